This design comes from an exercise in tuning for small area and a short achievable clock period on the open sky130 flow, not from production work.
RTL that was checked went through simulation tests only; none was proved equivalent to the original.
The runs stand in the order in which they began. Some may have run side by side, so a run need not build on the results above it, and the first need not be the original design.
Some runs may be left out. An edit can pass the tests and still lose a function that they never use.
Function not checked in runs 2 and 3: the RTL went through the layout flow alone.
Power and IR drop assume default switching activity.

<file path="design/flow/design.v">
module block_quantiser (
    input  wire         clk,
    input  wire         rst,            
    input  wire         in_valid,
    input  wire [511:0] in_data,        
    input  wire [1:0]   in_fmt,         
    input  wire [2:0]   in_esc_shift,   
    input  wire [31:0]  in_outlier,     
    input  wire         in_blight,
    output reg          out_valid,
    output reg  [15:0]  out_scale,      
    output reg  [255:0] out_codes,      
    output reg  [1:0]   out_esc_count,
    output reg  [4:0]   out_esc0_pos,
    output reg  [15:0]  out_esc0_val,
    output reg  [4:0]   out_esc1_pos,
    output reg  [15:0]  out_esc1_val
);
    reg         s0_valid;
    reg [511:0] s0_data;
    reg [1:0]   s0_fmt;
    reg [2:0]   s0_shift;
    reg [31:0]  s0_outlier;
    reg         s0_blight;
    always @(posedge clk) begin
        if (rst) s0_valid <= 1'b0;
        else     s0_valid <= in_valid;
        s0_data    <= in_data;
        s0_fmt     <= in_fmt;
        s0_shift   <= in_esc_shift;
        s0_outlier <= in_outlier;
        s0_blight  <= in_blight;
    end
    reg [14:0] mag    [0:31];
    reg [31:0] live;        
    reg [31:0] nonfin;      
    reg [31:0] cand;        
    integer i;
    always @* begin
        for (i = 0; i < 32; i = i + 1) begin
            live[i]   = ~s0_outlier[i];
            nonfin[i] = live[i] & (s0_data[16*i+14 -: 8] == 8'hFF);
            cand[i]   = live[i] & ~nonfin[i];
            if (s0_data[16*i+14 -: 8] == 8'h00)
                mag[i] = 15'd0;
            else
                mag[i] = s0_data[16*i+14 -: 15];
        end
    end
    function [5:0] popcount32(input [31:0] v);
        integer k;
        begin
            popcount32 = 6'd0;
            for (k = 0; k < 32; k = k + 1)
                popcount32 = popcount32 + {5'd0, v[k]};
        end
    endfunction
    wire [5:0] nf_count   = popcount32(nonfin);
    wire [5:0] cand_count = popcount32(cand);
    wire [14:0] top_mag [0:3];
    wire [4:0]  top_idx [0:3];
    wire        top_ok  [0:3];
    wire [31:0] avail   [0:4];
    wire [479:0] mag_flat;
    genvar g;
    generate
        for (g = 0; g < 32; g = g + 1) begin : g_flat
            assign mag_flat[15*g +: 15] = mag[g];
        end
    endgenerate
    assign avail[0] = cand;
    generate
        for (g = 0; g < 4; g = g + 1) begin : g_rank
            wire [14:0] best_mag;
            bq_max32 u_max (
                .mags  (mag_flat),
                .ok    (avail[g]),
                .mag   (best_mag),
                .idx   (top_idx[g]),
                .valid (top_ok[g])
            );
            assign top_mag[g] = top_ok[g] ? best_mag : 15'd0;
            assign avail[g+1] = avail[g] & ~(top_ok[g] ? (32'd1 << top_idx[g]) : 32'd0);
        end
    endgenerate
    function exceeds(input [14:0] big, input [14:0] nxt, input [2:0] shift);
        reg [9:0] nexp;
        begin
            if (nxt == 15'd0)
                exceeds = (big != 15'd0);
            else begin
                nexp = {2'b00, nxt[14:7]} + {6'd0, shift} + 10'd1;
                exceeds = ({2'b00, big[14:7], big[6:0]} > {nexp, nxt[6:0]});
            end
        end
    endfunction
    reg        nonfinite_block;
    reg        promote;
    reg [1:0]  added;           
    reg [31:0] esc_set;
    reg [14:0] amax;            
    reg        stop;
    integer    k;
    always @* begin
        nonfinite_block = (nf_count > 6'd2);
        promote = 1'b0;
        added   = 2'd0;
        stop    = 1'b0;
        for (k = 0; k < 3; k = k + 1) begin
            if (!stop && !promote) begin
                if (cand_count < k + 2)
                    stop = 1'b1;
                else if (exceeds(top_mag[k], top_mag[k+1], s0_shift)) begin
                    if (nf_count + k < 2)
                        added = added + 2'd1;
                    else
                        promote = 1'b1;
                end else
                    stop = 1'b1;
            end
        end
        esc_set = nonfin;
        if (!promote) begin
            if (added >= 2'd1) esc_set[top_idx[0]] = 1'b1;
            if (added >= 2'd2) esc_set[top_idx[1]] = 1'b1;
        end
        if (promote)
            amax = top_mag[0];
        else
            amax = top_mag[added];
    end
    reg [6:0]  qmax;
    reg [1:0]  fmt_eff;
    wire [7:0] sc_e;
    wire [3:0] sc_m;
    always @* begin
        fmt_eff = promote ? 2'd3 : s0_fmt;
        case (fmt_eff)
            2'd0: qmax = 7'd7;
            2'd1: qmax = 7'd3;
            2'd2: qmax = 7'd1;
            default: qmax = 7'd127;
        endcase
    end
    bq_scale u_scale (
        .amax (amax),
        .qmax (qmax),
        .e    (sc_e),
        .m    (sc_m)
    );
    reg         s1_valid;
    reg [511:0] s1_data;
    reg [31:0]  s1_live;
    reg [31:0]  s1_esc;
    reg [1:0]   s1_fmt;
    reg         s1_promote;
    reg         s1_nonfinite;
    reg         s1_blight;
    reg [7:0]   s1_e;
    reg [3:0]   s1_m;
    always @(posedge clk) begin
        if (rst) s1_valid <= 1'b0;
        else     s1_valid <= s0_valid;
        s1_data      <= s0_data;
        s1_live      <= live;
        s1_esc       <= esc_set;
        s1_fmt       <= fmt_eff;
        s1_promote   <= promote;
        s1_nonfinite <= nonfinite_block;
        s1_blight    <= s0_blight;
        s1_e         <= sc_e;
        s1_m         <= sc_m;
    end
    wire [6:0] qmag [0:31];
    generate
        for (g = 0; g < 32; g = g + 1) begin : g_code
            bq_code u_code (
                .x (s1_data[16*g+14 -: 15]),
                .e (s1_e),
                .m (s1_m),
                .q (qmag[g])
            );
        end
    endgenerate
    reg [255:0] codes;
    reg [7:0]   code8;
    integer     j;
    always @* begin
        codes = 256'd0;
        for (j = 0; j < 32; j = j + 1) begin
            if (!s1_live[j] || s1_nonfinite)
                code8 = 8'h00;
            else if (s1_esc[j])
                code8 = 8'h80;                        
            else
                code8 = s1_data[16*j+15] ? -{1'b0, qmag[j]} : {1'b0, qmag[j]};
            case (s1_fmt)
                2'd0: codes[4*j +: 4] = {code8[7], code8[2:0]};
                2'd1: codes[3*j +: 3] = {code8[7], code8[1:0]};
                2'd2: codes[2*j +: 2] = {code8[7], code8[0]};
                default: codes[8*j +: 8] = code8;
            endcase
        end
    end
    reg [1:0]  esc_n;
    reg [4:0]  p0, p1;
    reg [15:0] v0, v1;
    function [15:0] esc_value(input [15:0] x);
        begin
            if (x[14:7] == 8'hFF && x[6:0] != 7'd0)
                esc_value = 16'h7FC0;                 
            else
                esc_value = x;
        end
    endfunction
    always @* begin
        esc_n = 2'd0;
        p0 = 5'd0;
        p1 = 5'd0;
        if (!s1_nonfinite) begin
            for (j = 31; j >= 0; j = j - 1) begin
                if (s1_esc[j]) begin
                    p1 = p0;
                    p0 = j[4:0];
                    esc_n = esc_n + 2'd1;
                end
            end
        end
        v0 = (esc_n >= 2'd1) ? esc_value(s1_data[16*p0 +: 16]) : 16'd0;
        v1 = (esc_n >= 2'd2) ? esc_value(s1_data[16*p1 +: 16]) : 16'd0;
        if (esc_n < 2'd2) p1 = 5'd0;
    end
    always @(posedge clk) begin
        if (rst) out_valid <= 1'b0;
        else     out_valid <= s1_valid;
        if (s1_nonfinite) begin
            out_scale <= {8'hFF, 4'd0, 1'b0, 1'b0, s1_blight, 1'b0};
            out_codes <= 256'd0;
        end else begin
            out_scale <= {s1_e, s1_m, (esc_n != 2'd0), s1_promote, s1_blight, 1'b0};
            out_codes <= codes;
        end
        out_esc_count <= esc_n;
        out_esc0_pos  <= p0;
        out_esc0_val  <= v0;
        out_esc1_pos  <= p1;
        out_esc1_val  <= v1;
    end
endmodule
module bq_max32 (
    input  wire [479:0] mags,
    input  wire [31:0]  ok,
    output wire [14:0]  mag,
    output wire [4:0]   idx,
    output wire         valid
);
    wire [14:0] t_mag [0:62];
    wire [4:0]  t_idx [0:62];
    wire        t_ok  [0:62];
    genvar g, l;
    generate
        for (g = 0; g < 32; g = g + 1) begin : g_leaf
            assign t_mag[g] = mags[15*g +: 15];
            assign t_idx[g] = g;
            assign t_ok[g]  = ok[g];
        end
        for (l = 1; l < 6; l = l + 1) begin : g_level
            for (g = 0; g < (32 >> l); g = g + 1) begin : g_node
                localparam integer N = 64 - (64 >> l) + g;
                localparam integer A = 64 - (128 >> l) + 2 * g;
                wire right = t_ok[A+1] && (!t_ok[A] || t_mag[A+1] > t_mag[A]);
                assign t_mag[N] = right ? t_mag[A+1] : t_mag[A];
                assign t_idx[N] = right ? t_idx[A+1] : t_idx[A];
                assign t_ok[N]  = t_ok[A] | t_ok[A+1];
            end
        end
    endgenerate
    assign mag   = t_mag[62];
    assign idx   = t_idx[62];
    assign valid = t_ok[62];
endmodule
module bq_scale (
    input  wire [14:0] amax,
    input  wire [6:0]  qmax,
    output reg  [7:0]  e,
    output reg  [3:0]  m
);
    wire [22:0]  rhs = {8'd0, 1'b1, amax[6:0], 7'd0};    
    wire [143:0] ok;                                     
    genvar gd, gm;
    generate
        for (gd = 0; gd < 9; gd = gd + 1) begin : g_d
            for (gm = 0; gm < 16; gm = gm + 1) begin : g_m
                wire [11:0] prod = (12'd16 + gm) * {5'd0, qmax};
                assign ok[16*gd + gm] = ({11'd0, prod} << (gd + 3)) >= rhs;
            end
        end
    endgenerate
    reg [3:0]  dsel;
    reg [4:0]  msel;
    reg [15:0] row;
    reg signed [10:0] e_new;
    integer k;
    always @* begin
        dsel = 4'd0;
        for (k = 0; k < 9; k = k + 1)
            dsel = dsel + {3'd0, ~ok[16*k + 15]};
        row  = ok[16*dsel +: 16];
        msel = 5'd0;
        for (k = 0; k < 16; k = k + 1)
            msel = msel + {4'd0, ~row[k]};
        e_new = $signed({3'b000, amax[14:7]}) + $signed({7'd0, dsel}) - 11'sd7;
        e = 8'd0;
        m = 4'd0;
        if (amax[14:7] != 8'd0) begin
            if (e_new > 11'sd254) begin
                e = 8'd254;
                m = 4'd15;
            end else if (e_new < 11'sd1) begin
                e = 8'd1;
                m = 4'd0;
            end else begin
                e = e_new[7:0];
                m = msel[3:0];
            end
        end
    end
endmodule
module bq_code (
    input  wire [14:0] x,       
    input  wire [7:0]  e,
    input  wire [3:0]  m,
    output reg  [6:0]  q
);
    reg signed [10:0] t;
    reg [17:0] rem;
    reg [17:0] trial;
    reg [4:0]  den;
    integer b;
    always @* begin
        q     = 7'd0;
        den   = 5'd16 + {1'b0, m};
        t     = $signed({3'b000, x[14:7]}) - $signed({3'b000, e}) + 11'sd2;
        rem   = 18'd0;
        trial = 18'd0;
        if (x[14:7] != 8'd0 && e != 8'd0 && t >= 0) begin
            rem = ({10'd0, 1'b1, x[6:0]} << t) + {9'd0, den, 4'd0};
            for (b = 6; b >= 0; b = b - 1) begin
                trial = {8'd0, den, 5'd0} << b;
                if (rem >= trial) begin
                    rem  = rem - trial;
                    q[b] = 1'b1;
                end
            end
        end
    end
endmodule
</file>
<file path="design/flow/run.sh">
#!/bin/bash
# synth_recipe.tcl (not shown) runs the flow's synth.tcl, then flattens the netlist and writes it again
# the make line also repeats each setting of config.mk as NAME=value (left out here)
make -C /OpenROAD-flow-scripts/flow DESIGN_CONFIG=/design/flow/config.mk WORK_HOME=/design/flow/orfs CLKGATE_MAP_FILE= SYNTH_SCRIPT=/design/flow/synth_recipe.tcl finish
</file>
<file path="design/flow/config.mk">
export PLATFORM = sky130hd
export DESIGN_NAME = block_quantiser
export DESIGN_NICKNAME = block_quantiser
export VERILOG_FILES = /design/flow/design.v
export SDC_FILE = /design/flow/constraint.sdc
export NUM_CORES = 8
export LEC_CHECK = 0
export CAP_MARGIN = 20
export CORE_MARGIN = 2
export CORE_UTILIZATION = 25
export PLACE_DENSITY = 0.45
export SLEW_MARGIN = 20
</file>
<file path="design/flow/constraint.sdc">
create_clock -name core_clock -period 75.0 [get_ports {clk}]
set_input_delay 15.0000 -clock core_clock [delete_from_list [all_inputs] [get_ports {clk}]]
set_output_delay 15.0000 -clock core_clock [all_outputs]
set_load 0.01 [all_outputs]
</file>
==> out/qor.yml, run 1 <==
status:
  status: "timing/DRC/antenna clean"
critical_path:
  cpMaxStageDelayCell: "nor4_2"
  critPathArrivalTime_ns: 72.79
  required_ns: 75.95
  rr_startpoint: "s0_data[455]$_DFF_P_"
  r2r_setup_slack_ns: 3.17
  max_stage_delay_ns: 0.97
  crit_top_cell: "o21ai_0"
  crit_buf_inv: 28
  cp-end-kind: "flip-flop"
  critical_path_class: "reg2reg"
  rr_worst_depth: 286
  cpLargestDelayFamily: "compound AO/OA/AOI/OAI gates"
  crit_path_max_fanout: 29
  reg2reg_to: "s1_m[1]$_SDFF_PP0_"
  worst_setup_path_start_kind: "flip-flop"
sta:
  timing.final.ws_setup_ns: 3.17
  period_share: 0.958
  skew_ns: 0.138
  setup_viol: 0
  rsz0062_at_grt: "no"
  slew_viol_final: 0
  min_period_ns: 71.83
  slew_headroom: 0.00146
  fmax_mhz: 13.9
  finalHoldViolations: 0
  tightest_slew_ns: 1.50
  tns_ns: 0
hold_path:
  hold_class: "reg2reg"
  whs_endpoint: "s1_data[367]$_DFF_P_"
  min-delay-start: "s0_data[367]$_DFF_P_"
  hold_depth: 0
grt:
  antenna_found_initial: 447
  grt_use_total: 0.310
  grt_pass1_wl_um: 2110000
  grt_pass1_vias: 250000
  grt-ovfl-total: 0
  grt_max_degree: 117
floorplanning:
  rows: 360
  start_util: 0.251
  io_pins: 870
  dieArea_um2: 970000
  die_x_um: 985
  core_um2: 960000
  fp.dieH_um: 985
clocking:
  hold_buffers: 0
  cts_root_buf: "clkbuf_16"
  numCtsBuffers: 197
  cts-htree-levels: 4
  cts.path.max_buffers: 4
  cts.sinks: 1461
  cts_tree: "done"
  clk_pin_slew_ns: 0.06
  insertion_delay_ns: 1.08
yosys:
  syn_area_um2: 241000
  yosys_register_bits: 1461
  synth-edff-count: 0
  netlist_instances: 32200
  synth.distinct_cells: 134
  ys.flop_type: "dfxtp_1"
  ys_seq_area_frac: 0.122
  async_reset_ff_frac: 0
  yosys_warnings: 6
  syn_avg_cell_area_um2: 7.47
finish:
  fin_nets: 36600
  final_core_util: 0.291
  drive_gt1_frac: 0.0860
  area_growth_syn_to_layout_pct: 16.0
detailed_routing:
  vias: 276000
  routedWlPerCell_um: 33.9
  first_pass_iters: 10
  antenna_left: 0
  vias_per_cell: 5.88
  route.detailed.drc: 0
  totalWireLength_um: 1590000
  drtIter0Drc: 36000
run:
  cap_violations: 0
placement:
  post-dp-hpwl_um: 1340000
  gp_congestion: 1.10
  place_ws_ns: 2.89
  port_buffers: 868
## sequential cells by signal (all words and copies together) (netlist names), 3 cells and up
signal	flops
out_esc1_pos	5
out_codes	256
out_esc0_val	16
out_esc0_pos	5
s1_e	8
s0_shift	3
s0_outlier	32
out_scale	15
s1_m	4
out_esc1_val	16
s0_data	512
s1_data	512
s1_esc	32
s1_live	32
## per-layer routing
| layer | global-route usage | part of all wire | vias to the layer above | wire length [um] |
|---|---|---|---|---|
| met5 | 0 | 0.00051 | - | 805 |
| met3 | 0.0818 | 0.10 | 3450 | 161000 |
| met4 | 0.241 | 0.088 | 106 | 141000 |
| met2 | 0.441 | 0.40 | 15700 | 642000 |
| met1 | 0.396 | 0.41 | 135000 | 648000 |
| li1 | - | - | 122000 | - |
## cell usage after synthesis (826+ instances only)
master	count	area (um2)
o21ai_0	2018	10100
a21oi_1	2175	10900
a21o_1	826	6200
clkbuf_1	1097	4120
nor2b_1	829	5190
nand3_1	925	4630
mux2i_1	1683	16800
nand2_1	2846	10700
ha_1	2700	33800
inv_1	2102	7890
dfxtp_1	1461	29200
nor2_1	2168	8140
## stage by stage
step / hold WS [ns] / instances / instance area (um2)
floorplan: 0.310 / 32200 / 241000
global placement: 0.312 / 45700 / 269000
detailed placement: 0.312 / 45700 / 269000
CTS: 0.326 / 46000 / 277000
global route: 0.333 / 46600 / 278000
finish: 0.325 / 46900 / 279000
## logic make-up after synthesis
group / after synthesis / share of synthesized area
and+or+nand+nor: 11000 / 0.231
AOI/OAI and AO/OA: 9472 / 0.261
buffers and inverters: 3406 / 0.0536
adders and majority gates: 3029 / 0.168
muxes: 2437 / 0.112
DFF: 1461 / 0.122
xor gates and xnor gates: 1401 / 0.0530
other: 1 / 0.0000156
## layout make-up
type	instances	area, um2
flip-flops and latches	1461	29300
diodes	881	2200
multi-input cells	27300	200000
clock inverters	125	1670
clock buffers	241	5390
inverters	2120	8000
repair buffers	1905	16600
fillers	104000	681000
well taps	12900	16100
## worst reg2reg max path: cells and delay by family, from the launching register on
| family | cells | cell delay [ns] |
|---|---|---|
| fa+ha+maj | 38 | 14.14 |
| buf+inv | 28 | 5.51 |
| compound gates | 134 | 29.49 |
| xor+xnor | 1 | 0.09 |
| flops | 1 | 0.48 |
| simple gates | 70 | 14.02 |
| mux | 15 | 7.91 |
## layout by cell type (no fill, tap or decap), types with 133 or more instances in the layout
| master | instances |
|---|---|
| o31ai_1 | 233 |
| a211oi_1 | 434 |
| diode_2 | 881 |
| inv_1 | 2089 |
| a21boi_0 | 150 |
| nand3_1 | 923 |
| o21ai_0 | 1990 |
| o22ai_1 | 212 |
| clkdlybuf4s50_1 | 866 |
| a311oi_1 | 154 |
| buf_4 | 1017 |
| clkbuf_16 | 198 |
| xnor2_1 | 787 |
| mux2i_1 | 1670 |
| o211ai_1 | 415 |
| o21a_1 | 500 |
| o21bai_1 | 137 |
| dfxtp_1 | 1446 |
| nor2b_1 | 825 |
| a31oi_1 | 376 |
| nor4_1 | 350 |
| nand2b_1 | 712 |
| a21o_1 | 825 |
| and4_1 | 133 |
| nand2_1 | 2841 |
| ha_1 | 2697 |
| mux4_2 | 140 |
| or2_2 | 218 |
| and3_1 | 299 |
| nor2_1 | 2141 |
| nand4_1 | 614 |
| a21oi_1 | 2155 |
| mux2_2 | 610 |
| or3_1 | 231 |
| fa_1 | 323 |
| nor3_1 | 701 |
| xor2_1 | 569 |
| and2_1 | 415 |
## worst max path at each step
stage	from	endpoint	slack, ns	depth (start not counted)
4_1_cts	s0_data[284]$_DFF_P_	s1_m[1]$_SDFF_PP0_	2.74	303
2_1_floorplan	s0_data[380]$_DFF_P_	s1_m[1]$_SDFF_PP0_	11.46	330
3_5_place_dp	s0_data[284]$_DFF_P_	s1_m[1]$_SDFF_PP0_	2.89	303
3_3_place_gp	s0_data[284]$_DFF_P_	s1_m[1]$_SDFF_PP0_	1.18	298
6_report	s0_data[455]$_DFF_P_	s1_m[1]$_SDFF_PP0_	3.17	286
5_1_grt	s0_data[284]$_DFF_P_	s1_m[1]$_SDFF_PP0_	0.28	319
## timing repair
| item | CTS | global route |
|---|---|---|
| setup buffers | 0 | 6 |
| endpoints found under the setup margin | 0 | 7 |
| gates resized for setup | 0 | 20 |
| hold endpoints to repair | 0 | 0 |
Power of run 1 is not shown: default switching activity piles up to over one toggle a cycle in this logic, so the estimate is an artifact.
==> run 2, diff against run 1 <==
==> design/flow/design.v (replaced) <==
module block_quantiser (
    input  wire         clk,
    input  wire         rst,            
    input  wire         in_valid,
    input  wire [511:0] in_data,        
    input  wire [1:0]   in_fmt,         
    input  wire [2:0]   in_esc_shift,   
    input  wire [31:0]  in_outlier,     
    input  wire         in_blight,
    output reg          out_valid,
    output reg  [15:0]  out_scale,      
    output reg  [255:0] out_codes,      
    output reg  [1:0]   out_esc_count,
    output reg  [4:0]   out_esc0_pos,
    output reg  [15:0]  out_esc0_val,
    output reg  [4:0]   out_esc1_pos,
    output reg  [15:0]  out_esc1_val
);
    integer i, b;
    function [31:0] kbit(input [479:0] keys, input integer bb);
        integer k;
        begin
            for (k = 0; k < 32; k = k + 1) kbit[k] = keys[15*k + bb];
        end
    endfunction
    function automatic [1:0] cnt2_r(input [31:0] v, input integer lo, input integer n);
        reg [1:0] x, y;
        begin
            if (n == 1) cnt2_r = {1'b0, v[lo]};
            else begin
                x = cnt2_r(v, lo, n / 2);
                y = cnt2_r(v, lo + n / 2, n - n / 2);
                cnt2_r = {x[1] | y[1] | (x[0] & y[0]), x[0] | y[0]};
            end
        end
    endfunction
    function [1:0] cnt2(input [31:0] v);
        cnt2 = cnt2_r(v, 0, 32);
    endfunction
    function automatic [2:0] cnt4_r(input [31:0] v, input integer lo, input integer n);
        reg [2:0] x, y;
        reg [3:0] z;
        begin
            if (n == 1) cnt4_r = {2'b00, v[lo]};
            else begin
                x = cnt4_r(v, lo, n / 2);
                y = cnt4_r(v, lo + n / 2, n - n / 2);
                z = {1'b0, x} + {1'b0, y};
                cnt4_r = (z > 4'd4) ? 3'd4 : z[2:0];
            end
        end
    endfunction
    function [2:0] cnt4(input [31:0] v);
        cnt4 = cnt4_r(v, 0, 32);
    endfunction
    function [4:0] enc32(input [31:0] v);
        integer k;
        reg [4:0] p;
        begin
            p = 5'd0;
            for (k = 0; k < 32; k = k + 1)
                if (v[k]) p = p | k[4:0];
            enc32 = p;
        end
    endfunction
    function automatic [32:0] first1_r(input [31:0] v, input integer lo, input integer n);
        reg [32:0] x, y;
        begin
            first1_r = 33'd0;
            if (n == 1) first1_r = {v[lo], 31'd0, v[lo]};
            else begin
                x = first1_r(v, lo, n / 2);
                y = first1_r(v, lo + n / 2, n - n / 2);
                first1_r[32] = x[32] | y[32];
                first1_r[31:0] = x[31:0] | ((x[32] ? 32'd0 : y[31:0]) << (n / 2));
            end
        end
    endfunction
    function [31:0] first1(input [31:0] v);
        reg [32:0] f;
        begin
            f = first1_r(v, 0, 32);
            first1 = f[31:0];
        end
    endfunction
    function exceeds(input [14:0] big, input [14:0] nxt, input [2:0] sh);
        reg [8:0] ne;
        begin
            ne = {1'b0, nxt[14:7]} + {5'd0, sh} + 9'd1;
            if (nxt[14:7] == 8'd0)
                exceeds = (big[14:7] != 8'd0);
            else
                exceeds = ({1'b0, big} > {ne, nxt[6:0]});
        end
    endfunction
    function [7:0] bq_dm(input [8:0] idx);
        begin
            case (idx)
            9'd0: bq_dm = 8'h53;
            9'd1: bq_dm = 8'h53;
            9'd2: bq_dm = 8'h53;
            9'd3: bq_dm = 8'h53;
            9'd4: bq_dm = 8'h53;
            9'd5: bq_dm = 8'h53;
            9'd6: bq_dm = 8'h54;
            9'd7: bq_dm = 8'h54;
            9'd8: bq_dm = 8'h54;
            9'd9: bq_dm = 8'h54;
            9'd10: bq_dm = 8'h54;
            9'd11: bq_dm = 8'h54;
            9'd12: bq_dm = 8'h54;
            9'd13: bq_dm = 8'h55;
            9'd14: bq_dm = 8'h55;
            9'd15: bq_dm = 8'h55;
            9'd16: bq_dm = 8'h55;
            9'd17: bq_dm = 8'h55;
            9'd18: bq_dm = 8'h55;
            9'd19: bq_dm = 8'h55;
            9'd20: bq_dm = 8'h56;
            9'd21: bq_dm = 8'h56;
            9'd22: bq_dm = 8'h56;
            9'd23: bq_dm = 8'h56;
            9'd24: bq_dm = 8'h56;
            9'd25: bq_dm = 8'h56;
            9'd26: bq_dm = 8'h56;
            9'd27: bq_dm = 8'h57;
            9'd28: bq_dm = 8'h57;
            9'd29: bq_dm = 8'h57;
            9'd30: bq_dm = 8'h57;
            9'd31: bq_dm = 8'h57;
            9'd32: bq_dm = 8'h57;
            9'd33: bq_dm = 8'h57;
            9'd34: bq_dm = 8'h58;
            9'd35: bq_dm = 8'h58;
            9'd36: bq_dm = 8'h58;
            9'd37: bq_dm = 8'h58;
            9'd38: bq_dm = 8'h58;
            9'd39: bq_dm = 8'h58;
            9'd40: bq_dm = 8'h58;
            9'd41: bq_dm = 8'h59;
            9'd42: bq_dm = 8'h59;
            9'd43: bq_dm = 8'h59;
            9'd44: bq_dm = 8'h59;
            9'd45: bq_dm = 8'h59;
            9'd46: bq_dm = 8'h59;
            9'd47: bq_dm = 8'h59;
            9'd48: bq_dm = 8'h5a;
            9'd49: bq_dm = 8'h5a;
            9'd50: bq_dm = 8'h5a;
            9'd51: bq_dm = 8'h5a;
            9'd52: bq_dm = 8'h5a;
            9'd53: bq_dm = 8'h5a;
            9'd54: bq_dm = 8'h5a;
            9'd55: bq_dm = 8'h5b;
            9'd56: bq_dm = 8'h5b;
            9'd57: bq_dm = 8'h5b;
            9'd58: bq_dm = 8'h5b;
            9'd59: bq_dm = 8'h5b;
            9'd60: bq_dm = 8'h5b;
            9'd61: bq_dm = 8'h5b;
            9'd62: bq_dm = 8'h5c;
            9'd63: bq_dm = 8'h5c;
            9'd64: bq_dm = 8'h5c;
            9'd65: bq_dm = 8'h5c;
            9'd66: bq_dm = 8'h5c;
            9'd67: bq_dm = 8'h5c;
            9'd68: bq_dm = 8'h5c;
            9'd69: bq_dm = 8'h5d;
            9'd70: bq_dm = 8'h5d;
            9'd71: bq_dm = 8'h5d;
            9'd72: bq_dm = 8'h5d;
            9'd73: bq_dm = 8'h5d;
            9'd74: bq_dm = 8'h5d;
            9'd75: bq_dm = 8'h5d;
            9'd76: bq_dm = 8'h5e;
            9'd77: bq_dm = 8'h5e;
            9'd78: bq_dm = 8'h5e;
            9'd79: bq_dm = 8'h5e;
            9'd80: bq_dm = 8'h5e;
            9'd81: bq_dm = 8'h5e;
            9'd82: bq_dm = 8'h5e;
            9'd83: bq_dm = 8'h5f;
            9'd84: bq_dm = 8'h5f;
            9'd85: bq_dm = 8'h5f;
            9'd86: bq_dm = 8'h5f;
            9'd87: bq_dm = 8'h5f;
            9'd88: bq_dm = 8'h5f;
            9'd89: bq_dm = 8'h5f;
            9'd90: bq_dm = 8'h60;
            9'd91: bq_dm = 8'h60;
            9'd92: bq_dm = 8'h60;
            9'd93: bq_dm = 8'h60;
            9'd94: bq_dm = 8'h60;
            9'd95: bq_dm = 8'h60;
            9'd96: bq_dm = 8'h60;
            9'd97: bq_dm = 8'h61;
            9'd98: bq_dm = 8'h61;
            9'd99: bq_dm = 8'h61;
            9'd100: bq_dm = 8'h61;
            9'd101: bq_dm = 8'h61;
            9'd102: bq_dm = 8'h61;
            9'd103: bq_dm = 8'h61;
            9'd104: bq_dm = 8'h61;
            9'd105: bq_dm = 8'h61;
            9'd106: bq_dm = 8'h61;
            9'd107: bq_dm = 8'h61;
            9'd108: bq_dm = 8'h61;
            9'd109: bq_dm = 8'h61;
            9'd110: bq_dm = 8'h61;
            9'd111: bq_dm = 8'h62;
            9'd112: bq_dm = 8'h62;
            9'd113: bq_dm = 8'h62;
            9'd114: bq_dm = 8'h62;
            9'd115: bq_dm = 8'h62;
            9'd116: bq_dm = 8'h62;
            9'd117: bq_dm = 8'h62;
            9'd118: bq_dm = 8'h62;
            9'd119: bq_dm = 8'h62;
            9'd120: bq_dm = 8'h62;
            9'd121: bq_dm = 8'h62;
            9'd122: bq_dm = 8'h62;
            9'd123: bq_dm = 8'h62;
            9'd124: bq_dm = 8'h62;
            9'd125: bq_dm = 8'h63;
            9'd126: bq_dm = 8'h63;
            9'd127: bq_dm = 8'h63;
            9'd128: bq_dm = 8'h66;
            9'd129: bq_dm = 8'h66;
            9'd130: bq_dm = 8'h66;
            9'd131: bq_dm = 8'h66;
            9'd132: bq_dm = 8'h66;
            9'd133: bq_dm = 8'h67;
            9'd134: bq_dm = 8'h67;
            9'd135: bq_dm = 8'h67;
            9'd136: bq_dm = 8'h67;
            9'd137: bq_dm = 8'h67;
            9'd138: bq_dm = 8'h67;
            9'd139: bq_dm = 8'h68;
            9'd140: bq_dm = 8'h68;
            9'd141: bq_dm = 8'h68;
            9'd142: bq_dm = 8'h68;
            9'd143: bq_dm = 8'h68;
            9'd144: bq_dm = 8'h68;
            9'd145: bq_dm = 8'h69;
            9'd146: bq_dm = 8'h69;
            9'd147: bq_dm = 8'h69;
            9'd148: bq_dm = 8'h69;
            9'd149: bq_dm = 8'h69;
            9'd150: bq_dm = 8'h69;
            9'd151: bq_dm = 8'h6a;
            9'd152: bq_dm = 8'h6a;
            9'd153: bq_dm = 8'h6a;
            9'd154: bq_dm = 8'h6a;
            9'd155: bq_dm = 8'h6a;
            9'd156: bq_dm = 8'h6a;
            9'd157: bq_dm = 8'h6b;
            9'd158: bq_dm = 8'h6b;
            9'd159: bq_dm = 8'h6b;
            9'd160: bq_dm = 8'h6b;
            9'd161: bq_dm = 8'h6b;
            9'd162: bq_dm = 8'h6b;
            9'd163: bq_dm = 8'h6c;
            9'd164: bq_dm = 8'h6c;
            9'd165: bq_dm = 8'h6c;
            9'd166: bq_dm = 8'h6c;
            9'd167: bq_dm = 8'h6c;
            9'd168: bq_dm = 8'h6c;
            9'd169: bq_dm = 8'h6d;
            9'd170: bq_dm = 8'h6d;
            9'd171: bq_dm = 8'h6d;
            9'd172: bq_dm = 8'h6d;
            9'd173: bq_dm = 8'h6d;
            9'd174: bq_dm = 8'h6d;
            9'd175: bq_dm = 8'h6e;
            9'd176: bq_dm = 8'h6e;
            9'd177: bq_dm = 8'h6e;
            9'd178: bq_dm = 8'h6e;
            9'd179: bq_dm = 8'h6e;
            9'd180: bq_dm = 8'h6e;
            9'd181: bq_dm = 8'h6f;
            9'd182: bq_dm = 8'h6f;
            9'd183: bq_dm = 8'h6f;
            9'd184: bq_dm = 8'h6f;
            9'd185: bq_dm = 8'h6f;
            9'd186: bq_dm = 8'h6f;
            9'd187: bq_dm = 8'h70;
            9'd188: bq_dm = 8'h70;
            9'd189: bq_dm = 8'h70;
            9'd190: bq_dm = 8'h70;
            9'd191: bq_dm = 8'h70;
            9'd192: bq_dm = 8'h70;
            9'd193: bq_dm = 8'h71;
            9'd194: bq_dm = 8'h71;
            9'd195: bq_dm = 8'h71;
            9'd196: bq_dm = 8'h71;
            9'd197: bq_dm = 8'h71;
            9'd198: bq_dm = 8'h71;
            9'd199: bq_dm = 8'h71;
            9'd200: bq_dm = 8'h71;
            9'd201: bq_dm = 8'h71;
            9'd202: bq_dm = 8'h71;
            9'd203: bq_dm = 8'h71;
            9'd204: bq_dm = 8'h71;
            9'd205: bq_dm = 8'h72;
            9'd206: bq_dm = 8'h72;
            9'd207: bq_dm = 8'h72;
            9'd208: bq_dm = 8'h72;
            9'd209: bq_dm = 8'h72;
            9'd210: bq_dm = 8'h72;
            9'd211: bq_dm = 8'h72;
            9'd212: bq_dm = 8'h72;
            9'd213: bq_dm = 8'h72;
            9'd214: bq_dm = 8'h72;
            9'd215: bq_dm = 8'h72;
            9'd216: bq_dm = 8'h72;
            9'd217: bq_dm = 8'h73;
            9'd218: bq_dm = 8'h73;
            9'd219: bq_dm = 8'h73;
            9'd220: bq_dm = 8'h73;
            9'd221: bq_dm = 8'h73;
            9'd222: bq_dm = 8'h73;
            9'd223: bq_dm = 8'h73;
            9'd224: bq_dm = 8'h73;
            9'd225: bq_dm = 8'h73;
            9'd226: bq_dm = 8'h73;
            9'd227: bq_dm = 8'h73;
            9'd228: bq_dm = 8'h73;
            9'd229: bq_dm = 8'h74;
            9'd230: bq_dm = 8'h74;
            9'd231: bq_dm = 8'h74;
            9'd232: bq_dm = 8'h74;
            9'd233: bq_dm = 8'h74;
            9'd234: bq_dm = 8'h74;
            9'd235: bq_dm = 8'h74;
            9'd236: bq_dm = 8'h74;
            9'd237: bq_dm = 8'h74;
            9'd238: bq_dm = 8'h74;
            9'd239: bq_dm = 8'h74;
            9'd240: bq_dm = 8'h74;
            9'd241: bq_dm = 8'h75;
            9'd242: bq_dm = 8'h75;
            9'd243: bq_dm = 8'h75;
            9'd244: bq_dm = 8'h75;
            9'd245: bq_dm = 8'h75;
            9'd246: bq_dm = 8'h75;
            9'd247: bq_dm = 8'h75;
            9'd248: bq_dm = 8'h75;
            9'd249: bq_dm = 8'h75;
            9'd250: bq_dm = 8'h75;
            9'd251: bq_dm = 8'h75;
            9'd252: bq_dm = 8'h75;
            9'd253: bq_dm = 8'h76;
            9'd254: bq_dm = 8'h76;
            9'd255: bq_dm = 8'h76;
            9'd256: bq_dm = 8'h80;
            9'd257: bq_dm = 8'h81;
            9'd258: bq_dm = 8'h81;
            9'd259: bq_dm = 8'h81;
            9'd260: bq_dm = 8'h81;
            9'd261: bq_dm = 8'h81;
            9'd262: bq_dm = 8'h81;
            9'd263: bq_dm = 8'h81;
            9'd264: bq_dm = 8'h81;
            9'd265: bq_dm = 8'h82;
            9'd266: bq_dm = 8'h82;
            9'd267: bq_dm = 8'h82;
            9'd268: bq_dm = 8'h82;
            9'd269: bq_dm = 8'h82;
            9'd270: bq_dm = 8'h82;
            9'd271: bq_dm = 8'h82;
            9'd272: bq_dm = 8'h82;
            9'd273: bq_dm = 8'h83;
            9'd274: bq_dm = 8'h83;
            9'd275: bq_dm = 8'h83;
            9'd276: bq_dm = 8'h83;
            9'd277: bq_dm = 8'h83;
            9'd278: bq_dm = 8'h83;
            9'd279: bq_dm = 8'h83;
            9'd280: bq_dm = 8'h83;
            9'd281: bq_dm = 8'h84;
            9'd282: bq_dm = 8'h84;
            9'd283: bq_dm = 8'h84;
            9'd284: bq_dm = 8'h84;
            9'd285: bq_dm = 8'h84;
            9'd286: bq_dm = 8'h84;
            9'd287: bq_dm = 8'h84;
            9'd288: bq_dm = 8'h84;
            9'd289: bq_dm = 8'h85;
            9'd290: bq_dm = 8'h85;
            9'd291: bq_dm = 8'h85;
            9'd292: bq_dm = 8'h85;
            9'd293: bq_dm = 8'h85;
            9'd294: bq_dm = 8'h85;
            9'd295: bq_dm = 8'h85;
            9'd296: bq_dm = 8'h85;
            9'd297: bq_dm = 8'h86;
            9'd298: bq_dm = 8'h86;
            9'd299: bq_dm = 8'h86;
            9'd300: bq_dm = 8'h86;
            9'd301: bq_dm = 8'h86;
            9'd302: bq_dm = 8'h86;
            9'd303: bq_dm = 8'h86;
            9'd304: bq_dm = 8'h86;
            9'd305: bq_dm = 8'h87;
            9'd306: bq_dm = 8'h87;
            9'd307: bq_dm = 8'h87;
            9'd308: bq_dm = 8'h87;
            9'd309: bq_dm = 8'h87;
            9'd310: bq_dm = 8'h87;
            9'd311: bq_dm = 8'h87;
            9'd312: bq_dm = 8'h87;
            9'd313: bq_dm = 8'h88;
            9'd314: bq_dm = 8'h88;
            9'd315: bq_dm = 8'h88;
            9'd316: bq_dm = 8'h88;
            9'd317: bq_dm = 8'h88;
            9'd318: bq_dm = 8'h88;
            9'd319: bq_dm = 8'h88;
            9'd320: bq_dm = 8'h88;
            9'd321: bq_dm = 8'h89;
            9'd322: bq_dm = 8'h89;
            9'd323: bq_dm = 8'h89;
            9'd324: bq_dm = 8'h89;
            9'd325: bq_dm = 8'h89;
            9'd326: bq_dm = 8'h89;
            9'd327: bq_dm = 8'h89;
            9'd328: bq_dm = 8'h89;
            9'd329: bq_dm = 8'h8a;
            9'd330: bq_dm = 8'h8a;
            9'd331: bq_dm = 8'h8a;
            9'd332: bq_dm = 8'h8a;
            9'd333: bq_dm = 8'h8a;
            9'd334: bq_dm = 8'h8a;
            9'd335: bq_dm = 8'h8a;
            9'd336: bq_dm = 8'h8a;
            9'd337: bq_dm = 8'h8b;
            9'd338: bq_dm = 8'h8b;
            9'd339: bq_dm = 8'h8b;
            9'd340: bq_dm = 8'h8b;
            9'd341: bq_dm = 8'h8b;
            9'd342: bq_dm = 8'h8b;
            9'd343: bq_dm = 8'h8b;
            9'd344: bq_dm = 8'h8b;
            9'd345: bq_dm = 8'h8c;
            9'd346: bq_dm = 8'h8c;
            9'd347: bq_dm = 8'h8c;
            9'd348: bq_dm = 8'h8c;
            9'd349: bq_dm = 8'h8c;
            9'd350: bq_dm = 8'h8c;
            9'd351: bq_dm = 8'h8c;
            9'd352: bq_dm = 8'h8c;
            9'd353: bq_dm = 8'h8d;
            9'd354: bq_dm = 8'h8d;
            9'd355: bq_dm = 8'h8d;
            9'd356: bq_dm = 8'h8d;
            9'd357: bq_dm = 8'h8d;
            9'd358: bq_dm = 8'h8d;
            9'd359: bq_dm = 8'h8d;
            9'd360: bq_dm = 8'h8d;
            9'd361: bq_dm = 8'h8e;
            9'd362: bq_dm = 8'h8e;
            9'd363: bq_dm = 8'h8e;
            9'd364: bq_dm = 8'h8e;
            9'd365: bq_dm = 8'h8e;
            9'd366: bq_dm = 8'h8e;
            9'd367: bq_dm = 8'h8e;
            9'd368: bq_dm = 8'h8e;
            9'd369: bq_dm = 8'h8f;
            9'd370: bq_dm = 8'h8f;
            9'd371: bq_dm = 8'h8f;
            9'd372: bq_dm = 8'h8f;
            9'd373: bq_dm = 8'h8f;
            9'd374: bq_dm = 8'h8f;
            9'd375: bq_dm = 8'h8f;
            9'd376: bq_dm = 8'h8f;
            9'd377: bq_dm = 8'h90;
            9'd378: bq_dm = 8'h90;
            9'd379: bq_dm = 8'h90;
            9'd380: bq_dm = 8'h90;
            9'd381: bq_dm = 8'h90;
            9'd382: bq_dm = 8'h90;
            9'd383: bq_dm = 8'h90;
            9'd384: bq_dm = 8'h11;
            9'd385: bq_dm = 8'h11;
            9'd386: bq_dm = 8'h11;
            9'd387: bq_dm = 8'h11;
            9'd388: bq_dm = 8'h11;
            9'd389: bq_dm = 8'h11;
            9'd390: bq_dm = 8'h11;
            9'd391: bq_dm = 8'h12;
            9'd392: bq_dm = 8'h12;
            9'd393: bq_dm = 8'h12;
            9'd394: bq_dm = 8'h12;
            9'd395: bq_dm = 8'h12;
            9'd396: bq_dm = 8'h12;
            9'd397: bq_dm = 8'h12;
            9'd398: bq_dm = 8'h12;
            9'd399: bq_dm = 8'h13;
            9'd400: bq_dm = 8'h13;
            9'd401: bq_dm = 8'h13;
            9'd402: bq_dm = 8'h13;
            9'd403: bq_dm = 8'h13;
            9'd404: bq_dm = 8'h13;
            9'd405: bq_dm = 8'h13;
            9'd406: bq_dm = 8'h13;
            9'd407: bq_dm = 8'h14;
            9'd408: bq_dm = 8'h14;
            9'd409: bq_dm = 8'h14;
            9'd410: bq_dm = 8'h14;
            9'd411: bq_dm = 8'h14;
            9'd412: bq_dm = 8'h14;
            9'd413: bq_dm = 8'h14;
            9'd414: bq_dm = 8'h14;
            9'd415: bq_dm = 8'h15;
            9'd416: bq_dm = 8'h15;
            9'd417: bq_dm = 8'h15;
            9'd418: bq_dm = 8'h15;
            9'd419: bq_dm = 8'h15;
            9'd420: bq_dm = 8'h15;
            9'd421: bq_dm = 8'h15;
            9'd422: bq_dm = 8'h15;
            9'd423: bq_dm = 8'h16;
            9'd424: bq_dm = 8'h16;
            9'd425: bq_dm = 8'h16;
            9'd426: bq_dm = 8'h16;
            9'd427: bq_dm = 8'h16;
            9'd428: bq_dm = 8'h16;
            9'd429: bq_dm = 8'h16;
            9'd430: bq_dm = 8'h16;
            9'd431: bq_dm = 8'h17;
            9'd432: bq_dm = 8'h17;
            9'd433: bq_dm = 8'h17;
            9'd434: bq_dm = 8'h17;
            9'd435: bq_dm = 8'h17;
            9'd436: bq_dm = 8'h17;
            9'd437: bq_dm = 8'h17;
            9'd438: bq_dm = 8'h17;
            9'd439: bq_dm = 8'h18;
            9'd440: bq_dm = 8'h18;
            9'd441: bq_dm = 8'h18;
            9'd442: bq_dm = 8'h18;
            9'd443: bq_dm = 8'h18;
            9'd444: bq_dm = 8'h18;
            9'd445: bq_dm = 8'h18;
            9'd446: bq_dm = 8'h18;
            9'd447: bq_dm = 8'h19;
            9'd448: bq_dm = 8'h19;
            9'd449: bq_dm = 8'h19;
            9'd450: bq_dm = 8'h19;
            9'd451: bq_dm = 8'h19;
            9'd452: bq_dm = 8'h19;
            9'd453: bq_dm = 8'h19;
            9'd454: bq_dm = 8'h19;
            9'd455: bq_dm = 8'h1a;
            9'd456: bq_dm = 8'h1a;
            9'd457: bq_dm = 8'h1a;
            9'd458: bq_dm = 8'h1a;
            9'd459: bq_dm = 8'h1a;
            9'd460: bq_dm = 8'h1a;
            9'd461: bq_dm = 8'h1a;
            9'd462: bq_dm = 8'h1a;
            9'd463: bq_dm = 8'h1b;
            9'd464: bq_dm = 8'h1b;
            9'd465: bq_dm = 8'h1b;
            9'd466: bq_dm = 8'h1b;
            9'd467: bq_dm = 8'h1b;
            9'd468: bq_dm = 8'h1b;
            9'd469: bq_dm = 8'h1b;
            9'd470: bq_dm = 8'h1b;
            9'd471: bq_dm = 8'h1c;
            9'd472: bq_dm = 8'h1c;
            9'd473: bq_dm = 8'h1c;
            9'd474: bq_dm = 8'h1c;
            9'd475: bq_dm = 8'h1c;
            9'd476: bq_dm = 8'h1c;
            9'd477: bq_dm = 8'h1c;
            9'd478: bq_dm = 8'h1c;
            9'd479: bq_dm = 8'h1d;
            9'd480: bq_dm = 8'h1d;
            9'd481: bq_dm = 8'h1d;
            9'd482: bq_dm = 8'h1d;
            9'd483: bq_dm = 8'h1d;
            9'd484: bq_dm = 8'h1d;
            9'd485: bq_dm = 8'h1d;
            9'd486: bq_dm = 8'h1d;
            9'd487: bq_dm = 8'h1e;
            9'd488: bq_dm = 8'h1e;
            9'd489: bq_dm = 8'h1e;
            9'd490: bq_dm = 8'h1e;
            9'd491: bq_dm = 8'h1e;
            9'd492: bq_dm = 8'h1e;
            9'd493: bq_dm = 8'h1e;
            9'd494: bq_dm = 8'h1e;
            9'd495: bq_dm = 8'h1f;
            9'd496: bq_dm = 8'h1f;
            9'd497: bq_dm = 8'h1f;
            9'd498: bq_dm = 8'h1f;
            9'd499: bq_dm = 8'h1f;
            9'd500: bq_dm = 8'h1f;
            9'd501: bq_dm = 8'h1f;
            9'd502: bq_dm = 8'h1f;
            9'd503: bq_dm = 8'h20;
            9'd504: bq_dm = 8'h20;
            9'd505: bq_dm = 8'h20;
            9'd506: bq_dm = 8'h20;
            9'd507: bq_dm = 8'h20;
            9'd508: bq_dm = 8'h20;
            9'd509: bq_dm = 8'h20;
            9'd510: bq_dm = 8'h20;
            9'd511: bq_dm = 8'h21;
            default: bq_dm = 8'h00;
            endcase
        end
    endfunction
    reg         r0_valid;
    reg [511:0] r0_data;
    reg [1:0]   r0_fmt;
    reg [2:0]   r0_shift;
    reg [31:0]  r0_outlier;
    reg         r0_blight;
    always @(posedge clk) begin
        if (rst) r0_valid <= 1'b0;
        else     r0_valid <= in_valid;
        r0_data    <= in_data;
        r0_fmt     <= in_fmt;
        r0_shift   <= in_esc_shift;
        r0_outlier <= in_outlier;
        r0_blight  <= in_blight;
    end
    reg [479:0] a_key;
    reg [31:0]  a_sign;
    reg [31:0]  a_nf;
    reg [31:0]  a_live;
    always @* begin
        for (i = 0; i < 32; i = i + 1) begin
            a_live[i] = ~r0_outlier[i];
            a_sign[i] = r0_data[16*i+15];
            a_nf[i]   = a_live[i] & (r0_data[16*i+14 -: 8] == 8'hFF);
            if (!a_live[i] || r0_data[16*i+14 -: 8] == 8'h00)
                a_key[15*i +: 15] = 15'd0;
            else
                a_key[15*i +: 15] = r0_data[16*i+14 -: 15];
        end
    end
    wire [2:0] a_nfc = cnt4(a_nf);                  
    wire [2:0] a_cc  = cnt4(a_live & ~a_nf);        
    reg [14:0] a_t0;
    reg [31:0] a_al0, a_L0;
    reg [7:0]  a_E1;
    reg [31:0] a_al1, a_L1;
    reg [31:0] hit;
    always @* begin
        a_al0 = ~a_nf;
        for (b = 14; b >= 7; b = b - 1) begin
            hit = a_al0 & kbit(a_key, b);
            a_t0[b] = |hit;
            if (a_t0[b]) a_al0 = hit;
        end
        a_L0 = a_al0;
        for (b = 6; b >= 0; b = b - 1) begin
            hit = a_al0 & kbit(a_key, b);
            a_t0[b] = |hit;
            if (a_t0[b]) a_al0 = hit;
        end
        a_al1 = ~a_nf & ~a_L0;
        for (b = 14; b >= 7; b = b - 1) begin
            hit = a_al1 & kbit(a_key, b);
            a_E1[b-7] = |hit;
            if (a_E1[b-7]) a_al1 = hit;
        end
        a_L1 = a_al1;
    end
    reg         ra_valid;
    reg [479:0] ra_key;
    reg [31:0]  ra_sign;
    reg [31:0]  ra_nf;
    reg [2:0]   ra_nfc;
    reg [2:0]   ra_cc;
    reg [14:0]  ra_t0;
    reg [31:0]  ra_L0;
    reg [7:0]   ra_E1;
    reg [31:0]  ra_L1;
    reg [1:0]   ra_fmt;
    reg [2:0]   ra_shift;
    reg         ra_blight;
    always @(posedge clk) begin
        if (rst) ra_valid <= 1'b0;
        else     ra_valid <= r0_valid;
        ra_key    <= a_key;
        ra_sign   <= a_sign;
        ra_nf     <= a_nf;
        ra_nfc    <= a_nfc;
        ra_cc     <= a_cc;
        ra_t0     <= a_t0;
        ra_L0     <= a_L0;
        ra_E1     <= a_E1;
        ra_L1     <= a_L1;
        ra_fmt    <= r0_fmt;
        ra_shift  <= r0_shift;
        ra_blight <= r0_blight;
    end
    reg [6:0]  b_F1;
    reg [31:0] b_al1;
    reg [14:0] b_t2;
    reg [31:0] b_al2, b_L2;
    reg [31:0] b_ok3;
    reg [31:0] hit2;
    always @* begin
        b_al1 = ra_L1;
        for (b = 6; b >= 0; b = b - 1) begin
            hit2 = b_al1 & kbit(ra_key, b);
            b_F1[b] = |hit2;
            if (b_F1[b]) b_al1 = hit2;
        end
        b_al2 = ~ra_nf & ~ra_L0 & ~ra_L1;
        for (b = 14; b >= 7; b = b - 1) begin
            hit2 = b_al2 & kbit(ra_key, b);
            b_t2[b] = |hit2;
            if (b_t2[b]) b_al2 = hit2;
        end
        b_L2 = b_al2;
        for (b = 6; b >= 0; b = b - 1) begin
            hit2 = b_al2 & kbit(ra_key, b);
            b_t2[b] = |hit2;
            if (b_t2[b]) b_al2 = hit2;
        end
        b_ok3 = ~ra_nf & ~ra_L0 & ~ra_L1 & ~b_L2;
    end
    wire [14:0] b_t1 = {ra_E1, b_F1};
    reg  [8:0]  b_thr_e;
    reg         b_low;
    reg  [31:0] b_reach;
    always @* begin
        b_thr_e = {1'b0, b_t2[14:7]} - {5'd0, ra_shift} - 9'd1;    
        b_low   = b_thr_e[8] || b_thr_e == 9'd0;                  
        for (i = 0; i < 32; i = i + 1)
            b_reach[i] = b_ok3[i] && (ra_key[15*i+14 -: 8] != 8'd0) &&
                         (b_low || ra_key[15*i +: 15] >= {b_thr_e[7:0], b_t2[6:0]});
    end
    wire [1:0] b_n0 = cnt2(ra_L0);
    wire [1:0] b_n1 = cnt2(ra_L1);
    wire [1:0] b_n2 = cnt2(b_L2);
    wire b_e01 = (ra_cc >= 3'd2) && b_n0[0] && !b_n0[1] && exceeds(ra_t0, b_t1, ra_shift);
    wire b_e12 = (ra_cc >= 3'd3) && b_n1[0] && !b_n1[1] && exceeds(b_t1, b_t2, ra_shift);
    wire b_e23 = (ra_cc >= 3'd4) && b_n2[0] && !b_n2[1] && (b_t2[14:7] != 8'd0) && !(|b_reach);
    reg         rb_valid;
    reg [479:0] rb_key;
    reg [31:0]  rb_sign;
    reg [31:0]  rb_nf;
    reg [2:0]   rb_nfc;
    reg [14:0]  rb_t0, rb_t1, rb_t2;
    reg [31:0]  rb_L0, rb_L1;
    reg         rb_e01, rb_e12, rb_e23;
    reg [1:0]   rb_fmt;
    reg         rb_blight;
    always @(posedge clk) begin
        if (rst) rb_valid <= 1'b0;
        else     rb_valid <= ra_valid;
        rb_key    <= ra_key;
        rb_sign   <= ra_sign;
        rb_nf     <= ra_nf;
        rb_nfc    <= ra_nfc;
        rb_t0     <= ra_t0;
        rb_t1     <= b_t1;
        rb_t2     <= b_t2;
        rb_L0     <= ra_L0;
        rb_L1     <= ra_L1;
        rb_e01    <= b_e01;
        rb_e12    <= b_e12;
        rb_e23    <= b_e23;
        rb_fmt    <= ra_fmt;
        rb_blight <= ra_blight;
    end
    wire c_nonfinite = (rb_nfc >= 3'd3);
    wire c_add0 = rb_e01 && (rb_nfc <= 3'd1);
    wire c_add1 = c_add0 && rb_e12 && (rb_nfc == 3'd0);
    wire c_promote = (rb_e01 && rb_nfc == 3'd2) ||
                     (c_add0 && rb_e12 && rb_nfc == 3'd1) ||
                     (c_add1 && rb_e23);
    wire c_x0 = c_add0 && !c_promote;               
    wire c_x1 = c_add1 && !c_promote;               
    wire [14:0] c_amax = c_x1 ? rb_t2 : (c_x0 ? rb_t1 : rb_t0);
    wire [1:0]  c_fmt  = c_promote ? 2'd3 : rb_fmt;
    wire [7:0] c_dm = bq_dm({c_fmt, c_amax[6:0]});
    reg  [9:0] c_en;
    reg  [7:0] c_e;
    reg  [3:0] c_m;
    always @* begin
        c_en = {2'b00, c_amax[14:7]} + {6'd0, c_dm[7:4]} - 10'd8;
        if (c_amax[14:7] == 8'd0) begin
            c_e = 8'd0;   c_m = 4'd0;
        end else if (c_en[9] || c_en == 10'd0) begin
            c_e = 8'd1;   c_m = 4'd0;
        end else if (c_en > 10'd254) begin
            c_e = 8'd254; c_m = 4'd15;
        end else begin
            c_e = c_en[7:0]; c_m = c_dm[3:0];
        end
    end
    wire [31:0] c_esc = rb_nf | (c_x0 ? rb_L0 : 32'd0) | (c_x1 ? rb_L1 : 32'd0);
    wire [31:0] c_nfa  = first1(rb_nf);
    wire [31:0] c_nfb  = first1(rb_nf & ~c_nfa);
    function [15:0] nfval(input [31:0] sel, input [31:0] sg, input [479:0] keys);
        integer k;
        reg s, n;
        begin
            s = 1'b0;
            n = 1'b0;
            for (k = 0; k < 32; k = k + 1) begin
                s = s | (sel[k] & sg[k]);
                n = n | (sel[k] & (keys[15*k +: 7] != 7'd0));
            end
            nfval = n ? 16'h7FC0 : {s, 15'h7F80};
        end
    endfunction
    reg [1:0]  c_cnt;
    reg [4:0]  c_pa, c_pb;
    reg [15:0] c_va, c_vb;
    reg        c_hasb;
    reg [4:0]  c_p0, c_p1;
    reg [15:0] c_v0, c_v1;
    always @* begin
        c_p0 = enc32(rb_L0);
        c_p1 = enc32(rb_L1);
        c_v0 = {|(rb_L0 & rb_sign), rb_t0};
        c_v1 = {|(rb_L1 & rb_sign), rb_t1};
        c_pa = enc32(c_nfa); c_va = nfval(c_nfa, rb_sign, rb_key);
        c_pb = enc32(c_nfb); c_vb = nfval(c_nfb, rb_sign, rb_key);
        c_hasb = 1'b0;
        if (c_x1) begin
            c_pa = c_p0; c_va = c_v0;
            c_pb = c_p1; c_vb = c_v1;
            c_hasb = 1'b1;
        end else if (c_x0) begin
            c_pb = c_p0; c_vb = c_v0;
            c_hasb = (rb_nfc == 3'd1);
            if (rb_nfc == 3'd0) begin
                c_pa = c_p0; c_va = c_v0;
            end
        end
        c_cnt = c_nonfinite ? 2'd0 : (c_x1 ? 2'd2 : (rb_nfc[1:0] + {1'b0, c_x0}));
        if (c_hasb && c_pb < c_pa) begin
            {c_pa, c_va, c_pb, c_vb} = {c_pb, c_vb, c_pa, c_va};
        end
        if (c_cnt < 2'd2) begin
            c_pb = 5'd0; c_vb = 16'd0;
        end
        if (c_cnt == 2'd0) begin
            c_pa = 5'd0; c_va = 16'd0;
        end
    end
    localparam integer CSTEPS = 3;
    wire [7:0] c_em1 = c_e - 8'd1;
    wire [3:0] c_c4  = c_e[3:0] + 4'd7;
    wire [4:0] c_dv  = {1'b1, c_m};
    reg [12:0] c_r   [0:31];
    reg [6:0]  c_q   [0:31];
    reg [12:0] r;
    reg [6:0]  t;
    reg [3:0]  u;
    reg        okq;
    always @* begin
        for (i = 0; i < 32; i = i + 1) begin
            okq = (rb_key[15*i+14 -: 8] >= c_em1) && (rb_key[15*i+14 -: 8] != 8'd0) &&
                  (c_e != 8'd0) && !c_esc[i];
            u   = c_c4 - rb_key[15*i+10 -: 4];
            r   = okq ? ({1'b1, rb_key[15*i +: 7], 5'd0} >> u) : 13'd0;
            c_q[i] = 7'd0;
            for (b = 6; b > 6 - CSTEPS; b = b - 1) begin
                t = {1'b0, r[b+1 +: 6]} - {2'b0, c_dv};
                c_q[i][b] = ~t[6];
                if (~t[6]) r[b+1 +: 6] = {1'b0, t[4:0]};
            end
            c_r[i] = r;
        end
    end
    reg         rc_valid;
    reg [12:0]  rc_r    [0:31];
    reg [6:0]   rc_q    [0:31];
    reg [31:0]  rc_sign;
    reg [31:0]  rc_esc;
    reg [7:0]   rc_e;
    reg [3:0]   rc_m;
    reg [1:0]   rc_fmt;
    reg         rc_nonfinite;
    reg         rc_promote;
    reg         rc_blight;
    reg [1:0]   rc_cnt;
    reg [4:0]   rc_p0, rc_p1;
    reg [15:0]  rc_v0, rc_v1;
    always @(posedge clk) begin
        if (rst) rc_valid <= 1'b0;
        else     rc_valid <= rb_valid;
        for (i = 0; i < 32; i = i + 1) begin
            rc_r[i] <= c_r[i] & ((13'd1 << (13 - CSTEPS)) - 13'd1);
            rc_q[i] <= c_q[i] & ~((7'd1 << (7 - CSTEPS)) - 7'd1);
        end
        rc_sign      <= rb_sign;
        rc_esc       <= c_esc;
        rc_e         <= c_e;
        rc_m         <= c_m;
        rc_fmt       <= c_fmt;
        rc_nonfinite <= c_nonfinite;
        rc_promote   <= c_promote;
        rc_blight    <= rb_blight;
        rc_cnt       <= c_cnt;
        rc_p0        <= c_pa;
        rc_v0        <= c_va;
        rc_p1        <= c_pb;
        rc_v1        <= c_vb;
    end
    wire [4:0] d_dv = {1'b1, rc_m};
    reg [7:0]  code8 [0:31];
    reg [6:0]  q;
    reg        rbit;
    always @* begin
        for (i = 0; i < 32; i = i + 1) begin
            r = rc_r[i];
            q = rc_q[i];
            for (b = 6 - CSTEPS; b >= 0; b = b - 1) begin
                t = {1'b0, r[b+1 +: 6]} - {2'b0, d_dv};
                q[b] = ~t[6];
                if (~t[6]) r[b+1 +: 6] = {1'b0, t[4:0]};
            end
            t    = {1'b0, r[5:0]} - {2'b0, d_dv};
            rbit = ~t[6];
            if (rc_esc[i])
                code8[i] = 8'h80;
            else
                code8[i] = ({1'b0, q} ^ {8{rc_sign[i]}}) + {7'd0, rc_sign[i] ^ rbit};
        end
    end
    reg [255:0] codes;
    always @* begin
        codes = 256'd0;
        for (i = 0; i < 32; i = i + 1) begin
            case (rc_fmt)
                2'd0: codes[4*i +: 4] = {code8[i][7], code8[i][2:0]};
                2'd1: codes[3*i +: 3] = {code8[i][7], code8[i][1:0]};
                2'd2: codes[2*i +: 2] = {code8[i][7], code8[i][0]};
                default: codes[8*i +: 8] = code8[i];
            endcase
        end
    end
    always @(posedge clk) begin
        if (rst) out_valid <= 1'b0;
        else     out_valid <= rc_valid;
        if (rc_nonfinite) begin
            out_scale <= {8'hFF, 4'd0, 1'b0, 1'b0, rc_blight, 1'b0};
            out_codes <= 256'd0;
        end else begin
            out_scale <= {rc_e, rc_m, (rc_cnt != 2'd0), rc_promote, rc_blight, 1'b0};
            out_codes <= codes;
        end
        out_esc_count <= rc_cnt;
        out_esc0_pos  <= rc_p0;
        out_esc0_val  <= rc_v0;
        out_esc1_pos  <= rc_p1;
        out_esc1_val  <= rc_v1;
    end
endmodule
--- a/design/flow/config.mk
+++ b/design/flow/config.mk
@@ -6,7 +6,8 @@
 export NUM_CORES = 8
 export LEC_CHECK = 0
-export CAP_MARGIN = 20
+export ABC_AREA = 1
+export CAP_MARGIN = 80
 export CORE_MARGIN = 2
-export CORE_UTILIZATION = 25
-export PLACE_DENSITY = 0.45
-export SLEW_MARGIN = 20
+export CORE_UTILIZATION = 55
+export PLACE_DENSITY = 0.7
+export SLEW_MARGIN = 80
==> run 2 against run 1 <==
  * The run now fails in global routing (5_1_grt)
  * Synthesized area shrank 23%
  * Synthesized cell count shrank 18%
==> out/qor.yml, run 2 <==
status:
  lastStage: "global routing (5_1_grt)"
  toolErrorMsg: "[ERROR GRT-0116] Global routing finished with congestion. Check the congestion regions in the DRC Viewer."
  status: "stopped before the end"
placement:
  port_buffers: 863  # -0.58%
  post-dp-hpwl_um: 890000  # -34%
  gp_congestion: 1.30  # +18%
  place_ws_ns: 51.94  # +49.05 ns
floorplanning:
  rows: 213  # -41%
  start_util: 0.553  # +0.302
  io_pins: 870  # unchanged
  fp.dieH_um: 586  # -41%
  die_x_um: 586  # -41%
grt:
  grt-ovfl-total: 21
  grt_pass1_wl_um: 1570000
  grt_pass1_vias: 207000
  grt_use_total: 0.649
  grt_max_degree: 51
clocking:
  cts_resized: 0  # unchanged
  cts-htree-levels: 5  # +1
  cts.sinks: 2700  # +85%
  postCtsSetupBuffers: 0  # unchanged
  cts.path.max_buffers: 4  # unchanged
  numCtsBuffers: 298  # +51%
  hold_buffers: 0  # unchanged
  cts_root_buf: "clkbuf_16"
yosys:
  yosys_warnings: 32  # +26
  yosysMostFrequentCell: "nand2_1"
  synth.distinct_cells: 77  # -43%
  async_reset_ff_frac: 0  # unchanged
  syn_avg_cell_area_um2: 7.08  # -5.2%
  synth.area.top_cells: "dfxtp_1, ha_1, nand2_1, o21ai_0, inv_1"
  netlist_instances: 26300  # -18%
  syn_area_um2: 186000  # -23%
  yosys_register_bits: 2700  # +85%
  netlist.top_cell.by_area: "dfxtp_1"
  synth-edff-count: 0  # unchanged
  synth_top_area_frac: 0.290  # +0.150
  ys.flop_type: "dfxtp_1"
  ys_seq_area_frac: 0.290  # +0.169
  synth_common_cells: "nand2_1, inv_1, dfxtp_1"
[run 2: cells by family after synthesis]
logic type	after synthesis	share of synthesized area
compound gates	4701	0.143
buf+inv	3680	0.0809
xor+xnor	774	0.0364
other cells	1	0.0000201
fa+ha+maj	2302	0.166
simple gates	12100	0.280
mux	71	0.00382
flops	2700	0.290
[run 2: worst max path at each step]
stage	endpoint	slack, ns	cells past startpoint
after floorplan	out_codes[86]$_SDFF_PP0_	54.30	52
after global placement	rb_e23$_DFF_P_	47.50	137
after detailed placement	rb_e23$_DFF_P_	51.94	143
after CTS	rb_e23$_DFF_P_	51.89	143
[run 2: metrics by stage]
stage / util / hold WS, ns / instance area [um2] / instances
4_1_cts: 0.678 / 0.321 / 228000 / 32800
3_5_place_dp: 0.647 / 0.312 / 218000 / 32300
3_3_place_gp: 0.598 / 0.310 / 201000 / 31600
2_1_floorplan: - / 0.310 / 186000 / 26300
[run 2: routing by layer]
metal / GRT overflow / global-route usage
met5: 0 / 0.0616
met4: 9 / 0.638
met3: 1 / 0.394
met2: 11 / 0.855
met1: 0 / 0.691
==> run 3, diff against run 2 <==
--- a/design/flow/design.v
+++ b/design/flow/design.v
@@ -24,4 +24,30 @@
         end
     endfunction
+    function [47:0] elim(input [31:0] al_in, input [479:0] keys,
+                         input integer hb, input integer lb);
+        reg [31:0] al, x1, x0;
+        reg [15:0] v;
+        reg d1, d0;
+        integer bb;
+        begin
+            al = al_in;
+            v  = 16'd0;
+            for (bb = hb; bb > lb; bb = bb - 2) begin
+                x1 = kbit(keys, bb);
+                x0 = kbit(keys, bb - 1);
+                d1 = |(al & x1);
+                d0 = d1 ? |(al & x1 & x0) : |(al & x0);
+                al = al & (x1 | {32{~d1}}) & (x0 | {32{~d0}});
+                v  = {v[13:0], d1, d0};
+            end
+            if (((hb - lb) % 2) == 0) begin
+                x1 = kbit(keys, lb);
+                d1 = |(al & x1);
+                al = al & (x1 | {32{~d1}});
+                v  = {v[14:0], d1};
+            end
+            elim = {v, al};
+        end
+    endfunction
     function automatic [1:0] cnt2_r(input [31:0] v, input integer lo, input integer n);
         reg [1:0] x, y;
@@ -646,28 +672,15 @@
     wire [2:0] a_cc  = cnt4(a_live & ~a_nf);        
     reg [14:0] a_t0;
-    reg [31:0] a_al0, a_L0;
+    reg [31:0] a_L0, a_L1;
     reg [7:0]  a_E1;
-    reg [31:0] a_al1, a_L1;
-    reg [31:0] hit;
+    reg [47:0] ea, fa, e1;
     always @* begin
-        a_al0 = ~a_nf;
-        for (b = 14; b >= 7; b = b - 1) begin
-            hit = a_al0 & kbit(a_key, b);
-            a_t0[b] = |hit;
-            if (a_t0[b]) a_al0 = hit;
-        end
-        a_L0 = a_al0;
-        for (b = 6; b >= 0; b = b - 1) begin
-            hit = a_al0 & kbit(a_key, b);
-            a_t0[b] = |hit;
-            if (a_t0[b]) a_al0 = hit;
-        end
-        a_al1 = ~a_nf & ~a_L0;
-        for (b = 14; b >= 7; b = b - 1) begin
-            hit = a_al1 & kbit(a_key, b);
-            a_E1[b-7] = |hit;
-            if (a_E1[b-7]) a_al1 = hit;
-        end
-        a_L1 = a_al1;
+        ea   = elim(~a_nf, a_key, 14, 7);
+        a_L0 = ea[31:0];
+        fa   = elim(a_L0, a_key, 6, 0);
+        a_t0 = {ea[39:32], fa[38:32]};
+        e1   = elim(~a_nf & ~a_L0, a_key, 14, 7);
+        a_E1 = e1[39:32];
+        a_L1 = e1[31:0];
     end
     reg         ra_valid;
@@ -701,28 +714,15 @@
     end
     reg [6:0]  b_F1;
-    reg [31:0] b_al1;
     reg [14:0] b_t2;
-    reg [31:0] b_al2, b_L2;
+    reg [31:0] b_L2;
     reg [31:0] b_ok3;
-    reg [31:0] hit2;
+    reg [47:0] f1, e2, f2;
     always @* begin
-        b_al1 = ra_L1;
-        for (b = 6; b >= 0; b = b - 1) begin
-            hit2 = b_al1 & kbit(ra_key, b);
-            b_F1[b] = |hit2;
-            if (b_F1[b]) b_al1 = hit2;
-        end
-        b_al2 = ~ra_nf & ~ra_L0 & ~ra_L1;
-        for (b = 14; b >= 7; b = b - 1) begin
-            hit2 = b_al2 & kbit(ra_key, b);
-            b_t2[b] = |hit2;
-            if (b_t2[b]) b_al2 = hit2;
-        end
-        b_L2 = b_al2;
-        for (b = 6; b >= 0; b = b - 1) begin
-            hit2 = b_al2 & kbit(ra_key, b);
-            b_t2[b] = |hit2;
-            if (b_t2[b]) b_al2 = hit2;
-        end
+        f1   = elim(ra_L1, ra_key, 6, 0);
+        b_F1 = f1[38:32];
+        e2   = elim(~ra_nf & ~ra_L0 & ~ra_L1, ra_key, 14, 7);
+        b_L2 = e2[31:0];
+        f2   = elim(b_L2, ra_key, 6, 0);
+        b_t2 = {e2[39:32], f2[38:32]};
         b_ok3 = ~ra_nf & ~ra_L0 & ~ra_L1 & ~b_L2;
     end
==> design/flow/flow/run.sh (new file) <==
#!/bin/bash
# Layout flow: the standard ORFS flow (standard.sh), with a setup slack
# margin for ORFS's timing repair (repair_timing in floorplan, CTS and global
# route) so that repair works on paths well inside the 75 ns clock period.
# Gate cloning is skipped. All of make's output, including every tool's log,
# goes to flow_make.log here; ORFS keeps each step's log under orfs/logs.
set -uo pipefail
bash standard.sh SETUP_SLACK_MARGIN=57 SKIP_GATE_CLONING=1 finish > flow_make.log 2>&1
==> design/flow/standard.sh (new file) <==
#!/bin/bash
# synth_recipe.tcl (not shown) runs the flow's synth.tcl, then flattens the netlist and writes it again
# the make line also repeats each setting of config.mk as NAME=value (left out here)
make -C /OpenROAD-flow-scripts/flow DESIGN_CONFIG=/design/flow/config.mk WORK_HOME=/design/flow/orfs CLKGATE_MAP_FILE= SYNTH_SCRIPT=/design/flow/synth_recipe.tcl "${@:-finish}"
==> design/flow/config.mk (replaced) <==
export PLATFORM = sky130hd
export DESIGN_NAME = block_quantiser
export DESIGN_NICKNAME = block_quantiser
export VERILOG_FILES = /design/flow/design.v
export SDC_FILE = /design/flow/constraint.sdc
export NUM_CORES = 8
export LEC_CHECK = 0
export CAP_MARGIN = 20
export CORE_MARGIN = 2
export CORE_UTILIZATION = 40
export PLACE_DENSITY = 0.6
export SLEW_MARGIN = 20
removed: design/flow/run.sh
==> run 3 against run 2 <==
  * Now clean on timing, DRC and antenna
  * Synthesized area is 0.37% lower
  * Synthesized cell count shrank 17%
==> out/qor.yml, run 3 <==
status:
  status: "timing/DRC/antenna clean"
critical_path:
  max_stage_delay_ns: 0.72
  critical_path_class: "reg2reg"
  cpLargestDelayFamily: "simple AND/OR/NAND/NOR gates"
  worst_setup_path_start_kind: "flip-flop"
  crit_top_cell: "buf_12"
  crit_buf_inv: 27
  critPathArrivalTime_ns: 20.70
  required_ns: 75.93
  rr_startpoint: "ra_L1[15]$_DFF_P_"
  crit_start: "ra_L1[15]$_DFF_P_"
  crit_path_max_fanout: 20
  cpMaxStageDelayCell: "a2111oi_1"
  cp-end-kind: "flip-flop"
finish:
  final_cell_area_um2: 224000
  fin_nets: 26500
  top_regs: "r0_data: 512 flops, ra_key: 480 flops, rb_key: 480 flops"
  fill_cells: 44200
  largest_reg_flops: 512
  final_core_util: 0.483
  drive_gt1_frac: 0.119
  layoutNonFillerInstCount: 30200
  final_common_cell: "dfxtp_1"
  regMostFlops: "r0_data"
  area_growth_syn_to_layout_pct: 20.6
  layout_common_cells: "dfxtp_1, ha_1, nor2_1, inv_1, a21oi_1"
detailed_routing:
  routedWlPerCell_um: 43.9
  highest_layer: "met5"
  drtIter0Drc: 32200
  antenna_left: 0
  totalWireLength_um: 1330000
  vias: 203000
  first_pass_iters: 10
  route.detailed.drc: 0
  wl_met2_um: 501000
  wl_met1_um: 489000
  vias_per_cell: 6.72
  route.met3.wl_um: 175000
clocking:
  insertion_delay_ns: 1.11
  cts_tree: "done"
  cts-htree-levels: 5  # unchanged
  cts_root_buf: "clkbuf_16"
  cts.sinks: 2700  # unchanged
  cts.path.max_buffers: 4  # unchanged
  numCtsBuffers: 314  # +5.4%
  clk_pin_slew_ns: 0.07
sta:
  skew_ns: 0.107
  finalHoldViolations: 0
  slew_viol_final: 0
  slew_headroom: 0.0655
  rsz0062_at_grt: "yes"
  period_share: 0.264
  tightest_slew_ns: 1.39
  setup_viol: 0
  tns_ns: 0
  timing.final.ws_setup_ns: 55.24
  holdWs_ns: 0.286
  fmax_mhz: 50.6
  min_period_ns: 19.76
grt:
  grt_max_degree: 90
  grt_use_total: 0.543
  antenna_found_initial: 337
  grt_pass1_wl_um: 1710000
  grt_pass1_vias: 181000
  grt-ovfl-total: 0
yosys:
  syn_area_um2: 186000  # -0.37%
  syn_avg_cell_area_um2: 8.52  # +20%
  synth-edff-count: 0  # unchanged
  ys_seq_area_frac: 0.291  # +0.00109
  ys.flop_type: "dfxtp_1"
  yosys_warnings: 33  # +3.1%
  synth_common_cells: "dfxtp_1, ha_1, nor2_1"
  netlist_instances: 21800  # -17%
  synth_top_area_frac: 0.291  # +0.00109
  synth.distinct_cells: 118  # +53%
  synth.area.top_cells: "dfxtp_1, ha_1, a21oi_1, nor2_1, inv_1"
  yosysMostFrequentCell: "dfxtp_1"
  yosys_register_bits: 2700  # unchanged
  async_reset_ff_frac: 0  # unchanged
  netlist.top_cell.by_area: "dfxtp_1"
placement:
  place_area_um2: 208000  # -4.7%
  place_ws_ns: 48.48  # -3.47 ns
  post-dp-hpwl_um: 1070000  # +20%
  port_buffers: 863  # unchanged
  gp_congestion: 1.21  # -6.9%
  dp_cells: 29100  # -9.8%
floorplanning:
  io_pins: 870  # unchanged
  fp.dieH_um: 685  # +17%
  core_um2: 463000
  rows: 250  # +17%
  die_x_um: 685  # +17%
  start_util: 0.401  # -0.152
  dieArea_um2: 469000
power_and_ir_drop:
  irDropWorstVdd_mv: 0.0988
  power_density_nw_per_um2: 56.9
  p_total_mw: 12.7
  leakagePower_nw: 101
run:
  cap_violations: 0
hold_path:
  hold_class: "reg2reg"
  min-delay-start: "r0_shift[0]$_DFF_P_"
==> run 3: worst paths after layout <==
check / to / slack (ns) / cells past startpoint
max: rb_e23$_DFF_P_ / 55.24 / 91
min: ra_shift[0]$_DFF_P_ / 0.29 / 0
max reg2reg: rb_e23$_DFF_P_ / 55.24 / 91
min reg2reg: ra_shift[0]$_DFF_P_ / 0.29 / 0
==> run 3: power by group <==
part           switching (mW)  internal (mW)
logic                    5.99           3.29
clock network           0.723          0.951
registers               0.187           1.59
total                    6.90           5.83
==> run 3: final cells by class <==
type / count / area (um2) / area share
sequential: 2700 / 54100 / 0.242
timing repair buffer: 2001 / 17900 / 0.0800
multi-input combinational: 16800 / 126000 / 0.562
antenna: 345 / 863 / 0.00386
inverter: 1660 / 6320 / 0.0282
clock inverter: 160 / 2290 / 0.0103
tap: 6174 / 7720 / 0.0345
clock buffer: 404 / 8670 / 0.0387
==> run 3: logic make-up after synthesis <==
logic type               share of synthesized area
XOR/XNOR                                    0.0450
AND/OR/NAND/NOR                              0.174
multiplexers                                0.0417
adder cells (fa/ha/maj)                      0.180
other                                    0.0000202
AO/OA/AOI/OAI                                0.217
buffers and inverters                       0.0506
flip-flops                                   0.291
==> run 3: metal layers <==
| layer | track usage | up-vias |
|---|---|---|
| met3 | 0.247 | 5261 |
| met5 | 0.0102 | - |
| met1 | 0.631 | 97800 |
| met2 | 0.721 | 17100 |
| met4 | 0.526 | 84 |
| li1 | - | 82800 |
==> run 3: repair_timing <==
action | CTS | global route
endpoints found under the setup margin | 46 | 59
pin swaps | 85 | 55
hold buffers | 0 | 0
setup buffers | 142 | 40
endpoints found under the hold margin | 0 | 0
resized for setup | 414 | 114
cloned | 0 | 0
==> run 3: worst register-to-register path: cells and delay by family (launching register included) <==
family / cells / cell delay (ns)
AND/OR/NAND/NOR: 33 / 7.12
AO/OA/AOI/OAI: 25 / 6.56
buffers and inverters: 27 / 4.31
adder cells (fa/ha/maj): 4 / 0.79
flip-flops: 1 / 0.46
multiplexers: 2 / 0.37
==> run 4, diff against run 3 <==
--- a/design/flow/design.v
+++ b/design/flow/design.v
@@ -50,4 +50,29 @@
         end
     endfunction
+    function ge15(input [14:0] a, input [14:0] b);
+        integer k;
+        reg r;
+        begin
+            r = 1'b1;
+            for (k = 0; k < 15; k = k + 1)
+                r = (a[k] & ~b[k]) | (~(~a[k] & b[k]) & r);
+            ge15 = r;
+        end
+    endfunction
+    function [5:0] dstep(input [5:0] h, input [4:0] dv);
+        integer k;
+        reg [5:0] bw;
+        reg [4:0] df;
+        reg g;
+        begin
+            bw[0] = 1'b0;
+            for (k = 0; k < 5; k = k + 1) begin
+                df[k]   = h[k] ^ dv[k] ^ bw[k];
+                bw[k+1] = (~h[k] & dv[k]) | (~h[k] & bw[k]) | (dv[k] & bw[k]);
+            end
+            g = h[5] | ~bw[5];
+            dstep = {g, g ? df : h[4:0]};
+        end
+    endfunction
     function automatic [1:0] cnt2_r(input [31:0] v, input integer lo, input integer n);
         reg [1:0] x, y;
@@ -639,4 +664,41 @@
         end
     endfunction
+    function [479:0] keys_of(input [511:0] d);
+        integer k;
+        begin
+            for (k = 0; k < 32; k = k + 1) keys_of[15*k +: 15] = d[16*k +: 15];
+        end
+    endfunction
+    function [31:0] signs_of(input [511:0] d);
+        integer k;
+        begin
+            for (k = 0; k < 32; k = k + 1) signs_of[k] = d[16*k + 15];
+        end
+    endfunction
+    function [31:0] exp_ff(input [511:0] d);
+        integer k;
+        begin
+            for (k = 0; k < 32; k = k + 1) exp_ff[k] = (d[16*k+14 -: 8] == 8'hFF);
+        end
+    endfunction
+    function [31:0] exp_nz(input [511:0] d);
+        integer k;
+        begin
+            for (k = 0; k < 32; k = k + 1) exp_nz[k] = (d[16*k+14 -: 8] != 8'h00);
+        end
+    endfunction
+    function [15:0] nfval(input [31:0] sel, input [511:0] d);
+        integer k;
+        reg s, n;
+        begin
+            s = 1'b0;
+            n = 1'b0;
+            for (k = 0; k < 32; k = k + 1) begin
+                s = s | (sel[k] & d[16*k+15]);
+                n = n | (sel[k] & (d[16*k +: 7] != 7'd0));
+            end
+            nfval = n ? 16'h7FC0 : {s, 15'h7F80};
+        end
+    endfunction
     reg         r0_valid;
     reg [511:0] r0_data;
@@ -654,279 +716,239 @@
         r0_blight  <= in_blight;
     end
-    reg [479:0] a_key;
-    reg [31:0]  a_sign;
-    reg [31:0]  a_nf;
-    reg [31:0]  a_live;
-    always @* begin
-        for (i = 0; i < 32; i = i + 1) begin
-            a_live[i] = ~r0_outlier[i];
-            a_sign[i] = r0_data[16*i+15];
-            a_nf[i]   = a_live[i] & (r0_data[16*i+14 -: 8] == 8'hFF);
-            if (!a_live[i] || r0_data[16*i+14 -: 8] == 8'h00)
-                a_key[15*i +: 15] = 15'd0;
-            else
-                a_key[15*i +: 15] = r0_data[16*i+14 -: 15];
-        end
-    end
-    wire [2:0] a_nfc = cnt4(a_nf);                  
-    wire [2:0] a_cc  = cnt4(a_live & ~a_nf);        
-    reg [14:0] a_t0;
-    reg [31:0] a_L0, a_L1;
-    reg [7:0]  a_E1;
-    reg [47:0] ea, fa, e1;
-    always @* begin
-        ea   = elim(~a_nf, a_key, 14, 7);
-        a_L0 = ea[31:0];
-        fa   = elim(a_L0, a_key, 6, 0);
-        a_t0 = {ea[39:32], fa[38:32]};
-        e1   = elim(~a_nf & ~a_L0, a_key, 14, 7);
-        a_E1 = e1[39:32];
-        a_L1 = e1[31:0];
-    end
-    reg         ra_valid;
-    reg [479:0] ra_key;
-    reg [31:0]  ra_sign;
-    reg [31:0]  ra_nf;
-    reg [2:0]   ra_nfc;
-    reg [2:0]   ra_cc;
-    reg [14:0]  ra_t0;
-    reg [31:0]  ra_L0;
-    reg [7:0]   ra_E1;
-    reg [31:0]  ra_L1;
-    reg [1:0]   ra_fmt;
-    reg [2:0]   ra_shift;
-    reg         ra_blight;
+    wire [479:0] s1_key = keys_of(r0_data);
+    wire [31:0]  s1_ff  = exp_ff(r0_data);
+    wire [31:0]  s1_nf  = ~r0_outlier & s1_ff;
+    wire [31:0]  s1_ok  = ~r0_outlier & ~s1_ff & exp_nz(r0_data);
+    wire [2:0]   s1_nfc = cnt4(s1_nf);                   
+    wire [2:0]   s1_cc  = cnt4(~r0_outlier & ~s1_ff);    
+    wire [47:0]  s1_e0  = elim(s1_ok, s1_key, 14, 7);
+    wire [31:0]  s1_L0  = s1_e0[31:0];
+    wire [47:0]  s1_f0  = elim(s1_L0, s1_key, 6, 0);
+    wire [47:0]  s1_e1  = elim(s1_ok & ~s1_L0, s1_key, 14, 7);
+    reg         r2_valid;
+    reg [511:0] r2_data;
+    reg [31:0]  r2_ok, r2_nf;
+    reg [2:0]   r2_nfc, r2_cc;
+    reg [14:0]  r2_t0;
+    reg [31:0]  r2_L0, r2_L1;
+    reg [7:0]   r2_E1;
+    reg [1:0]   r2_fmt;
+    reg [2:0]   r2_shift;
+    reg         r2_blight;
     always @(posedge clk) begin
-        if (rst) ra_valid <= 1'b0;
-        else     ra_valid <= r0_valid;
-        ra_key    <= a_key;
-        ra_sign   <= a_sign;
-        ra_nf     <= a_nf;
-        ra_nfc    <= a_nfc;
-        ra_cc     <= a_cc;
-        ra_t0     <= a_t0;
-        ra_L0     <= a_L0;
-        ra_E1     <= a_E1;
-        ra_L1     <= a_L1;
-        ra_fmt    <= r0_fmt;
-        ra_shift  <= r0_shift;
-        ra_blight <= r0_blight;
-    end
-    reg [6:0]  b_F1;
-    reg [14:0] b_t2;
-    reg [31:0] b_L2;
-    reg [31:0] b_ok3;
-    reg [47:0] f1, e2, f2;
+        if (rst) r2_valid <= 1'b0;
+        else     r2_valid <= r0_valid;
+        r2_data   <= r0_data;
+        r2_ok     <= s1_ok;
+        r2_nf     <= s1_nf;
+        r2_nfc    <= s1_nfc;
+        r2_cc     <= s1_cc;
+        r2_t0     <= {s1_e0[39:32], s1_f0[38:32]};
+        r2_L0     <= s1_L0;
+        r2_L1     <= s1_e1[31:0];
+        r2_E1     <= s1_e1[39:32];
+        r2_fmt    <= r0_fmt;
+        r2_shift  <= r0_shift;
+        r2_blight <= r0_blight;
+    end
+    wire [479:0] s3_key = keys_of(r2_data);
+    wire [47:0]  s3_f1  = elim(r2_L1, s3_key, 6, 0);
+    wire [14:0]  r2_t1  = {r2_E1, s3_f1[38:32]};
+    wire [47:0]  s3_e2  = elim(r2_ok & ~r2_L0 & ~r2_L1, s3_key, 14, 7);
+    wire [31:0]  r2_L2  = s3_e2[31:0];
+    wire [7:0]   r2_E2  = s3_e2[39:32];
+    wire [47:0]  s3_f2  = elim(r2_L2, s3_key, 6, 0);
+    wire [14:0]  s3_t2  = {r2_E2, s3_f2[38:32]};
+    wire [31:0]  s3_ok3 = r2_ok & ~r2_L0 & ~r2_L1 & ~r2_L2;
+    reg  [8:0]  s3_thr_e;
+    reg         s3_low;
+    reg  [31:0] s3_reach;
     always @* begin
-        f1   = elim(ra_L1, ra_key, 6, 0);
-        b_F1 = f1[38:32];
-        e2   = elim(~ra_nf & ~ra_L0 & ~ra_L1, ra_key, 14, 7);
-        b_L2 = e2[31:0];
-        f2   = elim(b_L2, ra_key, 6, 0);
-        b_t2 = {e2[39:32], f2[38:32]};
-        b_ok3 = ~ra_nf & ~ra_L0 & ~ra_L1 & ~b_L2;
-    end
-    wire [14:0] b_t1 = {ra_E1, b_F1};
-    reg  [8:0]  b_thr_e;
-    reg         b_low;
-    reg  [31:0] b_reach;
-    always @* begin
-        b_thr_e = {1'b0, b_t2[14:7]} - {5'd0, ra_shift} - 9'd1;    
-        b_low   = b_thr_e[8] || b_thr_e == 9'd0;                  
+        s3_thr_e = {1'b0, r2_E2} - {6'd0, r2_shift} - 9'd1;      
+        s3_low   = s3_thr_e[8] || s3_thr_e == 9'd0;             
         for (i = 0; i < 32; i = i + 1)
-            b_reach[i] = b_ok3[i] && (ra_key[15*i+14 -: 8] != 8'd0) &&
-                         (b_low || ra_key[15*i +: 15] >= {b_thr_e[7:0], b_t2[6:0]});
+            s3_reach[i] = s3_ok3[i] && (s3_low || ge15(s3_key[15*i +: 15], {s3_thr_e[7:0], s3_t2[6:0]}));
     end
-    wire [1:0] b_n0 = cnt2(ra_L0);
-    wire [1:0] b_n1 = cnt2(ra_L1);
-    wire [1:0] b_n2 = cnt2(b_L2);
-    wire b_e01 = (ra_cc >= 3'd2) && b_n0[0] && !b_n0[1] && exceeds(ra_t0, b_t1, ra_shift);
-    wire b_e12 = (ra_cc >= 3'd3) && b_n1[0] && !b_n1[1] && exceeds(b_t1, b_t2, ra_shift);
-    wire b_e23 = (ra_cc >= 3'd4) && b_n2[0] && !b_n2[1] && (b_t2[14:7] != 8'd0) && !(|b_reach);
-    reg         rb_valid;
-    reg [479:0] rb_key;
-    reg [31:0]  rb_sign;
-    reg [31:0]  rb_nf;
-    reg [2:0]   rb_nfc;
-    reg [14:0]  rb_t0, rb_t1, rb_t2;
-    reg [31:0]  rb_L0, rb_L1;
-    reg         rb_e01, rb_e12, rb_e23;
-    reg [1:0]   rb_fmt;
-    reg         rb_blight;
-    always @(posedge clk) begin
-        if (rst) rb_valid <= 1'b0;
-        else     rb_valid <= ra_valid;
-        rb_key    <= ra_key;
-        rb_sign   <= ra_sign;
-        rb_nf     <= ra_nf;
-        rb_nfc    <= ra_nfc;
-        rb_t0     <= ra_t0;
-        rb_t1     <= b_t1;
-        rb_t2     <= b_t2;
-        rb_L0     <= ra_L0;
-        rb_L1     <= ra_L1;
-        rb_e01    <= b_e01;
-        rb_e12    <= b_e12;
-        rb_e23    <= b_e23;
-        rb_fmt    <= ra_fmt;
-        rb_blight <= ra_blight;
-    end
-    wire c_nonfinite = (rb_nfc >= 3'd3);
-    wire c_add0 = rb_e01 && (rb_nfc <= 3'd1);
-    wire c_add1 = c_add0 && rb_e12 && (rb_nfc == 3'd0);
-    wire c_promote = (rb_e01 && rb_nfc == 3'd2) ||
-                     (c_add0 && rb_e12 && rb_nfc == 3'd1) ||
-                     (c_add1 && rb_e23);
-    wire c_x0 = c_add0 && !c_promote;               
-    wire c_x1 = c_add1 && !c_promote;               
-    wire [14:0] c_amax = c_x1 ? rb_t2 : (c_x0 ? rb_t1 : rb_t0);
-    wire [1:0]  c_fmt  = c_promote ? 2'd3 : rb_fmt;
-    wire [7:0] c_dm = bq_dm({c_fmt, c_amax[6:0]});
-    reg  [9:0] c_en;
-    reg  [7:0] c_e;
-    reg  [3:0] c_m;
+    wire [1:0] s3_n0 = cnt2(r2_L0);
+    wire [1:0] s3_n1 = cnt2(r2_L1);
+    wire [1:0] s3_n2 = cnt2(r2_L2);
+    wire s3_e01 = (r2_cc >= 3'd2) && s3_n0[0] && !s3_n0[1] && exceeds(r2_t0, r2_t1, r2_shift);
+    wire s3_e12 = (r2_cc >= 3'd3) && s3_n1[0] && !s3_n1[1] && exceeds(r2_t1, s3_t2, r2_shift);
+    wire s3_e23 = (r2_cc >= 3'd4) && s3_n2[0] && !s3_n2[1] && !(|s3_reach);
+    wire s3_nonfinite = (r2_nfc >= 3'd3);
+    wire s3_add0 = s3_e01 && (r2_nfc <= 3'd1);
+    wire s3_add1 = s3_add0 && s3_e12 && (r2_nfc == 3'd0);
+    wire s3_promote = (s3_e01 && r2_nfc == 3'd2) ||
+                      (s3_add0 && s3_e12 && r2_nfc == 3'd1) ||
+                      (s3_add1 && s3_e23);
+    wire s3_x0 = s3_add0 && !s3_promote;            
+    wire s3_x1 = s3_add1 && !s3_promote;            
+    wire [14:0] s3_amax = s3_x1 ? s3_t2 : (s3_x0 ? r2_t1 : r2_t0);
+    wire [1:0]  s3_fmt  = s3_promote ? 2'd3 : r2_fmt;
+    wire [31:0] s3_esc  = r2_nf | (s3_x0 ? r2_L0 : 32'd0) | (s3_x1 ? r2_L1 : 32'd0);
+    wire [31:0] s3_nfa  = first1(r2_nf);
+    wire [31:0] s3_nfb  = first1(r2_nf & ~s3_nfa);
+    wire [4:0]  s3_pnfa = enc32(s3_nfa);
+    wire [4:0]  s3_pnfb = enc32(s3_nfb);
+    wire [4:0]  s3_p0   = enc32(r2_L0);
+    wire [4:0]  s3_p1   = enc32(r2_L1);
+    wire [15:0] s3_vnfa = nfval(s3_nfa, r2_data);
+    wire [15:0] s3_vnfb = nfval(s3_nfb, r2_data);
+    wire [15:0] s3_v0   = {|(r2_L0 & signs_of(r2_data)), r2_t0};
+    wire [15:0] s3_v1   = {|(r2_L1 & signs_of(r2_data)), r2_t1};
+    reg [1:0]  s3_cnt;
+    reg [4:0]  s3_pa, s3_pb;
+    reg [15:0] s3_va, s3_vb;
     always @* begin
-        c_en = {2'b00, c_amax[14:7]} + {6'd0, c_dm[7:4]} - 10'd8;
-        if (c_amax[14:7] == 8'd0) begin
-            c_e = 8'd0;   c_m = 4'd0;
-        end else if (c_en[9] || c_en == 10'd0) begin
-            c_e = 8'd1;   c_m = 4'd0;
-        end else if (c_en > 10'd254) begin
-            c_e = 8'd254; c_m = 4'd15;
+        s3_cnt = s3_nonfinite ? 2'd0 : (s3_x1 ? 2'd2 : (r2_nfc[1:0] + {1'b0, s3_x0}));
+        if (s3_x1) begin
+            if (s3_p1 < s3_p0) begin
+                s3_pa = s3_p1; s3_va = s3_v1; s3_pb = s3_p0; s3_vb = s3_v0;
+            end else begin
+                s3_pa = s3_p0; s3_va = s3_v0; s3_pb = s3_p1; s3_vb = s3_v1;
+            end
+        end else if (s3_x0 && r2_nfc == 3'd1) begin
+            if (s3_p0 < s3_pnfa) begin
+                s3_pa = s3_p0; s3_va = s3_v0; s3_pb = s3_pnfa; s3_vb = s3_vnfa;
+            end else begin
+                s3_pa = s3_pnfa; s3_va = s3_vnfa; s3_pb = s3_p0; s3_vb = s3_v0;
+            end
+        end else if (s3_x0) begin
+            s3_pa = s3_p0; s3_va = s3_v0; s3_pb = s3_p0; s3_vb = s3_v0;
         end else begin
-            c_e = c_en[7:0]; c_m = c_dm[3:0];
+            s3_pa = s3_pnfa; s3_va = s3_vnfa; s3_pb = s3_pnfb; s3_vb = s3_vnfb;
         end
-    end
-    wire [31:0] c_esc = rb_nf | (c_x0 ? rb_L0 : 32'd0) | (c_x1 ? rb_L1 : 32'd0);
-    wire [31:0] c_nfa  = first1(rb_nf);
-    wire [31:0] c_nfb  = first1(rb_nf & ~c_nfa);
-    function [15:0] nfval(input [31:0] sel, input [31:0] sg, input [479:0] keys);
-        integer k;
-        reg s, n;
-        begin
-            s = 1'b0;
-            n = 1'b0;
-            for (k = 0; k < 32; k = k + 1) begin
-                s = s | (sel[k] & sg[k]);
-                n = n | (sel[k] & (keys[15*k +: 7] != 7'd0));
-            end
-            nfval = n ? 16'h7FC0 : {s, 15'h7F80};
+        if (s3_cnt < 2'd2) begin
+            s3_pb = 5'd0; s3_vb = 16'd0;
         end
-    endfunction
-    reg [1:0]  c_cnt;
-    reg [4:0]  c_pa, c_pb;
-    reg [15:0] c_va, c_vb;
-    reg        c_hasb;
-    reg [4:0]  c_p0, c_p1;
-    reg [15:0] c_v0, c_v1;
+        if (s3_cnt == 2'd0) begin
+            s3_pa = 5'd0; s3_va = 16'd0;
+        end
+    end
+    reg         r3_valid;
+    reg [511:0] r3_data;
+    reg [31:0]  r3_ok;
+    reg [31:0]  r3_esc;
+    reg [14:0]  r3_amax;
+    reg [1:0]   r3_fmt;
+    reg         r3_nonfinite;
+    reg         r3_promote;
+    reg         r3_blight;
+    reg [1:0]   r3_cnt;
+    reg [4:0]   r3_p0, r3_p1;
+    reg [15:0]  r3_v0, r3_v1;
+    always @(posedge clk) begin
+        if (rst) r3_valid <= 1'b0;
+        else     r3_valid <= r2_valid;
+        r3_data      <= r2_data;
+        r3_ok        <= r2_ok & ~s3_esc;
+        r3_esc       <= s3_esc;
+        r3_amax      <= s3_amax;
+        r3_fmt       <= s3_fmt;
+        r3_nonfinite <= s3_nonfinite;
+        r3_promote   <= s3_promote;
+        r3_blight    <= r2_blight;
+        r3_cnt       <= s3_cnt;
+        r3_p0        <= s3_pa;
+        r3_v0        <= s3_va;
+        r3_p1        <= s3_pb;
+        r3_v1        <= s3_vb;
+    end
+    localparam integer CSTEPS = 2;
+    wire [7:0] s4_dm = bq_dm({r3_fmt, r3_amax[6:0]});
+    reg  [9:0] s4_en;
+    reg  [7:0] s4_e;
+    reg  [3:0] s4_m;
     always @* begin
-        c_p0 = enc32(rb_L0);
-        c_p1 = enc32(rb_L1);
-        c_v0 = {|(rb_L0 & rb_sign), rb_t0};
-        c_v1 = {|(rb_L1 & rb_sign), rb_t1};
-        c_pa = enc32(c_nfa); c_va = nfval(c_nfa, rb_sign, rb_key);
-        c_pb = enc32(c_nfb); c_vb = nfval(c_nfb, rb_sign, rb_key);
-        c_hasb = 1'b0;
-        if (c_x1) begin
-            c_pa = c_p0; c_va = c_v0;
-            c_pb = c_p1; c_vb = c_v1;
-            c_hasb = 1'b1;
-        end else if (c_x0) begin
-            c_pb = c_p0; c_vb = c_v0;
-            c_hasb = (rb_nfc == 3'd1);
-            if (rb_nfc == 3'd0) begin
-                c_pa = c_p0; c_va = c_v0;
-            end
+        s4_en = {2'b00, r3_amax[14:7]} + {6'd0, s4_dm[7:4]} - 10'd8;
+        if (r3_amax[14:7] == 8'd0) begin
+            s4_e = 8'd0;   s4_m = 4'd0;
+        end else if (s4_en[9] || s4_en == 10'd0) begin
+            s4_e = 8'd1;   s4_m = 4'd0;
+        end else if (s4_en > 10'd254) begin
+            s4_e = 8'd254; s4_m = 4'd15;
+        end else begin
+            s4_e = s4_en[7:0]; s4_m = s4_dm[3:0];
         end
-        c_cnt = c_nonfinite ? 2'd0 : (c_x1 ? 2'd2 : (rb_nfc[1:0] + {1'b0, c_x0}));
-        if (c_hasb && c_pb < c_pa) begin
-            {c_pa, c_va, c_pb, c_vb} = {c_pb, c_vb, c_pa, c_va};
-        end
-        if (c_cnt < 2'd2) begin
-            c_pb = 5'd0; c_vb = 16'd0;
-        end
-        if (c_cnt == 2'd0) begin
-            c_pa = 5'd0; c_va = 16'd0;
-        end
-    end
-    localparam integer CSTEPS = 3;
-    wire [7:0] c_em1 = c_e - 8'd1;
-    wire [3:0] c_c4  = c_e[3:0] + 4'd7;
-    wire [4:0] c_dv  = {1'b1, c_m};
-    reg [12:0] c_r   [0:31];
-    reg [6:0]  c_q   [0:31];
+    end
+    wire [7:0] s4_em1 = s4_e - 8'd1;
+    wire [3:0] s4_c4  = s4_e[3:0] + 4'd7;
+    wire [4:0] s4_dv  = {1'b1, s4_m};
+    reg [12:0] s4_r [0:31];
+    reg [6:0]  s4_q [0:31];
     reg [12:0] r;
-    reg [6:0]  t;
+    reg [5:0]  st;
     reg [3:0]  u;
     reg        okq;
     always @* begin
         for (i = 0; i < 32; i = i + 1) begin
-            okq = (rb_key[15*i+14 -: 8] >= c_em1) && (rb_key[15*i+14 -: 8] != 8'd0) &&
-                  (c_e != 8'd0) && !c_esc[i];
-            u   = c_c4 - rb_key[15*i+10 -: 4];
-            r   = okq ? ({1'b1, rb_key[15*i +: 7], 5'd0} >> u) : 13'd0;
-            c_q[i] = 7'd0;
+            okq = r3_ok[i] && ge15({r3_data[16*i+14 -: 8], 7'd0}, {s4_em1, 7'd0}) && (s4_e != 8'd0);
+            u   = s4_c4 - r3_data[16*i+10 -: 4];
+            r   = okq ? ({1'b1, r3_data[16*i +: 7], 5'd0} >> u) : 13'd0;
+            s4_q[i] = 7'd0;
             for (b = 6; b > 6 - CSTEPS; b = b - 1) begin
-                t = {1'b0, r[b+1 +: 6]} - {2'b0, c_dv};
-                c_q[i][b] = ~t[6];
-                if (~t[6]) r[b+1 +: 6] = {1'b0, t[4:0]};
+                st = dstep(r[b+1 +: 6], s4_dv);
+                s4_q[i][b] = st[5];
+                r[b+1 +: 6] = {1'b0, st[4:0]};
             end
-            c_r[i] = r;
+            s4_r[i] = r;
         end
     end
-    reg         rc_valid;
-    reg [12:0]  rc_r    [0:31];
-    reg [6:0]   rc_q    [0:31];
-    reg [31:0]  rc_sign;
-    reg [31:0]  rc_esc;
-    reg [7:0]   rc_e;
-    reg [3:0]   rc_m;
-    reg [1:0]   rc_fmt;
-    reg         rc_nonfinite;
-    reg         rc_promote;
-    reg         rc_blight;
-    reg [1:0]   rc_cnt;
-    reg [4:0]   rc_p0, rc_p1;
-    reg [15:0]  rc_v0, rc_v1;
+    reg         r4_valid;
+    reg [12:0]  r4_r [0:31];
+    reg [6:0]   r4_q [0:31];
+    reg [31:0]  r4_sign;
+    reg [31:0]  r4_esc;
+    reg [7:0]   r4_e;
+    reg [3:0]   r4_m;
+    reg [1:0]   r4_fmt;
+    reg         r4_nonfinite;
+    reg         r4_promote;
+    reg         r4_blight;
+    reg [1:0]   r4_cnt;
+    reg [4:0]   r4_p0, r4_p1;
+    reg [15:0]  r4_v0, r4_v1;
     always @(posedge clk) begin
-        if (rst) rc_valid <= 1'b0;
-        else     rc_valid <= rb_valid;
+        if (rst) r4_valid <= 1'b0;
+        else     r4_valid <= r3_valid;
         for (i = 0; i < 32; i = i + 1) begin
-            rc_r[i] <= c_r[i] & ((13'd1 << (13 - CSTEPS)) - 13'd1);
-            rc_q[i] <= c_q[i] & ~((7'd1 << (7 - CSTEPS)) - 7'd1);
+            r4_r[i] <= s4_r[i] & ((13'd1 << (13 - CSTEPS)) - 13'd1);
+            r4_q[i] <= s4_q[i] & ~((7'd1 << (7 - CSTEPS)) - 7'd1);
         end
-        rc_sign      <= rb_sign;
-        rc_esc       <= c_esc;
-        rc_e         <= c_e;
-        rc_m         <= c_m;
-        rc_fmt       <= c_fmt;
-        rc_nonfinite <= c_nonfinite;
-        rc_promote   <= c_promote;
-        rc_blight    <= rb_blight;
-        rc_cnt       <= c_cnt;
-        rc_p0        <= c_pa;
-        rc_v0        <= c_va;
-        rc_p1        <= c_pb;
-        rc_v1        <= c_vb;
+        r4_sign      <= signs_of(r3_data);
+        r4_esc       <= r3_esc;
+        r4_e         <= s4_e;
+        r4_m         <= s4_m;
+        r4_fmt       <= r3_fmt;
+        r4_nonfinite <= r3_nonfinite;
+        r4_promote   <= r3_promote;
+        r4_blight    <= r3_blight;
+        r4_cnt       <= r3_cnt;
+        r4_p0        <= r3_p0;
+        r4_v0        <= r3_v0;
+        r4_p1        <= r3_p1;
+        r4_v1        <= r3_v1;
     end
-    wire [4:0] d_dv = {1'b1, rc_m};
+    wire [4:0] s5_dv = {1'b1, r4_m};
     reg [7:0]  code8 [0:31];
+    reg [12:0] r5;
+    reg [5:0]  st5;
     reg [6:0]  q;
     reg        rbit;
     always @* begin
         for (i = 0; i < 32; i = i + 1) begin
-            r = rc_r[i];
-            q = rc_q[i];
+            r5 = r4_r[i];
+            q = r4_q[i];
             for (b = 6 - CSTEPS; b >= 0; b = b - 1) begin
-                t = {1'b0, r[b+1 +: 6]} - {2'b0, d_dv};
-                q[b] = ~t[6];
-                if (~t[6]) r[b+1 +: 6] = {1'b0, t[4:0]};
+                st5 = dstep(r5[b+1 +: 6], s5_dv);
+                q[b] = st5[5];
+                r5[b+1 +: 6] = {1'b0, st5[4:0]};
             end
-            t    = {1'b0, r[5:0]} - {2'b0, d_dv};
-            rbit = ~t[6];
-            if (rc_esc[i])
+            st5  = dstep(r5[5:0], s5_dv);
+            rbit = st5[5];
+            if (r4_esc[i])
                 code8[i] = 8'h80;
             else
-                code8[i] = ({1'b0, q} ^ {8{rc_sign[i]}}) + {7'd0, rc_sign[i] ^ rbit};
+                code8[i] = ({1'b0, q} ^ {8{r4_sign[i]}}) + {7'd0, r4_sign[i] ^ rbit};
         end
     end
@@ -935,5 +957,5 @@
         codes = 256'd0;
         for (i = 0; i < 32; i = i + 1) begin
-            case (rc_fmt)
+            case (r4_fmt)
                 2'd0: codes[4*i +: 4] = {code8[i][7], code8[i][2:0]};
                 2'd1: codes[3*i +: 3] = {code8[i][7], code8[i][1:0]};
@@ -945,17 +967,17 @@
     always @(posedge clk) begin
         if (rst) out_valid <= 1'b0;
-        else     out_valid <= rc_valid;
-        if (rc_nonfinite) begin
-            out_scale <= {8'hFF, 4'd0, 1'b0, 1'b0, rc_blight, 1'b0};
+        else     out_valid <= r4_valid;
+        if (r4_nonfinite) begin
+            out_scale <= {8'hFF, 4'd0, 1'b0, 1'b0, r4_blight, 1'b0};
             out_codes <= 256'd0;
         end else begin
-            out_scale <= {rc_e, rc_m, (rc_cnt != 2'd0), rc_promote, rc_blight, 1'b0};
+            out_scale <= {r4_e, r4_m, (r4_cnt != 2'd0), r4_promote, r4_blight, 1'b0};
             out_codes <= codes;
         end
-        out_esc_count <= rc_cnt;
-        out_esc0_pos  <= rc_p0;
-        out_esc0_val  <= rc_v0;
-        out_esc1_pos  <= rc_p1;
-        out_esc1_val  <= rc_v1;
+        out_esc_count <= r4_cnt;
+        out_esc0_pos  <= r4_p0;
+        out_esc0_val  <= r4_v0;
+        out_esc1_pos  <= r4_p1;
+        out_esc1_val  <= r4_v1;
     end
 endmodule
==> design/flow/flow/run.sh (replaced) <==
#!/bin/bash
# Layout flow: the standard ORFS flow (standard.sh) with two changes:
#  - a setup slack margin for ORFS's timing repair (repair_timing in
#    floorplan, CTS and global route), so that repair works on the paths of
#    the design well inside the 75 ns clock period;
#  - port buffers (one buffer on every input and output port, as the standard
#    flow inserts them) of the smallest buffer cell.
# Gate cloning is skipped. All of make's output, including every tool's log,
# goes to flow_make.log here; ORFS keeps each step's log under orfs/logs.
set -uo pipefail
bash standard.sh SETUP_SLACK_MARGIN=58.5 SKIP_GATE_CLONING=1 \
    "BUFFER_PORTS_ARGS=-buffer_cell sky130_fd_sc_hd__buf_1" finish > flow_make.log 2>&1
--- a/design/flow/config.mk
+++ b/design/flow/config.mk
@@ -6,4 +6,5 @@
 export NUM_CORES = 8
 export LEC_CHECK = 0
+export ABC_AREA = 1
 export CAP_MARGIN = 20
 export CORE_MARGIN = 2
==> run 4 against run 3 <==
  * The layout now fails its checks (max-capacitance violations, max-slew violations)
  * Routed wire length is 5.6% lower
  * Die area fell by 7.3%
  * Critical path depth shrank 8
  * Utilization is 0.66 points lower
  * Maximum frequency increased by 12%
  * Sequential share of layout area up 2.8 points
  * Worst setup slack improved by 2.1 ns
  * First-iteration DRC count is 2.7% higher
  * Synthesized area is 7.4% lower
==> out/qor.yml, run 4 <==
grt:
  grt_max_degree: 112  # +24%
  grt-ovfl-total: 0  # unchanged
  grt_use_total: 0.551  # +0.00838
  grt_pass1_vias: 177000  # -2.5%
  grt_pass1_wl_um: 1610000  # -6.3%
  antenna_found_initial: 303  # -10%
floorplanning:
  die_x_um: 659  # -3.7%
  core_um2: 428000  # -7.6%
  dieArea_um2: 435000  # -7.3%
  io_pins: 870  # unchanged
  fp.dieH_um: 659  # -3.7%
  start_util: 0.402  # +0.00106
  rows: 240  # -4.0%
yosys:
  netlist_instances: 23900  # +9.7%
  netlist.top_cell.by_area: "dfxtp_1"
  yosys_register_bits: 2726  # +0.96%
  yosys_warnings: 6  # -82%
  ys_seq_area_frac: 0.318  # +0.0263
  synth_common_cells: "nand2_1, inv_1, dfxtp_1"
  synth.area.top_cells: "dfxtp_1, nand2_1, fa_1, inv_1, ha_1"
  synth.distinct_cells: 74  # -37%
  ys.flop_type: "dfxtp_1"
  syn_area_um2: 172000  # -7.4%
  async_reset_ff_frac: 0  # unchanged
  synth-edff-count: 0  # unchanged
  yosysMostFrequentCell: "nand2_1"
  syn_avg_cell_area_um2: 7.19  # -16%
  synth_top_area_frac: 0.318  # +0.0263
critical_path:
  rr_worst_depth: 83  # -8.8%
  rr_startpoint: "r0_data[110]$_DFF_P_"
  required_ns: 75.95  # +0.02 ns
  cpMaxStageDelayCell: "nand4_1"
  cp-end-kind: "flip-flop"
  worst_setup_path_start_kind: "flip-flop"
  critical_path_class: "reg2reg"
  cp-endpoint: "r2_L1[13]$_DFF_P_"
  crit_start: "r0_data[110]$_DFF_P_"
  max_stage_delay_ns: 1.27  # +0.55 ns
  crit_path_max_fanout: 34  # +70%
  crit_top_cell: "nand2_1"
  critPathArrivalTime_ns: 18.59  # -2.11 ns
  reg2reg_to: "r2_L1[13]$_DFF_P_"
  r2r_setup_slack_ns: 57.36  # +2.13 ns
clocking:
  cts.path.max_buffers: 4  # unchanged
  cts_tree: "done"
  insertion_delay_ns: 1.05  # -0.06 ns
  cts.sinks: 2726  # +0.96%
  hold_buffers: 0  # unchanged
  clk_pin_slew_ns: 0.07  # about the same
  numCtsBuffers: 313  # -0.32%
  cts_root_buf: "clkbuf_16"
  cts-htree-levels: 5  # unchanged
detailed_routing:
  first_pass_iters: 14  # +4
  route.detailed.drc: 0  # unchanged
  antenna_left: 0  # unchanged
  vias_per_cell: 6.26  # -6.9%
  routedWlPerCell_um: 39.7  # -9.7%
  totalWireLength_um: 1250000  # -5.6%
  vias: 198000  # -2.7%
  drtIter0Drc: 33000  # +2.7%
finish:
  top_regs: "r0_data: 512 flops, r2_data: 512 flops, r3_data: 512 flops"
  final_common_cell: "nand2_1"
  layout_common_cells: "nand2_1, inv_1, dfxtp_1, nor2_1, nand3_1"
  fin_nets: 27500  # +3.6%
  final_cell_area_um2: 204000  # -8.9%
  area_growth_syn_to_layout_pct: 18.6
  drive_gt1_frac: 0.104  # -0.0144
  final_core_util: 0.477  # -0.00662
sta:
  slew_viol_final: 2  # +2
  rsz0062_at_grt: "yes"
  slew_headroom: -0.131  # -0.196
  fmax_mhz: 56.7  # +12%
  setup_viol: 0  # unchanged
  period_share: 0.235  # -0.0284
  tightest_slew_ns: 1.69  # +0.301 ns
  tns_ns: 0  # unchanged
  min_period_ns: 17.64  # -2.13 ns
  skew_ns: 0.104  # -0.00363 ns
  finalHoldViolations: 0  # unchanged
placement:
  port_buffers: 868  # +0.58%
  post-dp-hpwl_um: 1030000  # -4.1%
  place_area_um2: 184000  # -11%
  gp_congestion: 1.25  # +3.4%
status:
  so_faults: "max-capacitance violations, max-slew violations"
  status: "failed layout checks"
run:
  cap_violations: 1  # +1
hold_path:
  hold_class: "reg2reg"
==> run 4: changes by cell type in the layout (fill, tap and decap cells not counted), moves of 463 or more <==
cell	delta
inv_1	+1968
nand2_1	+3939
ha_1	-1321
buf_1	+678
nor2b_1	-520
nand2b_1	-636
nand3_1	+1225
a21o_1	-586
a21oi_1	-487
xnor2_1	-463
clkdlybuf4s50_1	-863
==> run 4: worst min path at each step <==
stage	startpoint	endpoint	slack (ns)	cells after the start
CTS	r4_v0[6]$_DFF_P_	out_esc0_val[6]$_DFF_P_	0.32	0
finish	r4_v0[6]$_DFF_P_	out_esc0_val[6]$_DFF_P_	0.31	0
floorplan	r4_p0[0]$_DFF_P_	out_esc0_pos[0]$_DFF_P_	0.31	0
global placement	r0_shift[0]$_DFF_P_	r2_shift[0]$_DFF_P_	0.31	0
detailed placement	r0_data[239]$_DFF_P_	r2_data[239]$_DFF_P_	0.31	0
global route	r4_v0[6]$_DFF_P_	out_esc0_val[6]$_DFF_P_	0.32	0
==> run 4: repair_timing <==
item	in CTS	in global routing
setup buffers	84	132
pin swaps	36	65
resized for setup	852	589
endpoints found under the setup margin	358	176
==> run 4: cell type report <==
type / count / area, um2
multi-input cells: 16900 / 105000
diodes: 341 / 853
well taps: 5687 / 7120
clock buffers: 401 / 8630
repair buffers: 1646 / 11100
inverters: 3667 / 13900
fillers: 42100 / 224000
clock inverters: 173 / 2600
flip-flops and latches: 2726 / 55000
==> run 4: worst max-delay path: cells and delay by family, from the launching register on <==
| family | cells | cell delay (ns) |
|---|---|---|
| compound gates | 6 | 1.70 |
| buf+inv | 18 | 3.09 |
| flops | 1 | 0.53 |
| simple gates | 59 | 11.93 |
==> run 4: kinds of logic (layout without fill, tap and decap cells) <==
group / Yosys count / after routing / share of synthesized area
AOI/OAI and AO/OA: 3791 / 3791 / 0.125
xor gates and xnor gates: 333 / 333 / 0.0170
adders and majority gates: 1659 / 1659 / 0.152
buffers and inverters: 4237 / 5887 / 0.0951
DFF: 2726 / 2726 / 0.318
muxes: 395 / 395 / 0.0233
other: 1 / 342 / 0.0000218
and+or+nand+nor: 10800 / 10800 / 0.269
==> run 4: through the flow <==
stage                     hold slack (ns)  setup WS [ns]  cells
final                               0.314          57.36  31600
after global routing                0.324          57.50  31300
after CTS                           0.322          58.48  31100
after detailed placement            0.312          50.32  30400
after global placement              0.311          50.00  30400
after floorplan                     0.310          59.52  23900
==> run 4: per-layer routing <==
metal | global-route usage | share of wire | wire length [um]
met1 | 0.628 | 0.35 | 441000
met2 | 0.745 | 0.38 | 479000
met3 | 0.245 | 0.14 | 175000
met4 | 0.553 | 0.12 | 156000
met5 | 0.00931 | 0.0012 | 1440
Power of run 4 is not shown: the default activity estimate is doubtful for this run.
==> run 5, diff against run 4 <==
--- a/design/flow/design.v
+++ b/design/flow/design.v
@@ -716,239 +716,239 @@
         r0_blight  <= in_blight;
     end
-    wire [479:0] s1_key = keys_of(r0_data);
-    wire [31:0]  s1_ff  = exp_ff(r0_data);
-    wire [31:0]  s1_nf  = ~r0_outlier & s1_ff;
-    wire [31:0]  s1_ok  = ~r0_outlier & ~s1_ff & exp_nz(r0_data);
-    wire [2:0]   s1_nfc = cnt4(s1_nf);                   
-    wire [2:0]   s1_cc  = cnt4(~r0_outlier & ~s1_ff);    
-    wire [47:0]  s1_e0  = elim(s1_ok, s1_key, 14, 7);
-    wire [31:0]  s1_L0  = s1_e0[31:0];
-    wire [47:0]  s1_f0  = elim(s1_L0, s1_key, 6, 0);
-    wire [47:0]  s1_e1  = elim(s1_ok & ~s1_L0, s1_key, 14, 7);
-    reg         r2_valid;
-    reg [511:0] r2_data;
-    reg [31:0]  r2_ok, r2_nf;
-    reg [2:0]   r2_nfc, r2_cc;
-    reg [14:0]  r2_t0;
-    reg [31:0]  r2_L0, r2_L1;
-    reg [7:0]   r2_E1;
-    reg [1:0]   r2_fmt;
-    reg [2:0]   r2_shift;
-    reg         r2_blight;
+    wire [479:0] a_key = keys_of(r0_data);
+    wire [31:0]  a_ff  = exp_ff(r0_data);
+    wire [31:0]  a_nf  = ~r0_outlier & a_ff;
+    wire [31:0]  a_ok  = ~r0_outlier & ~a_ff & exp_nz(r0_data);
+    wire [2:0]   a_nfc = cnt4(a_nf);                   
+    wire [2:0]   a_cc  = cnt4(~r0_outlier & ~a_ff);    
+    wire [47:0]  a_e0  = elim(a_ok, a_key, 14, 7);
+    wire [31:0]  a_L0  = a_e0[31:0];
+    wire [47:0]  a_f0  = elim(a_L0, a_key, 6, 0);
+    wire [47:0]  a_e1  = elim(a_ok & ~a_L0, a_key, 14, 7);
+    reg         ra_valid;
+    reg [511:0] ra_data;
+    reg [31:0]  ra_ok, ra_nf;
+    reg [2:0]   ra_nfc, ra_cc;
+    reg [14:0]  ra_t0;
+    reg [31:0]  ra_L0, ra_L1;
+    reg [7:0]   ra_E1;
+    reg [1:0]   ra_fmt;
+    reg [2:0]   ra_shift;
+    reg         ra_blight;
     always @(posedge clk) begin
-        if (rst) r2_valid <= 1'b0;
-        else     r2_valid <= r0_valid;
-        r2_data   <= r0_data;
-        r2_ok     <= s1_ok;
-        r2_nf     <= s1_nf;
-        r2_nfc    <= s1_nfc;
-        r2_cc     <= s1_cc;
-        r2_t0     <= {s1_e0[39:32], s1_f0[38:32]};
-        r2_L0     <= s1_L0;
-        r2_L1     <= s1_e1[31:0];
-        r2_E1     <= s1_e1[39:32];
-        r2_fmt    <= r0_fmt;
-        r2_shift  <= r0_shift;
-        r2_blight <= r0_blight;
-    end
-    wire [479:0] s3_key = keys_of(r2_data);
-    wire [47:0]  s3_f1  = elim(r2_L1, s3_key, 6, 0);
-    wire [14:0]  r2_t1  = {r2_E1, s3_f1[38:32]};
-    wire [47:0]  s3_e2  = elim(r2_ok & ~r2_L0 & ~r2_L1, s3_key, 14, 7);
-    wire [31:0]  r2_L2  = s3_e2[31:0];
-    wire [7:0]   r2_E2  = s3_e2[39:32];
-    wire [47:0]  s3_f2  = elim(r2_L2, s3_key, 6, 0);
-    wire [14:0]  s3_t2  = {r2_E2, s3_f2[38:32]};
-    wire [31:0]  s3_ok3 = r2_ok & ~r2_L0 & ~r2_L1 & ~r2_L2;
-    reg  [8:0]  s3_thr_e;
-    reg         s3_low;
-    reg  [31:0] s3_reach;
+        if (rst) ra_valid <= 1'b0;
+        else     ra_valid <= r0_valid;
+        ra_data   <= r0_data;
+        ra_ok     <= a_ok;
+        ra_nf     <= a_nf;
+        ra_nfc    <= a_nfc;
+        ra_cc     <= a_cc;
+        ra_t0     <= {a_e0[39:32], a_f0[38:32]};
+        ra_L0     <= a_L0;
+        ra_L1     <= a_e1[31:0];
+        ra_E1     <= a_e1[39:32];
+        ra_fmt    <= r0_fmt;
+        ra_shift  <= r0_shift;
+        ra_blight <= r0_blight;
+    end
+    wire [479:0] b_key = keys_of(ra_data);
+    wire [47:0]  b_f1  = elim(ra_L1, b_key, 6, 0);
+    wire [14:0]  b_t1  = {ra_E1, b_f1[38:32]};
+    wire [47:0]  b_e2  = elim(ra_ok & ~ra_L0 & ~ra_L1, b_key, 14, 7);
+    wire [31:0]  b_L2  = b_e2[31:0];
+    wire [7:0]   b_E2  = b_e2[39:32];
+    wire [47:0]  b_f2  = elim(b_L2, b_key, 6, 0);
+    wire [14:0]  b_t2  = {b_E2, b_f2[38:32]};
+    wire [31:0]  b_ok3 = ra_ok & ~ra_L0 & ~ra_L1 & ~b_L2;
+    reg  [8:0]  b_thr_e;
+    reg         b_low;
+    reg  [31:0] b_reach;
     always @* begin
-        s3_thr_e = {1'b0, r2_E2} - {6'd0, r2_shift} - 9'd1;      
-        s3_low   = s3_thr_e[8] || s3_thr_e == 9'd0;             
+        b_thr_e = {1'b0, b_E2} - {6'd0, ra_shift} - 9'd1;    
+        b_low   = b_thr_e[8] || b_thr_e == 9'd0;           
         for (i = 0; i < 32; i = i + 1)
-            s3_reach[i] = s3_ok3[i] && (s3_low || ge15(s3_key[15*i +: 15], {s3_thr_e[7:0], s3_t2[6:0]}));
+            b_reach[i] = b_ok3[i] && (b_low || ge15(b_key[15*i +: 15], {b_thr_e[7:0], b_t2[6:0]}));
     end
-    wire [1:0] s3_n0 = cnt2(r2_L0);
-    wire [1:0] s3_n1 = cnt2(r2_L1);
-    wire [1:0] s3_n2 = cnt2(r2_L2);
-    wire s3_e01 = (r2_cc >= 3'd2) && s3_n0[0] && !s3_n0[1] && exceeds(r2_t0, r2_t1, r2_shift);
-    wire s3_e12 = (r2_cc >= 3'd3) && s3_n1[0] && !s3_n1[1] && exceeds(r2_t1, s3_t2, r2_shift);
-    wire s3_e23 = (r2_cc >= 3'd4) && s3_n2[0] && !s3_n2[1] && !(|s3_reach);
-    wire s3_nonfinite = (r2_nfc >= 3'd3);
-    wire s3_add0 = s3_e01 && (r2_nfc <= 3'd1);
-    wire s3_add1 = s3_add0 && s3_e12 && (r2_nfc == 3'd0);
-    wire s3_promote = (s3_e01 && r2_nfc == 3'd2) ||
-                      (s3_add0 && s3_e12 && r2_nfc == 3'd1) ||
-                      (s3_add1 && s3_e23);
-    wire s3_x0 = s3_add0 && !s3_promote;            
-    wire s3_x1 = s3_add1 && !s3_promote;            
-    wire [14:0] s3_amax = s3_x1 ? s3_t2 : (s3_x0 ? r2_t1 : r2_t0);
-    wire [1:0]  s3_fmt  = s3_promote ? 2'd3 : r2_fmt;
-    wire [31:0] s3_esc  = r2_nf | (s3_x0 ? r2_L0 : 32'd0) | (s3_x1 ? r2_L1 : 32'd0);
-    wire [31:0] s3_nfa  = first1(r2_nf);
-    wire [31:0] s3_nfb  = first1(r2_nf & ~s3_nfa);
-    wire [4:0]  s3_pnfa = enc32(s3_nfa);
-    wire [4:0]  s3_pnfb = enc32(s3_nfb);
-    wire [4:0]  s3_p0   = enc32(r2_L0);
-    wire [4:0]  s3_p1   = enc32(r2_L1);
-    wire [15:0] s3_vnfa = nfval(s3_nfa, r2_data);
-    wire [15:0] s3_vnfb = nfval(s3_nfb, r2_data);
-    wire [15:0] s3_v0   = {|(r2_L0 & signs_of(r2_data)), r2_t0};
-    wire [15:0] s3_v1   = {|(r2_L1 & signs_of(r2_data)), r2_t1};
-    reg [1:0]  s3_cnt;
-    reg [4:0]  s3_pa, s3_pb;
-    reg [15:0] s3_va, s3_vb;
+    wire [1:0] b_n0 = cnt2(ra_L0);
+    wire [1:0] b_n1 = cnt2(ra_L1);
+    wire [1:0] b_n2 = cnt2(b_L2);
+    wire b_e01 = (ra_cc >= 3'd2) && b_n0[0] && !b_n0[1] && exceeds(ra_t0, b_t1, ra_shift);
+    wire b_e12 = (ra_cc >= 3'd3) && b_n1[0] && !b_n1[1] && exceeds(b_t1, b_t2, ra_shift);
+    wire b_e23 = (ra_cc >= 3'd4) && b_n2[0] && !b_n2[1] && !(|b_reach);
+    wire b_nonfinite = (ra_nfc >= 3'd3);
+    wire b_add0 = b_e01 && (ra_nfc <= 3'd1);
+    wire b_add1 = b_add0 && b_e12 && (ra_nfc == 3'd0);
+    wire b_promote = (b_e01 && ra_nfc == 3'd2) ||
+                     (b_add0 && b_e12 && ra_nfc == 3'd1) ||
+                     (b_add1 && b_e23);
+    wire b_x0 = b_add0 && !b_promote;            
+    wire b_x1 = b_add1 && !b_promote;            
+    wire [14:0] b_amax = b_x1 ? b_t2 : (b_x0 ? b_t1 : ra_t0);
+    wire [1:0]  b_fmt  = b_promote ? 2'd3 : ra_fmt;
+    wire [31:0] b_esc  = ra_nf | (b_x0 ? ra_L0 : 32'd0) | (b_x1 ? ra_L1 : 32'd0);
+    wire [31:0] b_nfa  = first1(ra_nf);
+    wire [31:0] b_nfb  = first1(ra_nf & ~b_nfa);
+    wire [4:0]  b_pnfa = enc32(b_nfa);
+    wire [4:0]  b_pnfb = enc32(b_nfb);
+    wire [4:0]  b_p0   = enc32(ra_L0);
+    wire [4:0]  b_p1   = enc32(ra_L1);
+    wire [15:0] b_vnfa = nfval(b_nfa, ra_data);
+    wire [15:0] b_vnfb = nfval(b_nfb, ra_data);
+    wire [15:0] b_v0   = {|(ra_L0 & signs_of(ra_data)), ra_t0};
+    wire [15:0] b_v1   = {|(ra_L1 & signs_of(ra_data)), b_t1};
+    reg [1:0]  b_cnt;
+    reg [4:0]  b_pa, b_pb;
+    reg [15:0] b_va, b_vb;
     always @* begin
-        s3_cnt = s3_nonfinite ? 2'd0 : (s3_x1 ? 2'd2 : (r2_nfc[1:0] + {1'b0, s3_x0}));
-        if (s3_x1) begin
-            if (s3_p1 < s3_p0) begin
-                s3_pa = s3_p1; s3_va = s3_v1; s3_pb = s3_p0; s3_vb = s3_v0;
+        b_cnt = b_nonfinite ? 2'd0 : (b_x1 ? 2'd2 : (ra_nfc[1:0] + {1'b0, b_x0}));
+        if (b_x1) begin
+            if (b_p1 < b_p0) begin
+                b_pa = b_p1; b_va = b_v1; b_pb = b_p0; b_vb = b_v0;
             end else begin
-                s3_pa = s3_p0; s3_va = s3_v0; s3_pb = s3_p1; s3_vb = s3_v1;
+                b_pa = b_p0; b_va = b_v0; b_pb = b_p1; b_vb = b_v1;
             end
-        end else if (s3_x0 && r2_nfc == 3'd1) begin
-            if (s3_p0 < s3_pnfa) begin
-                s3_pa = s3_p0; s3_va = s3_v0; s3_pb = s3_pnfa; s3_vb = s3_vnfa;
+        end else if (b_x0 && ra_nfc == 3'd1) begin
+            if (b_p0 < b_pnfa) begin
+                b_pa = b_p0; b_va = b_v0; b_pb = b_pnfa; b_vb = b_vnfa;
             end else begin
-                s3_pa = s3_pnfa; s3_va = s3_vnfa; s3_pb = s3_p0; s3_vb = s3_v0;
+                b_pa = b_pnfa; b_va = b_vnfa; b_pb = b_p0; b_vb = b_v0;
             end
-        end else if (s3_x0) begin
-            s3_pa = s3_p0; s3_va = s3_v0; s3_pb = s3_p0; s3_vb = s3_v0;
+        end else if (b_x0) begin
+            b_pa = b_p0; b_va = b_v0; b_pb = b_p0; b_vb = b_v0;
         end else begin
-            s3_pa = s3_pnfa; s3_va = s3_vnfa; s3_pb = s3_pnfb; s3_vb = s3_vnfb;
+            b_pa = b_pnfa; b_va = b_vnfa; b_pb = b_pnfb; b_vb = b_vnfb;
         end
-        if (s3_cnt < 2'd2) begin
-            s3_pb = 5'd0; s3_vb = 16'd0;
+        if (b_cnt < 2'd2) begin
+            b_pb = 5'd0; b_vb = 16'd0;
         end
-        if (s3_cnt == 2'd0) begin
-            s3_pa = 5'd0; s3_va = 16'd0;
+        if (b_cnt == 2'd0) begin
+            b_pa = 5'd0; b_va = 16'd0;
         end
     end
-    reg         r3_valid;
-    reg [511:0] r3_data;
-    reg [31:0]  r3_ok;
-    reg [31:0]  r3_esc;
-    reg [14:0]  r3_amax;
-    reg [1:0]   r3_fmt;
-    reg         r3_nonfinite;
-    reg         r3_promote;
-    reg         r3_blight;
-    reg [1:0]   r3_cnt;
-    reg [4:0]   r3_p0, r3_p1;
-    reg [15:0]  r3_v0, r3_v1;
+    reg         rb_valid;
+    reg [511:0] rb_data;
+    reg [31:0]  rb_ok;
+    reg [31:0]  rb_esc;
+    reg [14:0]  rb_amax;
+    reg [1:0]   rb_fmt;
+    reg         rb_nonfinite;
+    reg         rb_promote;
+    reg         rb_blight;
+    reg [1:0]   rb_cnt;
+    reg [4:0]   rb_p0, rb_p1;
+    reg [15:0]  rb_v0, rb_v1;
     always @(posedge clk) begin
-        if (rst) r3_valid <= 1'b0;
-        else     r3_valid <= r2_valid;
-        r3_data      <= r2_data;
-        r3_ok        <= r2_ok & ~s3_esc;
-        r3_esc       <= s3_esc;
-        r3_amax      <= s3_amax;
-        r3_fmt       <= s3_fmt;
-        r3_nonfinite <= s3_nonfinite;
-        r3_promote   <= s3_promote;
-        r3_blight    <= r2_blight;
-        r3_cnt       <= s3_cnt;
-        r3_p0        <= s3_pa;
-        r3_v0        <= s3_va;
-        r3_p1        <= s3_pb;
-        r3_v1        <= s3_vb;
+        if (rst) rb_valid <= 1'b0;
+        else     rb_valid <= ra_valid;
+        rb_data      <= ra_data;
+        rb_ok        <= ra_ok & ~b_esc;
+        rb_esc       <= b_esc;
+        rb_amax      <= b_amax;
+        rb_fmt       <= b_fmt;
+        rb_nonfinite <= b_nonfinite;
+        rb_promote   <= b_promote;
+        rb_blight    <= ra_blight;
+        rb_cnt       <= b_cnt;
+        rb_p0        <= b_pa;
+        rb_v0        <= b_va;
+        rb_p1        <= b_pb;
+        rb_v1        <= b_vb;
     end
     localparam integer CSTEPS = 2;
-    wire [7:0] s4_dm = bq_dm({r3_fmt, r3_amax[6:0]});
-    reg  [9:0] s4_en;
-    reg  [7:0] s4_e;
-    reg  [3:0] s4_m;
+    wire [7:0] c_dm = bq_dm({rb_fmt, rb_amax[6:0]});
+    reg  [9:0] c_en;
+    reg  [7:0] c_e;
+    reg  [3:0] c_m;
     always @* begin
-        s4_en = {2'b00, r3_amax[14:7]} + {6'd0, s4_dm[7:4]} - 10'd8;
-        if (r3_amax[14:7] == 8'd0) begin
-            s4_e = 8'd0;   s4_m = 4'd0;
-        end else if (s4_en[9] || s4_en == 10'd0) begin
-            s4_e = 8'd1;   s4_m = 4'd0;
-        end else if (s4_en > 10'd254) begin
-            s4_e = 8'd254; s4_m = 4'd15;
+        c_en = {2'b00, rb_amax[14:7]} + {6'd0, c_dm[7:4]} - 10'd8;
+        if (rb_amax[14:7] == 8'd0) begin
+            c_e = 8'd0;   c_m = 4'd0;
+        end else if (c_en[9] || c_en == 10'd0) begin
+            c_e = 8'd1;   c_m = 4'd0;
+        end else if (c_en > 10'd254) begin
+            c_e = 8'd254; c_m = 4'd15;
         end else begin
-            s4_e = s4_en[7:0]; s4_m = s4_dm[3:0];
+            c_e = c_en[7:0]; c_m = c_dm[3:0];
         end
     end
-    wire [7:0] s4_em1 = s4_e - 8'd1;
-    wire [3:0] s4_c4  = s4_e[3:0] + 4'd7;
-    wire [4:0] s4_dv  = {1'b1, s4_m};
-    reg [12:0] s4_r [0:31];
-    reg [6:0]  s4_q [0:31];
-    reg [12:0] r;
-    reg [5:0]  st;
+    wire [7:0] c_em1 = c_e - 8'd1;
+    wire [3:0] c_c4  = c_e[3:0] + 4'd7;
+    wire [4:0] c_dv  = {1'b1, c_m};
+    reg [12:0] c_r [0:31];
+    reg [6:0]  c_q [0:31];
+    reg [12:0] cr;
+    reg [5:0]  cst;
     reg [3:0]  u;
     reg        okq;
     always @* begin
         for (i = 0; i < 32; i = i + 1) begin
-            okq = r3_ok[i] && ge15({r3_data[16*i+14 -: 8], 7'd0}, {s4_em1, 7'd0}) && (s4_e != 8'd0);
-            u   = s4_c4 - r3_data[16*i+10 -: 4];
-            r   = okq ? ({1'b1, r3_data[16*i +: 7], 5'd0} >> u) : 13'd0;
-            s4_q[i] = 7'd0;
+            okq = rb_ok[i] && ge15({rb_data[16*i+14 -: 8], 7'd0}, {c_em1, 7'd0}) && (c_e != 8'd0);
+            u   = c_c4 - rb_data[16*i+10 -: 4];
+            cr   = okq ? ({1'b1, rb_data[16*i +: 7], 5'd0} >> u) : 13'd0;
+            c_q[i] = 7'd0;
             for (b = 6; b > 6 - CSTEPS; b = b - 1) begin
-                st = dstep(r[b+1 +: 6], s4_dv);
-                s4_q[i][b] = st[5];
-                r[b+1 +: 6] = {1'b0, st[4:0]};
+                cst = dstep(cr[b+1 +: 6], c_dv);
+                c_q[i][b] = cst[5];
+                cr[b+1 +: 6] = {1'b0, cst[4:0]};
             end
-            s4_r[i] = r;
+            c_r[i] = cr;
         end
     end
-    reg         r4_valid;
-    reg [12:0]  r4_r [0:31];
-    reg [6:0]   r4_q [0:31];
-    reg [31:0]  r4_sign;
-    reg [31:0]  r4_esc;
-    reg [7:0]   r4_e;
-    reg [3:0]   r4_m;
-    reg [1:0]   r4_fmt;
-    reg         r4_nonfinite;
-    reg         r4_promote;
-    reg         r4_blight;
-    reg [1:0]   r4_cnt;
-    reg [4:0]   r4_p0, r4_p1;
-    reg [15:0]  r4_v0, r4_v1;
+    reg         rc_valid;
+    reg [12:0]  rc_r [0:31];
+    reg [6:0]   rc_q [0:31];
+    reg [31:0]  rc_sign;
+    reg [31:0]  rc_esc;
+    reg [7:0]   rc_e;
+    reg [3:0]   rc_m;
+    reg [1:0]   rc_fmt;
+    reg         rc_nonfinite;
+    reg         rc_promote;
+    reg         rc_blight;
+    reg [1:0]   rc_cnt;
+    reg [4:0]   rc_p0, rc_p1;
+    reg [15:0]  rc_v0, rc_v1;
     always @(posedge clk) begin
-        if (rst) r4_valid <= 1'b0;
-        else     r4_valid <= r3_valid;
+        if (rst) rc_valid <= 1'b0;
+        else     rc_valid <= rb_valid;
         for (i = 0; i < 32; i = i + 1) begin
-            r4_r[i] <= s4_r[i] & ((13'd1 << (13 - CSTEPS)) - 13'd1);
-            r4_q[i] <= s4_q[i] & ~((7'd1 << (7 - CSTEPS)) - 7'd1);
+            rc_r[i] <= c_r[i] & ((13'd1 << (13 - CSTEPS)) - 13'd1);
+            rc_q[i] <= c_q[i] & ~((7'd1 << (7 - CSTEPS)) - 7'd1);
         end
-        r4_sign      <= signs_of(r3_data);
-        r4_esc       <= r3_esc;
-        r4_e         <= s4_e;
-        r4_m         <= s4_m;
-        r4_fmt       <= r3_fmt;
-        r4_nonfinite <= r3_nonfinite;
-        r4_promote   <= r3_promote;
-        r4_blight    <= r3_blight;
-        r4_cnt       <= r3_cnt;
-        r4_p0        <= r3_p0;
-        r4_v0        <= r3_v0;
-        r4_p1        <= r3_p1;
-        r4_v1        <= r3_v1;
+        rc_sign      <= signs_of(rb_data);
+        rc_esc       <= rb_esc;
+        rc_e         <= c_e;
+        rc_m         <= c_m;
+        rc_fmt       <= rb_fmt;
+        rc_nonfinite <= rb_nonfinite;
+        rc_promote   <= rb_promote;
+        rc_blight    <= rb_blight;
+        rc_cnt       <= rb_cnt;
+        rc_p0        <= rb_p0;
+        rc_v0        <= rb_v0;
+        rc_p1        <= rb_p1;
+        rc_v1        <= rb_v1;
     end
-    wire [4:0] s5_dv = {1'b1, r4_m};
+    wire [4:0] d_dv = {1'b1, rc_m};
     reg [7:0]  code8 [0:31];
-    reg [12:0] r5;
-    reg [5:0]  st5;
+    reg [12:0] dr;
+    reg [5:0]  dst;
     reg [6:0]  q;
     reg        rbit;
     always @* begin
         for (i = 0; i < 32; i = i + 1) begin
-            r5 = r4_r[i];
-            q = r4_q[i];
+            dr = rc_r[i];
+            q = rc_q[i];
             for (b = 6 - CSTEPS; b >= 0; b = b - 1) begin
-                st5 = dstep(r5[b+1 +: 6], s5_dv);
-                q[b] = st5[5];
-                r5[b+1 +: 6] = {1'b0, st5[4:0]};
+                dst = dstep(dr[b+1 +: 6], d_dv);
+                q[b] = dst[5];
+                dr[b+1 +: 6] = {1'b0, dst[4:0]};
             end
-            st5  = dstep(r5[5:0], s5_dv);
-            rbit = st5[5];
-            if (r4_esc[i])
+            dst  = dstep(dr[5:0], d_dv);
+            rbit = dst[5];
+            if (rc_esc[i])
                 code8[i] = 8'h80;
             else
-                code8[i] = ({1'b0, q} ^ {8{r4_sign[i]}}) + {7'd0, r4_sign[i] ^ rbit};
+                code8[i] = ({1'b0, q} ^ {8{rc_sign[i]}}) + {7'd0, rc_sign[i] ^ rbit};
         end
     end
@@ -957,5 +957,5 @@
         codes = 256'd0;
         for (i = 0; i < 32; i = i + 1) begin
-            case (r4_fmt)
+            case (rc_fmt)
                 2'd0: codes[4*i +: 4] = {code8[i][7], code8[i][2:0]};
                 2'd1: codes[3*i +: 3] = {code8[i][7], code8[i][1:0]};
@@ -967,17 +967,17 @@
     always @(posedge clk) begin
         if (rst) out_valid <= 1'b0;
-        else     out_valid <= r4_valid;
-        if (r4_nonfinite) begin
-            out_scale <= {8'hFF, 4'd0, 1'b0, 1'b0, r4_blight, 1'b0};
+        else     out_valid <= rc_valid;
+        if (rc_nonfinite) begin
+            out_scale <= {8'hFF, 4'd0, 1'b0, 1'b0, rc_blight, 1'b0};
             out_codes <= 256'd0;
         end else begin
-            out_scale <= {r4_e, r4_m, (r4_cnt != 2'd0), r4_promote, r4_blight, 1'b0};
+            out_scale <= {rc_e, rc_m, (rc_cnt != 2'd0), rc_promote, rc_blight, 1'b0};
             out_codes <= codes;
         end
-        out_esc_count <= r4_cnt;
-        out_esc0_pos  <= r4_p0;
-        out_esc0_val  <= r4_v0;
-        out_esc1_pos  <= r4_p1;
-        out_esc1_val  <= r4_v1;
+        out_esc_count <= rc_cnt;
+        out_esc0_pos  <= rc_p0;
+        out_esc0_val  <= rc_v0;
+        out_esc1_pos  <= rc_p1;
+        out_esc1_val  <= rc_v1;
     end
 endmodule
==> design/flow/flow/run.sh (replaced) <==
#!/bin/bash
# Layout flow: the standard ORFS flow (standard.sh, which reads the
# settings of config.mk) with two changes:
#  - a setup slack margin for ORFS's timing repair (repair_timing in
#    floorplan, CTS and global route): the repair then works on every path
#    longer than 75 - 58.5 = 16.5 ns, so it shortens the stages of this
#    design rather than stopping at the 75 ns clock period. The clock period
#    and the constraints stay the design's; gate cloning is skipped;
#  - the port buffers that the standard flow puts on every input and output
#    port are of the smallest buffer cell.
# All of make's output, including every tool's log, goes to flow_make.log
# here; ORFS keeps each step's own log under orfs/logs.
set -uo pipefail
bash standard.sh SETUP_SLACK_MARGIN=58.5 SKIP_GATE_CLONING=1 \
    "BUFFER_PORTS_ARGS=-buffer_cell sky130_fd_sc_hd__buf_1" finish > flow_make.log 2>&1
--- a/design/flow/config.mk
+++ b/design/flow/config.mk
@@ -7,7 +7,9 @@
 export LEC_CHECK = 0
 export ABC_AREA = 1
-export CAP_MARGIN = 20
+export CAP_MARGIN = 40
 export CORE_MARGIN = 2
-export CORE_UTILIZATION = 40
-export PLACE_DENSITY = 0.6
-export SLEW_MARGIN = 20
+export CORE_UTILIZATION = 46
+export CTS_CLUSTER_DIAMETER = 120
+export CTS_CLUSTER_SIZE = 22
+export PLACE_DENSITY = 0.66
+export SLEW_MARGIN = 40
==> run 5 against run 4 <==
  * The run now finishes clean
  * Count of clock-buffer cells in the layout shrank 238
  * Maximum frequency rose by 1.6%
  * Global-route usage is 4.9 points higher
  * Synthesized area increased by 0.23%
  * Worst setup slack improved by 0.27 ns
  * Register-to-register slack better by 0.27 ns
  * Sequential share of layout area grew 0.91 points
  * Final cell count down 2.5%
  * Highest routed layer unchanged
==> out/qor.yml, run 5 <==
yosys:
  synth-edff-count: 0  # unchanged
  synth-simple-area-share: 0.274  # +0.00448
  syn_area_um2: 172000  # +0.23%
  synth_common_cells: "nand2_1, inv_1, dfxtp_1"
  netlist.top_cell.by_area: "dfxtp_1"
  muxShareOfSynthArea: 0.0228  # -0.000468
  netlist_instances: 24100  # +0.86%
  yosys_register_bits: 2726  # unchanged
  syn_avg_cell_area_um2: 7.14  # -0.62%
  synth_compound_gate_area_share: 0.123  # -0.00219
  synthAdderAreaFrac: 0.150  # -0.00181
  yosys_warnings: 6  # unchanged
  yosysMostFrequentCell: "nand2_1"
  synth.distinct_cells: 73  # -1.4%
  ys.flop_type: "dfxtp_1"
  synth_xor_xnor_area_share: 0.0173  # +0.000367
  synth_top_area_frac: 0.317  # -0.000738
  ys_seq_area_frac: 0.317  # -0.000738
  async_reset_ff_frac: 0  # unchanged
  synth.area.top_cells: "dfxtp_1, nand2_1, fa_1, inv_1, ha_1"
  synth_comb_area_leader: "simple AND/OR/NAND/NOR gates"
detailed_routing:
  totalWireLength_um: 1190000  # -4.9%
  vias: 202000  # +2.3%
  antenna_left: 0  # unchanged
  first_pass_iters: 17  # +3
  route.detailed.drc: 0  # unchanged
  drtIter0Drc: 37600  # +14%
  routedWlPerCell_um: 38.7  # -2.5%
  vias_per_cell: 6.57  # +5.0%
floorplanning:
  io_pins: 870  # unchanged
  fp.dieH_um: 616  # -6.6%
  core_um2: 372000  # -13%
  dieArea_um2: 379000  # -13%
  die_x_um: 616  # -6.6%
  rows: 224  # -6.7%
  start_util: 0.462  # +0.0606
clocking:
  cts.path.max_buffers: 4  # unchanged
  insertion_delay_ns: 1.02  # -0.03 ns
  cts-htree-levels: 4  # -1
  cts_root_buf: "clkbuf_16"
  cts_tree: "done"
  hold_buffers: 0  # unchanged
  numCtsBuffers: 153  # -51%
  cts.sinks: 2726  # unchanged
  clk_pin_slew_ns: 0.09  # +0.02 ns
critical_path:
  crit_top_cell: "nand2_1"
  cp-end-kind: "flip-flop"
  cpMaxStageDelayCell: "nor3_2"
  cpLargestDelayFamily: "simple AND/OR/NAND/NOR gates"
  critPathArrivalTime_ns: 18.25  # -0.34 ns
  required_ns: 75.88  # -0.07 ns
  critical_path_class: "reg2reg"
  crit_cells: 83  # unchanged
  rr_worst_depth: 83  # unchanged
  max_stage_delay_ns: 0.80  # -0.47 ns
  worst_setup_path_start_kind: "flip-flop"
  r2r_setup_slack_ns: 57.64  # +0.27 ns
  crit_path_max_fanout: 33  # -2.9%
  crit_buf_inv: 18  # unchanged
sta:
  tightest_slew_ns: 1.17  # -0.524 ns
  min_period_ns: 17.36  # -0.271 ns
  skew_ns: 0.0847  # -0.0189 ns
  period_share: 0.232  # -0.00361
  tns_ns: 0  # unchanged
  fmax_mhz: 57.6  # +1.6%
  rsz0062_at_grt: "yes"
  finalHoldViolations: 0  # unchanged
  slew_headroom: 0.217  # +0.347
  setup_viol: 0  # unchanged
  slew_viol_final: 0  # -2
placement:
  place_area_um2: 184000  # -0.13%
  post-dp-hpwl_um: 956000  # -7.0%
  port_buffers: 868  # unchanged
  gp_congestion: 1.23  # -1.9%
finish:
  top_regs: "r0_data: 512 flops, ra_data: 512 flops, rb_data: 512 flops"
  final_cell_area_um2: 197000  # -3.3%
  layout_common_cells: "nand2_1, inv_1, dfxtp_1, nor2_1, nand3_1"
  final_core_util: 0.529  # +0.0525
  final_common_cell: "nand2_1"
  fin_nets: 27500  # +0.26%
  drive_gt1_frac: 0.0893  # -0.0150
  area_growth_syn_to_layout_pct: 14.4
grt:
  grt-ovfl-total: 0  # unchanged
  antenna_found_initial: 282  # -6.9%
  grt_pass1_wl_um: 1560000  # -3.2%
  grt_max_degree: 95  # -15%
  grt_use_total: 0.600  # +0.0488
  grt_pass1_vias: 182000  # +2.9%
run:
  cap_violations: 0  # -1
hold_path:
  hold_class: "reg2reg"
  hold_depth: 0  # unchanged
status:
  status: "timing/DRC/antenna clean"
## run 5: metrics by stage
stage                     setup WS (ns)  cells  hold slack, ns
after floorplan                   59.47  24100           0.310
after global placement            49.71  29900           0.310
after detailed placement          51.02  29900           0.312
after CTS                         58.49  30200           0.320
after global routing              57.95  30500           0.326
final                             57.64  30800           0.296
## run 5: cell type report
class | instances | area, um2
flip-flops and latches | 2726 | 55000
clock inverters | 29 | 365
fillers | 34700 | 175000
well taps | 4972 | 6220
inverters | 3707 | 14000
diodes | 416 | 1040
multi-input cells | 17100 | 105000
repair buffers | 1671 | 11400
clock buffers | 163 | 3940
## run 5: final timing paths
check	end	from
worst max-delay path	ra_t0[0]$_DFF_P_	r0_data[345]$_DFF_P_
worst min-delay path	ra_data[287]$_DFF_P_	r0_data[287]$_DFF_P_
worst max register to register	ra_t0[0]$_DFF_P_	r0_data[345]$_DFF_P_
worst min register to register	ra_data[287]$_DFF_P_	r0_data[287]$_DFF_P_
## run 5: metal layers
| metal | GRT usage | share of wire |
|---|---|---|
| met2 | 0.797 | 0.37 |
| met4 | 0.602 | 0.13 |
| met3 | 0.313 | 0.16 |
| met5 | 0.0356 | 0.0020 |
| met1 | 0.664 | 0.34 |
## run 5: worst register-to-register path: cells and delay by family (launching register included)
kind / cells / cell delay (ns)
DFF: 1 / 0.68
buffers and inverters: 18 / 4.10
AOI/OAI and AO/OA: 7 / 1.29
and+or+nand+nor: 58 / 11.20
## run 5: logic make-up after synthesis
logic type                 Yosys count
buffers and inverters             4277
AOI/OAI and AO/OA                 3749
other                                1
muxes                              388
adders and majority gates         1634
and+or+nand+nor                  11000
xor gates and xnor gates           341
DFF                               2726
## run 5: what timing repair did
action | 4_1_cts | 5_1_grt
pin swaps | 25 | 78
setup buffers | 90 | 191
endpoints found under the setup margin | 254 | 217
gates resized for setup | 593 | 648
Power of run 5 is not shown: the default activity estimate is doubtful for this run.
==> run 6, diff against run 5 <==
--- a/design/flow/config.mk
+++ b/design/flow/config.mk
@@ -9,7 +9,5 @@
 export CAP_MARGIN = 40
 export CORE_MARGIN = 2
-export CORE_UTILIZATION = 46
-export CTS_CLUSTER_DIAMETER = 120
-export CTS_CLUSTER_SIZE = 22
-export PLACE_DENSITY = 0.66
+export CORE_UTILIZATION = 40
+export PLACE_DENSITY = 0.6
 export SLEW_MARGIN = 40
==> run 6 against run 5 <==
  * Via count fell by 4.4%
  * Routed wire length fell by 0.77%
  * Non-clock buffer count fell by 63
  * Synthesized area unchanged
  * Critical path depth up 5
  * Still clean
  * Maximum frequency increased by 2.0%
==> out/qor.yml, run 6 <==
status:
  status: "timing/DRC/antenna clean"
floorplanning:
  io_pins: 870  # unchanged
  fp.dieH_um: 660  # +7.2%
  core_um2: 430000  # +15%
  dieArea_um2: 436000  # +15%
  rows: 241  # +7.6%
  die_x_um: 660  # +7.2%
  start_util: 0.401  # -0.0616
clocking:
  cts.path.max_buffers: 4  # unchanged
  cts.sinks: 2726  # unchanged
  clk_pin_slew_ns: 0.06  # -0.03 ns
  cts-htree-levels: 5  # +1
  numCtsBuffers: 316  # +110%
  cts_root_buf: "clkbuf_16"
  cts_tree: "done"
  insertion_delay_ns: 1.06  # +0.04 ns
finish:
  fill_cells: 43500  # +26%
  top_regs: "r0_data: 512 flops, ra_data: 512 flops, rb_data: 512 flops"
  final_common_cell: "nand2_1"
  layout_common_cells: "nand2_1, inv_1, dfxtp_1, nor2_1, nand3_1"
  drive_gt1_frac: 0.102  # +0.0132
  fin_nets: 27600  # +0.36%
  area_growth_syn_to_layout_pct: 18.6
grt:
  grt_max_degree: 71  # -25%
  grt_use_total: 0.520  # -0.0799
  grt_pass1_vias: 172000  # -5.6%
  antenna_found_initial: 268  # -5.0%
  grt-ovfl-total: 0  # unchanged
  grt_pass1_wl_um: 1530000  # -1.6%
detailed_routing:
  vias_per_cell: 6.08  # -7.4%
  routedWlPerCell_um: 37.2  # -3.9%
  route.detailed.drc: 0  # unchanged
  totalWireLength_um: 1180000  # -0.77%
  highest_layer: "met5"
  wl_met2_um: 449000  # +1.0%
  antenna_left: 0  # unchanged
  vias: 193000  # -4.4%
  wl_met1_um: 432000  # +8.0%
  first_pass_iters: 14  # -3
  drtIter0Drc: 29200  # -22%
  route.met3.wl_um: 160000  # -16%
placement:
  gp_congestion: 1.21  # -1.3%
  post-dp-hpwl_um: 965000  # +0.88%
  port_buffers: 868  # unchanged
critical_path:
  critical_path_class: "reg2reg"
  crit_buf_inv: 21  # +3
  max_stage_delay_ns: 0.74  # -0.06 ns
  required_ns: 75.94  # +0.06 ns
  worst_setup_path_start_kind: "flip-flop"
  crit_path_max_fanout: 35  # +6.1%
  cpMaxStageDelayCell: "nor4_4"
  crit_top_cell: "nand2_1"
  cpLargestDelayFamily: "simple AND/OR/NAND/NOR gates"
  cp-end-kind: "flip-flop"
  critPathArrivalTime_ns: 17.97  # -0.28 ns
yosys:
  yosysMostFrequentCell: "nand2_1"
  netlist_instances: 24100  # unchanged
  syn_avg_cell_area_um2: 7.14  # unchanged
  synth.area.top_cells: "dfxtp_1, nand2_1, fa_1, inv_1, ha_1"
  syn_area_um2: 172000  # unchanged
  synth.distinct_cells: 73  # unchanged
  synth_common_cells: "nand2_1, inv_1, dfxtp_1"
  ys.flop_type: "dfxtp_1"
  yosys_register_bits: 2726  # unchanged
  async_reset_ff_frac: 0  # unchanged
  synth_top_area_frac: 0.317  # unchanged
  synth-edff-count: 0  # unchanged
  yosys_warnings: 6  # unchanged
  ys_seq_area_frac: 0.317  # unchanged
  netlist.top_cell.by_area: "dfxtp_1"
sta:
  skew_ns: 0.103  # +0.0182 ns
  tightest_slew_ns: 1.14  # -0.0222 ns
  finalHoldViolations: 0  # unchanged
  fmax_mhz: 58.7  # +2.0%
  min_period_ns: 17.03  # -0.338 ns
  period_share: 0.227  # -0.00451
  slew_viol_final: 0  # unchanged
  rsz0062_at_grt: "yes"
  slew_headroom: 0.234  # +0.0174
  setup_viol: 0  # unchanged
  tns_ns: 0  # unchanged
hold_path:
  hold_class: "reg2reg"
run:
  cap_violations: 0  # unchanged
## run 6: changes by cell type in the layout (fill, tap and decap cells not counted), moves of 34 or more
cell | previous run | this run
clkbuf_16 | 158 | 322
dfxtp_2 | 138 | 215
dfxtp_1 | 2531 | 2459
buf_4 | 659 | 599
diode_2 | 416 | 358
clkinvlp_4 | 14 | 63
clkbuf_8 | 4 | 45
buf_2 | 60 | 98
clkinv_2 | 9 | 45
buf_1 | 747 | 712
bufinv_16 | 1 | 36
buf_6 | 35 | 69
## run 6: area by class of cell
class	count	area, um2	area share
Tap cell	5710	7140	0.0350
Multi-Input combinational cell	17100	105000	0.513
Timing Repair Buffer	1608	11000	0.0537
Antenna cell	358	896	0.00438
Inverter	3707	14100	0.0690
Clock inverter	187	2590	0.0127
Sequential cell	2726	55000	0.269
Clock buffer	398	8740	0.0428
## run 6: layer usage
metal | vias to the layer above | track usage
li1 | 82100 | -
met1 | 91600 | 0.608
met2 | 15200 | 0.698
met3 | 4403 | 0.227
met4 | 106 | 0.499
met5 | - | 0.00676
## run 6: cells by family (layout without fill, tap and decap cells)
group / after synthesis / count (layout) / share of synthesized area
AOI/OAI and AO/OA: 3749 / 3749 / 0.123
xor gates and xnor gates: 341 / 341 / 0.0173
adders and majority gates: 1634 / 1634 / 0.150
buffers and inverters: 4277 / 5900 / 0.0954
DFF: 2726 / 2726 / 0.317
muxes: 388 / 388 / 0.0228
other: 1 / 359 / 0.0000218
and+or+nand+nor: 11000 / 11000 / 0.274
## run 6: path summary, 6_finish.rpt
kind / startpoint / to / slack (ns) / cells after the start
worst min register to register: rc_v0[15]$_DFF_P_ / out_esc0_val[15]$_DFF_P_ / 0.32 / 0
worst max register to register: r0_data[296]$_DFF_P_ / ra_L1[8]$_DFF_P_ / 57.97 / 88
worst max-delay path: r0_data[296]$_DFF_P_ / ra_L1[8]$_DFF_P_ / 57.97 / 88
worst min-delay path: rc_v0[15]$_DFF_P_ / out_esc0_val[15]$_DFF_P_ / 0.32 / 0
## run 6: repair_timing
| action | 4_1_cts | 5_1_grt |
|---|---|---|
| pin swaps | 42 | 79 |
| setup buffers | 111 | 125 |
| resized for setup | 790 | 491 |
| endpoints found under the hold margin | 0 | 0 |
| hold buffers | 0 | 0 |
| setup endpoints to repair | 319 | 174 |
## run 6: per-stage QoR
| stage | hold slack [ns] | setup slack, ns | instances | area, um2 | utilization |
|---|---|---|---|---|---|
| after floorplan | 0.310 | 59.47 | 24100 | 172000 | - |
| after global placement | 0.310 | 48.40 | 30600 | 184000 | 0.429 |
| after detailed placement | 0.312 | 49.91 | 30600 | 185000 | 0.430 |
| after CTS | 0.322 | 58.47 | 31300 | 200000 | 0.465 |
| after global routing | 0.323 | 58.35 | 31500 | 204000 | 0.474 |
| final | 0.322 | 57.97 | 31800 | 204000 | 0.476 |
## run 6: worst reg2reg max path, delay by kind of cell (launching register included)
kind | cells | cell delay, ns
AO/OA/AOI/OAI | 6 | 1.34
flip-flops | 1 | 0.52
buffers and inverters | 21 | 3.90
AND/OR/NAND/NOR | 61 | 11.27
Power of run 6 is not shown: the default activity estimate is doubtful for this run.
==> run 7, diff against run 6 <==
--- a/design/flow/design.v
+++ b/design/flow/design.v
@@ -705,5 +705,7 @@
     reg [1:0]   r0_fmt;
     reg [2:0]   r0_shift;
-    reg [31:0]  r0_outlier;
+    reg [31:0]  r0_ok;          
+    reg [31:0]  r0_nf;          
+    reg [31:0]  r0_fin;         
     reg         r0_blight;
     always @(posedge clk) begin
@@ -713,13 +715,14 @@
         r0_fmt     <= in_fmt;
         r0_shift   <= in_esc_shift;
-        r0_outlier <= in_outlier;
+        r0_ok      <= ~in_outlier & ~exp_ff(in_data) & exp_nz(in_data);
+        r0_nf      <= ~in_outlier & exp_ff(in_data);
+        r0_fin     <= ~in_outlier & ~exp_ff(in_data);
         r0_blight  <= in_blight;
     end
     wire [479:0] a_key = keys_of(r0_data);
-    wire [31:0]  a_ff  = exp_ff(r0_data);
-    wire [31:0]  a_nf  = ~r0_outlier & a_ff;
-    wire [31:0]  a_ok  = ~r0_outlier & ~a_ff & exp_nz(r0_data);
-    wire [2:0]   a_nfc = cnt4(a_nf);                   
-    wire [2:0]   a_cc  = cnt4(~r0_outlier & ~a_ff);    
+    wire [31:0]  a_nf  = r0_nf;
+    wire [31:0]  a_ok  = r0_ok;
+    wire [2:0]   a_nfc = cnt4(r0_nf);                  
+    wire [2:0]   a_cc  = cnt4(r0_fin);                 
     wire [47:0]  a_e0  = elim(a_ok, a_key, 14, 7);
     wire [31:0]  a_L0  = a_e0[31:0];
@@ -776,91 +779,95 @@
     wire b_e12 = (ra_cc >= 3'd3) && b_n1[0] && !b_n1[1] && exceeds(b_t1, b_t2, ra_shift);
     wire b_e23 = (ra_cc >= 3'd4) && b_n2[0] && !b_n2[1] && !(|b_reach);
-    wire b_nonfinite = (ra_nfc >= 3'd3);
-    wire b_add0 = b_e01 && (ra_nfc <= 3'd1);
-    wire b_add1 = b_add0 && b_e12 && (ra_nfc == 3'd0);
-    wire b_promote = (b_e01 && ra_nfc == 3'd2) ||
-                     (b_add0 && b_e12 && ra_nfc == 3'd1) ||
-                     (b_add1 && b_e23);
-    wire b_x0 = b_add0 && !b_promote;            
-    wire b_x1 = b_add1 && !b_promote;            
-    wire [14:0] b_amax = b_x1 ? b_t2 : (b_x0 ? b_t1 : ra_t0);
-    wire [1:0]  b_fmt  = b_promote ? 2'd3 : ra_fmt;
-    wire [31:0] b_esc  = ra_nf | (b_x0 ? ra_L0 : 32'd0) | (b_x1 ? ra_L1 : 32'd0);
     wire [31:0] b_nfa  = first1(ra_nf);
     wire [31:0] b_nfb  = first1(ra_nf & ~b_nfa);
-    wire [4:0]  b_pnfa = enc32(b_nfa);
-    wire [4:0]  b_pnfb = enc32(b_nfb);
-    wire [4:0]  b_p0   = enc32(ra_L0);
-    wire [4:0]  b_p1   = enc32(ra_L1);
-    wire [15:0] b_vnfa = nfval(b_nfa, ra_data);
-    wire [15:0] b_vnfb = nfval(b_nfb, ra_data);
-    wire [15:0] b_v0   = {|(ra_L0 & signs_of(ra_data)), ra_t0};
-    wire [15:0] b_v1   = {|(ra_L1 & signs_of(ra_data)), b_t1};
-    reg [1:0]  b_cnt;
-    reg [4:0]  b_pa, b_pb;
-    reg [15:0] b_va, b_vb;
+    reg         rb_valid;
+    reg [511:0] rb_data;
+    reg [31:0]  rb_ok, rb_nf;
+    reg [2:0]   rb_nfc;
+    reg [14:0]  rb_t0, rb_t1, rb_t2;
+    reg [31:0]  rb_L0, rb_L1;
+    reg         rb_e01, rb_e12, rb_e23;
+    reg [4:0]   rb_pnfa, rb_pnfb, rb_p0, rb_p1;
+    reg [15:0]  rb_vnfa, rb_vnfb;
+    reg         rb_s0, rb_s1;
+    reg [1:0]   rb_fmt;
+    reg         rb_blight;
+    always @(posedge clk) begin
+        if (rst) rb_valid <= 1'b0;
+        else     rb_valid <= ra_valid;
+        rb_data   <= ra_data;
+        rb_ok     <= ra_ok;
+        rb_nf     <= ra_nf;
+        rb_nfc    <= ra_nfc;
+        rb_t0     <= ra_t0;
+        rb_t1     <= b_t1;
+        rb_t2     <= b_t2;
+        rb_L0     <= ra_L0;
+        rb_L1     <= ra_L1;
+        rb_e01    <= b_e01;
+        rb_e12    <= b_e12;
+        rb_e23    <= b_e23;
+        rb_pnfa   <= enc32(b_nfa);
+        rb_pnfb   <= enc32(b_nfb);
+        rb_p0     <= enc32(ra_L0);
+        rb_p1     <= enc32(ra_L1);
+        rb_vnfa   <= nfval(b_nfa, ra_data);
+        rb_vnfb   <= nfval(b_nfb, ra_data);
+        rb_s0     <= |(ra_L0 & signs_of(ra_data));
+        rb_s1     <= |(ra_L1 & signs_of(ra_data));
+        rb_fmt    <= ra_fmt;
+        rb_blight <= ra_blight;
+    end
+    wire c_nonfinite = (rb_nfc >= 3'd3);
+    wire c_add0 = rb_e01 && (rb_nfc <= 3'd1);
+    wire c_add1 = c_add0 && rb_e12 && (rb_nfc == 3'd0);
+    wire c_promote = (rb_e01 && rb_nfc == 3'd2) ||
+                     (c_add0 && rb_e12 && rb_nfc == 3'd1) ||
+                     (c_add1 && rb_e23);
+    wire c_x0 = c_add0 && !c_promote;            
+    wire c_x1 = c_add1 && !c_promote;            
+    wire [14:0] c_amax = c_x1 ? rb_t2 : (c_x0 ? rb_t1 : rb_t0);
+    wire [1:0]  c_fmt  = c_promote ? 2'd3 : rb_fmt;
+    wire [31:0] c_esc  = rb_nf | (c_x0 ? rb_L0 : 32'd0) | (c_x1 ? rb_L1 : 32'd0);
+    wire [31:0] c_ok   = rb_ok & ~c_esc;
+    wire [15:0] c_v0 = {rb_s0, rb_t0};
+    wire [15:0] c_v1 = {rb_s1, rb_t1};
+    reg [1:0]  c_cnt;
+    reg [4:0]  c_pa, c_pb;
+    reg [15:0] c_va, c_vb;
     always @* begin
-        b_cnt = b_nonfinite ? 2'd0 : (b_x1 ? 2'd2 : (ra_nfc[1:0] + {1'b0, b_x0}));
-        if (b_x1) begin
-            if (b_p1 < b_p0) begin
-                b_pa = b_p1; b_va = b_v1; b_pb = b_p0; b_vb = b_v0;
+        c_cnt = c_nonfinite ? 2'd0 : (c_x1 ? 2'd2 : (rb_nfc[1:0] + {1'b0, c_x0}));
+        if (c_x1) begin
+            if (rb_p1 < rb_p0) begin
+                c_pa = rb_p1; c_va = c_v1; c_pb = rb_p0; c_vb = c_v0;
             end else begin
-                b_pa = b_p0; b_va = b_v0; b_pb = b_p1; b_vb = b_v1;
+                c_pa = rb_p0; c_va = c_v0; c_pb = rb_p1; c_vb = c_v1;
             end
-        end else if (b_x0 && ra_nfc == 3'd1) begin
-            if (b_p0 < b_pnfa) begin
-                b_pa = b_p0; b_va = b_v0; b_pb = b_pnfa; b_vb = b_vnfa;
+        end else if (c_x0 && rb_nfc == 3'd1) begin
+            if (rb_p0 < rb_pnfa) begin
+                c_pa = rb_p0; c_va = c_v0; c_pb = rb_pnfa; c_vb = rb_vnfa;
             end else begin
-                b_pa = b_pnfa; b_va = b_vnfa; b_pb = b_p0; b_vb = b_v0;
+                c_pa = rb_pnfa; c_va = rb_vnfa; c_pb = rb_p0; c_vb = c_v0;
             end
-        end else if (b_x0) begin
-            b_pa = b_p0; b_va = b_v0; b_pb = b_p0; b_vb = b_v0;
+        end else if (c_x0) begin
+            c_pa = rb_p0; c_va = c_v0; c_pb = rb_p0; c_vb = c_v0;
         end else begin
-            b_pa = b_pnfa; b_va = b_vnfa; b_pb = b_pnfb; b_vb = b_vnfb;
+            c_pa = rb_pnfa; c_va = rb_vnfa; c_pb = rb_pnfb; c_vb = rb_vnfb;
         end
-        if (b_cnt < 2'd2) begin
-            b_pb = 5'd0; b_vb = 16'd0;
+        if (c_cnt < 2'd2) begin
+            c_pb = 5'd0; c_vb = 16'd0;
         end
-        if (b_cnt == 2'd0) begin
-            b_pa = 5'd0; b_va = 16'd0;
+        if (c_cnt == 2'd0) begin
+            c_pa = 5'd0; c_va = 16'd0;
         end
     end
-    reg         rb_valid;
-    reg [511:0] rb_data;
-    reg [31:0]  rb_ok;
-    reg [31:0]  rb_esc;
-    reg [14:0]  rb_amax;
-    reg [1:0]   rb_fmt;
-    reg         rb_nonfinite;
-    reg         rb_promote;
-    reg         rb_blight;
-    reg [1:0]   rb_cnt;
-    reg [4:0]   rb_p0, rb_p1;
-    reg [15:0]  rb_v0, rb_v1;
-    always @(posedge clk) begin
-        if (rst) rb_valid <= 1'b0;
-        else     rb_valid <= ra_valid;
-        rb_data      <= ra_data;
-        rb_ok        <= ra_ok & ~b_esc;
-        rb_esc       <= b_esc;
-        rb_amax      <= b_amax;
-        rb_fmt       <= b_fmt;
-        rb_nonfinite <= b_nonfinite;
-        rb_promote   <= b_promote;
-        rb_blight    <= ra_blight;
-        rb_cnt       <= b_cnt;
-        rb_p0        <= b_pa;
-        rb_v0        <= b_va;
-        rb_p1        <= b_pb;
-        rb_v1        <= b_vb;
-    end
     localparam integer CSTEPS = 2;
-    wire [7:0] c_dm = bq_dm({rb_fmt, rb_amax[6:0]});
+    wire [7:0] c_dm = bq_dm({c_fmt, c_amax[6:0]});
     reg  [9:0] c_en;
     reg  [7:0] c_e;
     reg  [3:0] c_m;
     always @* begin
-        c_en = {2'b00, rb_amax[14:7]} + {6'd0, c_dm[7:4]} - 10'd8;
-        if (rb_amax[14:7] == 8'd0) begin
+        c_en = {2'b00, c_amax[14:7]} + {6'd0, c_dm[7:4]} - 10'd8;
+        if (c_amax[14:7] == 8'd0) begin
             c_e = 8'd0;   c_m = 4'd0;
         end else if (c_en[9] || c_en == 10'd0) begin
@@ -883,5 +890,5 @@
     always @* begin
         for (i = 0; i < 32; i = i + 1) begin
-            okq = rb_ok[i] && ge15({rb_data[16*i+14 -: 8], 7'd0}, {c_em1, 7'd0}) && (c_e != 8'd0);
+            okq = c_ok[i] && ge15({rb_data[16*i+14 -: 8], 7'd0}, {c_em1, 7'd0}) && (c_e != 8'd0);
             u   = c_c4 - rb_data[16*i+10 -: 4];
             cr   = okq ? ({1'b1, rb_data[16*i +: 7], 5'd0} >> u) : 13'd0;
@@ -917,16 +924,16 @@
         end
         rc_sign      <= signs_of(rb_data);
-        rc_esc       <= rb_esc;
+        rc_esc       <= c_esc;
         rc_e         <= c_e;
         rc_m         <= c_m;
-        rc_fmt       <= rb_fmt;
-        rc_nonfinite <= rb_nonfinite;
-        rc_promote   <= rb_promote;
+        rc_fmt       <= c_fmt;
+        rc_nonfinite <= c_nonfinite;
+        rc_promote   <= c_promote;
         rc_blight    <= rb_blight;
-        rc_cnt       <= rb_cnt;
-        rc_p0        <= rb_p0;
-        rc_v0        <= rb_v0;
-        rc_p1        <= rb_p1;
-        rc_v1        <= rb_v1;
+        rc_cnt       <= c_cnt;
+        rc_p0        <= c_pa;
+        rc_v0        <= c_va;
+        rc_p1        <= c_pb;
+        rc_v1        <= c_vb;
     end
     wire [4:0] d_dv = {1'b1, rc_m};
--- a/design/flow/config.mk
+++ b/design/flow/config.mk
@@ -9,5 +9,7 @@
 export CAP_MARGIN = 40
 export CORE_MARGIN = 2
-export CORE_UTILIZATION = 40
-export PLACE_DENSITY = 0.6
+export CORE_UTILIZATION = 46
+export CTS_CLUSTER_DIAMETER = 120
+export CTS_CLUSTER_SIZE = 22
+export PLACE_DENSITY = 0.66
 export SLEW_MARGIN = 40
==> run 7 against run 6 <==
  * Global-route usage rose by 5.0 points
  * Critical path type unchanged
  * Via count rose by 1.4%
  * First-iteration DRC count is 15% higher
  * Synthesized cell count rose by 0.19%
  * Worst hold slack got worse by 0.0052 ns
==> out/qor.yml, run 7 <==
sta:
  skew_ns: 0.137  # +0.0337 ns
  finalHoldViolations: 0  # unchanged
  tightest_slew_ns: 1.15  # +0.00242 ns
  tns_ns: 0  # unchanged
  holdWs_ns: 0.317  # -0.00520 ns
  min_period_ns: 16.91  # -0.118 ns
  setup_viol: 0  # unchanged
  slew_viol_final: 0  # unchanged
  rsz0062_at_grt: "yes"
  timing.final.ws_setup_ns: 58.09  # +0.118 ns
  period_share: 0.225  # -0.00158
  fmax_mhz: 59.1  # +0.70%
  slew_headroom: 0.227  # -0.00711
critical_path:
  r2r_setup_slack_ns: 58.09  # +0.12 ns
  rr_worst_depth: 94  # +6.8%
  reg2reg_to: "rb_e23$_DFF_P_"
  required_ns: 75.95  # about the same
  cpMaxStageDelayCell: "dfxtp_2"
  cp-endpoint: "rb_e23$_DFF_P_"
  crit_path_max_fanout: 50  # +43%
  rr_startpoint: "ra_L1[0]$_DFF_P_"
  worst_setup_path_start_kind: "flip-flop"
  critPathArrivalTime_ns: 17.86  # -0.11 ns
  cp-end-kind: "flip-flop"
  crit_start: "ra_L1[0]$_DFF_P_"
  crit_top_cell: "nand3_1"
  max_stage_delay_ns: 0.58  # -0.16 ns
  critical_path_class: "reg2reg"
detailed_routing:
  drtIter0Drc: 33600  # +15%
  antenna_left: 0  # unchanged
  totalWireLength_um: 1150000  # -2.7%
  routedWlPerCell_um: 37.6  # +1.3%
  vias_per_cell: 6.42  # +5.6%
  vias: 196000  # +1.4%
  first_pass_iters: 14  # unchanged
  route.detailed.drc: 0  # unchanged
floorplanning:
  fp.dieH_um: 622  # -5.8%
  dieArea_um2: 387000  # -11%
  core_um2: 379000  # -12%
  io_pins: 870  # unchanged
  die_x_um: 622  # -5.8%
  rows: 226  # -6.2%
  start_util: 0.463  # +0.0617
status:
  status: "timing/DRC/antenna clean"
clocking:
  cts-htree-levels: 4  # -1
  hold_buffers: 0  # unchanged
  insertion_delay_ns: 1.06  # about the same
  cts_root_buf: "clkbuf_16"
  cts_tree: "done"
  cts.path.max_buffers: 4  # unchanged
  cts.sinks: 2870  # +5.3%
  numCtsBuffers: 163  # -48%
  clk_pin_slew_ns: 0.11  # +0.05 ns
yosys:
  synth-edff-count: 0  # unchanged
  yosys_register_bits: 2870  # +5.3%
  ys.flop_type: "dfxtp_1"
  ys_seq_area_frac: 0.327  # +0.0105
  netlist_instances: 24200  # +0.19%
  synth_common_cells: "nand2_1, inv_1, dfxtp_1"
  synth.area.top_cells: "dfxtp_1, nand2_1, fa_1, inv_1, ha_1"
  async_reset_ff_frac: 0  # unchanged
  yosysMostFrequentCell: "nand2_1"
  netlist.top_cell.by_area: "dfxtp_1"
  syn_area_um2: 176000  # +1.9%
  syn_avg_cell_area_um2: 7.27  # +1.7%
  synth_top_area_frac: 0.327  # +0.0105
  synth.distinct_cells: 79  # +8.2%
  yosys_warnings: 6  # unchanged
placement:
  gp_congestion: 1.25  # +3.7%
  post-dp-hpwl_um: 955000  # -1.0%
  place_ws_ns: 54.65  # +4.74 ns
  place_area_um2: 187000  # +1.1%
  port_buffers: 868  # unchanged
finish:
  drive_gt1_frac: 0.0610  # -0.0415
  layout_common_cells: "nand2_1, inv_1, dfxtp_1, nor2_1, nand3_1"
  area_growth_syn_to_layout_pct: 10.8
  top_regs: "r0_data: 512 flops, ra_data: 512 flops, rb_data: 512 flops"
  final_common_cell: "nand2_1"
  final_cell_area_um2: 194000  # -4.8%
  fill_cells: 36300  # -17%
  fin_nets: 27300  # -1.1%
hold_path:
  hold_class: "reg2reg"
grt:
  grt-ovfl-total: 0  # unchanged
  antenna_found_initial: 290  # +8.2%
  grt_pass1_wl_um: 1500000  # -1.7%
  grt_use_total: 0.569  # +0.0496
  grt_max_degree: 85  # +20%
  grt_pass1_vias: 177000  # +2.9%
run:
  cap_violations: 0  # unchanged
[run 7: cell count changes in the layout (fill, tap and decap cells not counted), sizes merged, moves of 62 or more]
cell,delta
clkbuf,-224
buf,-218
nor2,-176
dfxtp,+144
o21ai,-114
nand3,-113
inv,+85
a21oi,+82
o211ai,+66
clkinvlp,-63
a22oi,+62
[run 7: cell families (layout without fill, tap and decap cells)]
family | Yosys count | after routing | synth area share
AND/OR/NAND/NOR | 10700 | 10700 | 0.262
XOR/XNOR | 340 | 340 | 0.0170
buffers and inverters | 4344 | 5387 | 0.0956
multiplexers | 376 | 376 | 0.0217
other | 1 | 322 | 0.0000214
AO/OA/AOI/OAI | 3899 | 3899 | 0.129
adder cells (fa/ha/maj) | 1634 | 1634 | 0.148
flip-flops | 2870 | 2870 | 0.327
[run 7: repair_timing]
item,CTS,global route
setup buffers,34,19
pin swaps,19,12
endpoints found under the setup margin,132,77
resized for setup,234,118
[run 7: cell type report]
class                           instances  area (um2)  area share
Antenna cell                          321         803     0.00413
Timing Repair Buffer                 1386        7940      0.0408
Sequential cell                      2870       57600       0.296
Multi-Input combinational cell      16900      103000       0.529
Inverter                             3790       14300      0.0733
Clock buffer                          178        4240      0.0218
Clock inverter                         33         568     0.00292
Tap cell                             5016        6280      0.0323
[run 7: worst min path at each step]
| stage | from | end | slack [ns] | cells past startpoint |
|---|---|---|---|---|
| after floorplan | rc_p0[0]$_SDFF_PN0_ | out_esc0_pos[0]$_DFF_P_ | 0.31 | 0 |
| after global placement | ra_nfc[2]$_SDFF_PN1_ | rb_nfc[2]$_DFF_P_ | 0.31 | 0 |
| after detailed placement | r0_data[351]$_DFF_P_ | ra_data[351]$_DFF_P_ | 0.31 | 0 |
| after CTS | r0_data[351]$_DFF_P_ | ra_data[351]$_DFF_P_ | 0.32 | 0 |
| after global routing | r0_data[351]$_DFF_P_ | ra_data[351]$_DFF_P_ | 0.32 | 0 |
| final | r0_data[351]$_DFF_P_ | ra_data[351]$_DFF_P_ | 0.32 | 0 |
[run 7: layer usage]
metal  share of wire  track usage  vias to the layer above
met5          0.0015       0.0286                        -
met4            0.12        0.570                       84
met3            0.15        0.278                     4860
met2            0.37        0.755                    17400
met1            0.35        0.646                    92400
li1                -            -                    81200
[run 7: critical path, delay by kind of cell, from the launching register on]
kind	cells	cell delay [ns]
buffers and inverters	17	4.02
AO/OA/AOI/OAI	3	0.40
AND/OR/NAND/NOR	74	11.47
flip-flops	1	0.58
[run 7: per-stage QoR]
step,instances,util
after floorplan,24200,-
after global placement,29900,0.491
after detailed placement,30000,0.492
after CTS,30200,0.508
after global routing,30300,0.511
final,30500,0.512
Power of run 7 is not shown: the default activity estimate is doubtful for this run.
==> run 8, diff against run 7 <==
--- a/design/flow/flow/run.sh
+++ b/design/flow/flow/run.sh
@@ -4,5 +4,5 @@
 #  - a setup slack margin for ORFS's timing repair (repair_timing in
 #    floorplan, CTS and global route): the repair then works on every path
-#    longer than 75 - 58.5 = 16.5 ns, so it shortens the stages of this
+#    longer than 75 - 59.3 = 15.7 ns, so it shortens the stages of this
 #    design rather than stopping at the 75 ns clock period. The clock period
 #    and the constraints stay the design's; gate cloning is skipped;
@@ -12,4 +12,4 @@
 # here; ORFS keeps each step's own log under orfs/logs.
 set -uo pipefail
-bash standard.sh SETUP_SLACK_MARGIN=58.5 SKIP_GATE_CLONING=1 \
+bash standard.sh SETUP_SLACK_MARGIN=59.3 SKIP_GATE_CLONING=1 \
     "BUFFER_PORTS_ARGS=-buffer_cell sky130_fd_sc_hd__buf_1" finish > flow_make.log 2>&1
==> run 8 against run 7 <==
  * Synthesized area unchanged
  * Worst setup slack better by 0.32 ns
  * Global-route usage up 0.32 points
  * Via count rose by 0.94%
  * Sequential cell count stayed put
==> out/qor.yml, run 8 <==
status:
  status: "timing/DRC/antenna clean"
critical_path:
  cp-end-kind: "output port"
  critical_path_class: "reg2out"
  crit_path_max_fanout: 1  # -98%
  cpMaxStageDelayCell: "dfxtp_4"
  crit_buf_inv: 1  # -16
  required_ns: 60.00  # -15.95 ns
  worst_setup_path_start_kind: "flip-flop"
  critPathArrivalTime_ns: 1.59  # -16.27 ns
  cp_cell_sequence: "buf_6"
  cpLargestDelayFamily: "flip-flops"
  max_stage_delay_ns: 0.45  # -0.13 ns
yosys:
  syn_area_um2: 176000  # unchanged
  synth.area.top_cells: "dfxtp_1, nand2_1, fa_1, inv_1, ha_1"
  synth-edff-count: 0  # unchanged
  synth_common_cells: "nand2_1, inv_1, dfxtp_1"
  netlist.top_cell.by_area: "dfxtp_1"
  ys_seq_area_frac: 0.327  # unchanged
  syn_avg_cell_area_um2: 7.27  # unchanged
  yosysMostFrequentCell: "nand2_1"
  yosys_register_bits: 2870  # unchanged
  synth.distinct_cells: 79  # unchanged
  ys.flop_type: "dfxtp_1"
  async_reset_ff_frac: 0  # unchanged
  yosys_warnings: 6  # unchanged
  synth_top_area_frac: 0.327  # unchanged
  netlist_instances: 24200  # unchanged
clocking:
  insertion_delay_ns: 1.05  # about the same
  hold_buffers: 0  # unchanged
  cts-htree-levels: 4  # unchanged
  cts.path.max_buffers: 4  # unchanged
  cts.sinks: 2870  # unchanged
  clk_pin_slew_ns: 0.10  # about the same
  numCtsBuffers: 163  # unchanged
  cts_root_buf: "clkbuf_16"
  cts_tree: "done"
sta:
  rsz0062_at_grt: "yes"
  min_period_ns: 16.59  # -0.317 ns
  tightest_slew_ns: 1.13  # -0.0168 ns
  fmax_mhz: 60.3  # +1.9%
  finalHoldViolations: 0  # unchanged
  setup_viol: 0  # unchanged
  slew_viol_final: 0  # unchanged
  slew_headroom: 0.239  # +0.0123
  period_share: 0.221  # -0.00422
  skew_ns: 0.122  # -0.0146 ns
  tns_ns: 0  # unchanged
detailed_routing:
  drtIter0Drc: 34200  # +1.8%
  routedWlPerCell_um: 38.0  # +0.93%
  antenna_left: 0  # unchanged
  totalWireLength_um: 1160000  # +1.1%
  first_pass_iters: 19  # +5
  route.detailed.drc: 0  # unchanged
  vias_per_cell: 6.47  # +0.82%
  vias: 198000  # +0.94%
placement:
  post-dp-hpwl_um: 955000  # unchanged
  port_buffers: 868  # unchanged
  gp_congestion: 1.25  # unchanged
floorplanning:
  core_um2: 379000  # unchanged
  start_util: 0.463  # unchanged
  die_x_um: 622  # unchanged
  rows: 226  # unchanged
  io_pins: 870  # unchanged
  fp.dieH_um: 622  # unchanged
  dieArea_um2: 387000  # unchanged
grt:
  grt_use_total: 0.573  # +0.00315
  antenna_found_initial: 292  # +0.69%
  grt-ovfl-total: 0  # unchanged
  grt_pass1_wl_um: 1510000  # +0.56%
  grt_pass1_vias: 178000  # +0.53%
  grt_max_degree: 85  # unchanged
finish:
  fin_nets: 27300  # +0.051%
  drive_gt1_frac: 0.0811  # +0.0201
  regArea_um2: 57900  # +0.52%
  top_regs: "r0_data: 512 flops, ra_data: 512 flops, rb_data: 512 flops"
  fill_cells: 35800  # -1.3%
  final_common_cell: "nand2_1"
  area_growth_syn_to_layout_pct: 12.2
  layout_common_cells: "nand2_1, inv_1, dfxtp_1, nor2_1, nand3_1"
  multi_input_area_um2: 103000  # +0.27%
run:
  cap_violations: 0  # unchanged
hold_path:
  hold_class: "reg2reg"
[run 8: logic make-up (layout without fill, tap and decap cells)]
logic type | Yosys count | count (layout) | share of synthesized area
AOI/OAI and AO/OA | 3899 | 3899 | 0.129
xor gates and xnor gates | 340 | 340 | 0.0170
adders and majority gates | 1634 | 1634 | 0.148
buffers and inverters | 4344 | 5401 | 0.0956
DFF | 2870 | 2870 | 0.327
muxes | 376 | 376 | 0.0217
other | 1 | 346 | 0.0000214
and+or+nand+nor | 10700 | 10700 | 0.262
[run 8: routing by layer]
metal  part of all wire  global-route usage  vias to the layer above
met2               0.37               0.761                    17900
met5             0.0015              0.0346                        -
met1               0.35               0.653                    93400
met4               0.13               0.574                       90
li1                   -                   -                    81300
met3               0.15               0.270                     5158
[run 8: area by class of cell]
class,count,share of cell area
Clock inverter,33,0.00288
Multi-Input combinational cell,16900,0.523
Timing Repair Buffer,1400,0.0500
Antenna cell,345,0.00438
Tap cell,5016,0.0319
Clock buffer,178,0.0215
Sequential cell,2870,0.294
Inverter,3790,0.0725
[run 8: final timing paths]
kind | startpoint | slack (ns) | cells past startpoint | to
worst max-delay path | out_codes[90]$_SDFF_PP0_ | 58.41 | 1 | out_codes[90]
worst max register to register | ra_L1[16]$_DFF_P_ | 58.75 | 104 | rb_e23$_DFF_P_
worst min register to register | r0_data[351]$_DFF_P_ | 0.32 | 0 | ra_data[351]$_DFF_P_
worst min-delay path | r0_data[351]$_DFF_P_ | 0.32 | 0 | ra_data[351]$_DFF_P_
[run 8: stage by stage]
step / utilization / setup WS, ns / instances / area, um2 / hold slack (ns)
after floorplan: - / 59.31 / 24200 / 176000 / 0.310
after global placement: 0.491 / 51.99 / 29900 / 186000 / 0.310
after detailed placement: 0.492 / 54.65 / 30000 / 187000 / 0.312
after CTS: 0.513 / 58.46 / 30200 / 194000 / 0.316
after global routing: 0.517 / 58.44 / 30300 / 196000 / 0.323
final: 0.519 / 58.41 / 30600 / 197000 / 0.318
[run 8: timing repair]
action                                 in CTS  in global routing
setup endpoints to repair                 384                536
pin swaps                                  23                 17
endpoints found under the hold margin       0                  0
setup buffers                              45                 22
cloned                                      0                  0
resized for setup                         839                336
Power of run 8 is not shown: the default activity estimate is doubtful for this run.
==> run 9, diff against run 8 <==
--- a/design/flow/flow/run.sh
+++ b/design/flow/flow/run.sh
@@ -4,5 +4,5 @@
 #  - a setup slack margin for ORFS's timing repair (repair_timing in
 #    floorplan, CTS and global route): the repair then works on every path
-#    longer than 75 - 59.3 = 15.7 ns, so it shortens the stages of this
+#    longer than 75 - 59.0 = 16.0 ns, so it shortens the stages of this
 #    design rather than stopping at the 75 ns clock period. The clock period
 #    and the constraints stay the design's; gate cloning is skipped;
@@ -12,4 +12,4 @@
 # here; ORFS keeps each step's own log under orfs/logs.
 set -uo pipefail
-bash standard.sh SETUP_SLACK_MARGIN=59.3 SKIP_GATE_CLONING=1 \
+bash standard.sh SETUP_SLACK_MARGIN=59.0 SKIP_GATE_CLONING=1 \
     "BUFFER_PORTS_ARGS=-buffer_cell sky130_fd_sc_hd__buf_1" finish > flow_make.log 2>&1
--- a/design/flow/config.mk
+++ b/design/flow/config.mk
@@ -9,7 +9,7 @@
 export CAP_MARGIN = 40
 export CORE_MARGIN = 2
-export CORE_UTILIZATION = 46
+export CORE_UTILIZATION = 43
 export CTS_CLUSTER_DIAMETER = 120
 export CTS_CLUSTER_SIZE = 22
-export PLACE_DENSITY = 0.66
+export PLACE_DENSITY = 0.63
 export SLEW_MARGIN = 40
==> run 9 against run 8 <==
  * Highest routed layer unchanged
  * First-iteration DRC count down 7.3%
  * Count of clock-buffer cells in the layout up 2
  * Maximum frequency about the same
  * Critical endpoint is now out_codes[252]
  * Utilization decreased by 3.5 points
  * Non-clock buffer count fell by 29
==> out/qor.yml, run 9 <==
status:
  status: "timing/DRC/antenna clean"
yosys:
  synth.area.top_cells: "dfxtp_1, nand2_1, fa_1, inv_1, ha_1"
  syn_area_um2: 176000  # unchanged
  netlist_instances: 24200  # unchanged
  synth_compound_gate_area_share: 0.129  # unchanged
  ys_seq_area_frac: 0.327  # unchanged
  yosysMostFrequentCell: "nand2_1"
  synth_common_cells: "nand2_1, inv_1, dfxtp_1"
  muxShareOfSynthArea: 0.0217  # unchanged
  yosys_register_bits: 2870  # unchanged
  async_reset_ff_frac: 0  # unchanged
  syn_avg_cell_area_um2: 7.27  # unchanged
  synth_comb_area_leader: "simple AND/OR/NAND/NOR gates"
  netlist.top_cell.by_area: "dfxtp_1"
  synth_top_area_frac: 0.327  # unchanged
  synth-simple-area-share: 0.262  # unchanged
  yosys_warnings: 6  # unchanged
  ys.flop_type: "dfxtp_1"
  synth_xor_xnor_area_share: 0.0170  # unchanged
  synth.distinct_cells: 79  # unchanged
  synthAdderAreaFrac: 0.148  # unchanged
  synth-edff-count: 0  # unchanged
clocking:
  hold_buffers: 0  # unchanged
  insertion_delay_ns: 1.05  # about the same
  cts.sinks: 2870  # unchanged
  cts_tree: "done"
  clk_pin_slew_ns: 0.09  # about the same
  cts_root_buf: "clkbuf_16"
  cts.path.max_buffers: 4  # unchanged
  numCtsBuffers: 164  # +0.61%
  cts-htree-levels: 4  # unchanged
detailed_routing:
  drtIter0Drc: 31700  # -7.3%
  routedWlPerCell_um: 37.8  # -0.52%
  vias: 193000  # -2.3%
  totalWireLength_um: 1170000  # +0.38%
  route.detailed.drc: 0  # unchanged
  vias_per_cell: 6.26  # -3.2%
  first_pass_iters: 11  # -8
  antenna_left: 0  # unchanged
grt:
  grt_pass1_wl_um: 1520000  # +0.17%
  grt_max_degree: 81  # -4.7%
  grt-ovfl-total: 0  # unchanged
  grt_pass1_vias: 174000  # -2.0%
  antenna_found_initial: 322  # +10%
  grt_use_total: 0.539  # -0.0341
critical_path:
  required_ns: 60.00  # about the same
  rr_worst_depth: 74  # -29%
  reg2reg_to: "ra_L1[20]$_DFF_P_"
  cp_cell_sequence: "buf_6"
  crit_buf_inv: 1  # unchanged
  r2r_setup_slack_ns: 58.63  # -0.12 ns
  crit_cells: 1  # unchanged
  cpLargestDelayFamily: "flip-flops"
  max_stage_delay_ns: 0.47  # +0.02 ns
  crit_path_max_fanout: 1  # unchanged
  rr_startpoint: "r0_data[462]$_DFF_P_"
  critical_path_class: "reg2out"
  critPathArrivalTime_ns: 1.59  # about the same
  cpMaxStageDelayCell: "dfxtp_4"
  worst_setup_path_start_kind: "flip-flop"
  cp-end-kind: "output port"
sta:
  setup_viol: 0  # unchanged
  tightest_slew_ns: 1.17  # +0.0345 ns
  slew_viol_final: 0  # unchanged
  fmax_mhz: 60.3  # about the same
  slew_headroom: 0.221  # -0.0179
  tns_ns: 0  # unchanged
  finalHoldViolations: 0  # unchanged
  skew_ns: 0.0887  # -0.0332 ns
  min_period_ns: 16.59  # -0.000600 ns
  period_share: 0.221  # about the same
  rsz0062_at_grt: "yes"
hold_path:
  min-delay-start: "rb_data[15]$_DFF_P_"
  hold_class: "reg2reg"
  hold_depth: 0  # unchanged
  whs_endpoint: "rc_sign[0]$_DFF_P_"
finish:
  final_core_util: 0.485  # -0.0347
  final_cell_area_um2: 197000  # about the same
  top_regs: "r0_data: 512 flops, ra_data: 512 flops, rb_data: 512 flops"
  final_common_cell: "nand2_1"
  area_growth_syn_to_layout_pct: 12.2  # about the same
  fin_nets: 27300  # -0.10%
  fill_cells: 40000  # +12%
  multi_input_area_um2: 103000  # -0.13%
  layout_common_cells: "nand2_1, inv_1, dfxtp_1, nor2_1, nand3_1"
  drive_gt1_frac: 0.0796  # -0.00150
  regArea_um2: 57900  # about the same
floorplanning:
  fp.dieH_um: 643  # +3.4%
  dieArea_um2: 413000  # +6.9%
  core_um2: 406000  # +7.1%
  start_util: 0.432  # -0.0306
  io_pins: 870  # unchanged
  die_x_um: 643  # +3.4%
  rows: 234  # +3.5%
placement:
  place_area_um2: 187000  # +0.28%
  post-dp-hpwl_um: 970000  # +1.6%
  gp_congestion: 1.19  # -4.7%
  port_buffers: 868  # unchanged
run:
  cap_violations: 0  # unchanged
## run 9: how the worst max path moves through the flow
stage / startpoint / endpoint / slack (ns)
6_report: out_codes[252]$_SDFF_PP0_ / out_codes[252] / 58.41
5_1_grt: out_codes[252]$_SDFF_PP0_ / out_codes[252] / 58.42
4_1_cts: out_codes[44]$_SDFF_PP0_ / out_codes[44] / 58.49
3_5_place_dp: r0_data[238]$_DFF_P_ / ra_L1[29]$_DFF_P_ / 55.10
3_3_place_gp: r0_ok[14]$_DFF_P_ / ra_L1[31]$_DFF_P_ / 53.14
2_1_floorplan: in_data[7] / r0_ok[0]$_DFF_P_ / 59.31
## run 9: cell families after synthesis
family	Yosys count
and+or+nand+nor	10700
muxes	376
other	1
AOI/OAI and AO/OA	3899
xor gates and xnor gates	340
buffers and inverters	4344
DFF	2870
adders and majority gates	1634
## run 9: through the flow
step	hold WS (ns)	worst slack, ns	instances
6_report	0.307	58.41	30900
3_5_place_dp	0.312	55.10	30300
2_1_floorplan	0.310	59.31	24200
5_1_grt	0.319	58.42	30700
3_3_place_gp	0.310	53.14	30300
4_1_cts	0.326	58.49	30600
## run 9: what timing repair did
item,CTS,global route
setup endpoints to repair,359,534
setup buffers,30,17
pin swaps,17,21
resized for setup,850,304
## run 9: cell type report
cell class,instances,area share
inverters,3790,0.0726
flip-flops and latches,2870,0.294
well taps,5428,0.0345
clock buffers,180,0.0218
repair buffers,1371,0.0489
clock inverters,33,0.00259
diodes,237,0.00301
multi-input cells,16900,0.523
## run 9: layer usage
metal / GRT usage / vias up / routed length, um
li1: - / 81100 / -
met1: 0.632 / 92000 / 419000
met2: 0.727 / 15800 / 446000
met3: 0.223 / 4207 / 162000
met4: 0.524 / 92 / 138000
met5: 0.0101 / - / 808
Power of run 9 is not shown: the default activity estimate is doubtful for this run.
==> run 10, diff against run 9 <==
--- a/design/flow/flow/run.sh
+++ b/design/flow/flow/run.sh
@@ -4,5 +4,5 @@
 #  - a setup slack margin for ORFS's timing repair (repair_timing in
 #    floorplan, CTS and global route): the repair then works on every path
-#    longer than 75 - 59.0 = 16.0 ns, so it shortens the stages of this
+#    longer than 75 - 59.8 = 15.2 ns, so it shortens the stages of this
 #    design rather than stopping at the 75 ns clock period. The clock period
 #    and the constraints stay the design's; gate cloning is skipped;
@@ -12,4 +12,4 @@
 # here; ORFS keeps each step's own log under orfs/logs.
 set -uo pipefail
-bash standard.sh SETUP_SLACK_MARGIN=59.0 SKIP_GATE_CLONING=1 \
+bash standard.sh SETUP_SLACK_MARGIN=59.8 SKIP_GATE_CLONING=1 \
     "BUFFER_PORTS_ARGS=-buffer_cell sky130_fd_sc_hd__buf_1" finish > flow_make.log 2>&1
--- a/design/flow/config.mk
+++ b/design/flow/config.mk
@@ -9,7 +9,7 @@
 export CAP_MARGIN = 40
 export CORE_MARGIN = 2
-export CORE_UTILIZATION = 43
+export CORE_UTILIZATION = 46
 export CTS_CLUSTER_DIAMETER = 120
 export CTS_CLUSTER_SIZE = 22
-export PLACE_DENSITY = 0.63
+export PLACE_DENSITY = 0.66
 export SLEW_MARGIN = 40
==> run 10 against run 9 <==
  * Still clean
  * Synthesized cell count unchanged
  * Non-clock buffer count grew 10
  * Cell area grew 1.2%
  * Synthesized area is the same
  * Register-to-register slack improved by 0.91 ns
  * Sequential share of layout area is 0.29 points lower
  * Global-route usage up 3.5 points
  * Critical path type unchanged
  * Critical endpoint is now out_codes[56]
==> out/qor.yml, run 10 <==
grt:
  grt_max_degree: 111  # +37%
  grt-ovfl-total: 0  # unchanged
  antenna_found_initial: 324  # +0.62%
  grt_pass1_wl_um: 1520000  # +0.50%
  grt_pass1_vias: 179000  # +3.1%
  grt_use_total: 0.573  # +0.0347
yosys:
  ys.flop_type: "dfxtp_1"
  synth.area.top_cells: "dfxtp_1, nand2_1, fa_1, inv_1, ha_1"
  ys_seq_area_frac: 0.327  # unchanged
  synth.distinct_cells: 79  # unchanged
  syn_avg_cell_area_um2: 7.27  # unchanged
  netlist_instances: 24200  # unchanged
  syn_area_um2: 176000  # unchanged
  synth_top_area_frac: 0.327  # unchanged
  yosys_warnings: 6  # unchanged
  yosys_register_bits: 2870  # unchanged
  async_reset_ff_frac: 0  # unchanged
  yosysMostFrequentCell: "nand2_1"
  synth-edff-count: 0  # unchanged
  netlist.top_cell.by_area: "dfxtp_1"
  synth_common_cells: "nand2_1, inv_1, dfxtp_1"
run:
  cap_violations: 0  # unchanged
clocking:
  cts.sinks: 2870  # unchanged
  clk_pin_slew_ns: 0.10  # about the same
  cts-htree-levels: 4  # unchanged
  cts_tree: "done"
  hold_buffers: 0  # unchanged
  numCtsBuffers: 166  # +1.2%
  cts_root_buf: "clkbuf_16"
  insertion_delay_ns: 1.06  # about the same
  cts.path.max_buffers: 4  # unchanged
finish:
  area_growth_syn_to_layout_pct: 13.6
  final_common_cell: "nand2_1"
  fill_cells: 35400  # -12%
  layout_common_cells: "nand2_1, inv_1, dfxtp_1, nor2_1, nand3_1"
  drive_gt1_frac: 0.0939  # +0.0144
  multi_input_area_um2: 104000  # +1.3%
  regArea_um2: 58000  # +0.23%
  top_regs: "r0_data: 512 flops, ra_data: 512 flops, rb_data: 512 flops"
  fin_nets: 27300  # +0.044%
critical_path:
  worst_setup_path_start_kind: "flip-flop"
  rr_worst_depth: 75  # +1.4%
  crit_buf_inv: 1  # unchanged
  critical_path_class: "reg2out"
  cpLargestDelayFamily: "flip-flops"
  crit_cells: 1  # unchanged
  cpMaxStageDelayCell: "dfxtp_4"
  cp-end-kind: "output port"
  cp_cell_sequence: "buf_6"
  critPathArrivalTime_ns: 1.55  # -0.04 ns
  crit_path_max_fanout: 1  # unchanged
  required_ns: 60.00  # about the same
  max_stage_delay_ns: 0.40  # -0.07 ns
sta:
  tightest_slew_ns: 1.20  # +0.0306 ns
  period_share: 0.221  # -0.000513
  slew_headroom: 0.202  # -0.0196
  rsz0062_at_grt: "yes"
  min_period_ns: 16.55  # -0.0385 ns
  finalHoldViolations: 0  # unchanged
  fmax_mhz: 60.4  # +0.23%
  tns_ns: 0  # unchanged
  timing.final.ws_setup_ns: 58.45  # +0.0385 ns
  setup_viol: 0  # unchanged
  slew_viol_final: 0  # unchanged
  skew_ns: 0.0893  # +0.000592 ns
detailed_routing:
  antenna_left: 0  # unchanged
  totalWireLength_um: 1150000  # -1.0%
  route.detailed.drc: 0  # unchanged
  drtIter0Drc: 36400  # +15%
  vias: 198000  # +2.3%
  vias_per_cell: 6.49  # +3.5%
  first_pass_iters: 14  # +3
  routedWlPerCell_um: 37.9  # +0.15%
hold_path:
  hold_depth: 0  # unchanged
  hold_class: "reg2reg"
floorplanning:
  die_x_um: 622  # -3.3%
  core_um2: 379000  # -6.6%
  rows: 226  # -3.4%
  io_pins: 870  # unchanged
  start_util: 0.463  # +0.0306
  dieArea_um2: 387000  # -6.5%
  fp.dieH_um: 622  # -3.3%
status:
  status: "timing/DRC/antenna clean"
placement:
  port_buffers: 868  # unchanged
  gp_congestion: 1.22  # +2.3%
  place_ws_ns: 55.17  # +0.0643 ns
  post-dp-hpwl_um: 949000  # -2.2%
==> run 10: cell counts after synthesis <==
Identical to the previous run, type by type.
==> run 10: stage by stage <==
| stage | hold WS (ns) | instance area, um2 | utilization | instances |
|---|---|---|---|---|
| after floorplan | 0.310 | 177000 | - | 24200 |
| final | 0.301 | 199000 | 0.525 | 30500 |
| after detailed placement | 0.312 | 189000 | 0.497 | 29900 |
| after global placement | 0.310 | 188000 | 0.496 | 29900 |
| after CTS | 0.298 | 197000 | 0.520 | 30200 |
| after global routing | 0.310 | 199000 | 0.524 | 30300 |
==> run 10: kinds of logic (layout without fill, tap and decap cells) <==
logic type | count (synthesis) | count (layout) | share of synthesized area
xor+xnor | 340 | 340 | 0.0170
fa+ha+maj | 1634 | 1634 | 0.148
simple gates | 10700 | 10700 | 0.262
flops | 2870 | 2870 | 0.327
compound gates | 3899 | 3899 | 0.129
other cells | 1 | 275 | 0.0000214
mux | 376 | 376 | 0.0217
buf+inv | 4344 | 5382 | 0.0956
==> run 10: final cells by class <==
class                      count  share of cell area
timing repair buffer        1381              0.0521
sequential                  2870               0.291
inverter                    3790              0.0745
multi-input combinational  16900               0.523
antenna                      274             0.00344
clock buffer                 176              0.0213
tap                         5016              0.0315
clock inverter                35             0.00283
==> run 10: worst paths after layout <==
path	slack (ns)	startpoint	to
worst min-delay path	0.30	rb_data[495]$_DFF_P_	rc_sign[30]$_DFF_P_
worst min register to register	0.30	rb_data[495]$_DFF_P_	rc_sign[30]$_DFF_P_
worst max-delay path	58.45	out_codes[56]$_SDFF_PP0_	out_codes[56]
worst max register to register	59.54	r0_data[334]$_DFF_P_	ra_t0[0]$_DFF_P_
==> run 10: per-layer routing <==
metal | wire length, um | vias up | global-route usage | part of all wire
met5 | 1780 | - | 0.00728 | 0.0015
met4 | 140000 | 94 | 0.548 | 0.12
met3 | 175000 | 4982 | 0.266 | 0.15
met2 | 437000 | 17900 | 0.772 | 0.38
met1 | 400000 | 93500 | 0.660 | 0.35
li1 | - | 81300 | - | -
==> run 10: repair_timing <==
| action | 4_1_cts | 5_1_grt |
|---|---|---|
| resized for setup | 932 | 204 |
| pin swaps | 23 | 17 |
| setup endpoints to repair | 367 | 552 |
| setup buffers | 47 | 24 |
Power of run 10 is not shown: the default activity estimate is doubtful for this run.

## port drivers added, routing unchanged
The results above use ideal ports. As a check the final layouts listed here were re-extracted and re-timed, cells and wires unchanged.
Step 1 (the two cells are an assumption about what drives the block):
set clk [get_ports {clk}]
set_driving_cell -lib_cell sky130_fd_sc_hd__clkbuf_16 $clk
set_driving_cell -lib_cell sky130_fd_sc_hd__buf_2 [delete_from_list [all_inputs] $clk]
Step 2 times the ports against the registers' clock, not the clock port: input delays grow and output delays shrink by t, the midpoint of the rising clock arrivals with the driver on.
Three values: ideal, step 1, step 2; two values: the first two.
run | t, ns | setup WS [ns] | latest minus earliest clock arrival (ns) | worst register clock-pin slew, ns | worst data-port slew with drivers (ns)
run 1 | 1.113 | 3.167 / 3.167 / 3.167 | 0.138 / 0.138 | 0.08 / 0.08 | 0.22
run 3 | 1.195 | 55.235 / 55.235 / 55.235 | 0.108 / 0.107 | 0.10 / 0.10 | 0.17
run 4 | 1.139 | 57.364 / 57.364 / 57.364 | 0.111 / 0.112 | 0.09 / 0.09 | 0.24
run 5 | 1.109 | 57.635 / 57.635 / 57.635 | 0.086 / 0.085 | 0.11 / 0.11 | 0.32
run 6 | 1.138 | 57.974 / 57.974 / 57.974 | 0.112 / 0.112 | 0.08 / 0.08 | 0.15
run 7 | 1.125 | 58.092 / 58.092 / 58.092 | 0.142 / 0.141 | 0.12 / 0.12 | 0.24
run 8 | 1.127 | 58.409 / 58.269 / 58.154 | 0.128 / 0.129 | 0.12 / 0.12 | 0.19
run 9 | 1.135 | 58.409 / 58.274 / 58.544 | 0.097 / 0.097 | 0.11 / 0.11 | 0.33
run 10 | 1.147 | 58.448 / 58.313 / 58.720 | 0.093 / 0.093 | 0.12 / 0.12 | 0.24
The setup slack of run 8, which loses most, moves by -0.140 ns with the drivers and by -0.255 ns with both steps.
